From an optimization exercise on the open Yosys and OpenROAD flow, aimed at small area, a short achievable clock period and few clock cycles per item; shortcuts taken in it are not production practice.
RTL that was checked went through simulation tests only; none was proved equivalent to the original.
Runs are listed by start time; runs that overlapped did not see each other's results, and the first one shown may already differ from the original design.
Some runs may be left out. An edit can pass the tests and still lose a function that they never use.
No functional check of the RTL was part of runs 14 to 18.
Power figures rest on the tool's default switching activity, not on a simulated workload.

==> flow/config.mk <==
export PLATFORM = sky130hd
export DESIGN_NAME = bfe_rho
export DESIGN_NICKNAME = bfe_rho
export VERILOG_FILES = /design/flow/design.v
export SDC_FILE = /design/flow/constraint.sdc
export NUM_CORES = 4
export LEC_CHECK = 0
export CAP_MARGIN = 20
export CORE_MARGIN = 2
export CORE_UTILIZATION = 40
export SLEW_MARGIN = 20
==> flow/constraint.sdc <==
create_clock -name core_clock -period 12.0 [get_ports {clk}]
set_input_delay 2.4000 -clock core_clock [delete_from_list [all_inputs] [get_ports {clk}]]
set_output_delay 2.4000 -clock core_clock [all_outputs]
set_load 0.01 [all_outputs]
==> flow/design.v <==
module bfe_rho (
    input  wire               clk,
    input  wire               rst,
    input  wire               in_valid,
    output wire               in_ready,
    input  wire               in_last,
    input  wire               in_elided,
    input  wire signed [15:0] in_w_i,
    input  wire signed [15:0] in_w_q,
    output reg                out_valid,
    input  wire               out_ready,
    output reg         [14:0] out_rho,
    output reg                out_null
);
    localparam [2:0] S_ACC  = 3'd0,   
                     S_PREP = 3'd1,   
                     S_DIV  = 3'd2,   
                     S_SQRT = 3'd3,   
                     S_OUT  = 3'd4;   
    reg [2:0]  state;
    reg [37:0] e_all, e_rem;           
    reg        any_elided;
    assign in_ready = (state == S_ACC);
    wire signed [31:0] sq_i = in_w_i * in_w_i;
    wire signed [31:0] sq_q = in_w_q * in_w_q;
    wire        [31:0] mag2 = $unsigned(sq_i) + $unsigned(sq_q);
    reg [38:0] dv_rem;
    reg [31:0] dv_bits;                
    reg [31:0] quo;
    reg [5:0]  cnt;
    wire [38:0] dv_sh   = {dv_rem[37:0], dv_bits[31]};
    wire        dv_ge   = dv_sh >= {1'b0, e_rem};
    wire [38:0] dv_next = dv_ge ? dv_sh - {1'b0, e_rem} : dv_sh;
    reg [31:0] sq_x;
    reg [15:0] root;
    reg [17:0] sq_rem;
    wire [17:0] sr_sh    = {sq_rem[15:0], sq_x[31:30]};
    wire [17:0] sr_trial = {root, 2'b01};
    wire        sr_ge    = sr_sh >= sr_trial;
    wire [16:0] rho_r    = {1'b0, root} + 17'd1;    
    always @(posedge clk) begin
        if (rst) begin
            state      <= S_ACC;
            e_all      <= 38'd0;
            e_rem      <= 38'd0;
            any_elided <= 1'b0;
            out_valid  <= 1'b0;
            out_rho    <= 15'd0;
            out_null   <= 1'b0;
        end else begin
            case (state)
                S_ACC: begin
                    if (in_valid) begin
                        e_all      <= e_all + {6'd0, mag2};
                        if (!in_elided)
                            e_rem  <= e_rem + {6'd0, mag2};
                        any_elided <= any_elided | in_elided;
                        if (in_last)
                            state  <= S_PREP;
                    end
                end
                S_PREP: begin
                    if (!any_elided) begin
                        out_rho   <= 15'd16384;
                        out_null  <= 1'b0;
                        out_valid <= 1'b1;
                        state     <= S_OUT;
                    end else if (e_rem == 38'd0) begin
                        out_rho   <= 15'd0;
                        out_null  <= 1'b1;
                        out_valid <= 1'b1;
                        state     <= S_OUT;
                    end else if ({2'b00, e_all} >= {e_rem, 2'b00}) begin
                        out_rho   <= 15'h7fff;
                        out_null  <= 1'b0;
                        out_valid <= 1'b1;
                        state     <= S_OUT;
                    end else begin
                        dv_rem  <= {3'd0, e_all[37:2]};
                        dv_bits <= {e_all[1:0], 30'd0};
                        quo     <= 32'd0;
                        cnt     <= 6'd0;
                        state   <= S_DIV;
                    end
                end
                S_DIV: begin
                    dv_rem  <= dv_next;
                    dv_bits <= {dv_bits[30:0], 1'b0};
                    quo     <= {quo[30:0], dv_ge};
                    cnt     <= cnt + 6'd1;
                    if (cnt == 6'd31) begin
                        sq_x   <= {quo[30:0], dv_ge};
                        root   <= 16'd0;
                        sq_rem <= 18'd0;
                        cnt    <= 6'd0;
                        state  <= S_SQRT;
                    end
                end
                S_SQRT: begin
                    sq_x   <= {sq_x[29:0], 2'b00};
                    sq_rem <= sr_ge ? sr_sh - sr_trial : sr_sh;
                    root   <= {root[14:0], sr_ge};
                    cnt    <= cnt + 6'd1;
                    if (cnt == 6'd15)
                        state <= S_OUT;
                end
                S_OUT: begin
                    if (!out_valid) begin
                        out_rho   <= rho_r[16] ? 15'h7fff : rho_r[15:1];
                        out_null  <= 1'b0;
                        out_valid <= 1'b1;
                    end else if (out_ready) begin
                        out_valid  <= 1'b0;
                        e_all      <= 38'd0;
                        e_rem      <= 38'd0;
                        any_elided <= 1'b0;
                        state      <= S_ACC;
                    end
                end
                default: state <= S_ACC;
            endcase
        end
    end
endmodule
==> flow/run.sh <==
#!/bin/bash
# synth_recipe.tcl (not shown) runs the flow's synth.tcl, then flattens the netlist and writes it again
# the make line also repeats each setting of config.mk as NAME=value (left out here)
make -C /OpenROAD-flow-scripts/flow DESIGN_CONFIG=/design/flow/config.mk WORK_HOME=/design/flow/orfs CLKGATE_MAP_FILE= SYNTH_SCRIPT=/design/flow/synth_recipe.tcl finish
==> results.json, run 1 <==
{
  "hold_path_class": "reg -> reg",
  "start_util": 0.4050,
  "maxCapViolCount": 0,
  "gp_congestion": 0.8791,
  "route.detailed.drc": 0,
  "ff_latch_area_um2": 6176,
  "cp-end-kind": "flop",
  "clock.fmax_ghz": 0.08690,
  "core-area_um2": 85550,
  "timing.slew.headroom": 0.2837,
  "clkLatencyLatePin_ps": 570,
  "io_buffers": 55,
  "outcome": "complete, no violations",
  "worstMarginPinSlew_ps": 1074,
  "globalRouteTotalUtil": 0.1896,
  "ys_ff_latch": 238,
  "finalSetupTns_ps": 0,
  "multi_input_area_um2": 25260,
  "mappedNetlistNets": 4622,
  "synth_cell_types": 93,
  "wl_met1_um": 36990,
  "ios": 56,
  "cts_tree": "done",
  "grt_start_max_net_pins": 72,
  "dr_wl_met2_um": 39960,
  "fp.dieH_um": 298.3,
  "ys_seq_area_frac": 0.1782,
  "crit_path_frequent_cell": "fa_1",
  "period_share": 0.9589,
  "clock_path_buffers": 3,
  "top_layer": "met4",
  "vias": 25750,
  "nets": 4719,
  "crit_type": "in -> reg",
  "grt_pass1_vias": 26260,
  "grt_antenna_before_repair": 2,
  "postCtsResizedCells": 0,
  "critPathMaxFanout": 6,
  "row_count": 107,
  "cts.sinks": 238,
  "grt_pass1_wl_um": 137200,
  "dp.final_hpwl_um": 68210,
  "wl_met3_um": 3191,
  "setup_violations": 0,
  "syn_to_final_growth_pct": 10.28,
  "synthCells": 3749,
  "required_ps": 12440,
  "drive_above_1_share": 0.05999,
  "drtAntennaViolNets": 0,
  "wire_per_inst_um": 16.50,
  "hold_viol": 0,
  "post-cts-setup-buffers": 0,
  "drv_slew": 0,
  "layout_common_cells": "inv_1, fa_1, nand2_1",
  "postSynthAreaPerCell_um2": 9.243,
  "startpoint_type": "input pin",
  "arrival_ps": 11950,
  "hold_buffers": 0,
  "drt-initial-drc-count": 1466,
  "grt-ovfl-total": 0,
  "cts-root-buf": "clkbuf_16",
  "yosysWarnings": 1,
  "async_reset_ff_frac": 0,
  "min_period_ps": 11510,
  "synth_edf_count": 141,
  "vias_per_cell": 5.136,
  "finalClockSkew_ps": 13.21,
  "die_w_um": 298.3,
  "slowest_delay_ps": 650,
  "totalWireLength_um": 82740,
  "first_pass_iters": 5,
  "rsz0062_at_grt": "no",
  "ys.flop_type": "edfxtp_1",
  "fillerInstances": 8361,
  "htreeDepth": 1,
  "final_common_cell": "inv_1",
  "cts_made_buffers": 27,
  "netlist_area_um2": 34650,
  "cpMaxStageDelayCell": "or4_1",
  "dieArea_um2": 89000,
  "path_clk_slew_ps": 60
}
## synth_stat cells, types with 6 or more instances
cell type	count	area, um2
and3_1	19	118.9
nand2_1	363	1363
xnor2_1	127	1112
o2111ai_1	8	70.07
a21o_1	76	570.6
nor2b_1	35	219.0
edfxtp_1	141	4234
o211ai_1	14	105.1
a21oi_1	135	675.7
dfxtp_1	97	1942
nand3_1	46	230.2
and2_1	128	800.8
a211o_1	6	52.55
or3_1	20	125.1
a22o_1	31	271.5
o21a_1	28	210.2
nand2b_1	37	231.5
a31o_2	11	96.34
o31a_1	6	52.55
nor4_1	21	131.4
nor2_1	215	807.0
nand4_1	29	181.4
o21bai_1	13	97.59
xor2_1	43	376.6
clkbuf_1	92	345.3
inv_1	738	2770
mux2i_1	39	390.4
o21ai_0	104	520.5
buf_2	9	45.04
a22oi_1	31	232.7
nor3_1	39	195.2
a31oi_1	30	187.7
ha_1	310	3879
a211oi_1	39	292.8
or2_2	9	56.30
o21ai_1	22	110.1
a41oi_1	7	61.31
fa_1	525	10510
## cells by family after synthesis
family / after synthesis / synth area share
simple gates: 992 / 0.1363
buf+inv: 853 / 0.09453
fa+ha+maj: 835 / 0.4153
compound gates: 617 / 0.1198
flops: 238 / 0.1782
xor+xnor: 170 / 0.04297
mux: 44 / 0.01289
## state kept, by name, summed over array words and instances, names as in the netlist
register    count
any_elided      1
cnt             6
dv_bits         2
dv_rem         38
e_all          38
e_rem          38
out_null        1
out_rho        15
out_valid       1
quo            31
root           16
sq_rem         16
sq_x           32
state           3
## metrics by stage
stage                     hold slack [ps]  setup slack (ps)  std cells  cell area (um2)    util
after floorplan                     452.5             460.1       3749            34650       -
after global placement              468.2             19.07       4961            37230  0.4352
after detailed placement            479.9            -134.5       4961            37230  0.4352
after CTS                           496.9             466.8       5011            38200  0.4465
after global routing                519.4             54.95       5013            38210  0.4467
final                               495.0             492.8       5013            38210  0.4467
## metal layers
metal / track usage / vias to the layer above
met5: 0 / -
met4: 0.05420 / 0
met3: 0.01721 / 114
met2: 0.3192 / 460
met1: 0.2605 / 12820
li1: - / 12350
## area by class of cell
| class | instances | area share |
|---|---|---|
| multi-input combinational | 2658 | 0.6610 |
| sequential | 238 | 0.1616 |
| inverter | 739 | 0.07259 |
| timing repair buffer | 182 | 0.04185 |
| tap | 1144 | 0.03746 |
| clock buffer | 35 | 0.02007 |
| clock inverter | 15 | 0.005239 |
| antenna | 2 | 0.0001310 |
## critical path: cells and delay by family
family / cells / cell delay (ps)
AOI/OAI and AO/OA: 6 / 1290
buffers and inverters: 7 / 1270
and+or+nand+nor: 9 / 1820
xor gates and xnor gates: 2 / 320
adders and majority gates: 10 / 4820
## final timing paths
check | start | end | slack, ps | depth (start not counted)
worst max-delay path | in_w_i[6] | e_rem[37]$_SDFFE_PP0P_ | 490 | 34
worst min-delay path | any_elided$_SDFFE_PP0P_ | any_elided$_SDFFE_PP0P_ | 500 | 2
worst max register to register | e_rem[23]$_SDFFE_PP0P_ | dv_rem[17]$_DFFE_PP_ | 7660 | 12
worst min register to register | any_elided$_SDFFE_PP0P_ | any_elided$_SDFFE_PP0P_ | 500 | 2
Testbench counts, summed over its fixed seeds: cycles 37,989, sets 480.
Power of run 1 is left out: the tool's default activity adds up to more than one toggle a clock period on the data nets, which glitch-free logic cannot reach.
==> run 2: changes to the inputs <==
==> flow/design.v (replaced) <==
module bfe_rho (
    input  wire               clk,
    input  wire               rst,
    input  wire               in_valid,
    output wire               in_ready,
    input  wire               in_last,
    input  wire               in_elided,
    input  wire signed [15:0] in_w_i,
    input  wire signed [15:0] in_w_q,
    output wire               out_valid,
    input  wire               out_ready,
    output wire        [14:0] out_rho,
    output wire               out_null
);
    reg        rdy;
    reg        iv, il, ie;
    reg [15:0] wi, wq;
    wire       take = in_valid & rdy;
    always @(posedge clk) begin
        wi <= in_w_i;
        wq <= in_w_q;
        il <= in_last;
        ie <= in_elided;
        iv <= take & ~rst;
    end
    wire pp1, pp2, pp3, pp4, pp5, pp6, pp7, pp8, pp9, pp10, pp11, pp12;
    wire pp13, pp14, pp15, pp16, pp17, pp18, pp19, pp20, pp21, pp22, pp23, pp24;
    wire pp25, pp26, pp27, pp28, pp29, pp30, pp31, pp32, pp33, pp34, pp35, pp36;
    wire pp37, pp38, pp39, pp40, pp41, pp42, pp43, pp44, pp45, pp46, pp47, pp48;
    wire pp49, pp50, pp51, pp52, pp53, pp54, pp55, pp56, pp57, pp58, pp59, pp60;
    wire pp61, pp62, pp63, pp64, pp65, pp66, pp67, pp68, pp69, pp70, pp71, pp72;
    wire pp73, pp74, pp75, pp76, pp77, pp78, pp79, pp80, pp81, pp82, pp83, pp84;
    wire pp85, pp86, pp87, pp88, pp89, pp90, pp91, pp92, pp93, pp94, pp95, pp96;
    wire pp97, pp98, pp99, pp100, pp101, pp102, pp103, pp104, pp105, pp106, pp107, pp108;
    wire pp109, pp110, pp111, pp112, pp113, pp114, pp115, pp116, pp117, pp118, pp119, pp120;
    wire pp121, pp122, pp123, pp124, pp125, pp126, pp127, pp128, pp129, pp130, pp131, pp132;
    wire pp133, pp134, pp135, pp136, pp137, pp138, pp139, pp140, pp141, pp142, pp143, pp144;
    wire pp145, pp146, pp147, pp148, pp149, pp150, pp151, pp152, pp153, pp154, pp155, pp156;
    wire pp157, pp158, pp159, pp160, pp161, pp162, pp163, pp164, pp165, pp166, pp167, pp168;
    wire pp169, pp170, pp171, pp172, pp173, pp174, pp175, pp176, pp177, pp178, pp179, pp180;
    wire pp181, pp182, pp183, pp184, pp185, pp186, pp187, pp188, pp189, pp190, pp191, pp192;
    wire pp193, pp194, pp195, pp196, pp197, pp198, pp199, pp200, pp201, pp202, pp203, pp204;
    wire pp205, pp206, pp207, pp208, pp209, pp210, pp211, pp212, pp213, pp214, pp215, pp216;
    wire pp217, pp218, pp219, pp220, pp221, pp222, pp223, pp224, pp225, pp226, pp227, pp228;
    wire pp229, pp230, pp231, pp232, pp233, pp234, pp235, pp236, pp237, pp238, pp239, pp240;
    wire hs241, hc242, fs243, fc244, hs245, hc246, fs247, fc248, hs249, hc250, fs251, fc252;
    wire fs253, fc254, fs255, fc256, hs257, hc258, fs259, fc260, fs261, fc262, fs263, fc264;
    wire fs265, fc266, fs267, fc268, fs269, fc270, fs271, fc272, fs273, fc274, hs275, hc276;
    wire fs277, fc278, hs279, hc280, fs281, fc282, hs283, hc284, fs285, fc286, fs287, fc288;
    wire fs289, fc290, fs291, fc292, fs293, fc294, fs295, fc296, hs297, hc298, fs299, fc300;
    wire fs301, fc302, fs303, fc304, fs305, fc306, fs307, fc308, fs309, fc310, fs311, fc312;
    wire fs313, fc314, fs315, fc316, fs317, fc318, fs319, fc320, fs321, fc322, fs323, fc324;
    wire fs325, fc326, fs327, fc328, fs329, fc330, fs331, fc332, fs333, fc334, fs335, fc336;
    wire fs337, fc338, fs339, fc340, fs341, fc342, fs343, fc344, fs345, fc346, fs347, fc348;
    wire fs349, fc350, fs351, fc352, fs353, fc354, fs355, fc356, fs357, fc358, fs359, fc360;
    wire fs361, fc362, fs363, fc364, fs365, fc366, fs367, fc368, fs369, fc370, fs371, fc372;
    wire hs373, hc374, fs375, fc376, fs377, fc378, fs379, fc380, fs381, fc382, hs383, hc384;
    wire fs385, fc386, fs387, fc388, fs389, fc390, fs391, fc392, fs393, fc394, fs395, fc396;
    wire fs397, fc398, fs399, fc400, fs401, fc402, fs403, fc404, fs405, fc406, fs407, fc408;
    wire fs409, fc410, fs411, fc412, fs413, fc414, fs415, fc416, fs417, fc418, fs419, fc420;
    wire fs421, fc422, fs423, fc424, fs425, fc426, fs427, fc428, fs429, fc430, fs431, fc432;
    wire fs433, fc434, fs435, fc436, fs437, fc438, fs439, fc440, fs441, fc442, fs443, fc444;
    wire fs445, fc446, fs447, fc448, fs449, fc450, fs451, fc452, fs453, fc454, fs455, fc456;
    wire fs457, fc458, fs459, fc460, fs461, fc462, fs463, fc464, fs465, fc466, fs467, fc468;
    wire fs469, fc470, fs471, fc472, fs473, fc474, fs475, fc476, fs477, fc478, fs479, fc480;
    wire fs481, fc482, fs483, fc484, hs485, hc486, fs487, fc488, hs489, hc490, fs491, fc492;
    wire fs493, fc494, fs495, fc496, fs497, fc498, fs499, fc500, fs501, fc502, fs503, fc504;
    wire fs505, fc506, fs507, fc508, fs509, fc510, fs511, fc512, fs513, fc514, fs515, fc516;
    wire fs517, fc518, fs519, fc520, fs521, fc522, fs523, fc524, fs525, fc526, fs527, fc528;
    wire fs529, fc530, fs531, fc532, fs533, fc534, fs535, fc536, fs537, fc538, fs539, fc540;
    wire fs541, fc542, fs543, fc544, fs545, fc546, fs547, fc548, fs549, fc550, fs551, fc552;
    wire fs553, fc554, fs555, fc556, fs557, fc558, fs559, fc560, fs561, fc562, fs563, fc564;
    wire fs565, fc566, fs567, fc568, fs569, fc570, fs571, fc572, fs573, fc574, fs575, fc576;
    wire fs577, fc578, hs579, hc580, hs581, hc582, fs583, fc584, fs585, fc586, fs587, fc588;
    wire fs589, fc590, fs591, fc592, fs593, fc594, fs595, fc596, fs597, fc598, fs599, fc600;
    wire fs601, fc602, fs603, fc604, fs605, fc606, fs607, fc608, fs609, fc610, fs611, fc612;
    wire fs613, fc614, fs615, fc616, fs617, fc618, fs619, fc620, fs621, fc622, fs623, fc624;
    wire fs625, fc626, fs627, fc628, fs629, fc630, fs631, fc632, fs633, fc634, hs635, hc636;
    wire fs637, fc638, fs639, fc640, fs641, fc642, fs643, fc644, fs645, fc646, fs647, fc648;
    wire fs649, fc650, fs651, fc652, fs653, fc654, fs655, fc656, fs657, fc658, fs659, fc660;
    wire fs661, fc662, fs663, fc664, fs665, fc666, fs667, fc668, fs669, fc670, fs671, fc672;
    wire fs673, fc674, fs675, fc676, fs677, fc678, fs679, fc680, fs681, fc682, fs683, fc684;
    wire fs685, fc686, fs687, fc688, fs689, fc690, fs691, fc692;
    assign pp1 = (wi[0] & wi[1]);
    assign pp2 = (wq[0] & wq[1]);
    assign pp3 = (wi[0] & wi[2]);
    assign pp4 = (wq[0] & wq[2]);
    assign pp5 = (wi[0] & wi[3]);
    assign pp6 = (wi[1] & wi[2]);
    assign pp7 = (wq[0] & wq[3]);
    assign pp8 = (wq[1] & wq[2]);
    assign pp9 = (wi[0] & wi[4]);
    assign pp10 = (wi[1] & wi[3]);
    assign pp11 = (wq[0] & wq[4]);
    assign pp12 = (wq[1] & wq[3]);
    assign pp13 = (wi[0] & wi[5]);
    assign pp14 = (wi[1] & wi[4]);
    assign pp15 = (wi[2] & wi[3]);
    assign pp16 = (wq[0] & wq[5]);
    assign pp17 = (wq[1] & wq[4]);
    assign pp18 = (wq[2] & wq[3]);
    assign pp19 = (wi[0] & wi[6]);
    assign pp20 = (wi[1] & wi[5]);
    assign pp21 = (wi[2] & wi[4]);
    assign pp22 = (wq[0] & wq[6]);
    assign pp23 = (wq[1] & wq[5]);
    assign pp24 = (wq[2] & wq[4]);
    assign pp25 = (wi[0] & wi[7]);
    assign pp26 = (wi[1] & wi[6]);
    assign pp27 = (wi[2] & wi[5]);
    assign pp28 = (wi[3] & wi[4]);
    assign pp29 = (wq[0] & wq[7]);
    assign pp30 = (wq[1] & wq[6]);
    assign pp31 = (wq[2] & wq[5]);
    assign pp32 = (wq[3] & wq[4]);
    assign pp33 = (wi[0] & wi[8]);
    assign pp34 = (wi[1] & wi[7]);
    assign pp35 = (wi[2] & wi[6]);
    assign pp36 = (wi[3] & wi[5]);
    assign pp37 = (wq[0] & wq[8]);
    assign pp38 = (wq[1] & wq[7]);
    assign pp39 = (wq[2] & wq[6]);
    assign pp40 = (wq[3] & wq[5]);
    assign pp41 = (wi[0] & wi[9]);
    assign pp42 = (wi[1] & wi[8]);
    assign pp43 = (wi[2] & wi[7]);
    assign pp44 = (wi[3] & wi[6]);
    assign pp45 = (wi[4] & wi[5]);
    assign pp46 = (wq[0] & wq[9]);
    assign pp47 = (wq[1] & wq[8]);
    assign pp48 = (wq[2] & wq[7]);
    assign pp49 = (wq[3] & wq[6]);
    assign pp50 = (wq[4] & wq[5]);
    assign pp51 = (wi[0] & wi[10]);
    assign pp52 = (wi[1] & wi[9]);
    assign pp53 = (wi[2] & wi[8]);
    assign pp54 = (wi[3] & wi[7]);
    assign pp55 = (wi[4] & wi[6]);
    assign pp56 = (wq[0] & wq[10]);
    assign pp57 = (wq[1] & wq[9]);
    assign pp58 = (wq[2] & wq[8]);
    assign pp59 = (wq[3] & wq[7]);
    assign pp60 = (wq[4] & wq[6]);
    assign pp61 = (wi[0] & wi[11]);
    assign pp62 = (wi[1] & wi[10]);
    assign pp63 = (wi[2] & wi[9]);
    assign pp64 = (wi[3] & wi[8]);
    assign pp65 = (wi[4] & wi[7]);
    assign pp66 = (wi[5] & wi[6]);
    assign pp67 = (wq[0] & wq[11]);
    assign pp68 = (wq[1] & wq[10]);
    assign pp69 = (wq[2] & wq[9]);
    assign pp70 = (wq[3] & wq[8]);
    assign pp71 = (wq[4] & wq[7]);
    assign pp72 = (wq[5] & wq[6]);
    assign pp73 = (wi[0] & wi[12]);
    assign pp74 = (wi[1] & wi[11]);
    assign pp75 = (wi[2] & wi[10]);
    assign pp76 = (wi[3] & wi[9]);
    assign pp77 = (wi[4] & wi[8]);
    assign pp78 = (wi[5] & wi[7]);
    assign pp79 = (wq[0] & wq[12]);
    assign pp80 = (wq[1] & wq[11]);
    assign pp81 = (wq[2] & wq[10]);
    assign pp82 = (wq[3] & wq[9]);
    assign pp83 = (wq[4] & wq[8]);
    assign pp84 = (wq[5] & wq[7]);
    assign pp85 = (wi[0] & wi[13]);
    assign pp86 = (wi[1] & wi[12]);
    assign pp87 = (wi[2] & wi[11]);
    assign pp88 = (wi[3] & wi[10]);
    assign pp89 = (wi[4] & wi[9]);
    assign pp90 = (wi[5] & wi[8]);
    assign pp91 = (wi[6] & wi[7]);
    assign pp92 = (wq[0] & wq[13]);
    assign pp93 = (wq[1] & wq[12]);
    assign pp94 = (wq[2] & wq[11]);
    assign pp95 = (wq[3] & wq[10]);
    assign pp96 = (wq[4] & wq[9]);
    assign pp97 = (wq[5] & wq[8]);
    assign pp98 = (wq[6] & wq[7]);
    assign pp99 = (wi[0] & wi[14]);
    assign pp100 = (wi[1] & wi[13]);
    assign pp101 = (wi[2] & wi[12]);
    assign pp102 = (wi[3] & wi[11]);
    assign pp103 = (wi[4] & wi[10]);
    assign pp104 = (wi[5] & wi[9]);
    assign pp105 = (wi[6] & wi[8]);
    assign pp106 = (wq[0] & wq[14]);
    assign pp107 = (wq[1] & wq[13]);
    assign pp108 = (wq[2] & wq[12]);
    assign pp109 = (wq[3] & wq[11]);
    assign pp110 = (wq[4] & wq[10]);
    assign pp111 = (wq[5] & wq[9]);
    assign pp112 = (wq[6] & wq[8]);
    assign pp113 = ~(wi[0] & wi[15]);
    assign pp114 = (wi[1] & wi[14]);
    assign pp115 = (wi[2] & wi[13]);
    assign pp116 = (wi[3] & wi[12]);
    assign pp117 = (wi[4] & wi[11]);
    assign pp118 = (wi[5] & wi[10]);
    assign pp119 = (wi[6] & wi[9]);
    assign pp120 = (wi[7] & wi[8]);
    assign pp121 = ~(wq[0] & wq[15]);
    assign pp122 = (wq[1] & wq[14]);
    assign pp123 = (wq[2] & wq[13]);
    assign pp124 = (wq[3] & wq[12]);
    assign pp125 = (wq[4] & wq[11]);
    assign pp126 = (wq[5] & wq[10]);
    assign pp127 = (wq[6] & wq[9]);
    assign pp128 = (wq[7] & wq[8]);
    assign pp129 = ~(wi[1] & wi[15]);
    assign pp130 = (wi[2] & wi[14]);
    assign pp131 = (wi[3] & wi[13]);
    assign pp132 = (wi[4] & wi[12]);
    assign pp133 = (wi[5] & wi[11]);
    assign pp134 = (wi[6] & wi[10]);
    assign pp135 = (wi[7] & wi[9]);
    assign pp136 = ~(wq[1] & wq[15]);
    assign pp137 = (wq[2] & wq[14]);
    assign pp138 = (wq[3] & wq[13]);
    assign pp139 = (wq[4] & wq[12]);
    assign pp140 = (wq[5] & wq[11]);
    assign pp141 = (wq[6] & wq[10]);
    assign pp142 = (wq[7] & wq[9]);
    assign pp143 = ~(wi[2] & wi[15]);
    assign pp144 = (wi[3] & wi[14]);
    assign pp145 = (wi[4] & wi[13]);
    assign pp146 = (wi[5] & wi[12]);
    assign pp147 = (wi[6] & wi[11]);
    assign pp148 = (wi[7] & wi[10]);
    assign pp149 = (wi[8] & wi[9]);
    assign pp150 = ~(wq[2] & wq[15]);
    assign pp151 = (wq[3] & wq[14]);
    assign pp152 = (wq[4] & wq[13]);
    assign pp153 = (wq[5] & wq[12]);
    assign pp154 = (wq[6] & wq[11]);
    assign pp155 = (wq[7] & wq[10]);
    assign pp156 = (wq[8] & wq[9]);
    assign pp157 = ~(wi[3] & wi[15]);
    assign pp158 = (wi[4] & wi[14]);
    assign pp159 = (wi[5] & wi[13]);
    assign pp160 = (wi[6] & wi[12]);
    assign pp161 = (wi[7] & wi[11]);
    assign pp162 = (wi[8] & wi[10]);
    assign pp163 = ~(wq[3] & wq[15]);
    assign pp164 = (wq[4] & wq[14]);
    assign pp165 = (wq[5] & wq[13]);
    assign pp166 = (wq[6] & wq[12]);
    assign pp167 = (wq[7] & wq[11]);
    assign pp168 = (wq[8] & wq[10]);
    assign pp169 = ~(wi[4] & wi[15]);
    assign pp170 = (wi[5] & wi[14]);
    assign pp171 = (wi[6] & wi[13]);
    assign pp172 = (wi[7] & wi[12]);
    assign pp173 = (wi[8] & wi[11]);
    assign pp174 = (wi[9] & wi[10]);
    assign pp175 = ~(wq[4] & wq[15]);
    assign pp176 = (wq[5] & wq[14]);
    assign pp177 = (wq[6] & wq[13]);
    assign pp178 = (wq[7] & wq[12]);
    assign pp179 = (wq[8] & wq[11]);
    assign pp180 = (wq[9] & wq[10]);
    assign pp181 = ~(wi[5] & wi[15]);
    assign pp182 = (wi[6] & wi[14]);
    assign pp183 = (wi[7] & wi[13]);
    assign pp184 = (wi[8] & wi[12]);
    assign pp185 = (wi[9] & wi[11]);
    assign pp186 = ~(wq[5] & wq[15]);
    assign pp187 = (wq[6] & wq[14]);
    assign pp188 = (wq[7] & wq[13]);
    assign pp189 = (wq[8] & wq[12]);
    assign pp190 = (wq[9] & wq[11]);
    assign pp191 = ~(wi[6] & wi[15]);
    assign pp192 = (wi[7] & wi[14]);
    assign pp193 = (wi[8] & wi[13]);
    assign pp194 = (wi[9] & wi[12]);
    assign pp195 = (wi[10] & wi[11]);
    assign pp196 = ~(wq[6] & wq[15]);
    assign pp197 = (wq[7] & wq[14]);
    assign pp198 = (wq[8] & wq[13]);
    assign pp199 = (wq[9] & wq[12]);
    assign pp200 = (wq[10] & wq[11]);
    assign pp201 = ~(wi[7] & wi[15]);
    assign pp202 = (wi[8] & wi[14]);
    assign pp203 = (wi[9] & wi[13]);
    assign pp204 = (wi[10] & wi[12]);
    assign pp205 = ~(wq[7] & wq[15]);
    assign pp206 = (wq[8] & wq[14]);
    assign pp207 = (wq[9] & wq[13]);
    assign pp208 = (wq[10] & wq[12]);
    assign pp209 = ~(wi[8] & wi[15]);
    assign pp210 = (wi[9] & wi[14]);
    assign pp211 = (wi[10] & wi[13]);
    assign pp212 = (wi[11] & wi[12]);
    assign pp213 = ~(wq[8] & wq[15]);
    assign pp214 = (wq[9] & wq[14]);
    assign pp215 = (wq[10] & wq[13]);
    assign pp216 = (wq[11] & wq[12]);
    assign pp217 = ~(wi[9] & wi[15]);
    assign pp218 = (wi[10] & wi[14]);
    assign pp219 = (wi[11] & wi[13]);
    assign pp220 = ~(wq[9] & wq[15]);
    assign pp221 = (wq[10] & wq[14]);
    assign pp222 = (wq[11] & wq[13]);
    assign pp223 = ~(wi[10] & wi[15]);
    assign pp224 = (wi[11] & wi[14]);
    assign pp225 = (wi[12] & wi[13]);
    assign pp226 = ~(wq[10] & wq[15]);
    assign pp227 = (wq[11] & wq[14]);
    assign pp228 = (wq[12] & wq[13]);
    assign pp229 = ~(wi[11] & wi[15]);
    assign pp230 = (wi[12] & wi[14]);
    assign pp231 = ~(wq[11] & wq[15]);
    assign pp232 = (wq[12] & wq[14]);
    assign pp233 = ~(wi[12] & wi[15]);
    assign pp234 = (wi[13] & wi[14]);
    assign pp235 = ~(wq[12] & wq[15]);
    assign pp236 = (wq[13] & wq[14]);
    assign pp237 = ~(wi[13] & wi[15]);
    assign pp238 = ~(wq[13] & wq[15]);
    assign pp239 = ~(wi[14] & wi[15]);
    assign pp240 = ~(wq[14] & wq[15]);
    assign hs241 = pp61 ^ pp62;
    assign hc242 = pp61 & pp62;
    assign fs243 = pp85 ^ pp86 ^ pp87;
    assign fc244 = (pp85 & pp86) | (pp85 & pp87) | (pp86 & pp87);
    assign hs245 = pp88 ^ pp89;
    assign hc246 = pp88 & pp89;
    assign fs247 = pp99 ^ pp100 ^ pp101;
    assign fc248 = (pp99 & pp100) | (pp99 & pp101) | (pp100 & pp101);
    assign hs249 = pp102 ^ pp103;
    assign hc250 = pp102 & pp103;
    assign fs251 = pp113 ^ pp114 ^ pp115;
    assign fc252 = (pp113 & pp114) | (pp113 & pp115) | (pp114 & pp115);
    assign fs253 = pp116 ^ pp117 ^ pp118;
    assign fc254 = (pp116 & pp117) | (pp116 & pp118) | (pp117 & pp118);
    assign fs255 = pp119 ^ pp120 ^ wi[8];
    assign fc256 = (pp119 & pp120) | (pp119 & wi[8]) | (pp120 & wi[8]);
    assign hs257 = pp121 ^ pp122;
    assign hc258 = pp121 & pp122;
    assign fs259 = pp129 ^ pp130 ^ pp131;
    assign fc260 = (pp129 & pp130) | (pp129 & pp131) | (pp130 & pp131);
    assign fs261 = pp132 ^ pp133 ^ pp134;
    assign fc262 = (pp132 & pp133) | (pp132 & pp134) | (pp133 & pp134);
    assign fs263 = pp135 ^ pp136 ^ pp137;
    assign fc264 = (pp135 & pp136) | (pp135 & pp137) | (pp136 & pp137);
    assign fs265 = pp143 ^ pp144 ^ pp145;
    assign fc266 = (pp143 & pp144) | (pp143 & pp145) | (pp144 & pp145);
    assign fs267 = pp146 ^ pp147 ^ pp148;
    assign fc268 = (pp146 & pp147) | (pp146 & pp148) | (pp147 & pp148);
    assign fs269 = pp149 ^ wi[9] ^ pp150;
    assign fc270 = (pp149 & wi[9]) | (pp149 & pp150) | (wi[9] & pp150);
    assign fs271 = pp157 ^ pp158 ^ pp159;
    assign fc272 = (pp157 & pp158) | (pp157 & pp159) | (pp158 & pp159);
    assign fs273 = pp169 ^ pp170 ^ pp171;
    assign fc274 = (pp169 & pp170) | (pp169 & pp171) | (pp170 & pp171);
    assign hs275 = pp25 ^ pp26;
    assign hc276 = pp25 & pp26;
    assign fs277 = pp41 ^ pp42 ^ pp43;
    assign fc278 = (pp41 & pp42) | (pp41 & pp43) | (pp42 & pp43);
    assign hs279 = pp44 ^ pp45;
    assign hc280 = pp44 & pp45;
    assign fs281 = pp51 ^ pp52 ^ pp53;
    assign fc282 = (pp51 & pp52) | (pp51 & pp53) | (pp52 & pp53);
    assign hs283 = pp54 ^ pp55;
    assign hc284 = pp54 & pp55;
    assign fs285 = hs241 ^ pp63 ^ pp64;
    assign fc286 = (hs241 & pp63) | (hs241 & pp64) | (pp63 & pp64);
    assign fs287 = pp65 ^ pp66 ^ wi[6];
    assign fc288 = (pp65 & pp66) | (pp65 & wi[6]) | (pp66 & wi[6]);
    assign fs289 = pp67 ^ pp68 ^ pp69;
    assign fc290 = (pp67 & pp68) | (pp67 & pp69) | (pp68 & pp69);
    assign fs291 = hc242 ^ pp73 ^ pp74;
    assign fc292 = (hc242 & pp73) | (hc242 & pp74) | (pp73 & pp74);
    assign fs293 = pp75 ^ pp76 ^ pp77;
    assign fc294 = (pp75 & pp76) | (pp75 & pp77) | (pp76 & pp77);
    assign fs295 = pp78 ^ pp79 ^ pp80;
    assign fc296 = (pp78 & pp79) | (pp78 & pp80) | (pp79 & pp80);
    assign hs297 = pp81 ^ pp82;
    assign hc298 = pp81 & pp82;
    assign fs299 = fs243 ^ hs245 ^ pp90;
    assign fc300 = (fs243 & hs245) | (fs243 & pp90) | (hs245 & pp90);
    assign fs301 = pp91 ^ wi[7] ^ pp92;
    assign fc302 = (pp91 & wi[7]) | (pp91 & pp92) | (wi[7] & pp92);
    assign fs303 = pp93 ^ pp94 ^ pp95;
    assign fc304 = (pp93 & pp94) | (pp93 & pp95) | (pp94 & pp95);
    assign fs305 = pp96 ^ pp97 ^ pp98;
    assign fc306 = (pp96 & pp97) | (pp96 & pp98) | (pp97 & pp98);
    assign fs307 = fc244 ^ hc246 ^ fs247;
    assign fc308 = (fc244 & hc246) | (fc244 & fs247) | (hc246 & fs247);
    assign fs309 = hs249 ^ pp104 ^ pp105;
    assign fc310 = (hs249 & pp104) | (hs249 & pp105) | (pp104 & pp105);
    assign fs311 = pp106 ^ pp107 ^ pp108;
    assign fc312 = (pp106 & pp107) | (pp106 & pp108) | (pp107 & pp108);
    assign fs313 = pp109 ^ pp110 ^ pp111;
    assign fc314 = (pp109 & pp110) | (pp109 & pp111) | (pp110 & pp111);
    assign fs315 = fc248 ^ hc250 ^ fs251;
    assign fc316 = (fc248 & hc250) | (fc248 & fs251) | (hc250 & fs251);
    assign fs317 = fs253 ^ fs255 ^ hs257;
    assign fc318 = (fs253 & fs255) | (fs253 & hs257) | (fs255 & hs257);
    assign fs319 = pp123 ^ pp124 ^ pp125;
    assign fc320 = (pp123 & pp124) | (pp123 & pp125) | (pp124 & pp125);
    assign fs321 = pp126 ^ pp127 ^ pp128;
    assign fc322 = (pp126 & pp127) | (pp126 & pp128) | (pp127 & pp128);
    assign fs323 = fc252 ^ fc254 ^ fc256;
    assign fc324 = (fc252 & fc254) | (fc252 & fc256) | (fc254 & fc256);
    assign fs325 = hc258 ^ fs259 ^ fs261;
    assign fc326 = (hc258 & fs259) | (hc258 & fs261) | (fs259 & fs261);
    assign fs327 = fs263 ^ pp138 ^ pp139;
    assign fc328 = (fs263 & pp138) | (fs263 & pp139) | (pp138 & pp139);
    assign fs329 = pp140 ^ pp141 ^ pp142;
    assign fc330 = (pp140 & pp141) | (pp140 & pp142) | (pp141 & pp142);
    assign fs331 = fc260 ^ fc262 ^ fc264;
    assign fc332 = (fc260 & fc262) | (fc260 & fc264) | (fc262 & fc264);
    assign fs333 = fs265 ^ fs267 ^ fs269;
    assign fc334 = (fs265 & fs267) | (fs265 & fs269) | (fs267 & fs269);
    assign fs335 = pp151 ^ pp152 ^ pp153;
    assign fc336 = (pp151 & pp152) | (pp151 & pp153) | (pp152 & pp153);
    assign fs337 = pp154 ^ pp155 ^ pp156;
    assign fc338 = (pp154 & pp155) | (pp154 & pp156) | (pp155 & pp156);
    assign fs339 = fc266 ^ fc268 ^ fc270;
    assign fc340 = (fc266 & fc268) | (fc266 & fc270) | (fc268 & fc270);
    assign fs341 = fs271 ^ pp160 ^ pp161;
    assign fc342 = (fs271 & pp160) | (fs271 & pp161) | (pp160 & pp161);
    assign fs343 = pp162 ^ pp163 ^ pp164;
    assign fc344 = (pp162 & pp163) | (pp162 & pp164) | (pp163 & pp164);
    assign fs345 = pp165 ^ pp166 ^ pp167;
    assign fc346 = (pp165 & pp166) | (pp165 & pp167) | (pp166 & pp167);
    assign fs347 = fc272 ^ fs273 ^ pp172;
    assign fc348 = (fc272 & fs273) | (fc272 & pp172) | (fs273 & pp172);
    assign fs349 = pp173 ^ pp174 ^ wi[10];
    assign fc350 = (pp173 & pp174) | (pp173 & wi[10]) | (pp174 & wi[10]);
    assign fs351 = pp175 ^ pp176 ^ pp177;
    assign fc352 = (pp175 & pp176) | (pp175 & pp177) | (pp176 & pp177);
    assign fs353 = pp178 ^ pp179 ^ pp180;
    assign fc354 = (pp178 & pp179) | (pp178 & pp180) | (pp179 & pp180);
    assign fs355 = fc274 ^ pp181 ^ pp182;
    assign fc356 = (fc274 & pp181) | (fc274 & pp182) | (pp181 & pp182);
    assign fs357 = pp183 ^ pp184 ^ pp185;
    assign fc358 = (pp183 & pp184) | (pp183 & pp185) | (pp184 & pp185);
    assign fs359 = pp186 ^ pp187 ^ pp188;
    assign fc360 = (pp186 & pp187) | (pp186 & pp188) | (pp187 & pp188);
    assign fs361 = pp191 ^ pp192 ^ pp193;
    assign fc362 = (pp191 & pp192) | (pp191 & pp193) | (pp192 & pp193);
    assign fs363 = pp194 ^ pp195 ^ wi[11];
    assign fc364 = (pp194 & pp195) | (pp194 & wi[11]) | (pp195 & wi[11]);
    assign fs365 = pp196 ^ pp197 ^ pp198;
    assign fc366 = (pp196 & pp197) | (pp196 & pp198) | (pp197 & pp198);
    assign fs367 = pp201 ^ pp202 ^ pp203;
    assign fc368 = (pp201 & pp202) | (pp201 & pp203) | (pp202 & pp203);
    assign fs369 = pp209 ^ pp210 ^ pp211;
    assign fc370 = (pp209 & pp210) | (pp209 & pp211) | (pp210 & pp211);
    assign fs371 = pp13 ^ pp14 ^ pp15;
    assign fc372 = (pp13 & pp14) | (pp13 & pp15) | (pp14 & pp15);
    assign hs373 = pp19 ^ pp20;
    assign hc374 = pp19 & pp20;
    assign fs375 = hs275 ^ pp27 ^ pp28;
    assign fc376 = (hs275 & pp27) | (hs275 & pp28) | (pp27 & pp28);
    assign fs377 = wi[4] ^ pp29 ^ pp30;
    assign fc378 = (wi[4] & pp29) | (wi[4] & pp30) | (pp29 & pp30);
    assign fs379 = hc276 ^ pp33 ^ pp34;
    assign fc380 = (hc276 & pp33) | (hc276 & pp34) | (pp33 & pp34);
    assign fs381 = pp35 ^ pp36 ^ pp37;
    assign fc382 = (pp35 & pp36) | (pp35 & pp37) | (pp36 & pp37);
    assign hs383 = pp38 ^ pp39;
    assign hc384 = pp38 & pp39;
    assign fs385 = fs277 ^ hs279 ^ wi[5];
    assign fc386 = (fs277 & hs279) | (fs277 & wi[5]) | (hs279 & wi[5]);
    assign fs387 = pp46 ^ pp47 ^ pp48;
    assign fc388 = (pp46 & pp47) | (pp46 & pp48) | (pp47 & pp48);
    assign fs389 = pp49 ^ pp50 ^ wq[5];
    assign fc390 = (pp49 & pp50) | (pp49 & wq[5]) | (pp50 & wq[5]);
    assign fs391 = fc278 ^ hc280 ^ fs281;
    assign fc392 = (fc278 & hc280) | (fc278 & fs281) | (hc280 & fs281);
    assign fs393 = hs283 ^ pp56 ^ pp57;
    assign fc394 = (hs283 & pp56) | (hs283 & pp57) | (pp56 & pp57);
    assign fs395 = pp58 ^ pp59 ^ pp60;
    assign fc396 = (pp58 & pp59) | (pp58 & pp60) | (pp59 & pp60);
    assign fs397 = fc282 ^ hc284 ^ fs285;
    assign fc398 = (fc282 & hc284) | (fc282 & fs285) | (hc284 & fs285);
    assign fs399 = fs287 ^ fs289 ^ pp70;
    assign fc400 = (fs287 & fs289) | (fs287 & pp70) | (fs289 & pp70);
    assign fs401 = pp71 ^ pp72 ^ wq[6];
    assign fc402 = (pp71 & pp72) | (pp71 & wq[6]) | (pp72 & wq[6]);
    assign fs403 = fc286 ^ fc288 ^ fc290;
    assign fc404 = (fc286 & fc288) | (fc286 & fc290) | (fc288 & fc290);
    assign fs405 = fs291 ^ fs293 ^ fs295;
    assign fc406 = (fs291 & fs293) | (fs291 & fs295) | (fs293 & fs295);
    assign fs407 = hs297 ^ pp83 ^ pp84;
    assign fc408 = (hs297 & pp83) | (hs297 & pp84) | (pp83 & pp84);
    assign fs409 = fc292 ^ fc294 ^ fc296;
    assign fc410 = (fc292 & fc294) | (fc292 & fc296) | (fc294 & fc296);
    assign fs411 = hc298 ^ fs299 ^ fs301;
    assign fc412 = (hc298 & fs299) | (hc298 & fs301) | (fs299 & fs301);
    assign fs413 = fs303 ^ fs305 ^ wq[7];
    assign fc414 = (fs303 & fs305) | (fs303 & wq[7]) | (fs305 & wq[7]);
    assign fs415 = fc300 ^ fc302 ^ fc304;
    assign fc416 = (fc300 & fc302) | (fc300 & fc304) | (fc302 & fc304);
    assign fs417 = fc306 ^ fs307 ^ fs309;
    assign fc418 = (fc306 & fs307) | (fc306 & fs309) | (fs307 & fs309);
    assign fs419 = fs311 ^ fs313 ^ pp112;
    assign fc420 = (fs311 & fs313) | (fs311 & pp112) | (fs313 & pp112);
    assign fs421 = fc308 ^ fc310 ^ fc312;
    assign fc422 = (fc308 & fc310) | (fc308 & fc312) | (fc310 & fc312);
    assign fs423 = fc314 ^ fs315 ^ fs317;
    assign fc424 = (fc314 & fs315) | (fc314 & fs317) | (fs315 & fs317);
    assign fs425 = fs319 ^ fs321 ^ wq[8];
    assign fc426 = (fs319 & fs321) | (fs319 & wq[8]) | (fs321 & wq[8]);
    assign fs427 = fc316 ^ fc318 ^ fc320;
    assign fc428 = (fc316 & fc318) | (fc316 & fc320) | (fc318 & fc320);
    assign fs429 = fc322 ^ fs323 ^ fs325;
    assign fc430 = (fc322 & fs323) | (fc322 & fs325) | (fs323 & fs325);
    assign fs431 = fs327 ^ fs329 ^ 1'b1;
    assign fc432 = (fs327 & fs329) | (fs327 & 1'b1) | (fs329 & 1'b1);
    assign fs433 = fc324 ^ fc326 ^ fc328;
    assign fc434 = (fc324 & fc326) | (fc324 & fc328) | (fc326 & fc328);
    assign fs435 = fc330 ^ fs331 ^ fs333;
    assign fc436 = (fc330 & fs331) | (fc330 & fs333) | (fs331 & fs333);
    assign fs437 = fs335 ^ fs337 ^ wq[9];
    assign fc438 = (fs335 & fs337) | (fs335 & wq[9]) | (fs337 & wq[9]);
    assign fs439 = fc332 ^ fc334 ^ fc336;
    assign fc440 = (fc332 & fc334) | (fc332 & fc336) | (fc334 & fc336);
    assign fs441 = fc338 ^ fs339 ^ fs341;
    assign fc442 = (fc338 & fs339) | (fc338 & fs341) | (fs339 & fs341);
    assign fs443 = fs343 ^ fs345 ^ pp168;
    assign fc444 = (fs343 & fs345) | (fs343 & pp168) | (fs345 & pp168);
    assign fs445 = fc340 ^ fc342 ^ fc344;
    assign fc446 = (fc340 & fc342) | (fc340 & fc344) | (fc342 & fc344);
    assign fs447 = fc346 ^ fs347 ^ fs349;
    assign fc448 = (fc346 & fs347) | (fc346 & fs349) | (fs347 & fs349);
    assign fs449 = fs351 ^ fs353 ^ wq[10];
    assign fc450 = (fs351 & fs353) | (fs351 & wq[10]) | (fs353 & wq[10]);
    assign fs451 = fc348 ^ fc350 ^ fc352;
    assign fc452 = (fc348 & fc350) | (fc348 & fc352) | (fc350 & fc352);
    assign fs453 = fc354 ^ fs355 ^ fs357;
    assign fc454 = (fc354 & fs355) | (fc354 & fs357) | (fs355 & fs357);
    assign fs455 = fs359 ^ pp189 ^ pp190;
    assign fc456 = (fs359 & pp189) | (fs359 & pp190) | (pp189 & pp190);
    assign fs457 = fc356 ^ fc358 ^ fc360;
    assign fc458 = (fc356 & fc358) | (fc356 & fc360) | (fc358 & fc360);
    assign fs459 = fs361 ^ fs363 ^ fs365;
    assign fc460 = (fs361 & fs363) | (fs361 & fs365) | (fs363 & fs365);
    assign fs461 = pp199 ^ pp200 ^ wq[11];
    assign fc462 = (pp199 & pp200) | (pp199 & wq[11]) | (pp200 & wq[11]);
    assign fs463 = fc362 ^ fc364 ^ fc366;
    assign fc464 = (fc362 & fc364) | (fc362 & fc366) | (fc364 & fc366);
    assign fs465 = fs367 ^ pp204 ^ pp205;
    assign fc466 = (fs367 & pp204) | (fs367 & pp205) | (pp204 & pp205);
    assign fs467 = pp206 ^ pp207 ^ pp208;
    assign fc468 = (pp206 & pp207) | (pp206 & pp208) | (pp207 & pp208);
    assign fs469 = fc368 ^ fs369 ^ pp212;
    assign fc470 = (fc368 & fs369) | (fc368 & pp212) | (fs369 & pp212);
    assign fs471 = wi[12] ^ pp213 ^ pp214;
    assign fc472 = (wi[12] & pp213) | (wi[12] & pp214) | (pp213 & pp214);
    assign fs473 = pp215 ^ pp216 ^ wq[12];
    assign fc474 = (pp215 & pp216) | (pp215 & wq[12]) | (pp216 & wq[12]);
    assign fs475 = fc370 ^ pp217 ^ pp218;
    assign fc476 = (fc370 & pp217) | (fc370 & pp218) | (pp217 & pp218);
    assign fs477 = pp219 ^ pp220 ^ pp221;
    assign fc478 = (pp219 & pp220) | (pp219 & pp221) | (pp220 & pp221);
    assign fs479 = pp223 ^ pp224 ^ pp225;
    assign fc480 = (pp223 & pp224) | (pp223 & pp225) | (pp224 & pp225);
    assign fs481 = wi[13] ^ pp226 ^ pp227;
    assign fc482 = (wi[13] & pp226) | (wi[13] & pp227) | (pp226 & pp227);
    assign fs483 = pp5 ^ pp6 ^ wi[2];
    assign fc484 = (pp5 & pp6) | (pp5 & wi[2]) | (pp6 & wi[2]);
    assign hs485 = pp9 ^ pp10;
    assign hc486 = pp9 & pp10;
    assign fs487 = fs371 ^ wi[3] ^ pp16;
    assign fc488 = (fs371 & wi[3]) | (fs371 & pp16) | (wi[3] & pp16);
    assign hs489 = pp17 ^ pp18;
    assign hc490 = pp17 & pp18;
    assign fs491 = fc372 ^ hs373 ^ pp21;
    assign fc492 = (fc372 & hs373) | (fc372 & pp21) | (hs373 & pp21);
    assign fs493 = pp22 ^ pp23 ^ pp24;
    assign fc494 = (pp22 & pp23) | (pp22 & pp24) | (pp23 & pp24);
    assign fs495 = hc374 ^ fs375 ^ fs377;
    assign fc496 = (hc374 & fs375) | (hc374 & fs377) | (fs375 & fs377);
    assign fs497 = pp31 ^ pp32 ^ wq[4];
    assign fc498 = (pp31 & pp32) | (pp31 & wq[4]) | (pp32 & wq[4]);
    assign fs499 = fc376 ^ fc378 ^ fs379;
    assign fc500 = (fc376 & fc378) | (fc376 & fs379) | (fc378 & fs379);
    assign fs501 = fs381 ^ hs383 ^ pp40;
    assign fc502 = (fs381 & hs383) | (fs381 & pp40) | (hs383 & pp40);
    assign fs503 = fc380 ^ fc382 ^ hc384;
    assign fc504 = (fc380 & fc382) | (fc380 & hc384) | (fc382 & hc384);
    assign fs505 = fs385 ^ fs387 ^ fs389;
    assign fc506 = (fs385 & fs387) | (fs385 & fs389) | (fs387 & fs389);
    assign fs507 = fc386 ^ fc388 ^ fc390;
    assign fc508 = (fc386 & fc388) | (fc386 & fc390) | (fc388 & fc390);
    assign fs509 = fs391 ^ fs393 ^ fs395;
    assign fc510 = (fs391 & fs393) | (fs391 & fs395) | (fs393 & fs395);
    assign fs511 = fc392 ^ fc394 ^ fc396;
    assign fc512 = (fc392 & fc394) | (fc392 & fc396) | (fc394 & fc396);
    assign fs513 = fs397 ^ fs399 ^ fs401;
    assign fc514 = (fs397 & fs399) | (fs397 & fs401) | (fs399 & fs401);
    assign fs515 = fc398 ^ fc400 ^ fc402;
    assign fc516 = (fc398 & fc400) | (fc398 & fc402) | (fc400 & fc402);
    assign fs517 = fs403 ^ fs405 ^ fs407;
    assign fc518 = (fs403 & fs405) | (fs403 & fs407) | (fs405 & fs407);
    assign fs519 = fc404 ^ fc406 ^ fc408;
    assign fc520 = (fc404 & fc406) | (fc404 & fc408) | (fc406 & fc408);
    assign fs521 = fs409 ^ fs411 ^ fs413;
    assign fc522 = (fs409 & fs411) | (fs409 & fs413) | (fs411 & fs413);
    assign fs523 = fc410 ^ fc412 ^ fc414;
    assign fc524 = (fc410 & fc412) | (fc410 & fc414) | (fc412 & fc414);
    assign fs525 = fs415 ^ fs417 ^ fs419;
    assign fc526 = (fs415 & fs417) | (fs415 & fs419) | (fs417 & fs419);
    assign fs527 = fc416 ^ fc418 ^ fc420;
    assign fc528 = (fc416 & fc418) | (fc416 & fc420) | (fc418 & fc420);
    assign fs529 = fs421 ^ fs423 ^ fs425;
    assign fc530 = (fs421 & fs423) | (fs421 & fs425) | (fs423 & fs425);
    assign fs531 = fc422 ^ fc424 ^ fc426;
    assign fc532 = (fc422 & fc424) | (fc422 & fc426) | (fc424 & fc426);
    assign fs533 = fs427 ^ fs429 ^ fs431;
    assign fc534 = (fs427 & fs429) | (fs427 & fs431) | (fs429 & fs431);
    assign fs535 = fc428 ^ fc430 ^ fc432;
    assign fc536 = (fc428 & fc430) | (fc428 & fc432) | (fc430 & fc432);
    assign fs537 = fs433 ^ fs435 ^ fs437;
    assign fc538 = (fs433 & fs435) | (fs433 & fs437) | (fs435 & fs437);
    assign fs539 = fc434 ^ fc436 ^ fc438;
    assign fc540 = (fc434 & fc436) | (fc434 & fc438) | (fc436 & fc438);
    assign fs541 = fs439 ^ fs441 ^ fs443;
    assign fc542 = (fs439 & fs441) | (fs439 & fs443) | (fs441 & fs443);
    assign fs543 = fc440 ^ fc442 ^ fc444;
    assign fc544 = (fc440 & fc442) | (fc440 & fc444) | (fc442 & fc444);
    assign fs545 = fs445 ^ fs447 ^ fs449;
    assign fc546 = (fs445 & fs447) | (fs445 & fs449) | (fs447 & fs449);
    assign fs547 = fc446 ^ fc448 ^ fc450;
    assign fc548 = (fc446 & fc448) | (fc446 & fc450) | (fc448 & fc450);
    assign fs549 = fs451 ^ fs453 ^ fs455;
    assign fc550 = (fs451 & fs453) | (fs451 & fs455) | (fs453 & fs455);
    assign fs551 = fc452 ^ fc454 ^ fc456;
    assign fc552 = (fc452 & fc454) | (fc452 & fc456) | (fc454 & fc456);
    assign fs553 = fs457 ^ fs459 ^ fs461;
    assign fc554 = (fs457 & fs459) | (fs457 & fs461) | (fs459 & fs461);
    assign fs555 = fc458 ^ fc460 ^ fc462;
    assign fc556 = (fc458 & fc460) | (fc458 & fc462) | (fc460 & fc462);
    assign fs557 = fs463 ^ fs465 ^ fs467;
    assign fc558 = (fs463 & fs465) | (fs463 & fs467) | (fs465 & fs467);
    assign fs559 = fc464 ^ fc466 ^ fc468;
    assign fc560 = (fc464 & fc466) | (fc464 & fc468) | (fc466 & fc468);
    assign fs561 = fs469 ^ fs471 ^ fs473;
    assign fc562 = (fs469 & fs471) | (fs469 & fs473) | (fs471 & fs473);
    assign fs563 = fc470 ^ fc472 ^ fc474;
    assign fc564 = (fc470 & fc472) | (fc470 & fc474) | (fc472 & fc474);
    assign fs565 = fs475 ^ fs477 ^ pp222;
    assign fc566 = (fs475 & fs477) | (fs475 & pp222) | (fs477 & pp222);
    assign fs567 = fc476 ^ fc478 ^ fs479;
    assign fc568 = (fc476 & fc478) | (fc476 & fs479) | (fc478 & fs479);
    assign fs569 = fs481 ^ pp228 ^ wq[13];
    assign fc570 = (fs481 & pp228) | (fs481 & wq[13]) | (pp228 & wq[13]);
    assign fs571 = fc480 ^ fc482 ^ pp229;
    assign fc572 = (fc480 & fc482) | (fc480 & pp229) | (fc482 & pp229);
    assign fs573 = pp230 ^ pp231 ^ pp232;
    assign fc574 = (pp230 & pp231) | (pp230 & pp232) | (pp231 & pp232);
    assign fs575 = pp233 ^ pp234 ^ wi[14];
    assign fc576 = (pp233 & pp234) | (pp233 & wi[14]) | (pp234 & wi[14]);
    assign fs577 = pp235 ^ pp236 ^ wq[14];
    assign fc578 = (pp235 & pp236) | (pp235 & wq[14]) | (pp236 & wq[14]);
    assign hs579 = pp1 ^ wi[1];
    assign hc580 = pp1 & wi[1];
    assign hs581 = fs483 ^ pp7;
    assign hc582 = fs483 & pp7;
    assign fs583 = fc484 ^ hs485 ^ pp11;
    assign fc584 = (fc484 & hs485) | (fc484 & pp11) | (hs485 & pp11);
    assign fs585 = hc486 ^ fs487 ^ hs489;
    assign fc586 = (hc486 & fs487) | (hc486 & hs489) | (fs487 & hs489);
    assign fs587 = fc488 ^ hc490 ^ fs491;
    assign fc588 = (fc488 & hc490) | (fc488 & fs491) | (hc490 & fs491);
    assign fs589 = fc492 ^ fc494 ^ fs495;
    assign fc590 = (fc492 & fc494) | (fc492 & fs495) | (fc494 & fs495);
    assign fs591 = fc496 ^ fc498 ^ fs499;
    assign fc592 = (fc496 & fc498) | (fc496 & fs499) | (fc498 & fs499);
    assign fs593 = fc500 ^ fc502 ^ fs503;
    assign fc594 = (fc500 & fc502) | (fc500 & fs503) | (fc502 & fs503);
    assign fs595 = fc504 ^ fc506 ^ fs507;
    assign fc596 = (fc504 & fc506) | (fc504 & fs507) | (fc506 & fs507);
    assign fs597 = fc508 ^ fc510 ^ fs511;
    assign fc598 = (fc508 & fc510) | (fc508 & fs511) | (fc510 & fs511);
    assign fs599 = fc512 ^ fc514 ^ fs515;
    assign fc600 = (fc512 & fc514) | (fc512 & fs515) | (fc514 & fs515);
    assign fs601 = fc516 ^ fc518 ^ fs519;
    assign fc602 = (fc516 & fc518) | (fc516 & fs519) | (fc518 & fs519);
    assign fs603 = fc520 ^ fc522 ^ fs523;
    assign fc604 = (fc520 & fc522) | (fc520 & fs523) | (fc522 & fs523);
    assign fs605 = fc524 ^ fc526 ^ fs527;
    assign fc606 = (fc524 & fc526) | (fc524 & fs527) | (fc526 & fs527);
    assign fs607 = fc528 ^ fc530 ^ fs531;
    assign fc608 = (fc528 & fc530) | (fc528 & fs531) | (fc530 & fs531);
    assign fs609 = fc532 ^ fc534 ^ fs535;
    assign fc610 = (fc532 & fc534) | (fc532 & fs535) | (fc534 & fs535);
    assign fs611 = fc536 ^ fc538 ^ fs539;
    assign fc612 = (fc536 & fc538) | (fc536 & fs539) | (fc538 & fs539);
    assign fs613 = fc540 ^ fc542 ^ fs543;
    assign fc614 = (fc540 & fc542) | (fc540 & fs543) | (fc542 & fs543);
    assign fs615 = fc544 ^ fc546 ^ fs547;
    assign fc616 = (fc544 & fc546) | (fc544 & fs547) | (fc546 & fs547);
    assign fs617 = fc548 ^ fc550 ^ fs551;
    assign fc618 = (fc548 & fc550) | (fc548 & fs551) | (fc550 & fs551);
    assign fs619 = fc552 ^ fc554 ^ fs555;
    assign fc620 = (fc552 & fc554) | (fc552 & fs555) | (fc554 & fs555);
    assign fs621 = fc556 ^ fc558 ^ fs559;
    assign fc622 = (fc556 & fc558) | (fc556 & fs559) | (fc558 & fs559);
    assign fs623 = fc560 ^ fc562 ^ fs563;
    assign fc624 = (fc560 & fc562) | (fc560 & fs563) | (fc562 & fs563);
    assign fs625 = fc564 ^ fc566 ^ fs567;
    assign fc626 = (fc564 & fc566) | (fc564 & fs567) | (fc566 & fs567);
    assign fs627 = fc568 ^ fc570 ^ fs571;
    assign fc628 = (fc568 & fc570) | (fc568 & fs571) | (fc570 & fs571);
    assign fs629 = fc572 ^ fc574 ^ fs575;
    assign fc630 = (fc572 & fc574) | (fc572 & fs575) | (fc574 & fs575);
    assign fs631 = fc576 ^ fc578 ^ pp237;
    assign fc632 = (fc576 & fc578) | (fc576 & pp237) | (fc578 & pp237);
    assign fs633 = pp239 ^ wi[15] ^ pp240;
    assign fc634 = (pp239 & wi[15]) | (pp239 & pp240) | (wi[15] & pp240);
    assign hs635 = hs579 ^ pp2;
    assign hc636 = hs579 & pp2;
    assign fs637 = hc580 ^ pp3 ^ pp4;
    assign fc638 = (hc580 & pp3) | (hc580 & pp4) | (pp3 & pp4);
    assign fs639 = hs581 ^ pp8 ^ wq[2];
    assign fc640 = (hs581 & pp8) | (hs581 & wq[2]) | (pp8 & wq[2]);
    assign fs641 = hc582 ^ fs583 ^ pp12;
    assign fc642 = (hc582 & fs583) | (hc582 & pp12) | (fs583 & pp12);
    assign fs643 = fc584 ^ fs585 ^ wq[3];
    assign fc644 = (fc584 & fs585) | (fc584 & wq[3]) | (fs585 & wq[3]);
    assign fs645 = fc586 ^ fs587 ^ fs493;
    assign fc646 = (fc586 & fs587) | (fc586 & fs493) | (fs587 & fs493);
    assign fs647 = fc588 ^ fs589 ^ fs497;
    assign fc648 = (fc588 & fs589) | (fc588 & fs497) | (fs589 & fs497);
    assign fs649 = fc590 ^ fs591 ^ fs501;
    assign fc650 = (fc590 & fs591) | (fc590 & fs501) | (fs591 & fs501);
    assign fs651 = fc592 ^ fs593 ^ fs505;
    assign fc652 = (fc592 & fs593) | (fc592 & fs505) | (fs593 & fs505);
    assign fs653 = fc594 ^ fs595 ^ fs509;
    assign fc654 = (fc594 & fs595) | (fc594 & fs509) | (fs595 & fs509);
    assign fs655 = fc596 ^ fs597 ^ fs513;
    assign fc656 = (fc596 & fs597) | (fc596 & fs513) | (fs597 & fs513);
    assign fs657 = fc598 ^ fs599 ^ fs517;
    assign fc658 = (fc598 & fs599) | (fc598 & fs517) | (fs599 & fs517);
    assign fs659 = fc600 ^ fs601 ^ fs521;
    assign fc660 = (fc600 & fs601) | (fc600 & fs521) | (fs601 & fs521);
    assign fs661 = fc602 ^ fs603 ^ fs525;
    assign fc662 = (fc602 & fs603) | (fc602 & fs525) | (fs603 & fs525);
    assign fs663 = fc604 ^ fs605 ^ fs529;
    assign fc664 = (fc604 & fs605) | (fc604 & fs529) | (fs605 & fs529);
    assign fs665 = fc606 ^ fs607 ^ fs533;
    assign fc666 = (fc606 & fs607) | (fc606 & fs533) | (fs607 & fs533);
    assign fs667 = fc608 ^ fs609 ^ fs537;
    assign fc668 = (fc608 & fs609) | (fc608 & fs537) | (fs609 & fs537);
    assign fs669 = fc610 ^ fs611 ^ fs541;
    assign fc670 = (fc610 & fs611) | (fc610 & fs541) | (fs611 & fs541);
    assign fs671 = fc612 ^ fs613 ^ fs545;
    assign fc672 = (fc612 & fs613) | (fc612 & fs545) | (fs613 & fs545);
    assign fs673 = fc614 ^ fs615 ^ fs549;
    assign fc674 = (fc614 & fs615) | (fc614 & fs549) | (fs615 & fs549);
    assign fs675 = fc616 ^ fs617 ^ fs553;
    assign fc676 = (fc616 & fs617) | (fc616 & fs553) | (fs617 & fs553);
    assign fs677 = fc618 ^ fs619 ^ fs557;
    assign fc678 = (fc618 & fs619) | (fc618 & fs557) | (fs619 & fs557);
    assign fs679 = fc620 ^ fs621 ^ fs561;
    assign fc680 = (fc620 & fs621) | (fc620 & fs561) | (fs621 & fs561);
    assign fs681 = fc622 ^ fs623 ^ fs565;
    assign fc682 = (fc622 & fs623) | (fc622 & fs565) | (fs623 & fs565);
    assign fs683 = fc624 ^ fs625 ^ fs569;
    assign fc684 = (fc624 & fs625) | (fc624 & fs569) | (fs625 & fs569);
    assign fs685 = fc626 ^ fs627 ^ fs573;
    assign fc686 = (fc626 & fs627) | (fc626 & fs573) | (fs627 & fs573);
    assign fs687 = fc628 ^ fs629 ^ fs577;
    assign fc688 = (fc628 & fs629) | (fc628 & fs577) | (fs629 & fs577);
    assign fs689 = fc630 ^ fs631 ^ pp238;
    assign fc690 = (fc630 & fs631) | (fc630 & pp238) | (fs631 & pp238);
    assign fs691 = fc632 ^ fs633 ^ wq[15];
    assign fc692 = (fc632 & fs633) | (fc632 & wq[15]) | (fs633 & wq[15]);
    wire [31:0] tree_a = {fc692, fc690, fc688, fc686, fc684, fc682, fc680, fc678, fc676, fc674, fc672, fc670, fc668, fc666, fc664, fc662, fc660, fc658, fc656, fc654, fc652, fc650, fc648, fc646, fc644, fc642, fc640, fc638, hc636, hs635, 1'b0, wi[0]};
    wire [31:0] tree_b = {fc634, fs691, fs689, fs687, fs685, fs683, fs681, fs679, fs677, fs675, fs673, fs671, fs669, fs667, fs665, fs663, fs661, fs659, fs657, fs655, fs653, fs651, fs649, fs647, fs645, fs643, fs641, fs639, fs637, wq[1], 1'b0, wq[0]};
    reg        mv, ml, me;
    reg [31:0] mag;
    always @(posedge clk) begin
        mag <= tree_a + tree_b;
        ml  <= il;
        me  <= ie;
        mv  <= iv & ~rst;
    end
    reg [37:0] e_all, e_rem;           
    reg        any_el, pend;           
    wire       ld;                     
    wire [31:0] add_all = mv ? mag : 32'd0;
    wire [31:0] add_rem = (mv & ~me) ? mag : 32'd0;
    always @(posedge clk) begin
        if (rst) begin
            e_all  <= 38'd0;
            e_rem  <= 38'd0;
            any_el <= 1'b0;
            pend   <= 1'b0;
        end else begin
            e_all  <= ld ? {6'd0, add_all} : e_all + {6'd0, add_all};
            e_rem  <= ld ? {6'd0, add_rem} : e_rem + {6'd0, add_rem};
            any_el <= ~ld & any_el | mv & me;
            pend   <= pend & ~ld | mv & ml;
        end
    end
    reg        busy, ovalid, onull, eael;
    reg [4:0]  cnt;
    reg [37:0] rem, dvs;               
    reg [3:0]  nb;                     
    reg [1:0]  qb;                     
    reg [15:0] sr;                     
    reg [14:0] root;                   
    assign ld = pend & ~busy & (~ovalid | out_ready);
    wire [38:0] x1 = {rem, nb[3]};
    wire [39:0] t1 = {1'b0, x1} - {2'b00, dvs};
    wire        g1 = ~t1[39];
    wire [37:0] r1 = g1 ? t1[37:0] : x1[37:0];
    wire [38:0] x2 = {r1, nb[2]};
    wire [39:0] t2 = {1'b0, x2} - {2'b00, dvs};
    wire        g2 = ~t2[39];
    wire [37:0] r2 = g2 ? t2[37:0] : x2[37:0];
    wire [17:0] ss = {sr, qb};
    wire [18:0] st = {1'b0, ss} - {2'b00, root, 2'b01};
    wire        sg = ~st[18];
    wire        dz      = (dvs == 38'd0);
    wire        special = ~eael | dz | g1 | g2;
    wire [14:0] spec_rho = ~eael ? 15'd16384 : dz ? 15'd0 : 15'h7fff;
    wire [14:0] root_inc = root + 15'd1;
    always @(posedge clk) begin
        rem <= ld ? {4'd0, e_all[37:4]} : r2;
        nb  <= ld ? e_all[3:0] : {nb[1:0], 2'b00};
        qb  <= {g1, g2};
        if (ld) dvs <= e_rem;
        if (ld) eael <= any_el;
        sr  <= (cnt == 5'd1) ? 16'd0 : sg ? st[15:0] : ss[15:0];
        if (busy) begin
            if (cnt == 5'd0) begin
                if (special) root <= spec_rho;
                onull <= eael & dz;
            end else if (cnt == 5'd1)
                root <= 15'd0;
            else if (cnt != 5'd17)
                root <= {root[13:0], sg};
            else if (sg & ~&root)
                root <= root_inc;
        end
        cnt <= ld ? 5'd0 : cnt + 5'd1;
    end
    wire fin = busy & (cnt == 5'd0 ? special : cnt == 5'd17);
    always @(posedge clk) begin
        if (rst) begin
            busy   <= 1'b0;
            ovalid <= 1'b0;
        end else begin
            busy   <= ld | busy & ~fin;
            ovalid <= fin | ovalid & ~out_ready;
        end
    end
    wire       busy_n   = ld | busy & ~fin;
    wire       ovalid_n = fin | ovalid & ~out_ready;
    wire       lI_n     = take & in_last;
    wire       lM_n     = iv & il;
    wire       lA_n     = pend & ~ld | mv & ml;
    wire       none     = ~lI_n & ~lM_n & ~lA_n;
    wire       one      = lI_n ^ lM_n ^ lA_n;
    always @(posedge clk)
        rdy <= rst | none | one & ~busy_n & ~ovalid_n;
    assign in_ready  = rdy;
    assign out_valid = ovalid;
    assign out_rho   = root;
    assign out_null  = onull;
endmodule
==> run 2 against run 1 <==
Net effect:
- register-to-register slack got worse by 2600 ps
- worst setup slack improved by 4600 ps
- utilization fell by 0.50 points
- non-clock buffer count fell by 112
- sequential share of layout area rose by 5.4 points
- maximum frequency rose by 66%
- synthesized area fell by 27%
- synthesized cell count fell by 20%
==> results.json, run 2 <==
{
  "reg2reg_slack_ps": 5060,
  "path_clk_slew_ps": 60,
  "dieArea_um2": 65330,
  "fillerInstances": 6208,
  "grt-ovfl-total": 0,
  "drive_above_1_share": 0.03789,
  "synth_fa_ha_area_frac": 0.2652,
  "worstMarginPinSlew_ps": 1220,
  "grt_start_max_net_pins": 67,
  "worstPathCellList": "inv_1 > ha_1 > a21o_1 > a21oi_1 > o21ai_0 > o211ai_1 > o21a_1 > nand2_2 > a2111oi_4 > buf_4 > mux2_2 > ha_1 > o2111ai_1 > and3_1 > o21ai_0 > a31oi_1 > o21a_1 > o31ai_1 > a31o_2 > nor2_1 > a22o_1 > a31o_2",
  "hold_viol": 0,
  "yosysWarnings": 1,
  "cts_made_buffers": 35,
  "worstHoldStart": "ie$_DFF_P_",
  "first_pass_iters": 5,
  "io_buffers": 55,
  "synth.mux.area_fraction": 0.01492,
  "cpMaxStageDelayCell": "a31o_2",
  "outcome": "complete, no violations",
  "hold_buffers": 0,
  "r2r-start": "dvs[24]$_DFFE_PP_",
  "async_reset_ff_frac": 0,
  "crit_type": "reg -> reg",
  "grt_pass1_vias": 20850,
  "multi_input_area_um2": 17750,
  "setup_ws_ps": 5064,
  "arrival_ps": 7390,
  "ios": 56,
  "critPathMaxFanout": 32,
  "die_w_um": 255.6,
  "route.detailed.drc": 0,
  "cts_tree": "done",
  "hold-path-cell-count": 0,
  "hold_path_class": "reg -> reg",
  "yosys-top-cells-area": "dfxtp_1, fa_1, ha_1",
  "slowest_delay_ps": 700,
  "mappedNetlistNets": 3440,
  "layout_common_cells": "nand2_1, inv_1, a21oi_1",
  "drt-initial-drc-count": 1311,
  "rsz0062_at_grt": "no",
  "fp.dieH_um": 255.6,
  "synth_comb_area_leader": "adder cells",
  "insertedDiodeCount": 0,
  "row_count": 92,
  "ys_top_cells_by_count": "nand2_1, inv_1, a21oi_1, ha_1, dfxtp_1",
  "yosys.area.top_type": "dfxtp_1",
  "syn_to_final_growth_pct": 9.640,
  "ff_latch_area_um2": 5976,
  "finalClockSkew_ps": 24.82,
  "globalRouteTotalUtil": 0.1941,
  "postSynthAreaPerCell_um2": 8.486,
  "worstRegToRegCells": 22,
  "cp-end-kind": "flop",
  "netlist_area_um2": 25320,
  "start_util": 0.4029,
  "min_period_ps": 6936,
  "maxCapViolCount": 0,
  "timing.slew.headroom": 0.1758,
  "ys.flop_type": "dfxtp_1",
  "cts-root-buf": "clkbuf_16",
  "dp.final_hpwl_um": 48890,
  "setup_violations": 0,
  "drv_slew": 0,
  "finalSetupTns_ps": 0,
  "grt_antenna_before_repair": 0,
  "postCtsResizedCells": 0,
  "core-area_um2": 62850,
  "place_area_um2": 26620,
  "synthCells": 2984,
  "synth_edf_count": 55,
  "required_ps": 12460,
  "period_share": 0.5780,
  "pre_cts_ws_ps": 5090,
  "synth_compound_area_frac": 0.1636,
  "clock.fmax_ghz": 0.1442,
  "final_common_cell": "nand2_1",
  "clock_path_buffers": 3,
  "gp_congestion": 0.9133,
  "nets": 3439,
  "startpoint_type": "flop",
  "totalWireLength_um": 63630,
  "vias": 20410,
  "post-cts-setup-buffers": 0,
  "wire_per_inst_um": 16.51,
  "synthSimpleGateAreaFrac": 0.1913,
  "cts.sinks": 271,
  "ys_seq_area_frac": 0.2360,
  "yosysTopAreaCellShare": 0.1708,
  "clkLatencyLatePin_ps": 560,
  "synth_cell_types": 78,
  "drtAntennaViolNets": 0,
  "synth_xor_area_frac": 0.06537,
  "htreeDepth": 2,
  "r2r-end": "rem[18]$_DFF_P_",
  "whs_endpoint": "me$_DFF_P_",
  "vias_per_cell": 5.293,
  "fin_area_um2": 27760,
  "grt_pass1_wl_um": 105600,
  "yosysMostFrequentCell": "nand2_1",
  "ys_ff_latch": 271
}
-- run 2: cell count changes after synthesis, sizes merged, moves of 18 or more --
cell / before / now
inv: 738 / 311
fa: 525 / 198
dfxtp: 97 / 216
a21oi: 138 / 229
ha: 310 / 220
edfxtp: 141 / 55
and2: 129 / 187
nand2: 365 / 319
a22o: 31 / 4
a22oi: 31 / 4
xor2: 43 / 62
a31oi: 31 / 13
-- run 2: through the flow --
step / hold WS [ps] / util / std cells
floorplan: 309.6 / - / 2984
global placement: 324.9 / 0.4234 / 3791
detailed placement: 330.1 / 0.4236 / 3792
CTS: 344.2 / 0.4417 / 3855
global route: 346.7 / 0.4417 / 3855
finish: 334.4 / 0.4417 / 3855
-- run 2: how the worst max path moves through the flow --
stage / startpoint / end / slack (ps) / depth (start not counted)
global placement: dvs[2]$_DFFE_PP_ / rem[0]$_DFF_P_ / 5220 / 22
detailed placement: dvs[2]$_DFFE_PP_ / rem[0]$_DFF_P_ / 5090 / 22
CTS: dvs[2]$_DFFE_PP_ / rem[0]$_DFF_P_ / 5050 / 22
finish: dvs[24]$_DFFE_PP_ / rem[18]$_DFF_P_ / 5060 / 22
global route: dvs[1]$_DFFE_PP_ / rem[18]$_DFF_P_ / 4580 / 23
floorplan: wi[6]$_DFF_P_ / mag[30]$_DFF_P_ / 6000 / 25
-- run 2: final cells by class --
type	count	share of cell area
Multi-Input combinational cell	2293	0.6394
Clock inverter	15	0.006039
Tap cell	846	0.03813
Inverter	312	0.04227
Clock buffer	48	0.03511
Timing Repair Buffer	70	0.02384
Sequential cell	271	0.2152
-- run 2: worst max-delay path: cells and delay by family, from the launching register on --
| family | cells | cell delay [ps] |
|---|---|---|
| DFF | 1 | 490 |
| adders and majority gates | 2 | 760 |
| muxes | 1 | 390 |
| buffers and inverters | 2 | 480 |
| AOI/OAI and AO/OA | 14 | 3970 |
| and+or+nand+nor | 3 | 710 |
-- run 2: layer usage --
metal	share of wire	GRT usage
met1	0.46	0.2559
met2	0.47	0.3298
met3	0.038	0.01862
met4	0.032	0.07294
met5	0	0
-- run 2: kinds of logic after synthesis --
group	after synthesis
AOI/OAI and AO/OA	653
xor gates and xnor gates	189
adders and majority gates	418
buffers and inverters	420
DFF	271
muxes	37
and+or+nand+nor	996
Testbench counts for the RTL of run 2, summed over its fixed seeds: cycles 22,769, sets 480.
Power of run 2 is not shown: the default activity estimate is doubtful for this run.
==> run 3: changes to the inputs <==
--- a/flow/design.v
+++ b/flow/design.v
@@ -17,8 +17,8 @@
     reg [15:0] wi, wq;
     wire       take = in_valid & rdy;
     always @(posedge clk) begin
-        wi <= in_w_i;
-        wq <= in_w_q;
+        wi <= take ? in_w_i : 16'd0;
+        wq <= take ? in_w_q : 16'd0;
         il <= in_last;
         ie <= in_elided;
         iv <= take & ~rst;
@@ -776,75 +776,90 @@
     wire [31:0] tree_a = {fc692, fc690, fc688, fc686, fc684, fc682, fc680, fc678, fc676, fc674, fc672, fc670, fc668, fc666, fc664, fc662, fc660, fc658, fc656, fc654, fc652, fc650, fc648, fc646, fc644, fc642, fc640, fc638, hc636, hs635, 1'b0, wi[0]};
     wire [31:0] tree_b = {fc634, fs691, fs689, fs687, fs685, fs683, fs681, fs679, fs677, fs675, fs673, fs671, fs669, fs667, fs665, fs663, fs661, fs659, fs657, fs655, fs653, fs651, fs649, fs647, fs645, fs643, fs641, fs639, fs637, wq[1], 1'b0, wq[0]};
     reg        mv, ml, me;
-    reg [31:0] mag;
+    reg [31:0] ra, rb;
     always @(posedge clk) begin
-        mag <= tree_a + tree_b;
-        ml  <= il;
-        me  <= ie;
-        mv  <= iv & ~rst;
+        ra <= tree_a;
+        rb <= tree_b;
+        ml <= il;
+        me <= ie;
+        mv <= iv & ~rst;
     end
     reg [37:0] e_all, e_rem;           
     reg        any_el, pend;           
+    reg        rst_d;                  
     wire       ld;                     
-    wire [31:0] add_all = mv ? mag : 32'd0;
-    wire [31:0] add_rem = (mv & ~me) ? mag : 32'd0;
+    wire        keep = ~me;
+    wire [37:0] a0 = ld ? 38'd0 : e_all;
+    wire [37:0] a1 = {6'd0, ra};
+    wire [37:0] a2 = {6'h3f, rb};
+    wire [37:0] a_s = a0 ^ a1 ^ a2;
+    wire [37:0] a_c = (a0 & a1) | (a0 & a2) | (a1 & a2);
+    wire [37:0] r0 = ld ? 38'd0 : e_rem;
+    wire [37:0] r1 = keep ? {6'd0, ra} : 38'd0;
+    wire [37:0] r2 = keep ? {6'h3f, rb} : 38'd0;
+    wire [37:0] r_s = r0 ^ r1 ^ r2;
+    wire [37:0] r_c = (r0 & r1) | (r0 & r2) | (r1 & r2);
     always @(posedge clk) begin
-        if (rst) begin
+        rst_d <= rst;
+        if (rst | rst_d) begin
             e_all  <= 38'd0;
             e_rem  <= 38'd0;
+        end else begin
+            e_all  <= a_s + {a_c[36:0], 1'b0};
+            e_rem  <= r_s + {r_c[36:0], 1'b0};
+        end
+        if (rst) begin
             any_el <= 1'b0;
             pend   <= 1'b0;
         end else begin
-            e_all  <= ld ? {6'd0, add_all} : e_all + {6'd0, add_all};
-            e_rem  <= ld ? {6'd0, add_rem} : e_rem + {6'd0, add_rem};
             any_el <= ~ld & any_el | mv & me;
             pend   <= pend & ~ld | mv & ml;
         end
     end
     reg        busy, ovalid, onull, eael;
-    reg [4:0]  cnt;
+    reg [5:0]  cnt;
     reg [37:0] rem, dvs;               
     reg [3:0]  nb;                     
     reg [1:0]  qb;                     
     reg [15:0] sr;                     
     reg [14:0] root;                   
-    assign ld = pend & ~busy & (~ovalid | out_ready);
-    wire [38:0] x1 = {rem, nb[3]};
-    wire [39:0] t1 = {1'b0, x1} - {2'b00, dvs};
-    wire        g1 = ~t1[39];
-    wire [37:0] r1 = g1 ? t1[37:0] : x1[37:0];
-    wire [38:0] x2 = {r1, nb[2]};
-    wire [39:0] t2 = {1'b0, x2} - {2'b00, dvs};
-    wire        g2 = ~t2[39];
-    wire [37:0] r2 = g2 ? t2[37:0] : x2[37:0];
+    assign ld = pend & ~busy & ~ovalid;
+    wire [38:0] dx = {rem, nb[3]};
+    wire [39:0] dt = {1'b0, dx} - {2'b00, dvs};
+    wire        dg = ~dt[39];
+    wire [37:0] dr = dg ? dt[37:0] : dx[37:0];
     wire [17:0] ss = {sr, qb};
     wire [18:0] st = {1'b0, ss} - {2'b00, root, 2'b01};
     wire        sg = ~st[18];
-    wire        dz      = (dvs == 38'd0);
-    wire        special = ~eael | dz | g1 | g2;
+    wire        dz       = (dvs == 38'd0);
+    wire        special  = ~eael | dz | qb[1] | qb[0];
     wire [14:0] spec_rho = ~eael ? 15'd16384 : dz ? 15'd0 : 15'h7fff;
     wire [14:0] root_inc = root + 15'd1;
+    wire        s_first  = (cnt == 6'd2);
+    wire        s_last   = (cnt == 6'd34);
+    wire        s_step   = ~cnt[0] & (cnt != 6'd2);
     always @(posedge clk) begin
-        rem <= ld ? {4'd0, e_all[37:4]} : r2;
-        nb  <= ld ? e_all[3:0] : {nb[1:0], 2'b00};
-        qb  <= {g1, g2};
-        if (ld) dvs <= e_rem;
+        rem <= ld ? {4'd0, e_all[37:4]} : dr;
+        nb  <= ld ? e_all[3:0] : {nb[2:0], 1'b0};
+        qb  <= {qb[0], dg};
+        if (ld) dvs  <= e_rem;
         if (ld) eael <= any_el;
-        sr  <= (cnt == 5'd1) ? 16'd0 : sg ? st[15:0] : ss[15:0];
+        if (s_first)
+            sr <= 16'd0;
+        else if (s_step)
+            sr <= sg ? st[15:0] : ss[15:0];
         if (busy) begin
-            if (cnt == 5'd0) begin
-                if (special) root <= spec_rho;
+            if (s_first) begin
+                root  <= special ? spec_rho : 15'd0;
                 onull <= eael & dz;
-            end else if (cnt == 5'd1)
-                root <= 15'd0;
-            else if (cnt != 5'd17)
+            end else if (s_last) begin
+                if (sg & ~&root) root <= root_inc;
+            end else if (s_step)
                 root <= {root[13:0], sg};
-            else if (sg & ~&root)
-                root <= root_inc;
         end
-        cnt <= ld ? 5'd0 : cnt + 5'd1;
+        cnt <= ld ? 6'd0 : cnt + 6'd1;
     end
-    wire fin = busy & (cnt == 5'd0 ? special : cnt == 5'd17);
+    wire fin = busy & (s_first & special | s_last);
     always @(posedge clk) begin
         if (rst) begin
             busy   <= 1'b0;
==> run 3 against run 2 <==
Net effect:
- final cell count decreased by 6.8%
- synthesized area fell by 3.1%
- synthesized cell count is 6.6% lower
- critical path type unchanged
- worst setup slack better by 2200 ps
- utilization rose by 0.64 points
- die area is 3.0% lower
- still clean on timing, DRC and antenna
- count of clock-buffer cells in the layout is 6 lower
- non-clock buffer count shrank 2
- critical path depth down 6
- register-to-register slack better by 2200 ps
- wire length shrank 8.1%
==> results.json, run 3 <==
{
  "period_share": 0.3955,
  "route.detailed.drc": 0,
  "grt_start_max_net_pins": 73,
  "gp_congestion": 0.8795,
  "first_pass_iters": 5,
  "seq_power_share": 0.259,
  "rsz0062_at_grt": "no",
  "io_buffers": 55,
  "min_period_ps": 4746,
  "combPwrFrac": 0.535,
  "synth_cell_types": 77,
  "clock.fmax_ghz": 0.2107,
  "layout_common_cells": "inv_1, nand2_1, fa_1",
  "cts_tree": "done",
  "dp.final_hpwl_um": 45640,
  "clock_path_buffers": 3,
  "hold_path_class": "reg -> reg",
  "dp.cells": 3525,
  "hold_viol": 0,
  "die_w_um": 251.7,
  "grt-ovfl-total": 0,
  "finalClockSkew_ps": 58.29,
  "yosysTopAreaCellShare": 0.2088,
  "drv_slew": 0,
  "mappedNetlistNets": 3245,
  "fillerInstances": 5850,
  "cellPowerDensity_nw_per_um2": 221.4,
  "synth_edf_count": 55,
  "nets": 3240,
  "cp-end-kind": "flop",
  "core-area_um2": 60470,
  "final_common_cell": "inv_1",
  "htreeDepth": 2,
  "grt_antenna_before_repair": 1,
  "critPathMaxFanout": 72,
  "top_layer": "met4",
  "clkLatencyLatePin_ps": 590,
  "cts.sinks": 303,
  "timing.slew.headroom": 0.3257,
  "ys.flop_type": "dfxtp_1",
  "totalWireLength_um": 58500,
  "finalSetupTns_ps": 0,
  "drtAntennaViolNets": 0,
  "crit_path_frequent_cell": "a21o_1",
  "grt_pass1_wl_um": 97590,
  "required_ps": 12410,
  "ys_ff_latch": 303,
  "vias_per_cell": 5.120,
  "ios": 56,
  "yosysMostFrequentCell": "inv_1",
  "start_util": 0.4059,
  "cts_made_buffers": 37,
  "yosys-top-cells-area": "fa_1, dfxtp_1, ha_1",
  "wire_per_inst_um": 16.28,
  "p_switching_w": 0.002550,
  "cts-root-buf": "clkbuf_16",
  "wl_met1_um": 27600,
  "maxCapViolCount": 0,
  "drive_above_1_share": 0.03238,
  "yosys.area.top_type": "fa_1",
  "arrival_ps": 5160,
  "fp.dieH_um": 251.7,
  "post-cts-setup-buffers": 0,
  "ys_top_cells_by_count": "inv_1, nand2_1, fa_1, dfxtp_1, nor2_1",
  "p_leak_nw": 12.56,
  "vdd_ir_drop_max_uv": 104.9,
  "wl_met3_um": 2511,
  "crit_type": "reg -> reg",
  "syn_to_final_growth_pct": 10.42,
  "grt_pass1_vias": 19140,
  "setup_violations": 0,
  "startpoint_type": "flop",
  "internal-power_w": 0.003449,
  "vias": 18400,
  "p_clk_frac": 0.207,
  "globalRouteTotalUtil": 0.1892,
  "slowest_delay_ps": 640,
  "dr_wl_met2_um": 27040,
  "async_reset_ff_frac": 0,
  "sw_frac_of_total": 0.4250,
  "postSynthAreaPerCell_um2": 8.806,
  "hold_buffers": 0,
  "path_clk_slew_ps": 60,
  "netlist_area_um2": 24540,
  "cpMaxStageDelayCell": "buf_4",
  "synthCells": 2787,
  "worstPathCellList": "or3_4 > buf_4 > buf_4 > nand2_1 > fa_1 > inv_1 > ha_1 > a21o_1 > a21o_1 > a21o_1 > a21o_1 > a21oi_1 > nand3_1 > a31oi_1 > xor2_1 > nor2_1",
  "ys_seq_area_frac": 0.2696,
  "drt-initial-drc-count": 1007,
  "dieArea_um2": 63350,
  "postCtsResizedCells": 0,
  "worstMarginPinSlew_ps": 1008,
  "final_cells": 3593,
  "yosysWarnings": 1,
  "p_total_w": 0.005999,
  "row_count": 90,
  "outcome": "complete, no violations"
}
[run 3: cell count changes after synthesis, moves of 27 or more]
cell / delta
inv_1: +121
a21oi_1: -75
o21ai_0: -72
fa_1: +58
ha_1: -56
xnor2_1: -47
nand2_1: -43
o21ai_1: +35
dfxtp_1: +32
nand2b_1: -27
[run 3: critical path, delay by kind of cell, from the launching register on]
family	cells	cell delay, ps
compound gates	6	1120
buf+inv	3	1110
fa+ha+maj	2	850
simple gates	4	800
flops	1	430
xor+xnor	1	160
[run 3: final timing paths]
check | from | end | slack [ps] | cells past startpoint
worst max-delay path | busy$_SDFF_PP0_ | e_rem[35]$_SDFF_PP0_ | 7250 | 16
worst min-delay path | il$_DFF_P_ | ml$_DFF_P_ | 360 | 0
worst max register to register | busy$_SDFF_PP0_ | e_rem[35]$_SDFF_PP0_ | 7250 | 16
worst min register to register | il$_DFF_P_ | ml$_DFF_P_ | 360 | 0
[run 3: layer usage]
metal  up-vias  GRT usage
li1       8994          -
met1      8929     0.2561
met2       379     0.3180
met3        95    0.02094
met4         0    0.05850
met5         -          0
[run 3: power by group through the flow]
stage          registers [W]  logic [W]  clock network [W]
2_1_floorplan        0.00145    0.00259                  0
3_3_place_gp         0.00157    0.00312                  0
3_5_place_dp         0.00157    0.00318                  0
4_1_cts              0.00155    0.00320            0.00127
6_report             0.00155    0.00321            0.00124
5_1_grt              0.00158    0.00366            0.00131
[run 3: cell families (layout without fill, tap and decap cells)]
logic type	after synthesis	count (layout)	synth area share
multiplexers	22	22	0.008973
other	0	1	0
XOR/XNOR	135	135	0.04818
flip-flops	303	303	0.2696
AND/OR/NAND/NOR	886	886	0.1744
AO/OA/AOI/OAI	476	476	0.1213
adder cells (fa/ha/maj)	420	420	0.2924
buffers and inverters	545	568	0.08519
[run 3: layout make-up]
type | instances | area [um2] | area share
Tap cell | 782 | 978.4 | 0.03611
Clock buffer | 42 | 954.7 | 0.03523
Sequential cell | 303 | 6616 | 0.2441
Timing Repair Buffer | 68 | 651.9 | 0.02405
Antenna cell | 1 | 2.502 | 0.00009234
Multi-Input combinational cell | 1939 | 15850 | 0.5849
Inverter | 433 | 1625 | 0.05998
Clock inverter | 25 | 420.4 | 0.01551
[run 3: through the flow]
| stage | hold slack (ps) | cell area, um2 | worst slack, ps | utilization |
|---|---|---|---|---|
| 5_1_grt | 360.0 | 27100 | 6901 | 0.4481 |
| 3_3_place_gp | 338.0 | 25710 | 7400 | 0.4252 |
| 2_1_floorplan | 309.6 | 24540 | 7686 | - |
| 4_1_cts | 356.2 | 27100 | 7201 | 0.4481 |
| 6_report | 355.3 | 27100 | 7254 | 0.4481 |
| 3_5_place_dp | 343.9 | 25720 | 7298 | 0.4254 |
Testbench counts for the RTL of run 3, summed over its fixed seeds: cycles 24,472, sets 480.
==> run 4: changes to the inputs <==
--- a/flow/config.mk
+++ b/flow/config.mk
@@ -7,5 +7,5 @@
 export LEC_CHECK = 0
 export CAP_MARGIN = 20
 export CORE_MARGIN = 2
-export CORE_UTILIZATION = 40
+export CORE_UTILIZATION = 60
 export SLEW_MARGIN = 20
==> run 4 against run 3 <==
Net effect:
- count of clock-buffer cells in the layout is 8 higher
- clock power shrank 9%
- design area shrank 1.5%
- via count increased by 0.16%
- critical endpoint unchanged
- utilization up 21 points
- total power decreased by 1.8%
- die area decreased by 33%
- largest power group unchanged
- sequential share of layout area increased by 0.38 points
- sequential power about the same
==> results.json, run 4 <==
{
  "clock.fmax_ghz": 0.2087,
  "place_area_um2": 25440,
  "maxCapViolCount": 0,
  "yosysWarnings": 1,
  "outcome": "complete, no violations",
  "cts_made_buffers": 37,
  "drv_slew": 0,
  "p_switching_w": 0.002529,
  "timing.slew.headroom": 0.2928,
  "period_share": 0.3993,
  "insertedDiodeCount": 0,
  "final_cells": 3344,
  "multi_input_area_um2": 15860,
  "ff_latch_area_um2": 6616,
  "critPathMaxFanout": 82,
  "finalSetupTns_ps": 0,
  "cts-root-buf": "clkbuf_16",
  "gp_congestion": 0.9131,
  "reg2reg_slack_ps": 7210,
  "yosys.area.top_type": "fa_1",
  "clkLatencyLatePin_ps": 540,
  "path_clk_slew_ps": 60,
  "worstRegToRegCells": 14,
  "crit_type": "reg -> reg",
  "netlist_area_um2": 24540,
  "drtAntennaViolNets": 0,
  "cts.sinks": 303,
  "finalClockSkew_ps": 31.57,
  "p_leak_nw": 12.52,
  "startpoint_type": "flop",
  "clock_path_buffers": 3,
  "vias_per_cell": 5.510,
  "worstMarginPinSlew_ps": 1057,
  "ys_seq_area_frac": 0.2696,
  "r2r-start": "busy$_SDFF_PP0_",
  "grt_antenna_before_repair": 1,
  "core-area_um2": 40650,
  "ys_top_cells_by_count": "inv_1, nand2_1, fa_1, dfxtp_1, nor2_1",
  "die_w_um": 206.2,
  "layout_common_cells": "inv_1, nand2_1, fa_1",
  "min_period_ps": 4792,
  "dp.final_hpwl_um": 45200,
  "yosysMostFrequentCell": "inv_1",
  "hold_buffers": 0,
  "wire_per_inst_um": 17.09,
  "hold_viol": 0,
  "timing.hold.ws_ps": 363.8,
  "cts_tree": "done",
  "htreeDepth": 2,
  "setup_violations": 0,
  "combPwrFrac": 0.544,
  "drt-initial-drc-count": 1346,
  "worstPathCellList": "or3_4 > and2_1 > fa_1 > ha_1 > a21o_1 > a21oi_1 > o31ai_1 > o32ai_1 > o22ai_1 > o211ai_1 > nand3_1 > a31oi_1 > xor2_1 > nor2_1",
  "p_clk_frac": 0.192,
  "yosysTopAreaCellShare": 0.2088,
  "grt_pass1_vias": 18350,
  "io_buffers": 55,
  "grt_start_max_net_pins": 83,
  "syn_to_final_growth_pct": 8.728,
  "synth_cell_types": 77,
  "grt-ovfl-total": 0,
  "grt_pass1_wl_um": 94030,
  "first_pass_iters": 8,
  "fin_area_um2": 26680,
  "nets": 3243,
  "whs_endpoint": "ml$_DFF_P_",
  "hold_path_class": "reg -> reg",
  "setup_ws_ps": 7208,
  "ys_ff_latch": 303,
  "route.detailed.drc": 0,
  "pre_cts_ws_ps": 7311,
  "vdd_ir_drop_max_uv": 117.3,
  "worstHoldStart": "il$_DFF_P_",
  "async_reset_ff_frac": 0,
  "ys.flop_type": "dfxtp_1",
  "row_count": 74,
  "totalWireLength_um": 57150,
  "fillerInstances": 3447,
  "final_common_cell": "inv_1",
  "globalRouteTotalUtil": 0.2784,
  "seq_power_share": 0.264,
  "ios": 56,
  "synthCells": 2787,
  "r2r-end": "e_rem[35]$_SDFF_PP0_",
  "cp-end-kind": "flop",
  "arrival_ps": 5200,
  "cpMaxStageDelayCell": "or3_4",
  "required_ps": 12400,
  "vias": 18430,
  "slowest_delay_ps": 710,
  "postSynthAreaPerCell_um2": 8.806,
  "drive_above_1_share": 0.03378,
  "rsz0062_at_grt": "no",
  "postCtsResizedCells": 0,
  "mappedNetlistNets": 3245,
  "start_util": 0.6038,
  "sw_frac_of_total": 0.4290,
  "fp.dieH_um": 206.2,
  "internal-power_w": 0.003366,
  "hold-path-cell-count": 0,
  "post-cts-setup-buffers": 0,
  "synth_edf_count": 55,
  "dp.cells": 3278,
  "cellPowerDensity_nw_per_um2": 220.9,
  "yosys-top-cells-area": "fa_1, dfxtp_1, ha_1",
  "dieArea_um2": 42540
}
## run 4: kinds of logic (layout without fill, tap and decap cells)
group / count (synthesis) / in the layout / share of synthesized area
AO/OA/AOI/OAI: 476 / 476 / 0.1213
XOR/XNOR: 135 / 135 / 0.04818
adder cells (fa/ha/maj): 420 / 420 / 0.2924
buffers and inverters: 545 / 570 / 0.08519
flip-flops: 303 / 303 / 0.2696
multiplexers: 22 / 22 / 0.008973
AND/OR/NAND/NOR: 886 / 886 / 0.1744
## run 4: worst max-delay path, delay by kind of cell (launching register included)
| family | cells | cell delay (ps) |
|---|---|---|
| AOI/OAI and AO/OA | 7 | 1970 |
| xor gates and xnor gates | 1 | 170 |
| and+or+nand+nor | 4 | 1300 |
| DFF | 1 | 360 |
| adders and majority gates | 2 | 820 |
## run 4: worst max path at each step
stage	from	endpoint	slack, ps	cells past startpoint
floorplan	ovalid$_SDFF_PP0_	e_all[37]$_SDFF_PP0_	7690	18
global placement	pend$_SDFF_PP0_	e_rem[35]$_SDFF_PP0_	7450	15
detailed placement	busy$_SDFF_PP0_	e_rem[35]$_SDFF_PP0_	7310	14
CTS	busy$_SDFF_PP0_	e_rem[35]$_SDFF_PP0_	7280	14
global route	busy$_SDFF_PP0_	e_all[34]$_SDFF_PP0_	6790	15
finish	busy$_SDFF_PP0_	e_rem[35]$_SDFF_PP0_	7210	14
## run 4: routing by layer
layer | part of all wire | GRT usage
met2 | 0.44 | 0.4268
met1 | 0.50 | 0.4190
met3 | 0.050 | 0.03611
met5 | 0.00023 | 0
met4 | 0.015 | 0.06658
## run 4: per-stage QoR
stage / power [W] / utilization
2_1_floorplan: 0.004036 / -
3_3_place_gp: 0.004663 / 0.6256
3_5_place_dp: 0.004735 / 0.6258
4_1_cts: 0.005896 / 0.6565
5_1_grt: 0.006427 / 0.6565
6_report: 0.005894 / 0.6565
## run 4: final cells by class
type / count / area share
multi-input combinational: 1939 / 0.5943
sequential: 303 / 0.2479
inverter: 433 / 0.06091
clock buffer: 50 / 0.04042
timing repair buffer: 71 / 0.02513
tap: 532 / 0.02494
clock inverter: 16 / 0.006377
## run 4: power by group through the flow
stage               clock network, W  logic [W]  registers, W
finish                       0.00113    0.00321       0.00155
global route                 0.00120    0.00365       0.00158
CTS                          0.00116    0.00319       0.00155
detailed placement                 0    0.00317       0.00157
global placement                   0    0.00310       0.00156
floorplan                          0    0.00259       0.00145
==> run 5: changes to the inputs <==
==> flow/flow/run.sh (new file) <==
#!/bin/bash
# The standard ORFS flow (standard.sh, synthesis unchanged), with the
# timing repair aimed below the clock period: repair_timing is asked for
# SETUP_SLACK_MARGIN ns of setup slack at the design's 12 ns clock.
set -euo pipefail
MARGIN=$(cat flow/margin.txt)
bash standard.sh SETUP_SLACK_MARGIN=$MARGIN finish > flow_make.log 2>&1
==> flow/flow/margin.txt (new file) <==
8.0
==> flow/standard.sh (new file) <==
#!/bin/bash
# synth_recipe.tcl (not shown) runs the flow's synth.tcl, then flattens the netlist and writes it again
# the make line also repeats each setting of config.mk as NAME=value (left out here)
make -C /OpenROAD-flow-scripts/flow DESIGN_CONFIG=/design/flow/config.mk WORK_HOME=/design/flow/orfs CLKGATE_MAP_FILE= SYNTH_SCRIPT=/design/flow/synth_recipe.tcl "${@:-finish}"
--- a/flow/config.mk
+++ b/flow/config.mk
@@ -7,5 +7,5 @@
 export LEC_CHECK = 0
 export CAP_MARGIN = 20
 export CORE_MARGIN = 2
-export CORE_UTILIZATION = 60
+export CORE_UTILIZATION = 40
 export SLEW_MARGIN = 20
removed: flow/run.sh
==> run 5 against run 4 <==
Net effect:
- register-to-register slack better by 720 ps
- critical path type unchanged
- critical path depth grew 4
- still clean
- largest cell class unchanged
- utilization is 19 points lower
==> results.json, run 5 <==
{
  "outcome": "complete, no violations",
  "first_pass_iters": 6,
  "pre_cts_ws_ps": 6924,
  "ys_top_cells_by_count": "inv_1, nand2_1, fa_1, dfxtp_1, nor2_1",
  "critPathMaxFanout": 7,
  "ys_seq_area_frac": 0.2696,
  "synth_cell_types": 77,
  "yosysMostFrequentCell": "inv_1",
  "drtAntennaViolNets": 0,
  "async_reset_ff_frac": 0,
  "path_delay_family": "compound AO/OA/AOI/OAI gates",
  "path_clk_slew_ps": 60,
  "critical_path_buf_inv_count": 5,
  "syn_to_final_growth_pct": 15.33,
  "hold-path-cell-count": 0,
  "clkLatencyLatePin_ps": 560,
  "p_total_w": 0.006324,
  "arrival_ps": 4470,
  "synthCells": 2787,
  "io_buffers": 55,
  "die_w_um": 251.7,
  "maxCapViolCount": 0,
  "reg2reg_slack_ps": 7930,
  "htreeDepth": 2,
  "vias_per_cell": 5.161,
  "startpoint_type": "flop",
  "globalRouteTotalUtil": 0.1945,
  "finalSetupTns_ps": 0,
  "totalWireLength_um": 61930,
  "grt_antenna_before_repair": 0,
  "postLayoutCoreUtil": 0.4681,
  "min_period_ps": 4070,
  "setup_ws_ps": 7930,
  "synth_comb_area_leader": "adder cells",
  "required_ps": 12400,
  "fp.dieH_um": 251.7,
  "yosysTopAreaCellShare": 0.2088,
  "synth_compound_area_frac": 0.1213,
  "vias": 18810,
  "clock.fmax_ghz": 0.2457,
  "ys.flop_type": "dfxtp_1",
  "r2r-end": "e_all[31]$_SDFF_PP0_",
  "cpMaxStageDelayCell": "or3_4",
  "drv_slew": 0,
  "wire_per_inst_um": 16.99,
  "clock_path_buffers": 3,
  "hold_path_class": "reg -> reg",
  "finalClockSkew_ps": 41.12,
  "ys_ff_latch": 303,
  "synth_xor_area_frac": 0.04818,
  "netlist_area_um2": 24540,
  "hold_viol": 0,
  "cts_tree": "done",
  "synth_edf_count": 55,
  "period_share": 0.3392,
  "ios": 56,
  "drive_above_1_share": 0.08878,
  "start_util": 0.4059,
  "timing.slew.headroom": 0.3321,
  "rsz0062_at_grt": "yes",
  "grt-ovfl-total": 0,
  "dieArea_um2": 63350,
  "gp_congestion": 0.9149,
  "fillerInstances": 5700,
  "route.detailed.drc": 0,
  "core-area_um2": 60470,
  "synthSimpleGateAreaFrac": 0.1744,
  "postSynthAreaPerCell_um2": 8.806,
  "worstRegToRegCells": 18,
  "grt_pass1_wl_um": 100300,
  "vdd_ir_drop_max_uv": 109.7,
  "p_leak_nw": 12.92,
  "cts_made_buffers": 37,
  "cts-root-buf": "clkbuf_16",
  "row_count": 90,
  "yosys-top-cells-area": "fa_1, dfxtp_1, ha_1",
  "mappedNetlistNets": 3245,
  "yosysWarnings": 1,
  "synth_fa_ha_area_frac": 0.2924,
  "r2r-start": "pend$_SDFF_PP0_",
  "crit_type": "reg -> reg",
  "drt-initial-drc-count": 1313,
  "cp-end-kind": "flop",
  "worstHoldStart": "il$_DFF_P_",
  "grt_start_max_net_pins": 66,
  "slowest_delay_ps": 450,
  "grt_pass1_vias": 19410,
  "synth.mux.area_fraction": 0.008973,
  "whs_endpoint": "ml$_DFF_P_",
  "timing.hold.ws_ps": 346.0,
  "worstPathCellList": "clkinv_4 > or3_4 > buf_12 > nand2_1 > fa_1 > inv_1 > ha_4 > a21oi_2 > o21ai_2 > a2111o_1 > a21o_1 > a31oi_4 > o21ai_4 > buf_4 > buf_4 > a31oi_4 > xor2_1 > nor2_1",
  "setup_violations": 0,
  "final_common_cell": "inv_1",
  "layout_common_cells": "inv_1, nand2_1, fa_1",
  "yosys.area.top_type": "fa_1",
  "dp.final_hpwl_um": 45570,
  "nets": 3291,
  "cellPowerDensity_nw_per_um2": 223.4,
  "cts.sinks": 303,
  "worstMarginPinSlew_ps": 976.6
}
run 5: cell types whose count changed in the layout (fill, tap and decap cells not counted), moves of 6 or more:
cell and delta:
a31oi_1 -6, ha_4 +21, dfxtp_1 -23, a21oi_1 -16, inv_2 +7, a21oi_2 +11, o21ai_2 +6, inv_1 -8
dfxtp_2 +11, dfxtp_4 +12, ha_1 -22, buf_4 +32
run 5: worst register-to-register path: cells and delay by family (launching register included):
family	cells	cell delay (ps)
AO/OA/AOI/OAI	7	1470
buffers and inverters	5	680
adder cells (fa/ha/maj)	2	660
AND/OR/NAND/NOR	3	590
flip-flops	1	370
XOR/XNOR	1	180
run 5: through the flow:
| stage | std cells | area, um2 |
|---|---|---|
| 2_1_floorplan | 2787 | 24580 |
| 3_3_place_gp | 3527 | 25760 |
| 3_5_place_dp | 3527 | 25770 |
| 4_1_cts | 3617 | 27680 |
| 5_1_grt | 3643 | 28300 |
| 6_report | 3644 | 28300 |
run 5: layer usage:
metal  global-route usage  vias up  wire, um
met1               0.2647     9117     29220
met3              0.02053      116      2347
li1                     -     9120         -
met2               0.3258      454     28750
met4              0.06020        0      1610
met5                    0        -         0
run 5: kinds of logic after synthesis:
| logic type | Yosys count |
|---|---|
| AND/OR/NAND/NOR | 886 |
| buffers and inverters | 545 |
| AO/OA/AOI/OAI | 476 |
| adder cells (fa/ha/maj) | 420 |
| flip-flops | 303 |
| XOR/XNOR | 135 |
| multiplexers | 22 |
run 5: report_power, final:
| group | switching [W] | total, W | internal (W) |
|---|---|---|---|
| logic | 0.00203 | 0.00360 | 0.00156 |
| registers | 0.000221 | 0.00155 | 0.00132 |
| clock network | 0.000473 | 0.00118 | 0.000709 |
| total | 0.00273 | 0.00632 | 0.00360 |
run 5: how the worst max path moves through the flow:
| stage | start | cells after the start | endpoint |
|---|---|---|---|
| 6_report | pend$_SDFF_PP0_ | 18 | e_all[31]$_SDFF_PP0_ |
| 5_1_grt | pend$_SDFF_PP0_ | 18 | e_all[30]$_SDFF_PP0_ |
| 4_1_cts | pend$_SDFF_PP0_ | 16 | e_rem[31]$_SDFF_PP0_ |
| 3_5_place_dp | busy$_SDFF_PP0_ | 16 | e_all[30]$_SDFF_PP0_ |
| 3_3_place_gp | busy$_SDFF_PP0_ | 16 | e_all[34]$_SDFF_PP0_ |
| 2_1_floorplan | busy$_SDFF_PP0_ | 18 | e_all[37]$_SDFF_PP0_ |
run 5: area by class of cell:
| cell class | count | area, um2 | share of cell area |
|---|---|---|---|
| clock buffer | 49 | 1082 | 0.03824 |
| sequential | 303 | 6675 | 0.2358 |
| timing repair buffer | 115 | 1106 | 0.03908 |
| tap | 782 | 978.4 | 0.03457 |
| clock inverter | 18 | 217.7 | 0.007692 |
| inverter | 433 | 1630 | 0.05760 |
| antenna | 1 | 2.502 | 0.00008841 |
| multi-input combinational | 1943 | 16610 | 0.5869 |
run 5: repair_timing:
action                     CTS  global route
gates cloned                 5             1
setup buffers               18            25
setup endpoints to repair   70            89
pin swaps                   13            38
hold buffers                 0             0
hold endpoints to repair     0             0
gates resized for setup     93            80
==> run 6: changes to the inputs <==
--- a/flow/design.v
+++ b/flow/design.v
@@ -787,7 +787,8 @@
     reg [37:0] e_all, e_rem;           
     reg        any_el, pend;           
     reg        rst_d;                  
-    wire       ld;                     
+    reg        ld;                     
+    wire       pend_n;                 
     wire        keep = ~me;
     wire [37:0] a0 = ld ? 38'd0 : e_all;
     wire [37:0] a1 = {6'd0, ra};
@@ -813,7 +814,7 @@
             pend   <= 1'b0;
         end else begin
             any_el <= ~ld & any_el | mv & me;
-            pend   <= pend & ~ld | mv & ml;
+            pend   <= pend_n;
         end
     end
     reg        busy, ovalid, onull, eael;
@@ -823,7 +824,6 @@
     reg [1:0]  qb;                     
     reg [15:0] sr;                     
     reg [14:0] root;                   
-    assign ld = pend & ~busy & ~ovalid;
     wire [38:0] dx = {rem, nb[3]};
     wire [39:0] dt = {1'b0, dx} - {2'b00, dvs};
     wire        dg = ~dt[39];
@@ -860,20 +860,23 @@
         cnt <= ld ? 6'd0 : cnt + 6'd1;
     end
     wire fin = busy & (s_first & special | s_last);
+    wire       busy_n   = ld | busy & ~fin;
+    wire       ovalid_n = fin | ovalid & ~out_ready;
+    assign     pend_n   = pend & ~ld | mv & ml;
     always @(posedge clk) begin
         if (rst) begin
             busy   <= 1'b0;
             ovalid <= 1'b0;
+            ld     <= 1'b0;
         end else begin
-            busy   <= ld | busy & ~fin;
-            ovalid <= fin | ovalid & ~out_ready;
+            busy   <= busy_n;
+            ovalid <= ovalid_n;
+            ld     <= pend_n & ~busy_n & ~ovalid_n;
         end
     end
-    wire       busy_n   = ld | busy & ~fin;
-    wire       ovalid_n = fin | ovalid & ~out_ready;
     wire       lI_n     = take & in_last;
     wire       lM_n     = iv & il;
-    wire       lA_n     = pend & ~ld | mv & ml;
+    wire       lA_n     = pend_n;
     wire       none     = ~lI_n & ~lM_n & ~lA_n;
     wire       one      = lI_n ^ lM_n ^ lA_n;
     always @(posedge clk)
==> run 6 against run 5 <==
Net effect:
- critical path depth decreased by 17
- non-clock buffer count down 24
- largest cell class unchanged
- first-iteration DRC count shrank 17%
==> results.json, run 6 <==
{
  "hold-path-cell-count": 0,
  "crit_type": "reg -> out",
  "place_area_um2": 26260,
  "synthCells": 2814,
  "finalSetupTns_ps": 0,
  "r2r-end": "rb[17]$_DFF_P_",
  "startpoint_type": "flop",
  "internal-power_w": 0.003348,
  "p_switching_w": 0.002600,
  "cpMaxStageDelayCell": "clkdlybuf4s50_1",
  "postSynthAreaPerCell_um2": 8.876,
  "globalRouteTotalUtil": 0.1927,
  "dp.cells": 3605,
  "hold_path_class": "reg -> reg",
  "setup_violations": 0,
  "finalClockSkew_ps": 20.43,
  "ys.flop_type": "dfxtp_1",
  "yosys.area.top_type": "fa_1",
  "slowest_delay_ps": 560,
  "hold_viol": 0,
  "yosysTopAreaCellShare": 0.2052,
  "wire_per_inst_um": 16.67,
  "cts-root-buf": "clkbuf_16",
  "r2r-start": "wi[10]$_SDFF_PN0_",
  "cts.sinks": 304,
  "grt_pass1_wl_um": 100800,
  "critPathMaxFanout": 2,
  "multi_input_area_um2": 16480,
  "async_reset_ff_frac": 0,
  "grt_pass1_vias": 19830,
  "ff_latch_area_um2": 6694,
  "cellPowerDensity_nw_per_um2": 212.4,
  "drive_above_1_share": 0.05773,
  "clock_path_buffers": 3,
  "worstPathCellList": "clkdlybuf4s50_1",
  "grt_antenna_before_repair": 0,
  "start_util": 0.4047,
  "drtAntennaViolNets": 0,
  "mappedNetlistNets": 3272,
  "synth_cell_types": 81,
  "p_clk_frac": 0.186,
  "gp_congestion": 0.9269,
  "cts_tree": "done",
  "first_pass_iters": 5,
  "hold_buffers": 0,
  "grt-ovfl-total": 0,
  "worstRegToRegCells": 11,
  "yosysMostFrequentCell": "inv_1",
  "core-area_um2": 61710,
  "yosys-top-cells-area": "fa_1, dfxtp_1, ha_1",
  "setup_ws_ps": 8062,
  "outcome": "complete, no violations",
  "vias": 19160,
  "rsz0062_at_grt": "yes",
  "fp.dieH_um": 253.9,
  "row_count": 91,
  "drt-initial-drc-count": 1088,
  "timing.slew.headroom": 0.3562,
  "fin_area_um2": 28010,
  "ios": 56,
  "p_total_w": 0.005948,
  "path_delay_family": "buffers and inverters",
  "clock.fmax_ghz": 0.2540,
  "worstHoldStart": "ie$_DFF_P_",
  "netlist_area_um2": 24980,
  "dieArea_um2": 64460,
  "fillerInstances": 6044,
  "arrival_ps": 1540,
  "final_cells": 3695,
  "route.detailed.drc": 0,
  "ys_seq_area_frac": 0.2657,
  "dp.final_hpwl_um": 47390,
  "drv_slew": 0,
  "vias_per_cell": 5.185,
  "htreeDepth": 2,
  "worstMarginPinSlew_ps": 956.9,
  "period_share": 0.3281,
  "sw_frac_of_total": 0.4371,
  "min_period_ps": 3938,
  "combPwrFrac": 0.555,
  "nets": 3289,
  "syn_to_final_growth_pct": 12.15,
  "die_w_um": 253.9,
  "reg2reg_slack_ps": 8110,
  "pre_cts_ws_ps": 7368,
  "seq_power_share": 0.258,
  "yosysWarnings": 1,
  "required_ps": 9600,
  "totalWireLength_um": 61590,
  "cp-end-kind": "output pin",
  "final_common_cell": "inv_1",
  "whs_endpoint": "me$_DFF_P_",
  "insertedDiodeCount": 0,
  "p_leak_nw": 12.71,
  "cts_made_buffers": 39,
  "vdd_ir_drop_max_uv": 97.23,
  "io_buffers": 55,
  "critical_path_buf_inv_count": 1,
  "layout_common_cells": "inv_1, nand2_1, fa_1",
  "ys_ff_latch": 304,
  "grt_start_max_net_pins": 75,
  "ys_top_cells_by_count": "inv_1, nand2_1, fa_1, dfxtp_1, nor2_1",
  "clkLatencyLatePin_ps": 560,
  "maxCapViolCount": 0,
  "path_clk_slew_ps": 60,
  "synth_edf_count": 55
}
==> run 6: worst max-delay path by stage <==
| stage | depth (start not counted) | slack (ps) | to | start |
|---|---|---|---|---|
| 2_1_floorplan | 18 | 7990 | e_all[21]$_SDFF_PP0_ | ld$_SDFF_PP0_ |
| 3_3_place_gp | 7 | 7420 | e_rem[36]$_SDFF_PP0_ | rst |
| 3_5_place_dp | 7 | 7370 | e_rem[36]$_SDFF_PP0_ | rst |
| 4_1_cts | 15 | 7920 | e_all[36]$_SDFF_PP0_ | ld$_SDFF_PP0_ |
| 5_1_grt | 15 | 7990 | e_all[36]$_SDFF_PP0_ | ld$_SDFF_PP0_ |
| 6_report | 1 | 8060 | out_rho[14] | root[14]$_DFFE_PP_ |
==> run 6: area by class of cell <==
cell class | count | area share
timing repair buffer | 91 | 0.03520
tap | 837 | 0.03739
sequential | 304 | 0.2390
clock inverter | 10 | 0.002367
inverter | 414 | 0.05668
multi-input combinational | 1981 | 0.5884
clock buffer | 58 | 0.04100
==> run 6: routing by layer <==
metal	part of all wire	routed length, um	global-route usage	up-vias
li1	-	-	-	9280
met1	0.45	27950	0.2555	9276
met2	0.47	28720	0.3219	499
met3	0.050	3058	0.02714	105
met4	0.030	1869	0.06588	0
met5	0	0	0	-
==> run 6: power by group through the flow <==
| stage | Combinational (W) | Clock [W] | Sequential, W |
|---|---|---|---|
| floorplan | 0.00258 | 0 | 0.00145 |
| global placement | 0.00316 | 0 | 0.00155 |
| detailed placement | 0.00321 | 0 | 0.00156 |
| CTS | 0.00324 | 0.00114 | 0.00154 |
| global route | 0.00372 | 0.00118 | 0.00157 |
| finish | 0.00330 | 0.00111 | 0.00154 |
==> run 6: cell families after synthesis <==
family          Yosys count  synth area share
mux                      19          0.007814
simple gates            923            0.1817
xor+xnor                130           0.04558
compound gates          489            0.1313
flops                   304            0.2657
fa+ha+maj               420            0.2873
buf+inv                 529           0.08060
==> run 6: through the flow <==
step | hold slack (ps) | util
after global placement | 338.7 | 0.4255
after global routing | 370.3 | 0.4539
after detailed placement | 344.2 | 0.4255
final | 352.1 | 0.4539
after floorplan | 309.6 | -
after CTS | 354.0 | 0.4478
==> run 6: what timing repair did <==
action	in CTS	in global routing
pin swaps	1	5
cloned	0	5
setup buffers	6	11
setup endpoints to repair	62	35
gates resized for setup	43	42
Testbench counts for the RTL of run 6, summed over its fixed seeds: cycles 24,472, sets 480.
==> run 7: changes to the inputs <==
==> flow/flow/run.sh (replaced) <==
#!/bin/bash
# Layout flow: the standard ORFS flow (standard.sh), with
#  - the standard synthesis, unchanged (standard.sh synth);
#  - flow/fa_polarity.py on its netlist: full adders are used on complemented
#    signals where that saves inverters (same cells otherwise, same registers);
#  - ports buffered with buf_2 rather than the default delay buffer;
#  - timing repair aimed at SETUP_SLACK_MARGIN ns of slack at the 12 ns clock.
# Each step's output goes to a log file of its own here.
set -euo pipefail
MARGIN=$(cat flow/margin.txt)
ARGS=("SETUP_SLACK_MARGIN=$MARGIN" "BUFFER_PORTS_ARGS=-buffer_cell sky130_fd_sc_hd__buf_2")
RES=orfs/results/sky130hd/bfe_rho/base
bash standard.sh "${ARGS[@]}" synth > flow_synth.log 2>&1
cp $RES/1_2_yosys.v $RES/1_2_yosys.standard.v
python3 flow/fa_polarity.py $RES/1_2_yosys.standard.v $RES/1_2_yosys.v > fa_polarity.log 2>&1
rm -f $RES/1_synth.odb $RES/1_synth.sdc
bash standard.sh "${ARGS[@]}" finish > flow_finish.log 2>&1
==> flow/flow/fa_polarity.py (new file) <==
#!/usr/bin/env python3
"""Take inverters out of a mapped netlist by flipping full adders.

A full adder is self-dual: FA(~a, ~b, ~c) = (~sum, ~cout). Yosys's adder
extraction leaves many inverters between the sky130 full adders of a
carry-save tree. This pass chooses, for each fa cell, whether to use it on
complemented signals, so that as few signals as possible need an inverter,
and rewrites the netlist: same cells (less inverters, plus at most one new
inverter per signal), same registers, same ports, same function.

Only inverters between internal nets (named _NNNN_) are taken apart; every
other net keeps its name, polarity and driver.
usage: fa_polarity.py IN.v OUT.v
"""
import re
import sys
from collections import defaultdict

INV = "sky130_fd_sc_hd__inv_1"
FA_TYPES = ("sky130_fd_sc_hd__fa_1", "sky130_fd_sc_hd__fa_2", "sky130_fd_sc_hd__fa_4")
HA_TYPES = ("sky130_fd_sc_hd__ha_1",)
OUT_PINS = {"X", "Y", "SUM", "COUT", "Q", "Q_N", "HI", "LO"}

src = open(sys.argv[1]).read()
m = re.search(r"\n(\s*sky130_fd_sc_hd__\w+ )", src)
head_end = m.start() + 1
end = src.rindex("endmodule")
head, body = src[:head_end], src[head_end:end]

cell_re = re.compile(r"\s*(sky130_fd_sc_hd__\w+)\s+(\S+)\s*\((.*?)\);\n", re.S)
pin_re = re.compile(r"\.(\w+)\(\s*(.*?)\s*\)\s*(?:,|$)", re.S)
cells = []
pos = 0
while pos < len(body):
    mm = cell_re.match(body, pos)
    if not mm:
        raise SystemExit("unparsed netlist text: " + body[pos:pos + 200])
    pins = [(p, n.strip()) for p, n in pin_re.findall(mm.group(3))]
    cells.append({"type": mm.group(1), "name": mm.group(2), "pins": pins})
    pos = mm.end()

internal = re.compile(r"^_\d+_$")
INV_TYPES = {"sky130_fd_sc_hd__inv_1", "sky130_fd_sc_hd__inv_2", "sky130_fd_sc_hd__inv_4",
             "sky130_fd_sc_hd__clkinv_1", "sky130_fd_sc_hd__clkinv_2"}

# union nets joined by removable inverters into signals with a polarity
parent, par = {}, {}


def find(n):
    if n not in parent:
        parent[n], par[n] = n, 0
        return n, 0
    p, q = n, 0
    while parent[p] != p:
        q ^= par[p]
        p = parent[p]
    return p, q


removable = set()
for i, c in enumerate(cells):
    if c["type"] in INV_TYPES:
        d = dict(c["pins"])
        a, y = d["A"], d["Y"]
        if internal.match(a) and internal.match(y):
            ra, pa = find(a)
            ry, py = find(y)
            if ra == ry:
                continue
            parent[ry] = ra
            par[ry] = pa ^ py ^ 1
            removable.add(i)


def sig(n):
    return find(n)


flip = {}
fa_idx = [i for i, c in enumerate(cells) if c["type"] in FA_TYPES]
fa_ok = set()
for i in fa_idx:
    d = dict(cells[i]["pins"])
    if internal.match(d["SUM"]) and internal.match(d["COUT"]):
        fa_ok.add(i)
for i in fa_idx:
    flip[i] = 0
# a half adder on two complemented inputs is an xor2 (same sum) and a nor2
# (same carry), of the same area: it may take its inputs either way
ha_idx = [i for i, c in enumerate(cells) if c["type"] in HA_TYPES]
for i in ha_idx:
    flip[i] = 0

# driven polarity and consumer polarity counts per signal
drv = {}
need = defaultdict(lambda: [0, 0])
for i, c in enumerate(cells):
    if i in removable:
        continue
    for p, n in c["pins"]:
        if not n or n.startswith("1'"):
            continue
        s, q = sig(n)
        if p in OUT_PINS:
            drv[s] = [q, i]
        else:
            need[s][q] += 1
# ports: outputs are consumers of their net, inputs drive theirs
port_nets = {"input": [], "output": []}
for mm in re.finditer(r"^\s*(input|output)\s+(\[\d+:\d+\]\s+)?(\S+);", head, re.M):
    kind, rng, name = mm.group(1), mm.group(2), mm.group(3)
    if rng:
        hi, lo = map(int, re.findall(r"\d+", rng))
        names = [f"{name}[{k}]" for k in range(min(hi, lo), max(hi, lo) + 1)]
    else:
        names = [name]
    port_nets[kind].extend(names)
used = set(n for c in cells for p, n in c["pins"])
for kind, names in port_nets.items():
    for x in names:
        if x not in used and x.strip() in used:
            x = x.strip()
        if x not in used:
            continue
        s, q = sig(x)
        if kind == "output":
            need[s][q] += 1
        else:
            drv[s] = [q, -1]
            


def cost(s):
    if s not in drv:
        return 0
    return 1 if need[s][drv[s][0] ^ 1] > 0 else 0


def fa_sigs(i):
    d = dict(cells[i]["pins"])
    if cells[i]["type"] in HA_TYPES:
        return [sig(d[p]) for p in ("A", "B")], []
    ins = [sig(d[p]) for p in ("A", "B", "CIN")]
    outs = [sig(d[p])[0] for p in ("SUM", "COUT")]
    return ins, outs


def toggle(i):
    ins, outs = fa_sigs(i)
    for s, q in ins:
        f = flip[i]
        need[s][q ^ f] -= 1
        need[s][q ^ f ^ 1] += 1
    for s in outs:
        drv[s][0] ^= 1
    flip[i] ^= 1


before = sum(cost(s) for s in drv)
import math
import random
rng = random.Random(1)
cand = [i for i in fa_idx if i in fa_ok] + ha_idx
cur = before
best, best_flip = cur, dict(flip)
passes = 0
if cand:
    steps = 400 * len(cand)
    for k in range(steps):
        temp = 1.5 * (1 - k / steps) + 0.01
        i = cand[rng.randrange(len(cand))]
        ins, outs = fa_sigs(i)
        touched = set(s for s, q in ins) | set(outs)
        c0 = sum(cost(s) for s in touched)
        toggle(i)
        c1 = sum(cost(s) for s in touched)
        d = c1 - c0
        if d <= 0 or rng.random() < math.exp(-d / temp):
            cur += d
            if cur < best:
                best, best_flip = cur, dict(flip)
        else:
            toggle(i)
    for i in cand:
        if flip[i] != best_flip[i]:
            toggle(i)
    passes = steps
after = sum(cost(s) for s in drv)
n_removed = len(removable)

# rebuild: each signal is carried by its driver's net; one inverter makes the complement
net_of = {}
for s, (q, i) in drv.items():
    if i < 0:
        net_of[s] = s
        continue
    c = cells[i]
    for p, n in c["pins"]:
        if p in OUT_PINS and sig(n)[0] == s:
            net_of[s] = n
            break
new_wires, new_cells = [], []
comp_net = {}


def net_for(s, q):
    if s not in drv:
        raise SystemExit("signal without driver: %r" % (s,))
    if drv[s][0] == q:
        return net_of[s]
    if s not in comp_net:
        base = net_of[s].strip("\\ ").replace("[", "_").replace("]", "_")
        nn = f"_fp_{base}_n"
        comp_net[s] = nn
        new_wires.append(nn)
        new_cells.append((INV, f"_fp_inv_{len(new_cells)}", [("A", net_of[s]), ("Y", nn)]))
    return comp_net[s]


out = []
for i, c in enumerate(cells):
    if i in removable:
        continue
    f = flip.get(i, 0)
    pins = []
    for p, n in c["pins"]:
        if not n or n.startswith("1'"):
            pins.append((p, n))
            continue
        s, q = sig(n)
        if p in OUT_PINS:
            pins.append((p, net_of[s] if drv[s][1] == i else n))
        else:
            pins.append((p, net_for(s, q ^ f if c["type"] in FA_TYPES + HA_TYPES else q)))
    if c["type"] in HA_TYPES and f:
        d = dict(pins)
        out.append(("sky130_fd_sc_hd__xor2_1", c["name"] + "_x", [("A", d["A"]), ("B", d["B"]), ("X", d["SUM"])]))
        out.append(("sky130_fd_sc_hd__nor2_1", c["name"] + "_n", [("A", d["A"]), ("B", d["B"]), ("Y", d["COUT"])]))
        continue
    out.append((c["type"], c["name"], pins))
# output ports whose net lost its driver (never, as port nets are not internal)
for t, nme, pins in new_cells:
    out.append((t, nme, pins))

lines = [head]
for w in new_wires:
    lines.append(f"  wire {w};\n")
for t, nme, pins in out:
    lines.append(f"  {t} {nme} (\n" + ",\n".join(f"    .{p}({n}{' ' if n.startswith(chr(92)) else ''})" for p, n in pins) + "\n  );\n")
lines.append(src[end:])
open(sys.argv[2], "w").write("".join(lines))
print(f"fa_polarity: {len(fa_idx)} full adders, {sum(flip.values())} flipped, "
      f"{n_removed} inverters taken out, {len(new_cells)} put in "
      f"(cost {before} -> {after}), {passes} passes", file=sys.stderr)
==> run 7 against run 6 <==
Net effect:
- worst hold slack worse by 11 ps
- worst setup slack worse by 15 ps
- critical path depth is 15 higher
- highest routed layer unchanged
- utilization is 0.23 points lower
- still clean
==> results.json, run 7 <==
{
  "postSynthAreaPerCell_um2": 9.068,
  "period_share": 0.3294,
  "netlist_area_um2": 24320,
  "outcome": "complete, no violations",
  "vias": 18710,
  "fillerInstances": 5625,
  "nets": 3113,
  "finalSetupTns_ps": 0,
  "grt_pass1_wl_um": 99530,
  "worstMarginPinSlew_ps": 1050,
  "grt_start_max_net_pins": 65,
  "die_w_um": 250.6,
  "syn_to_final_growth_pct": 11.86,
  "dieArea_um2": 62790,
  "first_pass_iters": 5,
  "clock.fmax_ghz": 0.2530,
  "mappedNetlistNets": 3097,
  "grt_pass1_vias": 19000,
  "grt-ovfl-total": 0,
  "io_buffers": 55,
  "cts_made_buffers": 39,
  "route.detailed.drc": 0,
  "postLayoutCoreUtil": 0.4516,
  "layout_common_cells": "nand2_1, fa_1, inv_1",
  "maxCapViolCount": 0,
  "cts.sinks": 304,
  "vdd_ir_drop_max_uv": 106.3,
  "startpoint_type": "flop",
  "arrival_ps": 4450,
  "grt_antenna_before_repair": 0,
  "drt-initial-drc-count": 1209,
  "start_util": 0.4037,
  "cp-end-kind": "flop",
  "gp_congestion": 0.9604,
  "cts_tree": "done",
  "hold_viol": 0,
  "required_ps": 12500,
  "cellPowerDensity_nw_per_um2": 222.2,
  "clock_path_buffers": 3,
  "finalClockSkew_ps": 39.34,
  "crit_type": "reg -> reg",
  "path_clk_slew_ps": 60,
  "min_period_ps": 3953,
  "rsz0062_at_grt": "yes",
  "setup_violations": 0,
  "hold_path_class": "reg -> reg",
  "row_count": 90,
  "drv_slew": 0,
  "final_common_cell": "nand2_1",
  "timing.hold.ws_ps": 340.6,
  "wire_per_inst_um": 17.78,
  "critPathMaxFanout": 5,
  "totalWireLength_um": 62410,
  "core-area_um2": 60250,
  "vias_per_cell": 5.329,
  "p_leak_nw": 12.24,
  "timing.slew.headroom": 0.2990,
  "dp.final_hpwl_um": 46710,
  "htreeDepth": 2,
  "synthCells": 2682,
  "yosysWarnings": 1,
  "insertedDiodeCount": 0,
  "ios": 56,
  "clkLatencyLatePin_ps": 600,
  "fp.dieH_um": 250.6,
  "cts-root-buf": "clkbuf_16",
  "globalRouteTotalUtil": 0.1956,
  "drtAntennaViolNets": 0,
  "drive_above_1_share": 0.08688
}
==> run 7: critical path, cell delays in order (launching register included) <==
cell and delay, ps:
dfxtp_4 380, buf_12 140, clkinvlp_4 90, buf_12 130, nand2_4 50, fa_1 560
inv_2 50, ha_4 150, a211o_1 300, a2111o_1 450, a31o_4 260, a311oi_4 420
o21ai_4 160, o2111ai_4 280, a21oi_2 110, o21a_1 210, nor3_2 90
==> run 7: metrics by stage <==
step           cells  setup WS (ps)  power [W]  instance area, um2
2_1_floorplan   2682           8004   0.004033               24360
3_3_place_gp    3416           7239   0.004658               25240
3_5_place_dp    3416           7108   0.004731               25240
4_1_cts         3493           8005   0.005984               26850
5_1_grt         3510           7917   0.006520               27210
6_report        3510           8047   0.006046               27210
==> run 7: routing by layer <==
| metal | up-vias | GRT usage | wire length, um |
|---|---|---|---|
| met5 | - | 0 | 0 |
| met3 | 98 | 0.02338 | 2943 |
| met1 | 9124 | 0.2635 | 28380 |
| met4 | 0 | 0.06039 | 1440 |
| li1 | 8990 | - | - |
| met2 | 494 | 0.3288 | 29650 |
==> run 7: cell type report <==
class                   count  area [um2]  share of cell area
clock buffers              54        1122             0.04125
clock inverters            17       231.5            0.008508
inverters                 239       908.4             0.03339
multi-input cells        2024       16560              0.6088
flip-flops and latches    304        6668              0.2451
well taps                 782       978.4             0.03596
repair buffers             90       734.5             0.02700
==> run 7: worst paths after layout <==
kind,from,to,slack (ps),depth (start not counted)
worst min register to register,ie$_DFF_P_,me$_DFF_P_,340,0
worst min-delay path,ie$_DFF_P_,me$_DFF_P_,340,0
worst max register to register,me$_DFF_P_,e_rem[31]$_SDFF_PP0_,8050,16
worst max-delay path,me$_DFF_P_,e_rem[31]$_SDFF_PP0_,8050,16
==> run 7: power by group <==
part / total (W) / internal [W] / switching [W]
Sequential: 0.00154 / 0.00133 / 0.000213
Combinational: 0.00330 / 0.00135 / 0.00195
Clock: 0.00121 / 0.000727 / 0.000478
Total: 0.00605 / 0.00340 / 0.00264
==> run 7: timing repair <==
item,4_1_cts,5_1_grt
cloned,2,3
pin swaps,7,13
hold buffers,0,0
endpoints found under the setup margin,58,35
gates resized for setup,37,37
setup buffers,4,14
==> run 8: changes to the inputs <==
--- a/flow/flow/run.sh
+++ b/flow/flow/run.sh
@@ -4,11 +4,15 @@
 #  - flow/fa_polarity.py on its netlist: full adders are used on complemented
 #    signals where that saves inverters (same cells otherwise, same registers);
 #  - ports buffered with buf_2 rather than the default delay buffer;
-#  - timing repair aimed at SETUP_SLACK_MARGIN ns of slack at the 12 ns clock.
+#  - timing repair aimed at SETUP_SLACK_MARGIN ns of slack at the 12 ns clock;
+#  - the further ORFS settings listed in flow/extra.txt, one VAR=value a line.
 # Each step's output goes to a log file of its own here.
 set -euo pipefail
 MARGIN=$(cat flow/margin.txt)
 ARGS=("SETUP_SLACK_MARGIN=$MARGIN" "BUFFER_PORTS_ARGS=-buffer_cell sky130_fd_sc_hd__buf_2")
+while IFS= read -r line; do
+  [[ -n "$line" ]] && ARGS+=("$line")
+done < flow/extra.txt
 RES=orfs/results/sky130hd/bfe_rho/base
 bash standard.sh "${ARGS[@]}" synth > flow_synth.log 2>&1
 cp $RES/1_2_yosys.v $RES/1_2_yosys.standard.v
==> flow/flow/extra.txt (new file) <==
CTS_CLUSTER_SIZE=30
CTS_CLUSTER_DIAMETER=60
==> run 8 against run 7 <==
Net effect:
- still clean on timing, DRC and antenna
- sequential power is essentially flat
- register-to-register slack about the same
- via count decreased by 0.93%
- largest cell class unchanged
==> results.json, run 8 <==
{
  "outcome": "complete, no violations",
  "grtUsageMet3": 0.02026,
  "synthCells": 2682,
  "cts_tree": "done",
  "yosysWarnings": 1,
  "setup_violations": 0,
  "path_clk_slew_ps": 80,
  "io_buffers": 55,
  "cts_made_buffers": 31,
  "grt_pass1_vias": 18890,
  "arrival_ps": 4440,
  "drv_slew": 0,
  "period_share": 0.3289,
  "nets": 3100,
  "vias_per_cell": 5.305,
  "reg2reg_slack_ps": 8050,
  "timing.slew.headroom": 0.3073,
  "grt-ovfl-total": 0,
  "critPathMaxFanout": 11,
  "final_common_cell": "nand2_1",
  "final_cells": 3493,
  "row_count": 90,
  "rsz0062_at_grt": "yes",
  "grtUsageMet2": 0.3249,
  "core-area_um2": 60250,
  "syn_to_final_growth_pct": 10.70,
  "die_w_um": 250.6,
  "route.detailed.drc": 0,
  "drt-initial-drc-count": 1162,
  "cp-end-kind": "flop",
  "p_leak_nw": 12.09,
  "gp_congestion": 0.9604,
  "dieArea_um2": 62790,
  "totalWireLength_um": 61630,
  "grt_antenna_before_repair": 0,
  "postLayoutCoreUtil": 0.4469,
  "clock_path_buffers": 3,
  "finalClockSkew_ps": 44.06,
  "required_ps": 12490,
  "drtAntennaViolNets": 0,
  "cellPowerDensity_nw_per_um2": 218.8,
  "vdd_ir_drop_max_uv": 126.4,
  "p_total_w": 0.005889,
  "postSynthAreaPerCell_um2": 9.068,
  "crit_type": "reg -> reg",
  "netlist_area_um2": 24320,
  "grt_use_met1": 0.2621,
  "dp.final_hpwl_um": 46710,
  "finalSetupTns_ps": 0,
  "layout_common_cells": "nand2_1, fa_1, inv_1",
  "globalRouteTotalUtil": 0.1922,
  "setup_ws_ps": 8054,
  "cts-root-buf": "clkbuf_16",
  "dp.cells": 3416,
  "clkLatencyLatePin_ps": 620,
  "hold_viol": 0,
  "busiest_layer": "met2",
  "startpoint_type": "flop",
  "clock.fmax_ghz": 0.2534,
  "mappedNetlistNets": 3097,
  "first_pass_iters": 5,
  "hold_path_class": "reg -> reg",
  "grt_pass1_wl_um": 98610,
  "fp.dieH_um": 250.6,
  "pre_cts_ws_ps": 7108,
  "vias": 18530,
  "min_period_ps": 3946,
  "drive_above_1_share": 0.08339,
  "worstMarginPinSlew_ps": 1038,
  "cts.sinks": 304,
  "htreeDepth": 1,
  "start_util": 0.4037,
  "ios": 56,
  "grt_start_max_net_pins": 65,
  "wire_per_inst_um": 17.65,
  "maxCapViolCount": 0
}
[run 8: worst paths after layout]
path	from	end	cells past startpoint
worst min-delay path	ie$_DFF_P_	me$_DFF_P_	0
worst max-delay path	me$_DFF_P_	e_rem[37]$_SDFF_PP0_	16
worst max register to register	me$_DFF_P_	e_rem[37]$_SDFF_PP0_	16
worst min register to register	ie$_DFF_P_	me$_DFF_P_	0
[run 8: layout make-up]
class / count / area (um2)
repair buffers: 85 / 676.9
flip-flops and latches: 304 / 6668
clock inverters: 25 / 342.8
well taps: 782 / 978.4
diodes: 1 / 2.502
clock buffers: 33 / 793.3
fillers: 5638 / 33320
multi-input cells: 2024 / 16550
inverters: 239 / 913.4
[run 8: worst max-delay path, stage by stage, from the launching register on]
cell and delay (ps):
dfxtp_4 360, buf_12 150, clkinvlp_4 100, buf_12 130, nand2_2 50, fa_1 530
inv_2 50, ha_4 240, o21a_1 220, a2111o_1 450, a31o_4 260, a311oi_4 420
o21ai_4 160, a31oi_4 260, o211ai_1 150, a21oi_1 220, nor3b_2 60
[run 8: layer usage]
metal,wire (um),share of wire,vias to the layer above
met3,2478,0.040,98
met4,1569,0.025,0
met2,29190,0.47,427
met5,0,0,-
met1,28400,0.46,9028
li1,-,-,8979
[run 8: where the power goes]
part	switching (W)	leakage [nW]	internal, W
Clock	0.000499	0.549	0.000560
Combinational	0.00195	8.96	0.00135
Sequential	0.000213	2.58	0.00132
[run 8: stage by stage]
stage | instance area [um2] | hold WS (ps)
2_1_floorplan | 24360 | 309.6
3_3_place_gp | 25240 | 339.7
3_5_place_dp | 25240 | 339.0
4_1_cts | 26610 | 355.6
5_1_grt | 26920 | 338.8
6_report | 26920 | 334.0
[run 8: timing repair]
item	in CTS	in global routing
gates resized for setup	41	31
hold endpoints to repair	0	0
hold buffers	0	0
gates cloned	1	4
endpoints found under the setup margin	58	36
pin swaps	4	15
setup buffers	4	9
==> run 9: changes to the inputs <==
--- a/flow/design.v
+++ b/flow/design.v
@@ -784,30 +784,47 @@
         me <= ie;
         mv <= iv & ~rst;
     end
-    reg [37:0] e_all, e_rem;           
+    reg [18:0] a_lo, a_hi, r_lo, r_hi;
+    reg        a_cy, r_cy;
     reg        any_el, pend;           
     reg        rst_d;                  
     reg        ld;                     
     wire       pend_n;                 
     wire        keep = ~me;
-    wire [37:0] a0 = ld ? 38'd0 : e_all;
+    wire [37:0] a0 = ld ? 38'd0 : {a_hi, a_lo};
     wire [37:0] a1 = {6'd0, ra};
     wire [37:0] a2 = {6'h3f, rb};
     wire [37:0] a_s = a0 ^ a1 ^ a2;
     wire [37:0] a_c = (a0 & a1) | (a0 & a2) | (a1 & a2);
-    wire [37:0] r0 = ld ? 38'd0 : e_rem;
+    wire [37:0] r0 = ld ? 38'd0 : {r_hi, r_lo};
     wire [37:0] r1 = keep ? {6'd0, ra} : 38'd0;
     wire [37:0] r2 = keep ? {6'h3f, rb} : 38'd0;
     wire [37:0] r_s = r0 ^ r1 ^ r2;
     wire [37:0] r_c = (r0 & r1) | (r0 & r2) | (r1 & r2);
+    wire [19:0] a_lo_n = {1'b0, a_s[18:0]} + {1'b0, a_c[17:0], 1'b0};
+    wire [19:0] a_hi_c = {a_s[37:19], 1'b1} + {a_c[36:18], a_cy & ~ld};
+    wire [18:0] a_hi_n = a_hi_c[19:1];
+    wire [19:0] r_lo_n = {1'b0, r_s[18:0]} + {1'b0, r_c[17:0], 1'b0};
+    wire [19:0] r_hi_c = {r_s[37:19], 1'b1} + {r_c[36:18], r_cy & ~ld};
+    wire [18:0] r_hi_n = r_hi_c[19:1];
+    wire [37:0] e_all = {a_hi + {18'd0, a_cy}, a_lo};
+    wire [37:0] e_rem = {r_hi + {18'd0, r_cy}, r_lo};
     always @(posedge clk) begin
         rst_d <= rst;
         if (rst | rst_d) begin
-            e_all  <= 38'd0;
-            e_rem  <= 38'd0;
+            a_lo <= 19'd0;
+            a_hi <= 19'd0;
+            a_cy <= 1'b0;
+            r_lo <= 19'd0;
+            r_hi <= 19'd0;
+            r_cy <= 1'b0;
         end else begin
-            e_all  <= a_s + {a_c[36:0], 1'b0};
-            e_rem  <= r_s + {r_c[36:0], 1'b0};
+            a_lo <= a_lo_n[18:0];
+            a_hi <= a_hi_n;
+            a_cy <= a_lo_n[19];
+            r_lo <= r_lo_n[18:0];
+            r_hi <= r_hi_n;
+            r_cy <= r_lo_n[19];
         end
         if (rst) begin
             any_el <= 1'b0;
--- a/flow/flow/run.sh
+++ b/flow/flow/run.sh
@@ -11,7 +11,7 @@
 MARGIN=$(cat flow/margin.txt)
 ARGS=("SETUP_SLACK_MARGIN=$MARGIN" "BUFFER_PORTS_ARGS=-buffer_cell sky130_fd_sc_hd__buf_2")
 while IFS= read -r line; do
-  [[ -n "$line" ]] && ARGS+=("$line")
+  if [[ -n "$line" ]]; then ARGS+=("$line"); fi
 done < flow/extra.txt
 RES=orfs/results/sky130hd/bfe_rho/base
 bash standard.sh "${ARGS[@]}" synth > flow_synth.log 2>&1
==> run 9 against run 8 <==
Net effect:
- utilization fell by 0.43 points
- largest power group unchanged
- first-iteration DRC count fell by 24%
- sequential power rose by 4%
- register-to-register slack improved by 170 ps
- clock skew fell by 11 ps
- combinational power fell by 9.1%
- still clean on timing, DRC and antenna
- count of clock-buffer cells in the layout rose by 2
==> results.json, run 9 <==
{
  "cts_tree": "done",
  "combPwrFrac": 0.525,
  "sw_frac_of_total": 0.4258,
  "globalRouteTotalUtil": 0.1807,
  "vias": 17640,
  "final_common_cell": "fa_1",
  "mappedNetlistNets": 3038,
  "clock_path_buffers": 3,
  "hold_path_class": "reg -> reg",
  "layout_common_cells": "fa_1, dfxtp_1, nand2_1",
  "fin_area_um2": 26610,
  "seq_power_share": 0.280,
  "dieArea_um2": 62690,
  "min_period_ps": 3776,
  "hold_viol": 0,
  "drtAntennaViolNets": 0,
  "p_leak_nw": 12.12,
  "drv_slew": 0,
  "worstMarginPinSlew_ps": 914.4,
  "cts.sinks": 306,
  "rsz0062_at_grt": "no",
  "p_total_w": 0.005696,
  "setup_violations": 0,
  "fillerInstances": 5720,
  "period_share": 0.3147,
  "core-area_um2": 60130,
  "drt-initial-drc-count": 878,
  "grt_antenna_before_repair": 0,
  "wire_per_inst_um": 16.48,
  "required_ps": 12390,
  "cp-end-kind": "flop",
  "cts-root-buf": "clkbuf_16",
  "start_util": 0.4038,
  "first_pass_iters": 5,
  "clkLatencyLatePin_ps": 560,
  "die_w_um": 250.4,
  "maxCapViolCount": 0,
  "crit_type": "reg -> reg",
  "arrival_ps": 4160,
  "vdd_ir_drop_max_uv": 114.0,
  "finalSetupTns_ps": 0,
  "internal-power_w": 0.003271,
  "cellPowerDensity_nw_per_um2": 214.0,
  "grt-ovfl-total": 0,
  "place_area_um2": 25240,
  "cts_made_buffers": 34,
  "multi_input_area_um2": 16500,
  "timing.hold.ws_ps": 348.0,
  "grt_pass1_vias": 18230,
  "vias_per_cell": 5.185,
  "io_buffers": 55,
  "fp.dieH_um": 250.4,
  "path_clk_slew_ps": 80,
  "ff_latch_area_um2": 6709,
  "syn_to_final_growth_pct": 9.601,
  "outcome": "complete, no violations",
  "gp_congestion": 0.8468,
  "synthCells": 2587,
  "setup_ws_ps": 8224,
  "netlist_area_um2": 24280,
  "p_switching_w": 0.002425,
  "grt_pass1_wl_um": 92860,
  "grt_start_max_net_pins": 72,
  "p_clk_frac": 0.195,
  "largestRegisters": "dvs (38), rem (38)",
  "dp.final_hpwl_um": 43000,
  "route.detailed.drc": 0,
  "totalWireLength_um": 56080,
  "postSynthAreaPerCell_um2": 9.385,
  "drive_above_1_share": 0.07557,
  "htreeDepth": 2,
  "row_count": 90,
  "timing.slew.headroom": 0.3896,
  "ios": 56,
  "finalClockSkew_ps": 32.91,
  "yosysWarnings": 1,
  "nets": 3049,
  "pre_cts_ws_ps": 7807,
  "startpoint_type": "flop",
  "clock.fmax_ghz": 0.2648,
  "insertedDiodeCount": 0,
  "critPathMaxFanout": 35
}
-- run 9: critical path, cell delays in order, from the launching register on --
cell	delay, ps
dfxtp_4	490
buf_4	420
nor2b_1	120
fa_1	500
ha_1	340
nand3_1	100
nand2_1	60
a41o_1	260
a221o_1	390
a21oi_1	330
o21ai_1	160
o2bb2ai_1	200
xnor2_1	140
nor2_1	60
-- run 9: repair_timing --
action                                 CTS  global route
hold buffers                             0             0
resized for setup                       12            25
setup endpoints to repair               20            34
endpoints found under the hold margin    0             0
setup buffers                            1             6
gates cloned                             0             1
pin swaps                                0             1
-- run 9: cell type report --
type | count | area share
well taps | 782 | 0.03677
clock buffers | 35 | 0.03291
clock inverters | 23 | 0.01246
inverters | 196 | 0.02798
flip-flops and latches | 306 | 0.2521
multi-input cells | 1985 | 0.6201
repair buffers | 75 | 0.01768
-- run 9: final timing paths --
kind,from,slack (ps),endpoint,depth (start not counted)
setup / recovery,me$_DFF_P_,8220,r_hi[16]$_SDFF_PP0_,13
hold / removal,ie$_DFF_P_,350,me$_DFF_P_,0
setup reg to reg,me$_DFF_P_,8220,r_hi[16]$_SDFF_PP0_,13
hold reg to reg,ie$_DFF_P_,350,me$_DFF_P_,0
-- run 9: power by group through the flow --
stage | clock network (W) | logic [W] | registers, W
after global routing | 0.00118 | 0.00340 | 0.00164
after global placement | 0 | 0.00288 | 0.00162
after floorplan | 0 | 0.00247 | 0.00150
after CTS | 0.00115 | 0.00298 | 0.00160
final | 0.00111 | 0.00299 | 0.00160
after detailed placement | 0 | 0.00296 | 0.00162
-- run 9: layer usage --
metal / vias to the layer above / share of wire / GRT usage
li1: 8652 / - / -
met1: 8537 / 0.47 / 0.2420
met2: 344 / 0.46 / 0.2967
met3: 106 / 0.039 / 0.02691
met4: 0 / 0.031 / 0.06638
met5: - / 0 / 0
-- run 9: metrics by stage --
stage | cells | utilization
floorplan | 2587 | -
global placement | 3334 | 0.4196
detailed placement | 3335 | 0.4197
CTS | 3394 | 0.4404
global route | 3402 | 0.4425
finish | 3402 | 0.4425
Testbench counts for the RTL of run 9, summed over its fixed seeds: cycles 24,472, sets 480.
==> run 10: changes to the inputs <==
==> flow/flow/margin.txt (replaced) <==
8.8
==> run 10 against run 9 <==
Net effect:
- still clean on timing, DRC and antenna
- critical path depth is 4 lower
- wire length is 12% higher
- register-to-register slack better by 140 ps
- synthesized area stayed put
- first-iteration DRC count is 4.7% higher
- utilization is 4.3 points higher
- clock skew is 2.5 ps lower
- design area is 9.8% higher
- worst setup slack better by 140 ps
- critical path type unchanged
- critical endpoint is now rb[15]$_DFF_P_
- highest routed layer is now met5
==> results.json, run 10 <==
{
  "final_common_cell": "dfxtp_1",
  "vdd_ir_drop_max_uv": 136.2,
  "insertedDiodeCount": 0,
  "netlist_area_um2": 24280,
  "layout_common_cells": "dfxtp_1, nand2_1, nor2_1",
  "htreeDepth": 2,
  "ios": 56,
  "final_cells": 3535,
  "grt-ovfl-total": 0,
  "crit_start": "wi[12]$_SDFF_PN0_",
  "drt-initial-drc-count": 919,
  "maxCapViolCount": 0,
  "yosysWarnings": 1,
  "dp.cells": 3333,
  "drtAntennaViolNets": 0,
  "vias": 18530,
  "period_share": 0.3034,
  "reg2reg_slack_ps": 8360,
  "worstRegToRegCells": 9,
  "drive_above_1_share": 0.2136,
  "start_util": 0.4038,
  "setup_violations": 0,
  "clock.fmax_ghz": 0.2746,
  "crit_type": "reg -> reg",
  "globalRouteTotalUtil": 0.1980,
  "postSynthAreaPerCell_um2": 9.385,
  "fp.dieH_um": 250.4,
  "cp-end-kind": "flop",
  "r2r-start": "wi[12]$_SDFF_PN0_",
  "drv_slew": 0,
  "synthCells": 2587,
  "grt_antenna_before_repair": 1,
  "required_ps": 12500,
  "grt_start_max_net_pins": 72,
  "die_w_um": 250.4,
  "path_clk_slew_ps": 70,
  "totalWireLength_um": 62900,
  "dieArea_um2": 62690,
  "clock_path_buffers": 3,
  "first_pass_iters": 5,
  "postLayoutCoreUtil": 0.4857,
  "vias_per_cell": 5.242,
  "hold_viol": 0,
  "fillerInstances": 5561,
  "finalClockSkew_ps": 30.41,
  "io_buffers": 55,
  "min_period_ps": 3641,
  "p_total_w": 0.006203,
  "dp.final_hpwl_um": 44380,
  "worstMarginPinSlew_ps": 932.5,
  "timing.slew.headroom": 0.3775,
  "cellPowerDensity_nw_per_um2": 212.4,
  "startpoint_type": "flop",
  "hold_buffers": 0,
  "r2r-end": "rb[15]$_DFF_P_",
  "cts_tree": "done",
  "cts_made_buffers": 34,
  "hold_path_class": "reg -> reg",
  "grt_pass1_wl_um": 100300,
  "finalSetupTns_ps": 0,
  "gp_congestion": 0.8814,
  "syn_to_final_growth_pct": 20.30,
  "largestRegisters": "dvs (38), rem (38)",
  "rsz0062_at_grt": "yes",
  "row_count": 90,
  "wire_per_inst_um": 17.79,
  "timing.hold.ws_ps": 338.6,
  "route.detailed.drc": 0,
  "ff_latch_area_um2": 6789,
  "cts-root-buf": "clkbuf_16",
  "mappedNetlistNets": 3038,
  "cts.sinks": 306,
  "outcome": "complete, no violations",
  "multi_input_area_um2": 17610,
  "grt_pass1_vias": 19350,
  "p_leak_nw": 12.88,
  "critPathMaxFanout": 5,
  "core-area_um2": 60130,
  "clkLatencyLatePin_ps": 560,
  "arrival_ps": 4140,
  "crit_end": "rb[15]$_DFF_P_",
  "nets": 3179
}
run 10: worst min-delay path by stage:
stage | startpoint | endpoint | slack (ps) | cells past startpoint
after floorplan | ie$_DFF_P_ | me$_DFF_P_ | 310 | 0
after global placement | il$_DFF_P_ | ml$_DFF_P_ | 340 | 0
after detailed placement | ie$_DFF_P_ | me$_DFF_P_ | 340 | 0
after CTS | ie$_DFF_P_ | me$_DFF_P_ | 350 | 0
after global routing | ie$_DFF_P_ | me$_DFF_P_ | 350 | 0
final | ie$_DFF_P_ | me$_DFF_P_ | 340 | 0
run 10: cell type report:
cell class                      instances  share of cell area
Timing Repair Buffer                  203             0.06507
Inverter                              196             0.02587
Sequential cell                       306              0.2324
Timing Repair inverter                  1           0.0002999
Tap cell                              782             0.03350
Clock inverter                         23            0.009938
Multi-Input combinational cell       1986              0.6029
Clock buffer                           38             0.02999
run 10: report_power, final:
group	internal (W)	leakage (nW)	switching, W
clock	0.000599	0.566	0.000491
combinational	0.00165	9.70	0.00187
sequential	0.00133	2.61	0.000259
total	0.00358	12.9	0.00262
run 10: critical path: stages, from the launching register on:
cell     delay [ps]
dfxtp_4         360
buf_4           140
buf_6           110
and2_4          150
fa_2            530
fa_2            440
fa_2            360
fa_2            550
fa_2            440
fa_2            520
run 10: stage by stage:
step | setup slack, ps | cell area [um2]
CTS | 8399 | 28360
finish | 8359 | 29210
global placement | 7882 | 25630
floorplan | 8443 | 24990
detailed placement | 7934 | 25630
global route | 8293 | 29210
run 10: timing repair:
action                     CTS  global route
setup endpoints to repair  137           155
gates cloned                 8             4
gates resized for setup    177           128
setup buffers               97            32
pin swaps                   88            85
run 10: layer usage:
metal / routed length [um] / share of wire / GRT usage
met3: 2351 / 0.037 / 0.02276
met2: 30620 / 0.49 / 0.3464
met1: 27580 / 0.44 / 0.2501
met5: 7 / 0.00011 / 0
met4: 2341 / 0.037 / 0.07630
==> run 11: changes to the inputs <==
==> flow/flow/margin.txt (replaced) <==
9.2
==> run 11 against run 10 <==
Net effect:
- worst hold slack worse by 14 ps
- die area unchanged
- register-to-register slack improved by 70 ps
- sequential cell count did not move
- highest routed layer is now met4
- clock power shrank 8%
- critical path depth fell by 8
- sequential share of layout area shrank 1.5 points
==> results.json, run 11 <==
{
  "outcome": "complete, no violations",
  "row_count": 90,
  "die_w_um": 250.4,
  "busiest_layer": "met2",
  "yosysWarnings": 1,
  "cellPowerDensity_nw_per_um2": 224.0,
  "worstHoldStart": "il$_DFF_P_",
  "arrival_ps": 1230,
  "hold_path_class": "reg -> reg",
  "clock_path_buffers": 3,
  "totalWireLength_um": 67490,
  "grt_use_met1": 0.2585,
  "drt-initial-drc-count": 998,
  "layout_common_cells": "dfxtp_1, nand2_1, nor2_1",
  "cp-end-kind": "output pin",
  "cpMaxStageDelayCell": "edfxtp_1",
  "clock.fmax_ghz": 0.2752,
  "htreeDepth": 1,
  "grt-ovfl-total": 0,
  "grtUsageMet3": 0.02141,
  "insertedDiodeCount": 0,
  "clkLatencyLatePin_ps": 610,
  "hold_viol": 0,
  "drtAntennaViolNets": 0,
  "ios": 56,
  "critPathMaxFanout": 2,
  "period_share": 0.3028,
  "vias_per_cell": 5.282,
  "startpoint_type": "flop",
  "wire_per_inst_um": 18.73,
  "io_buffers": 55,
  "slowest_delay_ps": 450,
  "dieArea_um2": 62690,
  "cts.sinks": 306,
  "start_util": 0.4038,
  "drv_slew": 0,
  "ff_latch_area_um2": 6785,
  "drive_above_1_share": 0.3009,
  "multi_input_area_um2": 18900,
  "setup_violations": 0,
  "synthCells": 2587,
  "grt_antenna_before_repair": 0,
  "required_ps": 9600,
  "path_delay_family": "flip-flops",
  "grt_pass1_vias": 19890,
  "dp.final_hpwl_um": 44070,
  "cts-root-buf": "clkbuf_16",
  "worstMarginPinSlew_ps": 941.1,
  "grtUsageMet2": 0.3759,
  "crit_type": "reg -> out",
  "fillerInstances": 5209,
  "p_leak_nw": 13.48,
  "timing.slew.headroom": 0.3717,
  "worstPathCellList": "buf_2",
  "first_pass_iters": 5,
  "final_common_cell": "dfxtp_1",
  "gp_congestion": 0.8443,
  "mappedNetlistNets": 3038,
  "cts_tree": "done",
  "core-area_um2": 60130,
  "maxCapViolCount": 0,
  "globalRouteTotalUtil": 0.2074,
  "route.detailed.drc": 0,
  "r2r-start": "wi[10]$_SDFF_PN0_",
  "path_clk_slew_ps": 80,
  "timing.hold.ws_ps": 324.9,
  "netlist_area_um2": 24280,
  "finalClockSkew_ps": 45.16,
  "largestRegisters": "dvs (38), rem (38)",
  "min_period_ps": 3634,
  "syn_to_final_growth_pct": 28.50,
  "grt_pass1_wl_um": 105900,
  "nets": 3250,
  "vdd_ir_drop_max_uv": 132.6,
  "finalSetupTns_ps": 0,
  "postSynthAreaPerCell_um2": 9.385,
  "crit_start": "root[4]$_DFFE_PP_",
  "fp.dieH_um": 250.4,
  "postLayoutCoreUtil": 0.5188,
  "rsz0062_at_grt": "yes",
  "vias": 19040,
  "grt_start_max_net_pins": 55,
  "cts_made_buffers": 30,
  "critical_path_buf_inv_count": 1
}
-- run 11: final timing paths --
kind / to / slack [ps] / depth (start not counted)
hold / removal: ml$_DFF_P_ / 320 / 0
setup reg to reg: rb[19]$_DFF_P_ / 8430 / 9
hold reg to reg: ml$_DFF_P_ / 320 / 0
setup / recovery: out_rho[4] / 8370 / 1
-- run 11: repair_timing --
action                     in CTS  in global routing
gates cloned                   14                  3
setup endpoints to repair     222                204
setup buffers                 146                 54
gates resized for setup       319                213
pin swaps                     194                166
hold buffers                    0                  0
-- run 11: per-layer routing --
| metal | vias up | routed length [um] |
|---|---|---|
| li1 | 9082 | - |
| met1 | 9406 | 28610 |
| met2 | 395 | 33980 |
| met3 | 154 | 2231 |
| met4 | 0 | 2673 |
| met5 | - | 0 |
-- run 11: report_power, final --
group | switching [W] | internal (W) | leakage (nW)
Sequential | 0.000285 | 0.00133 | 2.61
Combinational | 0.00222 | 0.00215 | 10.4
Clock | 0.000489 | 0.000515 | 0.514
-- run 11: layout make-up --
class | instances | share of cell area
multi-input combinational | 1988 | 0.6058
sequential | 306 | 0.2175
timing repair buffer | 277 | 0.08715
tap | 782 | 0.03136
inverter | 196 | 0.02434
clock buffer | 32 | 0.02430
clock inverter | 23 | 0.009545
-- run 11: through the flow --
step	area (um2)	worst slack, ps	std cells	total power, W
floorplan	25360	8443	2587	0.004094
global placement	25830	7306	3332	0.004626
detailed placement	25830	7224	3332	0.004711
CTS	29660	8336	3547	0.006410
global route	31200	8348	3604	0.007476
finish	31200	8366	3604	0.006990
-- run 11: worst register-to-register path, delay by kind of cell, from the launching register on --
| kind | cells | cell delay (ps) |
|---|---|---|
| simple gates | 1 | 160 |
| buf+inv | 2 | 100 |
| flops | 1 | 370 |
| fa+ha+maj | 6 | 2840 |
==> run 12: changes to the inputs <==
==> flow/flow/margin.txt (replaced) <==
8.4
==> run 12 against run 11 <==
Net effect:
- sequential power about the same
- critical path depth increased by 8
- wire length decreased by 12%
- via count decreased by 5.3%
- maximum frequency increased by 0.98%
- design area decreased by 12%
- total power decreased by 16%
- clock skew decreased by 17 ps
- die area unchanged
- combinational power decreased by 29%
- sequential share of layout area increased by 2.8 points
- register-to-register slack got worse by 30 ps
==> results.json, run 12 <==
{
  "postSynthAreaPerCell_um2": 9.385,
  "wire_per_inst_um": 17.07,
  "cp-end-kind": "flop",
  "drtAntennaViolNets": 0,
  "grt-ovfl-total": 0,
  "drv_slew": 0,
  "rsz0062_at_grt": "yes",
  "cts-root-buf": "clkbuf_16",
  "combPwrFrac": 0.533,
  "grt_start_max_net_pins": 79,
  "mappedNetlistNets": 3038,
  "globalRouteTotalUtil": 0.1902,
  "setup_ws_ps": 8401,
  "dieArea_um2": 62690,
  "setup_violations": 0,
  "ios": 56,
  "reg2reg_slack_ps": 8400,
  "whs_endpoint": "me$_DFF_P_",
  "gp_congestion": 0.8467,
  "cpMaxStageDelayCell": "fa_1",
  "cellPowerDensity_nw_per_um2": 211.7,
  "slowest_delay_ps": 550,
  "start_util": 0.4038,
  "grt_antenna_before_repair": 0,
  "sw_frac_of_total": 0.4232,
  "required_ps": 12430,
  "drive_above_1_share": 0.1264,
  "p_leak_nw": 12.55,
  "yosysWarnings": 1,
  "clock_path_buffers": 3,
  "die_w_um": 250.4,
  "finalSetupTns_ps": 0,
  "cts_made_buffers": 34,
  "hold_viol": 0,
  "drt-initial-drc-count": 707,
  "worstHoldStart": "ie$_DFF_P_",
  "maxCapViolCount": 0,
  "vias_per_cell": 5.196,
  "path_clk_slew_ps": 80,
  "timing.slew.headroom": 0.3446,
  "grt_pass1_wl_um": 97660,
  "startpoint_type": "flop",
  "core-area_um2": 60130,
  "fillerInstances": 5676,
  "grt_pass1_vias": 19050,
  "hold_buffers": 0,
  "vdd_ir_drop_max_uv": 141.6,
  "hold-path-cell-count": 0,
  "p_switching_w": 0.002473,
  "cts.sinks": 306,
  "cts_tree": "done",
  "arrival_ps": 4030,
  "nets": 3114,
  "p_clk_frac": 0.195,
  "internal-power_w": 0.003372,
  "r2r-end": "rb[19]$_DFF_P_",
  "route.detailed.drc": 0,
  "r2r-start": "wi[5]$_SDFF_PN0_",
  "critPathMaxFanout": 6,
  "period_share": 0.2999,
  "final_common_cell": "fa_1",
  "pre_cts_ws_ps": 7436,
  "postLayoutCoreUtil": 0.4591,
  "insertedDiodeCount": 0,
  "largestRegisters": "dvs (38), rem (38)",
  "finalClockSkew_ps": 28.12,
  "worstRegToRegCells": 9,
  "p_total_w": 0.005845,
  "synthCells": 2587,
  "clkLatencyLatePin_ps": 560,
  "syn_to_final_growth_pct": 13.71,
  "min_period_ps": 3599,
  "hold_path_class": "reg -> reg",
  "io_buffers": 55,
  "fp.dieH_um": 250.4,
  "vias": 18040,
  "dp.final_hpwl_um": 43080,
  "totalWireLength_um": 59240,
  "clock.fmax_ghz": 0.2779,
  "layout_common_cells": "fa_1, dfxtp_1, nand2_1",
  "outcome": "complete, no violations",
  "worstMarginPinSlew_ps": 979.5,
  "row_count": 90,
  "crit_type": "reg -> reg",
  "worstPathCellList": "and2_4 > fa_1 > inv_2 > fa_1 > fa_2 > inv_2 > fa_2 > fa_2 > fa_1",
  "netlist_area_um2": 24280,
  "first_pass_iters": 5,
  "seq_power_share": 0.272,
  "htreeDepth": 2
}
==> run 12: changes by cell type in the layout (fill, tap and decap cells not counted), moves of 20 or more <==
| cell | previous run | this run |
|---|---|---|
| a21oi_1 | 83 | 117 |
| a21oi_2 | 28 | 4 |
| buf_4 | 135 | 70 |
| buf_6 | 55 | 2 |
| fa_1 | 130 | 221 |
| fa_2 | 128 | 37 |
| ha_1 | 100 | 153 |
| ha_4 | 47 | 2 |
| nor3_1 | 33 | 53 |
| o21ai_0 | 50 | 77 |
==> run 12: repair_timing <==
item / 4_1_cts / 5_1_grt
gates cloned: 5 / 1
setup buffers: 49 / 20
pin swaps: 13 / 45
gates resized for setup: 81 / 49
endpoints found under the setup margin: 76 / 41
==> run 12: power groups by stage <==
stage / sequential, W / clock [W] / combinational [W]
after floorplan: 0.00150 / 0 / 0.00248
after global placement: 0.00162 / 0 / 0.00288
after detailed placement: 0.00163 / 0 / 0.00297
after CTS: 0.00159 / 0.00117 / 0.00305
after global routing: 0.00163 / 0.00121 / 0.00353
final: 0.00159 / 0.00114 / 0.00311
==> run 12: final cells by class <==
type,count,area (um2),area share
multi-input combinational,1985,16700,0.6050
sequential,306,6777,0.2455
timing repair buffer,140,1166,0.04224
tap,782,978.4,0.03544
clock buffer,38,918.4,0.03327
inverter,196,744.5,0.02697
clock inverter,24,321.6,0.01165
==> run 12: layer usage <==
metal | vias to the layer above | track usage | share of wire
met5 | - | 0 | 0
met4 | 0 | 0.06125 | 0.027
met3 | 84 | 0.02151 | 0.038
met2 | 366 | 0.3393 | 0.49
met1 | 8798 | 0.2399 | 0.44
li1 | 8789 | - | -
==> run 12: critical path: cells and delay by family (launching register included) <==
family                   cells  cell delay (ps)
AND/OR/NAND/NOR              1              160
adder cells (fa/ha/maj)      6             2880
flip-flops                   1              370
buffers and inverters        2               80
==> run 12: per-stage QoR <==
| step | std cells | area (um2) | hold WS (ps) |
|---|---|---|---|
| floorplan | 2587 | 24460 | 309.6 |
| global placement | 3334 | 25260 | 314.4 |
| detailed placement | 3334 | 25260 | 324.0 |
| CTS | 3450 | 27270 | 338.1 |
| global route | 3471 | 27610 | 337.8 |
| finish | 3471 | 27610 | 332.0 |
==> run 12: worst max-delay path by stage <==
stage	start	end	slack, ps
2_1_floorplan	ld$_SDFF_PP0_	r_lo[13]$_SDFF_PP0_	8340
3_3_place_gp	ld$_SDFF_PP0_	r_hi[16]$_SDFF_PP0_	7580
3_5_place_dp	ld$_SDFF_PP0_	r_hi[16]$_SDFF_PP0_	7440
4_1_cts	ld$_SDFF_PP0_	r_hi[16]$_SDFF_PP0_	8340
5_1_grt	wi[9]$_SDFF_PN0_	rb[19]$_DFF_P_	8350
6_report	wi[5]$_SDFF_PN0_	rb[19]$_DFF_P_	8400
==> run 13: changes to the inputs <==
==> flow/flow/margin.txt (replaced) <==
8.6
==> run 13 against run 12 <==
Net effect:
- first-iteration DRC count increased by 30%
- largest cell class unchanged
- design area increased by 2.7%
- critical path depth decreased by 8
- wire length increased by 2.2%
- synthesized area unchanged
- clock power about the same
- combinational power increased by 5%
- clock skew increased by 5.0 ps
- total power increased by 2.8%
==> results.json, run 13 <==
{
  "timing.slew.headroom": 0.3324,
  "critical_path_buf_inv_count": 1,
  "drtAntennaViolNets": 0,
  "path_clk_slew_ps": 70,
  "finalSetupTns_ps": 0,
  "start_util": 0.4038,
  "row_count": 90,
  "grt_pass1_vias": 18720,
  "r2r-start": "wi[10]$_SDFF_PN0_",
  "synthCells": 2587,
  "first_pass_iters": 6,
  "clock_path_buffers": 3,
  "worstMarginPinSlew_ps": 997.7,
  "min_period_ps": 3584,
  "final_cells": 3493,
  "cts_made_buffers": 34,
  "insertedDiodeCount": 0,
  "cp-end-kind": "output pin",
  "crit_type": "reg -> out",
  "dp.cells": 3334,
  "cts-root-buf": "clkbuf_16",
  "grt_start_max_net_pins": 66,
  "hold_viol": 0,
  "clkLatencyLatePin_ps": 570,
  "largestRegisters": "dvs (38), rem (38)",
  "final_common_cell": "dfxtp_1",
  "nets": 3136,
  "clock.fmax_ghz": 0.2790,
  "grt_pass1_wl_um": 96910,
  "hold_buffers": 0,
  "ios": 56,
  "startpoint_type": "flop",
  "die_w_um": 250.4,
  "syn_to_final_growth_pct": 16.79,
  "setup_violations": 0,
  "globalRouteTotalUtil": 0.1898,
  "dieArea_um2": 62690,
  "drv_slew": 0,
  "core-area_um2": 60130,
  "critPathMaxFanout": 3,
  "path_delay_family": "flip-flops",
  "r2r-end": "rb[19]$_DFF_P_",
  "dp.final_hpwl_um": 43640,
  "totalWireLength_um": 60530,
  "route.detailed.drc": 0,
  "maxCapViolCount": 0,
  "vias": 18100,
  "cpMaxStageDelayCell": "edfxtp_1",
  "gp_congestion": 0.8692,
  "drive_above_1_share": 0.1800,
  "outcome": "complete, no violations",
  "wire_per_inst_um": 17.33,
  "worstHoldStart": "ie$_DFF_P_",
  "timing.hold.ws_ps": 336.3,
  "arrival_ps": 1180,
  "drt-initial-drc-count": 919,
  "vias_per_cell": 5.181,
  "cts.sinks": 306,
  "grt-ovfl-total": 0,
  "worstPathCellList": "buf_2",
  "layout_common_cells": "dfxtp_1, nand2_1, nor2_1",
  "vdd_ir_drop_max_uv": 129.4,
  "required_ps": 9600,
  "yosysWarnings": 1,
  "fp.dieH_um": 250.4,
  "grt_antenna_before_repair": 0,
  "mappedNetlistNets": 3038,
  "p_leak_nw": 12.61,
  "cellPowerDensity_nw_per_um2": 211.8,
  "worstRegToRegCells": 9,
  "period_share": 0.2986,
  "p_total_w": 0.006006,
  "hold-path-cell-count": 0,
  "slowest_delay_ps": 440,
  "reg2reg_slack_ps": 8440,
  "cts_tree": "done",
  "postSynthAreaPerCell_um2": 9.385,
  "whs_endpoint": "me$_DFF_P_",
  "hold_path_class": "reg -> reg",
  "rsz0062_at_grt": "yes",
  "htreeDepth": 2,
  "netlist_area_um2": 24280,
  "finalClockSkew_ps": 33.16,
  "postLayoutCoreUtil": 0.4716,
  "io_buffers": 55
}
## run 13: per-layer routing
layer | track usage | up-vias | wire (um)
li1 | - | 8839 | -
met1 | 0.2482 | 8791 | 27120
met2 | 0.3252 | 367 | 29140
met3 | 0.02577 | 100 | 2219
met4 | 0.06022 | 0 | 2041
met5 | 0 | - | 0
## run 13: worst max path at each step
stage	from	slack, ps	cells past startpoint	endpoint
after floorplan	wi[6]$_SDFF_PN0_	8440	10	rb[19]$_DFF_P_
after global placement	ld$_SDFF_PP0_	7780	13	r_lo[18]$_SDFF_PP0_
after detailed placement	ld$_SDFF_PP0_	7720	13	r_lo[18]$_SDFF_PP0_
after CTS	root[1]$_DFFE_PP_	8360	1	out_rho[1]
after global routing	me$_DFF_P_	8360	14	r_hi[15]$_SDFF_PP0_
final	root[1]$_DFFE_PP_	8420	1	out_rho[1]
## run 13: through the flow
stage	cell area, um2	worst slack (ps)
after floorplan	24800	8443
after global placement	25480	7784
after detailed placement	25480	7719
after CTS	27610	8363
after global routing	28360	8364
final	28360	8416
## run 13: final cells by class
class                           instances  area [um2]
Tap cell                              782       978.4
Fill cell                            5643       31780
Inverter                              196       755.7
Timing Repair Buffer                  160        1345
Clock inverter                         22       340.3
Timing Repair inverter                  1       8.758
Multi-Input combinational cell       1986       17220
Clock buffer                           40       925.9
Sequential cell                       306        6783
## run 13: report_power, final
group / switching [W] / internal (W) / total (W)
sequential: 0.000256 / 0.00133 / 0.00159
clock: 0.000513 / 0.000638 / 0.00115
combinational: 0.00178 / 0.00149 / 0.00326
total: 0.00255 / 0.00346 / 0.00601
## run 13: what timing repair did
| action | in CTS | in global routing |
|---|---|---|
| endpoints found under the hold margin | 0 | 0 |
| gates resized for setup | 99 | 132 |
| pin swaps | 44 | 78 |
| setup endpoints to repair | 147 | 88 |
| gates cloned | 4 | 4 |
| setup buffers | 61 | 28 |
==> run 14: changes to the inputs <==
--- a/flow/design.v
+++ b/flow/design.v
@@ -784,54 +784,37 @@
         me <= ie;
         mv <= iv & ~rst;
     end
-    reg [18:0] a_lo, a_hi, r_lo, r_hi;
-    reg        a_cy, r_cy;
+    reg [37:0] e_all, e_rem;           
     reg        any_el, pend;           
     reg        rst_d;                  
-    reg        ld;                     
+    wire       ld;                     
     wire       pend_n;                 
-    wire        keep = ~me;
-    wire [37:0] a0 = ld ? 38'd0 : {a_hi, a_lo};
     wire [37:0] a1 = {6'd0, ra};
     wire [37:0] a2 = {6'h3f, rb};
-    wire [37:0] a_s = a0 ^ a1 ^ a2;
-    wire [37:0] a_c = (a0 & a1) | (a0 & a2) | (a1 & a2);
-    wire [37:0] r0 = ld ? 38'd0 : {r_hi, r_lo};
-    wire [37:0] r1 = keep ? {6'd0, ra} : 38'd0;
-    wire [37:0] r2 = keep ? {6'h3f, rb} : 38'd0;
-    wire [37:0] r_s = r0 ^ r1 ^ r2;
-    wire [37:0] r_c = (r0 & r1) | (r0 & r2) | (r1 & r2);
-    wire [19:0] a_lo_n = {1'b0, a_s[18:0]} + {1'b0, a_c[17:0], 1'b0};
-    wire [19:0] a_hi_c = {a_s[37:19], 1'b1} + {a_c[36:18], a_cy & ~ld};
-    wire [18:0] a_hi_n = a_hi_c[19:1];
-    wire [19:0] r_lo_n = {1'b0, r_s[18:0]} + {1'b0, r_c[17:0], 1'b0};
-    wire [19:0] r_hi_c = {r_s[37:19], 1'b1} + {r_c[36:18], r_cy & ~ld};
-    wire [18:0] r_hi_n = r_hi_c[19:1];
-    wire [37:0] e_all = {a_hi + {18'd0, a_cy}, a_lo};
-    wire [37:0] e_rem = {r_hi + {18'd0, r_cy}, r_lo};
+    wire [37:0] a_s = e_all ^ a1 ^ a2;
+    wire [37:0] a_c = (e_all & a1) | (e_all & a2) | (a1 & a2);
+    wire [37:0] r_s = e_rem ^ a1 ^ a2;
+    wire [37:0] r_c = (e_rem & a1) | (e_rem & a2) | (a1 & a2);
+    wire [37:0] a_sum = a_s + {a_c[36:0], 1'b0};
+    wire [37:0] r_add = r_s + {r_c[36:0], 1'b0};
+    wire [37:0] r_sum = me ? e_rem : r_add;
+    wire        el_n  = any_el | mv & me;
+    wire        last  = pend | mv & ml;
     always @(posedge clk) begin
         rst_d <= rst;
-        if (rst | rst_d) begin
-            a_lo <= 19'd0;
-            a_hi <= 19'd0;
-            a_cy <= 1'b0;
-            r_lo <= 19'd0;
-            r_hi <= 19'd0;
-            r_cy <= 1'b0;
+        if (rst | rst_d | ld) begin
+            e_all <= 38'd0;
+            e_rem <= 38'd0;
         end else begin
-            a_lo <= a_lo_n[18:0];
-            a_hi <= a_hi_n;
-            a_cy <= a_lo_n[19];
-            r_lo <= r_lo_n[18:0];
-            r_hi <= r_hi_n;
-            r_cy <= r_lo_n[19];
+            e_all <= a_sum;
+            e_rem <= r_sum;
         end
-        if (rst) begin
+        if (rst | ld) begin
             any_el <= 1'b0;
             pend   <= 1'b0;
         end else begin
-            any_el <= ~ld & any_el | mv & me;
-            pend   <= pend_n;
+            any_el <= el_n;
+            pend   <= last;
         end
     end
     reg        busy, ovalid, onull, eael;
@@ -856,11 +839,11 @@
     wire        s_last   = (cnt == 6'd34);
     wire        s_step   = ~cnt[0] & (cnt != 6'd2);
     always @(posedge clk) begin
-        rem <= ld ? {4'd0, e_all[37:4]} : dr;
-        nb  <= ld ? e_all[3:0] : {nb[2:0], 1'b0};
+        rem <= ld ? {4'd0, a_sum[37:4]} : dr;
+        nb  <= ld ? a_sum[3:0] : {nb[2:0], 1'b0};
         qb  <= {qb[0], dg};
-        if (ld) dvs  <= e_rem;
-        if (ld) eael <= any_el;
+        if (ld) dvs  <= r_sum;
+        if (ld) eael <= el_n;
         if (s_first)
             sr <= 16'd0;
         else if (s_step)
@@ -879,16 +862,15 @@
     wire fin = busy & (s_first & special | s_last);
     wire       busy_n   = ld | busy & ~fin;
     wire       ovalid_n = fin | ovalid & ~out_ready;
-    assign     pend_n   = pend & ~ld | mv & ml;
+    assign     ld       = last & ~busy & ~ovalid;
+    assign     pend_n   = last & ~ld;
     always @(posedge clk) begin
         if (rst) begin
             busy   <= 1'b0;
             ovalid <= 1'b0;
-            ld     <= 1'b0;
         end else begin
             busy   <= busy_n;
             ovalid <= ovalid_n;
-            ld     <= pend_n & ~busy_n & ~ovalid_n;
         end
     end
     wire       lI_n     = take & in_last;
==> flow/flow/margin.txt (replaced) <==
8.4
==> run 14 against run 13 <==
Net effect:
- still clean
- register-to-register slack got worse by 40 ps
- sequential share of layout area increased by 0.34 points
- sequential cell count fell by 3
- sequential power about the same
- wire length rose by 6.7%
- count of clock-buffer cells in the layout down 2
- die area down 0.60%
- critical path depth rose by 7
- non-clock buffer count is 5 lower
- design area shrank 2.0%
- synthesized area fell by 0.61%
==> results.json, run 14 <==
{
  "worstPathCellList": "and2_1 > fa_2 > inv_1 > fa_1 > fa_2 > fa_2 > fa_2 > fa_2",
  "arrival_ps": 4080,
  "postSynthAreaPerCell_um2": 9.335,
  "grt-ovfl-total": 0,
  "path_clk_slew_ps": 70,
  "htreeDepth": 2,
  "clock_path_buffers": 3,
  "critical_path_buf_inv_count": 1,
  "crit_path_frequent_cell": "fa_2",
  "vdd_ir_drop_max_uv": 123.0,
  "pre_cts_ws_ps": 7961,
  "cts.sinks": 303,
  "p_leak_nw": 12.42,
  "syn_to_final_growth_pct": 15.20,
  "cts_tree": "done",
  "hold_buffers": 0,
  "wire_per_inst_um": 18.57,
  "timing.slew.headroom": 0.3538,
  "vias_per_cell": 5.466,
  "ios": 56,
  "slowest_delay_ps": 560,
  "io_buffers": 55,
  "clkLatencyLatePin_ps": 560,
  "rsz0062_at_grt": "yes",
  "min_period_ps": 3604,
  "grt_pass1_vias": 19230,
  "synthCells": 2585,
  "first_pass_iters": 5,
  "grt_start_max_net_pins": 88,
  "clock.fmax_ghz": 0.2775,
  "finalSetupTns_ps": 0,
  "start_util": 0.4020,
  "path_delay_family": "adder cells",
  "outcome": "complete, no violations",
  "drv_slew": 0,
  "fp.dieH_um": 249.6,
  "hold_path_class": "reg -> reg",
  "totalWireLength_um": 64560,
  "worstMarginPinSlew_ps": 969.3,
  "required_ps": 12480,
  "final_common_cell": "nand2_1",
  "layout_common_cells": "nand2_1, inv_1, fa_1",
  "startpoint_type": "flop",
  "grtUsageMet3": 0.02347,
  "critPathMaxFanout": 6,
  "vias": 19010,
  "cts_made_buffers": 35,
  "grt_use_met1": 0.2810,
  "hold_viol": 0,
  "setup_ws_ps": 8396,
  "insertedDiodeCount": 0,
  "busiest_layer": "met2",
  "cellPowerDensity_nw_per_um2": 261.6,
  "dp.final_hpwl_um": 47490,
  "drive_above_1_share": 0.1562,
  "finalClockSkew_ps": 27.55,
  "route.detailed.drc": 0,
  "maxCapViolCount": 0,
  "mappedNetlistNets": 3035,
  "period_share": 0.3003,
  "globalRouteTotalUtil": 0.2029,
  "cts-root-buf": "clkbuf_16",
  "dieArea_um2": 62310,
  "core-area_um2": 60020,
  "die_w_um": 249.6,
  "cpMaxStageDelayCell": "fa_2",
  "drtAntennaViolNets": 0,
  "cp-end-kind": "flop",
  "drt-initial-drc-count": 1495,
  "netlist_area_um2": 24130,
  "grt_antenna_before_repair": 0,
  "row_count": 90,
  "nets": 3119,
  "grt_pass1_wl_um": 102700,
  "gp_congestion": 0.9236,
  "yosysWarnings": 1,
  "grtUsageMet2": 0.3330,
  "setup_violations": 0,
  "crit_type": "reg -> reg"
}
run 14: final cells by class:
class	instances	area [um2]
Tap cell	782	978.4
Timing Repair Buffer	155	1146
Timing Repair inverter	1	5.005
Clock buffer	38	918.4
Sequential cell	303	6743
Inverter	218	822.0
Fill cell	5575	32220
Clock inverter	25	287.8
Multi-Input combinational cell	1955	16900
run 14: where the power goes:
part | leakage (nW) | switching (W) | internal (W)
clock | 0.582 | 0.000510 | 0.000590
combinational | 9.26 | 0.00266 | 0.00190
sequential | 2.58 | 0.000258 | 0.00136
run 14: layer usage:
| layer | share of wire | wire, um |
|---|---|---|
| met2 | 0.46 | 29750 |
| met3 | 0.049 | 3163 |
| met1 | 0.46 | 29880 |
| met4 | 0.027 | 1763 |
| met5 | 0 | 0 |
run 14: stage by stage:
stage               utilization  instance area, um2  power (W)  hold WS (ps)  cells
floorplan                     -               24240   0.004670         309.6   2585
global route             0.4632               27800   0.007835         342.0   3477
CTS                      0.4481               26900   0.006992         334.9   3423
detailed placement       0.4182               25100   0.005701         321.0   3327
finish                   0.4632               27800   0.007273         332.8   3477
global placement         0.4182               25100   0.005616         316.7   3327
run 14: final timing paths:
check / start / endpoint / slack [ps] / cells after the start
worst max-delay path: wi[4]$_SDFF_PN0_ / rb[21]$_DFF_P_ / 8400 / 8
worst max register to register: wi[4]$_SDFF_PN0_ / rb[21]$_DFF_P_ / 8400 / 8
worst min register to register: ie$_DFF_P_ / me$_DFF_P_ / 330 / 0
worst min-delay path: ie$_DFF_P_ / me$_DFF_P_ / 330 / 0
run 14: timing repair:
item,4_1_cts,5_1_grt
gates cloned,2,2
setup buffers,31,52
endpoints found under the setup margin,102,105
gates resized for setup,96,128
pin swaps,16,70
==> run 15: changes to the inputs <==
==> flow/flow/extra.txt (replaced) <==
CTS_CLUSTER_SIZE=30
CTS_CLUSTER_DIAMETER=60
CTS_BUF_LIST=sky130_fd_sc_hd__clkbuf_8
==> run 15 against run 14 <==
Net effect:
- highest routed layer unchanged
- largest cell class unchanged
- die area unchanged
- worst setup slack worse by 51 ps
- critical endpoint is now out_rho[12]
- largest power group unchanged
- non-clock buffer count up 3
- synthesized cell count unchanged
- final cell count up 0.12%
- maximum frequency down 1.4%
- via count down 0.11%
- sequential cell count unchanged
- sequential share of layout area up 0.32 points
- register-to-register slack better by 20 ps
- combinational power about the same
- utilization down 0.58 points
==> results.json, run 15 <==
{
  "outcome": "complete, no violations",
  "fp.dieH_um": 249.6,
  "finalClockSkew_ps": 47.43,
  "start_util": 0.4020,
  "ios": 56,
  "cellPowerDensity_nw_per_um2": 254.3,
  "drtAntennaViolNets": 0,
  "whs_endpoint": "me$_DFF_P_",
  "synthCells": 2585,
  "core-area_um2": 60020,
  "vdd_ir_drop_max_uv": 122.9,
  "drive_above_1_share": 0.1568,
  "drt-initial-drc-count": 1601,
  "hold_buffers": 0,
  "netlist_area_um2": 24130,
  "io_buffers": 55,
  "htreeDepth": 2,
  "grt_pass1_vias": 19210,
  "grt_pass1_wl_um": 102400,
  "cts-root-buf": "clkbuf_8",
  "reg2reg_slack_ps": 8420,
  "totalWireLength_um": 64500,
  "pre_cts_ws_ps": 7961,
  "syn_to_final_growth_pct": 13.76,
  "grt_start_max_net_pins": 88,
  "p_leak_nw": 12.27,
  "critPathMaxFanout": 2,
  "cpMaxStageDelayCell": "edfxtp_1",
  "arrival_ps": 1250,
  "path_delay_family": "flip-flops",
  "route.detailed.drc": 0,
  "postSynthAreaPerCell_um2": 9.335,
  "timing.slew.headroom": 0.3483,
  "vias_per_cell": 5.454,
  "slowest_delay_ps": 470,
  "clkLatencyLatePin_ps": 630,
  "grt_antenna_before_repair": 1,
  "finalSetupTns_ps": 0,
  "drv_slew": 0,
  "yosysWarnings": 1,
  "cts.sinks": 303,
  "maxCapViolCount": 0,
  "dp.final_hpwl_um": 47490,
  "vias": 18990,
  "period_share": 0.3045,
  "final_common_cell": "nand2_1",
  "hold-path-cell-count": 0,
  "cts_tree": "done",
  "r2r-end": "rb[21]$_DFF_P_",
  "first_pass_iters": 5,
  "worstMarginPinSlew_ps": 977.5,
  "worstRegToRegCells": 8,
  "die_w_um": 249.6,
  "path_clk_slew_ps": 100,
  "required_ps": 9600,
  "fin_area_um2": 27450,
  "dieArea_um2": 62310,
  "grt-ovfl-total": 0,
  "crit_type": "reg -> out",
  "cts_made_buffers": 35,
  "globalRouteTotalUtil": 0.2025,
  "layout_common_cells": "nand2_1, inv_1, fa_1",
  "nets": 3122,
  "clock.fmax_ghz": 0.2737,
  "dp.cells": 3327,
  "worstHoldStart": "ie$_DFF_P_",
  "setup_ws_ps": 8346,
  "final_cells": 3481,
  "clock_path_buffers": 3,
  "hold_viol": 0,
  "r2r-start": "wi[13]$_SDFF_PN0_",
  "setup_violations": 0,
  "min_period_ps": 3654,
  "row_count": 90,
  "worstPathCellList": "buf_6",
  "hold_path_class": "reg -> reg",
  "startpoint_type": "flop",
  "cp-end-kind": "output pin",
  "wire_per_inst_um": 18.53,
  "rsz0062_at_grt": "yes",
  "place_area_um2": 25100,
  "critical_path_buf_inv_count": 1,
  "gp_congestion": 0.9236,
  "mappedNetlistNets": 3035
}
run 15: cell type report:
| type | count | area, um2 |
|---|---|---|
| Fill cell | 5636 | 32570 |
| Multi-Input combinational cell | 1955 | 16930 |
| Sequential cell | 303 | 6746 |
| Timing Repair Buffer | 158 | 1180 |
| Tap cell | 782 | 978.4 |
| Inverter | 218 | 822.0 |
| Clock buffer | 37 | 509.2 |
| Clock inverter | 26 | 282.8 |
| Timing Repair inverter | 1 | 5.005 |
| Antenna cell | 1 | 2.502 |
run 15: timing repair:
item / in CTS / in global routing
gates resized for setup: 112 / 125
pin swaps: 21 / 67
cloned: 1 / 3
setup endpoints to repair: 106 / 117
setup buffers: 37 / 49
run 15: metrics by stage:
step	hold WS, ps	utilization	power (W)
4_1_cts	339.7	0.4423	0.006677
3_3_place_gp	316.7	0.4182	0.005616
2_1_floorplan	309.6	-	0.004670
5_1_grt	347.7	0.4574	0.007533
6_report	337.4	0.4574	0.006981
3_5_place_dp	321.0	0.4182	0.005701
run 15: worst max-delay path by stage:
stage                              startpoint  depth (start not counted)           endpoint  slack [ps]
after floorplan             wi[14]$_SDFF_PN0_                         10     rb[21]$_DFF_P_        8380
after global placement          ra[3]$_DFF_P_                         11    rem[33]$_DFF_P_        7970
after detailed placement     wi[0]$_SDFF_PN0_                          7     rb[18]$_DFF_P_        7960
after CTS                  root[14]$_DFFE_PP_                          1        out_rho[14]        8300
after global routing      e_rem[0]$_SDFF_PP0_                         14  dvs[37]$_DFFE_PP_        8280
final                      root[12]$_DFFE_PP_                          1        out_rho[12]        8350
run 15: layer usage:
metal,up-vias,wire length (um),share of wire,track usage
li1,9000,-,-,-
met1,9321,29930,0.46,0.2803
met2,545,29570,0.46,0.3314
met3,120,3094,0.048,0.02597
met4,0,1902,0.029,0.06041
met5,-,0,0,0
run 15: power by group:
| part | switching, W | leakage (nW) | internal [W] |
|---|---|---|---|
| logic | 0.00268 | 9.30 | 0.00189 |
| clock network | 0.000472 | 0.395 | 0.000327 |
| registers | 0.000257 | 2.58 | 0.00136 |
==> run 16: changes to the inputs <==
==> flow/flow/extra.txt (replaced) <==
CTS_CLUSTER_SIZE=30
CTS_CLUSTER_DIAMETER=60
GPL_TIMING_DRIVEN=1
==> run 16 against run 15 <==
Net effect:
- sequential share of layout area is 0.32 points lower
- combinational power about the same
- total power increased by 4.2%
- die area stayed put
- register-to-register slack got worse by 20 ps
- global-route usage is essentially flat
- clock skew down 20 ps
- sequential cell count is the same
- design area grew 1.3%
- clock power up 38%
- worst setup slack better by 51 ps
- critical path depth increased by 7
- highest routed layer unchanged
==> results.json, run 16 <==
{
  "gp_congestion": 0.9236,
  "cpMaxStageDelayCell": "fa_2",
  "first_pass_iters": 5,
  "grt_pass1_wl_um": 102700,
  "combPwrFrac": 0.627,
  "setup_violations": 0,
  "p_switching_w": 0.003430,
  "finalClockSkew_ps": 27.55,
  "min_period_ps": 3604,
  "setup_ws_ps": 8396,
  "clock.fmax_ghz": 0.2775,
  "final_cells": 3477,
  "yosysWarnings": 1,
  "die_w_um": 249.6,
  "grt-ovfl-total": 0,
  "dr_wl_met2_um": 29750,
  "grt_pass1_vias": 19230,
  "htreeDepth": 2,
  "critical_path_buf_inv_count": 1,
  "rsz0062_at_grt": "yes",
  "netlist_area_um2": 24130,
  "cts_made_buffers": 35,
  "synthCells": 2585,
  "dp.final_hpwl_um": 47490,
  "cellPowerDensity_nw_per_um2": 261.6,
  "postSynthAreaPerCell_um2": 9.335,
  "cp-end-kind": "flop",
  "grt_start_max_net_pins": 88,
  "globalRouteTotalUtil": 0.2029,
  "hold_buffers": 0,
  "totalWireLength_um": 64560,
  "outcome": "complete, no violations",
  "final_common_cell": "nand2_1",
  "vias": 19010,
  "clkLatencyLatePin_ps": 560,
  "start_util": 0.4020,
  "path_clk_slew_ps": 70,
  "drive_above_1_share": 0.1562,
  "drtAntennaViolNets": 0,
  "cts.sinks": 303,
  "core-area_um2": 60020,
  "fp.dieH_um": 249.6,
  "p_leak_nw": 12.42,
  "startpoint_type": "flop",
  "wl_met3_um": 3163,
  "crit_type": "reg -> reg",
  "wire_per_inst_um": 18.57,
  "period_share": 0.3003,
  "ios": 56,
  "hold_path_class": "reg -> reg",
  "syn_to_final_growth_pct": 15.20,
  "path_delay_family": "adder cells",
  "pre_cts_ws_ps": 7961,
  "vias_per_cell": 5.466,
  "timing.slew.headroom": 0.3538,
  "internal-power_w": 0.003844,
  "vdd_ir_drop_max_uv": 123.0,
  "clock_path_buffers": 3,
  "required_ps": 12480,
  "timing.hold.ws_ps": 332.8,
  "crit_path_frequent_cell": "fa_2",
  "worstPathCellList": "and2_1 > fa_2 > inv_1 > fa_1 > fa_2 > fa_2 > fa_2 > fa_2",
  "drv_slew": 0,
  "row_count": 90,
  "slowest_delay_ps": 560,
  "maxCapViolCount": 0,
  "route.detailed.drc": 0,
  "mappedNetlistNets": 3035,
  "hold_viol": 0,
  "sw_frac_of_total": 0.4715,
  "top_layer": "met4",
  "dp.cells": 3327,
  "critPathMaxFanout": 6,
  "insertedDiodeCount": 0,
  "grt_antenna_before_repair": 0,
  "dieArea_um2": 62310,
  "arrival_ps": 4080,
  "layout_common_cells": "nand2_1, inv_1, fa_1",
  "wl_met1_um": 29880,
  "worstMarginPinSlew_ps": 969.3,
  "seq_power_share": 0.222,
  "io_buffers": 55,
  "nets": 3119,
  "p_clk_frac": 0.151,
  "cts_tree": "done",
  "drt-initial-drc-count": 1495,
  "cts-root-buf": "clkbuf_16",
  "finalSetupTns_ps": 0
}
-- run 16: repair_timing --
action / 4_1_cts / 5_1_grt
cloned: 2 / 2
pin swaps: 16 / 70
endpoints found under the setup margin: 102 / 105
resized for setup: 96 / 128
hold endpoints to repair: 0 / 0
setup buffers: 31 / 52
-- run 16: through the flow --
stage          instance area [um2]  power (W)  utilization
4_1_cts                      26900   0.006992       0.4481
6_report                     27800   0.007273       0.4632
3_3_place_gp                 25100   0.005616       0.4182
2_1_floorplan                24240   0.004670            -
5_1_grt                      27800   0.007835       0.4632
3_5_place_dp                 25100   0.005701       0.4182
-- run 16: final timing paths --
check | from | endpoint | slack, ps | cells past startpoint
worst min-delay path | ie$_DFF_P_ | me$_DFF_P_ | 330 | 0
worst max register to register | wi[4]$_SDFF_PN0_ | rb[21]$_DFF_P_ | 8400 | 8
worst min register to register | ie$_DFF_P_ | me$_DFF_P_ | 330 | 0
worst max-delay path | wi[4]$_SDFF_PN0_ | rb[21]$_DFF_P_ | 8400 | 8
-- run 16: layer usage --
| layer | vias up | track usage |
|---|---|---|
| met4 | 0 | 0.06231 |
| li1 | 9013 | - |
| met5 | - | 0 |
| met1 | 9356 | 0.2810 |
| met2 | 532 | 0.3330 |
| met3 | 106 | 0.02347 |
-- run 16: power by group through the flow --
stage	Clock [W]	Combinational [W]	Sequential (W)
6_report	0.00110	0.00456	0.00162
5_1_grt	0.00117	0.00502	0.00165
4_1_cts	0.00113	0.00425	0.00161
3_5_place_dp	0	0.00406	0.00164
3_3_place_gp	0	0.00398	0.00164
2_1_floorplan	0	0.00314	0.00153
-- run 16: final cells by class --
type / count / area [um2]
clock buffers: 38 / 918.4
inverters: 218 / 822.0
flip-flops and latches: 303 / 6743
well taps: 782 / 978.4
repair inverters: 1 / 5.005
fillers: 5575 / 32220
clock inverters: 25 / 287.8
repair buffers: 155 / 1146
multi-input cells: 1955 / 16900
==> run 17: changes to the inputs <==
==> flow/flow/extra.txt (replaced) <==
CTS_CLUSTER_SIZE=30
CTS_CLUSTER_DIAMETER=60
CTS_BUF_LIST=sky130_fd_sc_hd__clkbuf_8
==> flow/flow/margin.txt (replaced) <==
8.3
==> run 17 against run 16 <==
Net effect:
- still clean on timing, DRC and antenna
- total power shrank 6.9%
- non-clock buffer count shrank 27
- wire length down 2.8%
- count of clock-buffer cells in the layout decreased by 4
- synthesized area stayed put
- clock power shrank 26%
- sequential share of layout area is 0.78 points higher
- register-to-register slack got worse by 60 ps
- critical path type unchanged
==> results.json, run 17 <==
{
  "outcome": "complete, no violations",
  "totalWireLength_um": 62770,
  "cts-root-buf": "clkbuf_8",
  "required_ps": 12450,
  "grt_use_met1": 0.2848,
  "min_period_ps": 3663,
  "timing.slew.headroom": 0.3545,
  "arrival_ps": 4110,
  "vias": 18690,
  "netlist_area_um2": 24130,
  "htreeDepth": 2,
  "hold_viol": 0,
  "fp.dieH_um": 249.6,
  "mappedNetlistNets": 3035,
  "yosysWarnings": 1,
  "pre_cts_ws_ps": 7918,
  "drt-initial-drc-count": 1212,
  "grt_start_max_net_pins": 88,
  "clkLatencyLatePin_ps": 620,
  "slowest_delay_ps": 540,
  "fillerInstances": 5680,
  "timing.hold.ws_ps": 331.9,
  "hold_buffers": 0,
  "crit_path_frequent_cell": "fa_2",
  "finalSetupTns_ps": 0,
  "drtAntennaViolNets": 0,
  "clock.fmax_ghz": 0.2730,
  "p_total_w": 0.006771,
  "nets": 3091,
  "cp-end-kind": "flop",
  "wire_per_inst_um": 18.20,
  "clock_path_buffers": 3,
  "grtUsageMet3": 0.02295,
  "final_common_cell": "nand2_1",
  "cts.sinks": 303,
  "path_clk_slew_ps": 100,
  "syn_to_final_growth_pct": 11.36,
  "setup_ws_ps": 8337,
  "dieArea_um2": 62310,
  "core-area_um2": 60020,
  "grt-ovfl-total": 0,
  "cts_made_buffers": 34,
  "globalRouteTotalUtil": 0.1992,
  "layout_common_cells": "nand2_1, fa_1, inv_1",
  "grtUsageMet2": 0.3209,
  "dp.final_hpwl_um": 46700,
  "io_buffers": 55,
  "first_pass_iters": 7,
  "period_share": 0.3053,
  "critPathMaxFanout": 6,
  "start_util": 0.4020,
  "grt_pass1_vias": 18790,
  "hold-path-cell-count": 0,
  "hold_path_class": "reg -> reg",
  "drive_above_1_share": 0.1282,
  "worstMarginPinSlew_ps": 967.2,
  "setup_violations": 0,
  "p_leak_nw": 12.12,
  "vias_per_cell": 5.418,
  "cellPowerDensity_nw_per_um2": 252.0,
  "busiest_layer": "met2",
  "die_w_um": 249.6,
  "postSynthAreaPerCell_um2": 9.335,
  "gp_congestion": 0.9145,
  "vdd_ir_drop_max_uv": 131.6,
  "maxCapViolCount": 0,
  "rsz0062_at_grt": "yes",
  "drv_slew": 0,
  "startpoint_type": "flop",
  "grt_pass1_wl_um": 100500,
  "worstRegToRegCells": 9,
  "grt_antenna_before_repair": 1,
  "cts_tree": "done",
  "ios": 56,
  "cpMaxStageDelayCell": "fa_2",
  "synthCells": 2585,
  "row_count": 90,
  "worstPathCellList": "buf_6 > nand2_1 > fa_1 > fa_2 > fa_2 > inv_1 > fa_2 > fa_2 > fa_1",
  "finalClockSkew_ps": 62.67,
  "crit_type": "reg -> reg",
  "route.detailed.drc": 0
}
==> run 17: final cells by class <==
class	instances	area, um2	area share
Clock inverter	28	320.3	0.01192
Inverter	218	822.0	0.03059
Clock buffer	34	467.9	0.01741
Timing Repair inverter	1	5.005	0.0001862
Tap cell	782	978.4	0.03641
Antenna cell	1	2.502	0.00009312
Multi-Input combinational cell	1955	16640	0.6191
Timing Repair Buffer	128	912.1	0.03394
Sequential cell	303	6728	0.2504
==> run 17: critical path: cells and delay by family, from the launching register on <==
kind                       cells  cell delay (ps)
adders and majority gates      6             2810
DFF                            1              420
buffers and inverters          2              200
and+or+nand+nor                1               70
==> run 17: what timing repair did <==
| item | 4_1_cts | 5_1_grt |
|---|---|---|
| setup endpoints to repair | 96 | 91 |
| pin swaps | 9 | 30 |
| endpoints found under the hold margin | 0 | 0 |
| gates cloned | 1 | 2 |
| setup buffers | 34 | 24 |
| resized for setup | 81 | 93 |
==> run 17: worst paths after layout <==
path	startpoint	to	slack, ps
max	wi[13]$_SDFF_PN0_	rb[19]$_DFF_P_	8340
min	ie$_DFF_P_	me$_DFF_P_	330
max reg2reg	wi[13]$_SDFF_PN0_	rb[19]$_DFF_P_	8340
min reg2reg	ie$_DFF_P_	me$_DFF_P_	330
==> run 17: layer usage <==
layer,vias to the layer above,share of wire
met1,9153,0.48
met5,-,0
met4,0,0.023
met3,92,0.047
met2,504,0.45
li1,8942,-
==> run 17: where the power goes <==
part / total, W / switching [W] / internal, W
Sequential: 0.00161 / 0.000257 / 0.00136
Clock: 0.000810 / 0.000477 / 0.000334
Combinational: 0.00435 / 0.00256 / 0.00179
==> run 17: metrics by stage <==
step                        util  instances  cell area (um2)
final                     0.4477       3450            26870
after global routing      0.4477       3450            26870
after CTS                 0.4396       3423            26380
after detailed placement  0.4178       3326            25080
after global placement    0.4178       3326            25080
after floorplan                -       2585            24150
==> run 18: changes to the inputs <==
==> flow/flow/margin.txt (replaced) <==
8.5
==> run 18 against run 17 <==
Net effect:
- worst setup slack worse by 32 ps
- count of clock-buffer cells in the layout is 3 higher
- highest routed layer unchanged
- final cell count is 1.4% higher
- non-clock buffer count is 45 higher
==> results.json, run 18 <==
{
  "synthCells": 2585,
  "top_layer": "met4",
  "clock_path_buffers": 3,
  "path_delay_family": "flip-flops",
  "period_share": 0.3080,
  "row_count": 90,
  "worstPathCellList": "buf_6",
  "cpMaxStageDelayCell": "edfxtp_1",
  "gp_congestion": 0.8950,
  "vdd_ir_drop_max_uv": 138.0,
  "yosysWarnings": 1,
  "grt_start_max_net_pins": 88,
  "cts-root-buf": "clkbuf_8",
  "min_period_ps": 3695,
  "finalClockSkew_ps": 76.68,
  "drtAntennaViolNets": 0,
  "core-area_um2": 60020,
  "final_common_cell": "nand2_1",
  "arrival_ps": 1300,
  "io_buffers": 55,
  "p_leak_nw": 12.40,
  "wl_met3_um": 3004,
  "route.detailed.drc": 0,
  "nets": 3137,
  "vias": 19000,
  "cp-end-kind": "output pin",
  "ff_latch_area_um2": 6758,
  "first_pass_iters": 5,
  "vias_per_cell": 5.433,
  "outcome": "complete, no violations",
  "required_ps": 9600,
  "slowest_delay_ps": 500,
  "critPathMaxFanout": 4,
  "startpoint_type": "flop",
  "cts_made_buffers": 35,
  "maxCapViolCount": 0,
  "wl_met1_um": 30150,
  "fp.dieH_um": 249.6,
  "netlist_area_um2": 24130,
  "mappedNetlistNets": 3035,
  "drv_slew": 0,
  "totalWireLength_um": 64820,
  "timing.hold.ws_ps": 324.3,
  "htreeDepth": 2,
  "cts_tree": "done",
  "grt_antenna_before_repair": 1,
  "timing.slew.headroom": 0.2734,
  "drt-initial-drc-count": 1307,
  "cellPowerDensity_nw_per_um2": 257.1,
  "multi_input_area_um2": 17190,
  "drive_above_1_share": 0.1824,
  "fillerInstances": 5595,
  "worstMarginPinSlew_ps": 1089,
  "wire_per_inst_um": 18.54,
  "dp.final_hpwl_um": 47000,
  "start_util": 0.4020,
  "dieArea_um2": 62310,
  "crit_type": "reg -> out",
  "dr_wl_met2_um": 30280,
  "grt_pass1_vias": 19370,
  "finalSetupTns_ps": 0,
  "critical_path_buf_inv_count": 1,
  "hold_viol": 0,
  "globalRouteTotalUtil": 0.2072,
  "path_clk_slew_ps": 100,
  "cts.sinks": 303,
  "die_w_um": 249.6,
  "rsz0062_at_grt": "yes",
  "setup_violations": 0,
  "grt-ovfl-total": 0,
  "layout_common_cells": "nand2_1, inv_1, fa_1",
  "hold_path_class": "reg -> reg",
  "ios": 56,
  "grt_pass1_wl_um": 104100,
  "postSynthAreaPerCell_um2": 9.335,
  "syn_to_final_growth_pct": 15.75,
  "clkLatencyLatePin_ps": 640,
  "clock.fmax_ghz": 0.2706
}
[run 18: repair_timing]
item	4_1_cts	5_1_grt
endpoints found under the setup margin	129	125
endpoints found under the hold margin	0	0
resized for setup	168	104
setup buffers	69	36
hold buffers	0	0
gates cloned	3	0
pin swaps	81	86
[run 18: layout make-up]
| cell class | instances | share of cell area |
|---|---|---|
| diodes | 1 | 0.00008959 |
| well taps | 782 | 0.03503 |
| repair inverters | 1 | 0.0001792 |
| clock inverters | 27 | 0.01192 |
| repair buffers | 173 | 0.04775 |
| multi-input cells | 1955 | 0.6154 |
| flip-flops and latches | 303 | 0.2419 |
| inverters | 218 | 0.02943 |
| clock buffers | 37 | 0.01823 |
[run 18: metrics by stage]
| stage | power, W | instances | setup WS [ps] | area (um2) | utilization |
|---|---|---|---|---|---|
| final | 0.007182 | 3497 | 8305 | 27930 | 0.4654 |
| after global routing | 0.007776 | 3497 | 8264 | 27930 | 0.4654 |
| after CTS | 0.006855 | 3460 | 8235 | 27190 | 0.4531 |
| after detailed placement | 0.005679 | 3324 | 7865 | 25160 | 0.4192 |
| after global placement | 0.005600 | 3324 | 7867 | 25160 | 0.4192 |
| after floorplan | 0.004678 | 2585 | 8455 | 24410 | - |
[run 18: path summary, 6_finish.rpt]
kind	end	depth (start not counted)	startpoint	slack [ps]
worst min-delay path	me$_DFF_P_	0	ie$_DFF_P_	320
worst max-delay path	out_rho[12]	1	root[12]$_DFFE_PP_	8300
worst min register to register	me$_DFF_P_	0	ie$_DFF_P_	320
worst max register to register	rb[21]$_DFF_P_	8	wi[15]$_SDFF_PN0_	8380
[run 18: report_power, final]
group	total [W]	leakage (nW)	switching [W]	internal (W)
Combinational	0.00471	9.39	0.00270	0.00201
Sequential	0.00161	2.58	0.000254	0.00136
Clock	0.000857	0.419	0.000469	0.000388
[run 18: layer usage]
metal | vias to the layer above | global-route usage
met5 | - | 0
met4 | 0 | 0.05645
met3 | 89 | 0.02639
met2 | 462 | 0.3443
met1 | 9413 | 0.2846
li1 | 9035 | -
==> run 19: changes to the inputs <==
--- a/flow/design.v
+++ b/flow/design.v
@@ -819,19 +819,20 @@
     end
     reg        busy, ovalid, onull, eael;
     reg [5:0]  cnt;
-    reg [37:0] rem, dvs;               
+    reg [37:0] rem, dvn;               
     reg [3:0]  nb;                     
     reg [1:0]  qb;                     
     reg [15:0] sr;                     
     reg [14:0] root;                   
     wire [38:0] dx = {rem, nb[3]};
-    wire [39:0] dt = {1'b0, dx} - {2'b00, dvs};
+    wire [40:0] dt1 = {1'b0, dx, 1'b1} + {2'b11, dvn, 1'b1};
+    wire [39:0] dt = dt1[40:1];        
     wire        dg = ~dt[39];
     wire [37:0] dr = dg ? dt[37:0] : dx[37:0];
     wire [17:0] ss = {sr, qb};
     wire [18:0] st = {1'b0, ss} - {2'b00, root, 2'b01};
     wire        sg = ~st[18];
-    wire        dz       = (dvs == 38'd0);
+    wire        dz       = &dvn;
     wire        special  = ~eael | dz | qb[1] | qb[0];
     wire [14:0] spec_rho = ~eael ? 15'd16384 : dz ? 15'd0 : 15'h7fff;
     wire [14:0] root_inc = root + 15'd1;
@@ -842,7 +843,7 @@
         rem <= ld ? {4'd0, a_sum[37:4]} : dr;
         nb  <= ld ? a_sum[3:0] : {nb[2:0], 1'b0};
         qb  <= {qb[0], dg};
-        if (ld) dvs  <= r_sum;
+        if (ld) dvn  <= ~r_sum;
         if (ld) eael <= el_n;
         if (s_first)
             sr <= 16'd0;
==> flow/flow/margin.txt (replaced) <==
8.4
==> run 19 against run 18 <==
Net effect:
- still clean
- final cell count decreased by 4.1%
- die area decreased by 2.3%
- worst hold slack improved by 11 ps
- register-to-register slack about the same
- clock power decreased by 2%
- global-route usage decreased by 0.71 points
- sequential cell count unchanged
- worst setup slack got worse by 11 ps
- count of clock-buffer cells in the layout decreased by 1
- non-clock buffer count decreased by 28
- largest cell class unchanged
==> results.json, run 19 <==
{
  "fillerInstances": 5545,
  "vias_per_cell": 5.323,
  "cts.sinks": 303,
  "maxCapViolCount": 0,
  "route.detailed.drc": 0,
  "netlist_area_um2": 23560,
  "drt-initial-drc-count": 1346,
  "globalRouteTotalUtil": 0.2001,
  "io_buffers": 55,
  "cp-end-kind": "output pin",
  "cts-root-buf": "clkbuf_8",
  "crit_type": "reg -> out",
  "core-area_um2": 57920,
  "first_pass_iters": 5,
  "path_clk_slew_ps": 110,
  "final_common_cell": "nand2_1",
  "hold_viol": 0,
  "htreeDepth": 2,
  "grt_start_max_net_pins": 84,
  "startpoint_type": "flop",
  "grt_pass1_vias": 18210,
  "drtAntennaViolNets": 0,
  "cellPowerDensity_nw_per_um2": 260.7,
  "hold_buffers": 0,
  "ios": 56,
  "cpMaxStageDelayCell": "edfxtp_1",
  "p_leak_nw": 11.77,
  "path_delay_family": "flip-flops",
  "slowest_delay_ps": 510,
  "mappedNetlistNets": 2937,
  "postSynthAreaPerCell_um2": 9.458,
  "grt_antenna_before_repair": 1,
  "synthCells": 2491,
  "hold_path_class": "reg -> reg",
  "drv_slew": 0,
  "clock_path_buffers": 3,
  "rsz0062_at_grt": "yes",
  "totalWireLength_um": 60610,
  "drive_above_1_share": 0.1595,
  "critical_path_buf_inv_count": 1,
  "postLayoutCoreUtil": 0.4606,
  "fp.dieH_um": 246.7,
  "gp_congestion": 0.8897,
  "finalSetupTns_ps": 0,
  "setup_violations": 0,
  "vias": 17860,
  "finalClockSkew_ps": 69.31,
  "required_ps": 9600,
  "period_share": 0.3089,
  "dieArea_um2": 60850,
  "grt_pass1_wl_um": 97300,
  "vdd_ir_drop_max_uv": 143.5,
  "cts_tree": "done",
  "critPathMaxFanout": 5,
  "dp.final_hpwl_um": 45020,
  "die_w_um": 246.7,
  "clock.fmax_ghz": 0.2698,
  "outcome": "complete, no violations",
  "arrival_ps": 1310,
  "setup_ws_ps": 8293,
  "grt-ovfl-total": 0,
  "pre_cts_ws_ps": 7956,
  "timing.slew.headroom": 0.3253,
  "worstPathCellList": "buf_2",
  "min_period_ps": 3707,
  "syn_to_final_growth_pct": 13.24,
  "nets": 3009,
  "worstMarginPinSlew_ps": 1012,
  "layout_common_cells": "nand2_1, fa_1, nor2_1",
  "yosysWarnings": 1,
  "wire_per_inst_um": 18.07,
  "row_count": 88,
  "clkLatencyLatePin_ps": 620,
  "cts_made_buffers": 34,
  "start_util": 0.4068
}
[run 19: report_power, final]
part / internal (W) / switching [W]
Combinational: 0.00189 / 0.00259
Clock: 0.000381 / 0.000457
Sequential: 0.00137 / 0.000263
[run 19: cell type report]
class | count | area (um2) | area share
clock buffer | 36 | 495.5 | 0.01857
timing repair buffer | 145 | 1065 | 0.03991
sequential | 303 | 6740 | 0.2526
inverter | 168 | 634.4 | 0.02378
tap | 765 | 957.2 | 0.03588
multi-input combinational | 1911 | 16450 | 0.6168
clock inverter | 26 | 329.1 | 0.01233
antenna | 1 | 2.502 | 0.00009380
[run 19: metal layers]
metal | up-vias | global-route usage | share of wire
li1 | 8582 | - | -
met1 | 8793 | 0.2844 | 0.47
met2 | 398 | 0.3205 | 0.46
met3 | 85 | 0.02323 | 0.042
met4 | 0 | 0.05918 | 0.025
met5 | - | 0 | 0
[run 19: metrics by stage]
stage / cells / total power (W) / hold WS [ps] / area, um2
after global routing: 3355 / 0.007559 / 338.7 / 26680
after floorplan: 2491 / 0.004790 / 309.6 / 23700
after detailed placement: 3213 / 0.005783 / 322.4 / 24480
final: 3355 / 0.006955 / 335.3 / 26680
after global placement: 3213 / 0.005710 / 312.0 / 24480
after CTS: 3321 / 0.006739 / 336.4 / 25990
[run 19: worst register-to-register path: stages, from the launching register on]
cell and delay, ps:
dfxtp_2 340, inv_1 50, fa_1 600, xor2_2 240, o21ai_4 140, o21ai_4 220
a31oi_4 130, o31a_1 330, o211ai_1 310, nand2_1 180, o31ai_2 320, mux2i_1 280
a21oi_1 110, nand2b_1 150
[run 19: worst paths after layout]
path,cells after the start,endpoint,from,slack [ps]
min,0,me$_DFF_P_,ie$_DFF_P_,340
min reg2reg,0,me$_DFF_P_,ie$_DFF_P_,340
max,1,out_rho[0],root[0]$_DFFE_PP_,8290
max reg2reg,13,dvn[37]$_DFFE_PP_,rb[5]$_DFF_P_,8390
[run 19: what timing repair did]
item / 4_1_cts / 5_1_grt
pin swaps: 12 / 85
setup buffers: 45 / 33
setup endpoints to repair: 101 / 104
gates cloned: 1 / 0
gates resized for setup: 95 / 123
Testbench counts for the RTL of run 19, summed over its fixed seeds: cycles 24,375, sets 480.
==> run 20: changes to the inputs <==
==> flow/flow/margin.txt (replaced) <==
8.3
==> run 20 against run 19 <==
Net effect:
- still clean on timing, DRC and antenna
- synthesized cell count did not move
- synthesized area did not move
- wire length fell by 2.7%
- global-route usage fell by 0.29 points
- clock skew fell by 23 ps
- via count fell by 0.63%
- worst hold slack got worse by 19 ps
- critical path type unchanged
==> results.json, run 20 <==
{
  "worstPathCellList": "buf_2",
  "clkLatencyLatePin_ps": 620,
  "finalClockSkew_ps": 46.72,
  "start_util": 0.4068,
  "io_buffers": 55,
  "globalRouteTotalUtil": 0.1972,
  "cpMaxStageDelayCell": "edfxtp_1",
  "row_count": 88,
  "min_period_ps": 3661,
  "first_pass_iters": 5,
  "multi_input_area_um2": 16100,
  "drtAntennaViolNets": 0,
  "path_delay_family": "flip-flops",
  "crit_type": "reg -> out",
  "final_common_cell": "fa_1",
  "ios": 56,
  "grt-ovfl-total": 0,
  "cts_made_buffers": 34,
  "grt_pass1_vias": 17870,
  "cp-end-kind": "output pin",
  "grt_antenna_before_repair": 1,
  "startpoint_type": "flop",
  "rsz0062_at_grt": "yes",
  "worstMarginPinSlew_ps": 858.3,
  "timing.slew.headroom": 0.4270,
  "htreeDepth": 2,
  "ff_latch_area_um2": 6709,
  "totalWireLength_um": 59000,
  "outcome": "complete, no violations",
  "maxCapViolCount": 0,
  "gp_congestion": 0.8916,
  "vias": 17750,
  "syn_to_final_growth_pct": 10.11,
  "drv_slew": 0,
  "cellPowerDensity_nw_per_um2": 261.3,
  "setup_ws_ps": 8339,
  "pre_cts_ws_ps": 7943,
  "path_clk_slew_ps": 100,
  "dp.final_hpwl_um": 44910,
  "fillerInstances": 5599,
  "drive_above_1_share": 0.1098,
  "postSynthAreaPerCell_um2": 9.458,
  "critical_path_buf_inv_count": 1,
  "yosysWarnings": 1,
  "synthCells": 2491,
  "hold_path_class": "reg -> reg",
  "cts_tree": "done",
  "finalSetupTns_ps": 0,
  "vias_per_cell": 5.352,
  "die_w_um": 246.7,
  "timing.hold.ws_ps": 316.1,
  "hold_viol": 0,
  "dieArea_um2": 60850,
  "period_share": 0.3051,
  "critPathMaxFanout": 2,
  "netlist_area_um2": 23560,
  "cts-root-buf": "clkbuf_8",
  "grt_start_max_net_pins": 72,
  "setup_violations": 0,
  "required_ps": 9600,
  "p_leak_nw": 11.58,
  "route.detailed.drc": 0,
  "vdd_ir_drop_max_uv": 113.1,
  "layout_common_cells": "fa_1, nand2_1, dfxtp_1",
  "fp.dieH_um": 246.7,
  "cts.sinks": 303,
  "grt_pass1_wl_um": 96030,
  "clock.fmax_ghz": 0.2731,
  "arrival_ps": 1260,
  "drt-initial-drc-count": 1222,
  "mappedNetlistNets": 2937,
  "slowest_delay_ps": 460,
  "core-area_um2": 57920,
  "nets": 2971,
  "clock_path_buffers": 3,
  "wire_per_inst_um": 17.79
}
## run 20: metal layers
layer / routed length [um] / track usage
met5: 0 / 0
met4: 1256 / 0.05528
met1: 28270 / 0.2840
met3: 2735 / 0.02181
met2: 26730 / 0.3136
## run 20: worst paths after layout
path / from / endpoint / slack (ps) / cells past startpoint
max: root[1]$_DFFE_PP_ / out_rho[1] / 8340 / 1
min: il$_DFF_P_ / ml$_DFF_P_ / 320 / 0
min reg2reg: il$_DFF_P_ / ml$_DFF_P_ / 320 / 0
max reg2reg: wi[9]$_SDFF_PN0_ / rb[18]$_DFF_P_ / 8350 / 9
## run 20: area by class of cell
type | instances | share of cell area
Antenna cell | 1 | 0.00009646
Clock buffer | 37 | 0.01963
Clock inverter | 24 | 0.01177
Inverter | 168 | 0.02445
Multi-Input combinational cell | 1911 | 0.6207
Sequential cell | 303 | 0.2586
Tap cell | 765 | 0.03690
Timing Repair Buffer | 107 | 0.02783
## run 20: what timing repair did
action                     in CTS  in global routing
gates resized for setup        54                 55
setup buffers                  23                 17
hold buffers                    0                  0
gates cloned                    1                  0
setup endpoints to repair      46                 82
pin swaps                       2                 18
## run 20: stage by stage
step	instance area [um2]	power [W]	instances	util
after floorplan	23590	0.004785	2491	-
after global placement	24460	0.005699	3213	0.4224
after detailed placement	24460	0.005769	3213	0.4224
after CTS	25610	0.006681	3298	0.4423
after global routing	25940	0.007403	3316	0.4479
final	25940	0.006778	3316	0.4479
## run 20: report_power, final
group	internal, W	switching, W	leakage, nW	total (W)
sequential	0.00137	0.000266	2.56	0.00163
clock	0.000414	0.000422	0.425	0.000836
combinational	0.00179	0.00251	8.60	0.00431
==> run 21: changes to the inputs <==
==> flow/flow/margin.txt (replaced) <==
8.2
==> run 21 against run 20 <==
Net effect:
- still clean
- via count decreased by 1.6%
- sequential share of layout area is 0.19 points higher
- total power shrank 1.4%
- die area unchanged
- combinational power decreased by 2%
- clock skew down 3.5 ps
- register-to-register slack worse by 50 ps
- critical path type unchanged
- largest power group unchanged
==> results.json, run 21 <==
{
  "setup_ws_ps": 8248,
  "worstMarginPinSlew_ps": 905.3,
  "yosysWarnings": 1,
  "path_clk_slew_ps": 100,
  "slowest_delay_ps": 530,
  "maxCapViolCount": 0,
  "clock.fmax_ghz": 0.2665,
  "htreeDepth": 2,
  "clkLatencyLatePin_ps": 620,
  "clock_path_buffers": 3,
  "grt_pass1_wl_um": 94750,
  "cts.sinks": 303,
  "dieArea_um2": 60850,
  "ios": 56,
  "cts_made_buffers": 34,
  "finalSetupTns_ps": 0,
  "first_pass_iters": 6,
  "nets": 2953,
  "final_common_cell": "fa_1",
  "critical_path_buf_inv_count": 1,
  "vias_per_cell": 5.297,
  "drive_above_1_share": 0.09712,
  "totalWireLength_um": 57530,
  "drv_slew": 0,
  "dp.final_hpwl_um": 44710,
  "rsz0062_at_grt": "no",
  "hold_viol": 0,
  "netlist_area_um2": 23560,
  "layout_common_cells": "fa_1, nand2_1, dfxtp_1",
  "outcome": "complete, no violations",
  "postSynthAreaPerCell_um2": 9.458,
  "path_delay_family": "flip-flops",
  "syn_to_final_growth_pct": 9.087,
  "cts_tree": "done",
  "required_ps": 9600,
  "startpoint_type": "flop",
  "grt_start_max_net_pins": 79,
  "vias": 17470,
  "cts-root-buf": "clkbuf_8",
  "fp.dieH_um": 246.7,
  "grt-ovfl-total": 0,
  "p_clk_frac": 0.123,
  "setup_violations": 0,
  "drtAntennaViolNets": 0,
  "start_util": 0.4068,
  "sw_frac_of_total": 0.4770,
  "p_switching_w": 0.003189,
  "grt_pass1_vias": 17880,
  "die_w_um": 246.7,
  "cp-end-kind": "output pin",
  "synthCells": 2491,
  "p_leak_nw": 11.45,
  "gp_congestion": 0.9021,
  "row_count": 88,
  "vdd_ir_drop_max_uv": 135.6,
  "crit_type": "reg -> out",
  "mappedNetlistNets": 2937,
  "internal-power_w": 0.003497,
  "route.detailed.drc": 0,
  "finalClockSkew_ps": 43.18,
  "cellPowerDensity_nw_per_um2": 260.2,
  "period_share": 0.3127,
  "critPathMaxFanout": 5,
  "timing.slew.headroom": 0.3965,
  "cpMaxStageDelayCell": "edfxtp_1",
  "combPwrFrac": 0.631,
  "seq_power_share": 0.246,
  "worstPathCellList": "buf_2",
  "min_period_ps": 3752,
  "core-area_um2": 57920,
  "hold_path_class": "reg -> reg",
  "grt_antenna_before_repair": 0,
  "pre_cts_ws_ps": 7945,
  "insertedDiodeCount": 0,
  "io_buffers": 55,
  "arrival_ps": 1350,
  "drt-initial-drc-count": 1019,
  "wire_per_inst_um": 17.44,
  "globalRouteTotalUtil": 0.1938
}
[run 21: per-stage QoR]
step | cells | power [W] | util | cell area, um2 | hold slack, ps
final | 3298 | 0.006686 | 0.4437 | 25700 | 331.8
after global routing | 3298 | 0.007310 | 0.4437 | 25700 | 334.9
after global placement | 3213 | 0.005677 | 0.4224 | 24460 | 310.5
after floorplan | 2491 | 0.004784 | - | 23560 | 309.6
after CTS | 3276 | 0.006625 | 0.4374 | 25330 | 332.8
after detailed placement | 3213 | 0.005749 | 0.4224 | 24460 | 314.6
[run 21: worst paths after layout]
path,startpoint,endpoint,slack [ps],cells after the start
hold / removal,ie$_DFF_P_,me$_DFF_P_,330,0
setup reg to reg,wi[9]$_SDFF_PN0_,rb[17]$_DFF_P_,8300,9
hold reg to reg,ie$_DFF_P_,me$_DFF_P_,330,0
setup / recovery,root[10]$_DFFE_PP_,out_rho[10],8250,1
[run 21: what timing repair did]
| item | 4_1_cts | 5_1_grt |
|---|---|---|
| gates resized for setup | 27 | 59 |
| hold buffers | 0 | 0 |
| setup endpoints to repair | 43 | 70 |
| pin swaps | 0 | 18 |
| setup buffers | 1 | 22 |
[run 21: per-layer routing]
layer	GRT usage	wire, um	vias to the layer above
met2	0.3069	25940	346
met3	0.01986	2133	73
met5	0	0	-
met1	0.2804	28120	8586
met4	0.05599	1338	0
li1	-	-	8463
[run 21: power by group through the flow]
| stage | Clock, W | Combinational [W] | Sequential [W] |
|---|---|---|---|
| 2_1_floorplan | 0 | 0.00324 | 0.00155 |
| 3_3_place_gp | 0 | 0.00401 | 0.00167 |
| 4_1_cts | 0.000852 | 0.00412 | 0.00165 |
| 5_1_grt | 0.000886 | 0.00474 | 0.00169 |
| 6_report | 0.000822 | 0.00422 | 0.00165 |
| 3_5_place_dp | 0 | 0.00408 | 0.00167 |
[run 21: cell type report]
cell class | instances | area [um2]
sequential | 303 | 6696
fill | 5588 | 32220
timing repair buffer | 89 | 541.8
clock buffer | 36 | 495.5
inverter | 168 | 634.4
tap | 765 | 957.2
multi-input combinational | 1911 | 16070
clock inverter | 26 | 307.8
==> run 22: changes to the inputs <==
==> flow/flow/extra.txt (replaced) <==
CTS_CLUSTER_SIZE=30
CTS_CLUSTER_DIAMETER=60
CTS_BUF_LIST=sky130_fd_sc_hd__clkbuf_8
CORE_UTILIZATION=55
==> flow/flow/margin.txt (replaced) <==
8.3
==> run 22 against run 21 <==
Net effect:
- total power rose by 3.6%
- critical path depth did not move
- clock skew fell by 7.3 ps
- largest power group unchanged
- first-iteration DRC count rose by 5.2%
- critical endpoint is now out_null
- global-route usage rose by 8.6 points
- sequential power barely moved
- largest cell class unchanged
==> results.json, run 22 <==
{
  "cpMaxStageDelayCell": "edfxtp_1",
  "hold_path_class": "reg -> reg",
  "internal-power_w": 0.003593,
  "crit_start": "onull$_DFFE_PP_",
  "htreeDepth": 2,
  "critPathMaxFanout": 1,
  "insertedDiodeCount": 0,
  "drt-initial-drc-count": 1072,
  "setup_violations": 0,
  "cp-end-kind": "output pin",
  "dp.cells": 2990,
  "vdd_ir_drop_max_uv": 148.3,
  "period_share": 0.3053,
  "layout_common_cells": "fa_1, nand2_1, dfxtp_1",
  "path_clk_slew_ps": 90,
  "path_delay_family": "flip-flops",
  "die_w_um": 211.0,
  "grt_pass1_wl_um": 97590,
  "min_period_ps": 3663,
  "clock_path_buffers": 3,
  "nets": 2979,
  "r2r-start": "wi[4]$_SDFF_PN0_",
  "startpoint_type": "flop",
  "vias": 17980,
  "start_util": 0.5591,
  "required_ps": 9600,
  "syn_to_final_growth_pct": 10.05,
  "wire_per_inst_um": 19.79,
  "seq_power_share": 0.236,
  "p_total_w": 0.006926,
  "grt_start_max_net_pins": 80,
  "place_area_um2": 24210,
  "route.detailed.drc": 0,
  "arrival_ps": 1260,
  "slowest_delay_ps": 470,
  "grt_antenna_before_repair": 0,
  "vias_per_cell": 5.803,
  "cts-root-buf": "clkbuf_8",
  "whs_endpoint": "me$_DFF_P_",
  "io_buffers": 55,
  "pre_cts_ws_ps": 7951,
  "cts_tree": "done",
  "drive_above_1_share": 0.1262,
  "worstRegToRegCells": 9,
  "synthCells": 2491,
  "core-area_um2": 42130,
  "dieArea_um2": 44510,
  "row_count": 75,
  "p_switching_w": 0.003333,
  "drtAntennaViolNets": 0,
  "outcome": "complete, no violations",
  "globalRouteTotalUtil": 0.2797,
  "netlist_area_um2": 23560,
  "gp_congestion": 0.8978,
  "worstHoldStart": "ie$_DFF_P_",
  "mappedNetlistNets": 2937,
  "crit_type": "reg -> out",
  "rsz0062_at_grt": "yes",
  "setup_ws_ps": 8337,
  "fp.dieH_um": 211.0,
  "drv_slew": 0,
  "cts.sinks": 303,
  "hold-path-cell-count": 0,
  "totalWireLength_um": 61310,
  "clkLatencyLatePin_ps": 630,
  "yosysWarnings": 1,
  "finalClockSkew_ps": 35.90,
  "r2r-end": "rb[20]$_DFF_P_",
  "worstMarginPinSlew_ps": 946.6,
  "maxCapViolCount": 0,
  "finalSetupTns_ps": 0,
  "worstPathCellList": "buf_2",
  "first_pass_iters": 6,
  "p_leak_nw": 11.61,
  "final_cells": 3098,
  "critical_path_buf_inv_count": 1,
  "grt-ovfl-total": 0,
  "postSynthAreaPerCell_um2": 9.458,
  "combPwrFrac": 0.641,
  "cellPowerDensity_nw_per_um2": 267.2,
  "fillerInstances": 3652,
  "cts_made_buffers": 36,
  "p_clk_frac": 0.123,
  "reg2reg_slack_ps": 8390,
  "dp.final_hpwl_um": 46370,
  "grt_pass1_vias": 18100,
  "hold_viol": 0,
  "sw_frac_of_total": 0.4813,
  "clock.fmax_ghz": 0.2730,
  "timing.slew.headroom": 0.3690,
  "ios": 56,
  "fin_area_um2": 25930,
  "final_common_cell": "fa_1"
}
run 22: layout make-up:
type | instances | area, um2 | area share
tap | 539 | 674.4 | 0.02601
inverter | 168 | 635.6 | 0.02452
multi-input combinational | 1911 | 16300 | 0.6287
sequential | 303 | 6718 | 0.2591
clock buffer | 39 | 536.8 | 0.02070
timing repair buffer | 113 | 758.2 | 0.02925
clock inverter | 25 | 302.8 | 0.01168
run 22: stage by stage:
| step | utilization | hold WS, ps |
|---|---|---|
| 2_1_floorplan | - | 309.6 |
| 3_3_place_gp | 0.5746 | 311.1 |
| 3_5_place_dp | 0.5746 | 313.4 |
| 4_1_cts | 0.6025 | 330.4 |
| 5_1_grt | 0.6153 | 333.4 |
| 6_report | 0.6153 | 331.0 |
run 22: how the worst max path moves through the flow:
stage                                      end  slack, ps  cells after the start
after detailed placement        rb[23]$_DFF_P_       7950                      8
after CTS                 e_rem[36]$_SDFF_PP0_       8250                     14
after global placement          rb[22]$_DFF_P_       8010                      8
after global routing      e_rem[37]$_SDFF_PP0_       8260                     11
after floorplan                 rb[19]$_DFF_P_       8300                     10
final                                 out_null       8340                      1
run 22: power by group through the flow:
| stage | combinational, W | clock [W] | sequential [W] |
|---|---|---|---|
| after global routing | 0.00494 | 0.000915 | 0.00167 |
| after detailed placement | 0.00418 | 0 | 0.00166 |
| after floorplan | 0.00324 | 0 | 0.00155 |
| after CTS | 0.00425 | 0.000877 | 0.00164 |
| after global placement | 0.00412 | 0 | 0.00166 |
| final | 0.00444 | 0.000854 | 0.00163 |
run 22: per-layer routing:
metal  share of wire  track usage  wire [um]
met1            0.47       0.3989      28880
met3           0.051      0.03434       3097
met2            0.45       0.4508      27780
met5               0            0          0
met4           0.025      0.07989       1560
run 22: repair_timing:
action | CTS | global route
pin swaps | 5 | 28
hold buffers | 0 | 0
resized for setup | 56 | 94
setup endpoints to repair | 63 | 71
gates cloned | 1 | 0
setup buffers | 20 | 23
==> run 23: changes to the inputs <==
==> flow/flow/extra.txt (replaced) <==
CTS_CLUSTER_SIZE=30
CTS_CLUSTER_DIAMETER=60
CTS_BUF_LIST=sky130_fd_sc_hd__clkbuf_8
MATCH_CELL_FOOTPRINT=0
==> run 23 against run 22 <==
Net effect:
- still clean on timing, DRC and antenna
- sequential power hardly changed
- design area is 0.65% higher
- synthesized area is the same
- critical path depth stayed put
- clock power is 0.6% higher
- critical path type unchanged
==> results.json, run 23 <==
{
  "outcome": "complete, no violations",
  "core-area_um2": 57920,
  "sw_frac_of_total": 0.4755,
  "vias_per_cell": 5.346,
  "multi_input_area_um2": 16150,
  "clock_path_buffers": 3,
  "row_count": 88,
  "cts-root-buf": "clkbuf_8",
  "die_w_um": 246.7,
  "drtAntennaViolNets": 0,
  "period_share": 0.3089,
  "finalClockSkew_ps": 42.90,
  "first_pass_iters": 5,
  "cpMaxStageDelayCell": "edfxtp_1",
  "arrival_ps": 1310,
  "clock.fmax_ghz": 0.2697,
  "ios": 56,
  "drv_slew": 0,
  "crit_type": "reg -> out",
  "min_period_ps": 3707,
  "grt-ovfl-total": 0,
  "cts_tree": "done",
  "whs_endpoint": "me$_DFF_P_",
  "grt_pass1_wl_um": 96740,
  "required_ps": 9600,
  "gp_congestion": 0.8767,
  "critical_path_buf_inv_count": 1,
  "dieArea_um2": 60850,
  "vias": 17790,
  "cellPowerDensity_nw_per_um2": 261.4,
  "mappedNetlistNets": 2937,
  "cp-end-kind": "output pin",
  "timing.slew.headroom": 0.4374,
  "grt_antenna_before_repair": 0,
  "postSynthAreaPerCell_um2": 9.458,
  "seq_power_share": 0.240,
  "cts_made_buffers": 36,
  "final_cells": 3327,
  "hold-path-cell-count": 0,
  "place_area_um2": 24460,
  "rsz0062_at_grt": "yes",
  "fillerInstances": 5616,
  "reg2reg_slack_ps": 8360,
  "route.detailed.drc": 0,
  "r2r-end": "ra[20]$_DFF_P_",
  "netlist_area_um2": 23560,
  "worstMarginPinSlew_ps": 842.7,
  "globalRouteTotalUtil": 0.1985,
  "fp.dieH_um": 246.7,
  "dp.cells": 3213,
  "drive_above_1_share": 0.1202,
  "vdd_ir_drop_max_uv": 155.1,
  "startpoint_type": "flop",
  "r2r-start": "wi[11]$_SDFF_PN0_",
  "p_switching_w": 0.003243,
  "grt_pass1_vias": 18330,
  "timing.hold.ws_ps": 331.5,
  "io_buffers": 55,
  "path_clk_slew_ps": 90,
  "path_delay_family": "flip-flops",
  "hold_path_class": "reg -> reg",
  "synthCells": 2491,
  "crit_start": "root[1]$_DFFE_PP_",
  "cts.sinks": 303,
  "grt_start_max_net_pins": 72,
  "clkLatencyLatePin_ps": 610,
  "worstPathCellList": "buf_2",
  "critPathMaxFanout": 5,
  "syn_to_final_growth_pct": 10.77,
  "setup_violations": 0,
  "worstRegToRegCells": 9,
  "worstHoldStart": "ie$_DFF_P_",
  "htreeDepth": 2,
  "wire_per_inst_um": 17.87,
  "drt-initial-drc-count": 1235,
  "nets": 2983,
  "maxCapViolCount": 0,
  "p_clk_frac": 0.126,
  "finalSetupTns_ps": 0,
  "hold_buffers": 0,
  "slowest_delay_ps": 510,
  "dp.final_hpwl_um": 45340,
  "totalWireLength_um": 59470,
  "fin_area_um2": 26100,
  "layout_common_cells": "fa_1, nand2_1, dfxtp_1",
  "start_util": 0.4068,
  "combPwrFrac": 0.634,
  "insertedDiodeCount": 0,
  "yosysWarnings": 1,
  "hold_viol": 0,
  "p_leak_nw": 11.61,
  "final_common_cell": "fa_1",
  "ff_latch_area_um2": 6713,
  "internal-power_w": 0.003577
}
==> run 23: metal layers <==
metal	GRT usage	wire length, um	vias to the layer above
met5	0	0	-
met4	0.05847	1502	0
met3	0.02019	2270	91
met2	0.3182	26640	383
met1	0.2836	29060	8778
li1	-	-	8533
==> run 23: stage by stage <==
step           utilization  setup slack, ps  total power, W
2_1_floorplan            -             8288        0.004785
3_3_place_gp        0.4224             7985        0.005691
3_5_place_dp        0.4224             7923        0.005763
4_1_cts             0.4434             8254        0.006696
5_1_grt             0.4506             8223        0.007420
6_report            0.4506             8293        0.006820
==> run 23: worst max-delay path by stage <==
stage / to / cells past startpoint
floorplan: rb[21]$_DFF_P_ / 10
global placement: rb[17]$_DFF_P_ / 7
detailed placement: ra[19]$_DFF_P_ / 8
CTS: out_rho[1] / 1
global route: e_rem[35]$_SDFF_PP0_ / 13
finish: out_rho[1] / 1
==> run 23: power groups by stage <==
stage	clock network [W]	registers (W)	logic [W]
floorplan	0	0.00155	0.00324
global placement	0	0.00166	0.00403
detailed placement	0	0.00167	0.00409
CTS	0.000891	0.00164	0.00416
global route	0.000922	0.00168	0.00482
finish	0.000859	0.00164	0.00432
==> run 23: layout make-up <==
type                    count  area share
flip-flops and latches    303      0.2572
inverters                 168     0.02431
repair buffers            117     0.03026
multi-input cells        1911      0.6190
clock inverters            25     0.01251
clock buffers              38     0.02004
well taps                 765     0.03668
==> run 23: timing repair <==
item / in CTS / in global routing
setup buffers: 25 / 25
gates resized for setup: 57 / 68
endpoints found under the setup margin: 54 / 69
pin swaps: 1 / 22
gates cloned: 1 / 0
==> run 24: changes to the inputs <==
==> flow/flow/extra.txt (replaced) <==
CTS_CLUSTER_SIZE=30
CTS_CLUSTER_DIAMETER=60
CTS_BUF_LIST=sky130_fd_sc_hd__clkbuf_8
CAP_MARGIN=0
SLEW_MARGIN=0
==> run 24 against run 23 <==
Net effect:
- non-clock buffer count is 10 lower
- utilization is 0.27 points lower
- sequential share of layout area is 0.14 points higher
- synthesized area stayed put
- sequential cell count stayed put
- count of clock-buffer cells in the layout is 1 lower
- clock skew is 3.8 ps higher
- worst hold slack worse by 15 ps
- combinational power hardly changed
- design area is 0.59% lower
- highest routed layer unchanged
==> results.json, run 24 <==
{
  "setup_violations": 0,
  "grt_antenna_before_repair": 1,
  "drtAntennaViolNets": 0,
  "critPathMaxFanout": 2,
  "cp-end-kind": "output pin",
  "path_delay_family": "flip-flops",
  "outcome": "complete, no violations",
  "row_count": 88,
  "dieArea_um2": 60850,
  "gp_congestion": 0.8916,
  "die_w_um": 246.7,
  "synthCells": 2491,
  "arrival_ps": 1260,
  "startpoint_type": "flop",
  "drive_above_1_share": 0.1098,
  "vdd_ir_drop_max_uv": 113.1,
  "route.detailed.drc": 0,
  "yosysWarnings": 1,
  "rsz0062_at_grt": "yes",
  "hold_buffers": 0,
  "dp.final_hpwl_um": 44910,
  "final_common_cell": "fa_1",
  "critical_path_buf_inv_count": 1,
  "worstPathCellList": "buf_2",
  "hold-path-cell-count": 0,
  "cts-root-buf": "clkbuf_8",
  "start_util": 0.4068,
  "grt-ovfl-total": 0,
  "drv_slew": 0,
  "vias_per_cell": 5.352,
  "cellPowerDensity_nw_per_um2": 261.3,
  "wire_per_inst_um": 17.79,
  "timing.slew.headroom": 0.4270,
  "nets": 2971,
  "htreeDepth": 2,
  "drt-initial-drc-count": 1222,
  "min_period_ps": 3661,
  "cts_tree": "done",
  "netlist_area_um2": 23560,
  "cpMaxStageDelayCell": "edfxtp_1",
  "mappedNetlistNets": 2937,
  "worstMarginPinSlew_ps": 858.3,
  "grt_start_max_net_pins": 72,
  "worstRegToRegCells": 9,
  "fp.dieH_um": 246.7,
  "vias": 17750,
  "period_share": 0.3051,
  "path_clk_slew_ps": 100,
  "cts_made_buffers": 34,
  "clock.fmax_ghz": 0.2731,
  "maxCapViolCount": 0,
  "finalClockSkew_ps": 46.72,
  "hold_path_class": "reg -> reg",
  "hold_viol": 0,
  "cts.sinks": 303,
  "layout_common_cells": "fa_1, nand2_1, dfxtp_1",
  "globalRouteTotalUtil": 0.1972,
  "clock_path_buffers": 3,
  "syn_to_final_growth_pct": 10.11,
  "postSynthAreaPerCell_um2": 9.458,
  "io_buffers": 55,
  "first_pass_iters": 5,
  "totalWireLength_um": 59000,
  "grt_pass1_vias": 17870,
  "cp.depth": 1,
  "postLayoutCoreUtil": 0.4479,
  "finalSetupTns_ps": 0,
  "crit_type": "reg -> out",
  "core-area_um2": 57920,
  "p_leak_nw": 11.58,
  "slowest_delay_ps": 460,
  "grt_pass1_wl_um": 96030,
  "required_ps": 9600,
  "ios": 56,
  "clkLatencyLatePin_ps": 620
}
[run 24: per-stage QoR]
step | total power (W) | setup slack, ps | instance area, um2 | instances | hold WS (ps)
after floorplan | 0.004785 | 8300 | 23590 | 2491 | 309.6
after global placement | 0.005699 | 8007 | 24460 | 3213 | 313.0
after detailed placement | 0.005769 | 7943 | 24460 | 3213 | 320.9
after CTS | 0.006681 | 8297 | 25610 | 3298 | 310.4
after global routing | 0.007403 | 8232 | 25940 | 3316 | 308.1
final | 0.006778 | 8339 | 25940 | 3316 | 316.1
[run 24: final cells by class]
class,count,area [um2]
clock buffer,37,509.2
multi-input combinational,1911,16100
sequential,303,6709
antenna,1,2.502
clock inverter,24,305.3
tap,765,957.2
timing repair buffer,107,721.9
fill,5599,31970
inverter,168,634.4
[run 24: what timing repair did]
item / 4_1_cts / 5_1_grt
resized for setup: 54 / 55
endpoints found under the setup margin: 46 / 82
gates cloned: 1 / 0
setup buffers: 23 / 17
pin swaps: 2 / 18
[run 24: where the power goes]
| group | internal, W | switching [W] |
|---|---|---|
| sequential | 0.00137 | 0.000266 |
| clock | 0.000414 | 0.000422 |
| combinational | 0.00179 | 0.00251 |
| total | 0.00358 | 0.00320 |
[run 24: routing by layer]
| layer | GRT usage | share of wire | vias up |
|---|---|---|---|
| met5 | 0 | 0 | - |
| met4 | 0.05528 | 0.021 | 0 |
| met3 | 0.02181 | 0.046 | 77 |
| met2 | 0.3136 | 0.45 | 457 |
| met1 | 0.2840 | 0.48 | 8720 |
| li1 | - | - | 8492 |
[run 24: path summary, 6_finish.rpt]
path	start	end	slack [ps]
max reg2reg	wi[9]$_SDFF_PN0_	rb[18]$_DFF_P_	8350
max	root[1]$_DFFE_PP_	out_rho[1]	8340
min reg2reg	il$_DFF_P_	ml$_DFF_P_	320
min	il$_DFF_P_	ml$_DFF_P_	320

## re-timing with driven ports
The flow's constraints put no driver on any port. The routed layouts listed below were extracted and timed again, unchanged, in two steps. Step 1 (the two cells are an assumption about what drives the block):
set clk [get_ports {clk}]
set_driving_cell -lib_cell sky130_fd_sc_hd__clkbuf_16 $clk
set_driving_cell -lib_cell sky130_fd_sc_hd__buf_2 [delete_from_list [all_inputs] $clk]
Step 2 adds t to the input delays and takes it off the output delays; t is the mean of the earliest and latest rising clock arrival at the registers after step 1. Input paths then give back, and output paths get back, about the clock's delay inside the block. Slacks: ideal / step 1 / step 2; pairs: ideal / step 1.
run | shift t [ns] | setup WS [ns] | hold WS [ns] | worst data-port slew with drivers (ns) | cell pins on the clock port's net
run 1 | 0.619 | 0.493 / 0.466 / -0.154 | 0.495 / 0.495 / 0.495 | 0.10 | 1
run 2 | 0.607 | 5.064 / 5.064 / 5.064 | 0.334 / 0.334 / 0.334 | 0.04 | 1
run 3 | 0.622 | 7.254 / 7.254 / 7.254 | 0.355 / 0.355 / 0.355 | 0.04 | 1
run 4 | 0.587 | 7.208 / 7.208 / 7.208 | 0.364 / 0.364 / 0.364 | 0.07 | 1
run 5 | 0.599 | 7.930 / 7.930 / 7.744 | 0.346 / 0.346 / 0.346 | 0.03 | 1
run 6 | 0.613 | 8.062 / 8.005 / 7.641 | 0.352 / 0.352 / 0.352 | 0.03 | 1
run 7 | 0.635 | 8.047 / 8.047 / 7.735 | 0.341 / 0.341 / 0.341 | 0.04 | 1
run 8 | 0.651 | 8.054 / 8.054 / 7.772 | 0.334 / 0.334 / 0.334 | 0.04 | 1
run 9 | 0.601 | 8.224 / 8.179 / 8.054 | 0.348 / 0.348 / 0.348 | 0.05 | 1
run 10 | 0.606 | 8.359 / 8.359 / 8.284 | 0.339 / 0.339 / 0.339 | 0.04 | 1
run 11 | 0.654 | 8.366 / 8.304 / 8.426 | 0.325 / 0.325 / 0.325 | 0.08 | 1
run 12 | 0.611 | 8.401 / 8.353 / 8.012 | 0.332 / 0.332 / 0.332 | 0.04 | 1
run 13 | 0.619 | 8.416 / 8.353 / 8.129 | 0.336 / 0.336 / 0.336 | 0.04 | 1
run 14 | 0.599 | 8.396 / 8.359 / 8.029 | 0.333 / 0.333 / 0.333 | 0.05 | 1
run 15 | 0.659 | 8.346 / 8.291 / 8.068 | 0.337 / 0.337 / 0.337 | 0.04 | 1
run 16 | 0.599 | 8.396 / 8.359 / 8.029 | 0.333 / 0.333 / 0.333 | 0.05 | 1
run 17 | 0.649 | 8.337 / 8.297 / 7.994 | 0.332 / 0.332 / 0.332 | 0.05 | 1
run 18 | 0.657 | 8.305 / 8.248 / 8.046 | 0.324 / 0.324 / 0.324 | 0.07 | 1
run 19 | 0.642 | 8.293 / 8.235 / 8.143 | 0.335 / 0.335 / 0.335 | 0.03 | 1
run 20 | 0.653 | 8.339 / 8.282 / 8.067 | 0.316 / 0.316 / 0.316 | 0.04 | 1
run 21 | 0.662 | 8.248 / 8.188 / 8.112 | 0.332 / 0.332 / 0.332 | 0.03 | 1
run 22 | 0.661 | 8.337 / 8.284 / 8.021 | 0.331 / 0.331 / 0.331 | 0.05 | 1
run 23 | 0.645 | 8.293 / 8.238 / 8.103 | 0.331 / 0.331 / 0.331 | 0.05 | 1
run 24 | 0.653 | 8.339 / 8.282 / 8.067 | 0.316 / 0.316 / 0.316 | 0.04 | 1
Met with ideal ports but missed after step 2: setup timing in run 1. For run 1, which loses most, drivers alone change the setup slack by -0.027 ns; drivers and shift together by -0.647 ns.
